Source: an optimization exercise on an open RTL-to-GDS flow (aim: small area and a short achievable clock period). Production flows keep margins and buffers that such runs may drop. At most, simulation tests tie the RTL to the original design; equivalence was not proved. Runs are listed by start time; runs that overlapped did not see each other's results, and the first one shown may already differ from the original design. The series may have gaps, and a smaller design here may also do less where the tests do not look. No functional check of the RTL was part of runs 3 and 5 to 7. Power is estimated from default activity; no workload was simulated.

$ cat flow/run.sh
#!/bin/bash
# synth_recipe.tcl (not shown) runs the flow's synth.tcl, then flattens the netlist and writes it again
# the make line also repeats each setting of config.mk as NAME=value (left out here)
make -C /OpenROAD-flow-scripts/flow DESIGN_CONFIG=/design/flow/config.mk WORK_HOME=/design/flow/orfs CLKGATE_MAP_FILE= SYNTH_SCRIPT=/design/flow/synth_recipe.tcl finish
$ cat flow/config.mk
export PLATFORM = sky130hd
export DESIGN_NAME = pantry
export DESIGN_NICKNAME = pantry
export VERILOG_FILES = /design/flow/design.v
export SDC_FILE = /design/flow/constraint.sdc
export NUM_CORES = 4
export LEC_CHECK = 0
export CAP_MARGIN = 20
export CORE_MARGIN = 2
export CORE_UTILIZATION = 40
export PLACE_DENSITY = 0.6
export SLEW_MARGIN = 20
$ cat flow/constraint.sdc
create_clock -name core_clock -period 30.0 [get_ports {clk}]
set_input_delay 6.0000 -clock core_clock [delete_from_list [all_inputs] [get_ports {clk}]]
set_output_delay 6.0000 -clock core_clock [all_outputs]
set_load 0.01 [all_outputs]
$ cat flow/design.v
module pantry (
    input  wire        clk,
    input  wire        rst,
    input  wire        cmd_valid,
    input  wire [2:0]  cmd_op,
    input  wire [2:0]  cmd_queue,
    input  wire [31:0] cmd_data,
    output reg         resp_valid,
    output reg  [31:0] resp_data,
    output reg  [15:0] resp_payload,
    output wire [5:0]  pool_free,
    output wire        pool_exhausted,
    output wire [4:0]  reserve_total,
    output reg  [15:0] overrun_count,
    output reg  [15:0] reclaimed_count,
    output wire [7:0]  q_nonempty,
    output wire [7:0]  q_full
);
    localparam NQ = 8;
    localparam NC = 32;
    localparam OP_PUSH   = 3'd0;
    localparam OP_POP    = 3'd1;
    localparam OP_CFG    = 3'd2;
    localparam OP_STATUS = 3'd3;
    localparam OP_W1C    = 3'd4;
    localparam OP_QRESET = 3'd5;
    localparam OP_CCLEAR = 3'd6;
    localparam OP_GCLEAR = 3'd7;
    localparam RESERVE_MAX   = 8;
    localparam RESERVE_LIMIT = 16;
    localparam DEPTH_DEFAULT = 16;
    reg [15:0] cell_payload [0:NC-1];
    reg [15:0] cell_tag     [0:NC-1];
    reg [4:0]  cell_link    [0:NC-1];
    reg        own_used     [0:NC-1];
    reg [2:0]  own_queue    [0:NC-1];
    reg [1:0]  own_epoch    [0:NC-1];
    reg [4:0] head      [0:NQ-1];
    reg [4:0] tail      [0:NQ-1];
    reg [5:0] level     [0:NQ-1];
    reg [1:0] epoch     [0:NQ-1];
    reg [5:0] depth_max [0:NQ-1];
    reg [3:0] reserve   [0:NQ-1];
    reg [5:0] high_mark [0:NQ-1];
    reg [5:0] low_mark  [0:NQ-1];
    reg       overrun   [0:NQ-1];
    reg       hi_crossed[0:NQ-1];
    reg       lo_crossed[0:NQ-1];
    reg       hi_armed  [0:NQ-1];
    reg       lo_armed  [0:NQ-1];
    reg [7:0] hi_count  [0:NQ-1];
    reg [7:0] lo_count  [0:NQ-1];
    reg       sweep_active;
    reg [2:0] sweep_q;
    reg [4:0] sweep_idx;
    integer i;
    reg [5:0] free_cnt;
    reg [4:0] alloc_idx;
    reg       alloc_ok;
    always @(*) begin
        free_cnt  = 6'd0;
        alloc_idx = 5'd0;
        alloc_ok  = 1'b0;
        for (i = 0; i < NC; i = i + 1) begin
            if (!own_used[i]) begin
                free_cnt = free_cnt + 6'd1;
                if (!alloc_ok) begin
                    alloc_idx = i[4:0];
                    alloc_ok  = 1'b1;
                end
            end
        end
    end
    reg [5:0] held_back;
    reg [4:0] res_total;
    always @(*) begin
        held_back = 6'd0;
        res_total = 5'd0;
        for (i = 0; i < NQ; i = i + 1) begin
            res_total = res_total + {1'b0, reserve[i]};
            if ({2'b00, reserve[i]} > level[i])
                held_back = held_back + ({2'b00, reserve[i]} - level[i]);
        end
    end
    reg [NQ-1:0] full_vec;
    reg [NQ-1:0] nonempty_vec;
    always @(*) begin
        for (i = 0; i < NQ; i = i + 1) begin
            full_vec[i] = (level[i] >= depth_max[i])
                       || (free_cnt == 6'd0)
                       || (level[i] >= {2'b00, reserve[i]} && free_cnt <= held_back);
            nonempty_vec[i] = (level[i] != 6'd0);
        end
    end
    assign pool_free      = free_cnt;
    assign pool_exhausted = (free_cnt == 6'd0);
    assign reserve_total  = res_total;
    assign q_full         = full_vec;
    assign q_nonempty     = nonempty_vec;
    wire [2:0] q        = cmd_queue;
    wire       do_push  = cmd_valid && cmd_op == OP_PUSH;
    wire       do_pop   = cmd_valid && cmd_op == OP_POP;
    wire       do_cfg   = cmd_valid && cmd_op == OP_CFG;
    wire       do_stat  = cmd_valid && cmd_op == OP_STATUS;
    wire       do_w1c   = cmd_valid && cmd_op == OP_W1C;
    wire       do_qrst  = cmd_valid && cmd_op == OP_QRESET;
    wire       do_cclr  = cmd_valid && cmd_op == OP_CCLEAR;
    wire       do_gclr  = cmd_valid && cmd_op == OP_GCLEAR;
    wire        push_ok  = do_push && !full_vec[q];
    wire        push_bad = do_push &&  full_vec[q];
    wire        pop_ok   = do_pop && (level[q] != 6'd0);
    wire [4:0]  pop_cell = head[q];
    wire        qrst_ok  = do_qrst && (!sweep_active || sweep_q == q);
    wire [2:0]  cfg_field = cmd_data[18:16];
    wire [15:0] cfg_value = cmd_data[15:0];
    reg         cfg_ok;
    always @(*) begin
        case (cfg_field)
            3'd0: cfg_ok = (cfg_value >= 16'd1) && (cfg_value <= NC);
            3'd1: cfg_ok = (cfg_value <= RESERVE_MAX) && (level[q] == 6'd0)
                        && ({11'd0, res_total} - {12'd0, reserve[q]} + cfg_value <= RESERVE_LIMIT);
            3'd2: cfg_ok = (cfg_value == 16'd0)
                        || (cfg_value > {10'd0, low_mark[q]} && cfg_value <= {10'd0, depth_max[q]});
            3'd3: cfg_ok = (cfg_value == 16'd0) || (cfg_value < {10'd0, high_mark[q]});
            default: cfg_ok = 1'b0;
        endcase
    end
    wire cfg_wr = do_cfg && cfg_ok;
    reg [5:0] level_nx [0:NQ-1];
    reg [5:0] high_nx  [0:NQ-1];
    reg [5:0] low_nx   [0:NQ-1];
    always @(*) begin
        for (i = 0; i < NQ; i = i + 1) begin
            level_nx[i] = level[i];
            high_nx[i]  = high_mark[i];
            low_nx[i]   = low_mark[i];
            if (q == i[2:0]) begin
                if (push_ok)      level_nx[i] = level[i] + 6'd1;
                else if (pop_ok)  level_nx[i] = level[i] - 6'd1;
                else if (qrst_ok) level_nx[i] = 6'd0;
                if (cfg_wr && cfg_field == 3'd2) high_nx[i] = cfg_value[5:0];
                if (cfg_wr && cfg_field == 3'd3) low_nx[i]  = cfg_value[5:0];
            end
        end
    end
    wire hi_cross = push_ok && high_mark[q] != 6'd0 && hi_armed[q]
                    && (level[q] + 6'd1 == high_mark[q]);
    wire lo_cross = pop_ok  && low_mark[q]  != 6'd0 && lo_armed[q]
                    && (level[q] - 6'd1 == low_mark[q]);
    wire sweep_free = sweep_active && own_used[sweep_idx]
                      && own_queue[sweep_idx] == sweep_q
                      && own_epoch[sweep_idx] != epoch[sweep_q];
    always @(posedge clk) begin
        if (push_ok) begin
            cell_payload[alloc_idx] <= cmd_data[15:0];
            cell_tag[alloc_idx]     <= cmd_data[31:16];
            own_queue[alloc_idx]    <= q;
            own_epoch[alloc_idx]    <= epoch[q];
            if (level[q] != 6'd0)
                cell_link[tail[q]] <= alloc_idx;
        end
    end
    always @(posedge clk) begin
        if (rst) begin
            for (i = 0; i < NC; i = i + 1)
                own_used[i] <= 1'b0;
        end else begin
            if (sweep_free)
                own_used[sweep_idx] <= 1'b0;
            if (pop_ok)
                own_used[pop_cell] <= 1'b0;
            if (push_ok)
                own_used[alloc_idx] <= 1'b1;
        end
    end
    always @(posedge clk) begin
        if (rst) begin
            for (i = 0; i < NQ; i = i + 1) begin
                head[i]       <= 5'd0;
                tail[i]       <= 5'd0;
                level[i]      <= 6'd0;
                epoch[i]      <= 2'd0;
                depth_max[i]  <= DEPTH_DEFAULT;
                reserve[i]    <= 4'd0;
                high_mark[i]  <= 6'd0;
                low_mark[i]   <= 6'd0;
                overrun[i]    <= 1'b0;
                hi_crossed[i] <= 1'b0;
                lo_crossed[i] <= 1'b0;
                hi_armed[i]   <= 1'b1;
                lo_armed[i]   <= 1'b0;
                hi_count[i]   <= 8'd0;
                lo_count[i]   <= 8'd0;
            end
        end else begin
            for (i = 0; i < NQ; i = i + 1) begin
                level[i] <= level_nx[i];
                if (level_nx[i] < high_nx[i]) hi_armed[i] <= 1'b1;
                if (level_nx[i] > low_nx[i])  lo_armed[i] <= 1'b1;
            end
            if (push_ok) begin
                if (level[q] == 6'd0)
                    head[q] <= alloc_idx;
                tail[q] <= alloc_idx;
            end
            if (push_bad)
                overrun[q] <= 1'b1;
            if (pop_ok)
                head[q] <= cell_link[pop_cell];
            if (hi_cross) begin
                hi_crossed[q] <= 1'b1;
                hi_armed[q]   <= 1'b0;
                if (hi_count[q] != 8'hFF)
                    hi_count[q] <= hi_count[q] + 8'd1;
            end
            if (lo_cross) begin
                lo_crossed[q] <= 1'b1;
                lo_armed[q]   <= 1'b0;
                if (lo_count[q] != 8'hFF)
                    lo_count[q] <= lo_count[q] + 8'd1;
            end
            if (qrst_ok)
                epoch[q] <= epoch[q] + 2'd1;
            if (cfg_wr) begin
                case (cfg_field)
                    3'd0: depth_max[q] <= cfg_value[5:0];
                    3'd1: reserve[q]   <= cfg_value[3:0];
                    3'd2: high_mark[q] <= cfg_value[5:0];
                    3'd3: low_mark[q]  <= cfg_value[5:0];
                    default: ;
                endcase
            end
            if (do_w1c) begin
                if (cmd_data[1]) overrun[q]    <= 1'b0;
                if (cmd_data[2]) hi_crossed[q] <= 1'b0;
                if (cmd_data[3]) lo_crossed[q] <= 1'b0;
            end
            if (do_cclr) begin
                hi_count[q] <= 8'd0;
                lo_count[q] <= 8'd0;
            end
        end
    end
    always @(posedge clk) begin
        if (rst) begin
            sweep_active    <= 1'b0;
            sweep_q         <= 3'd0;
            sweep_idx       <= 5'd0;
            overrun_count   <= 16'd0;
            reclaimed_count <= 16'd0;
        end else begin
            if (qrst_ok) begin
                sweep_active <= 1'b1;
                sweep_q      <= q;
                sweep_idx    <= 5'd0;
            end else if (sweep_active) begin
                sweep_idx <= sweep_idx + 5'd1;
                if (sweep_idx == NC - 1)
                    sweep_active <= 1'b0;
            end
            if (do_gclr) begin
                overrun_count   <= 16'd0;
                reclaimed_count <= 16'd0;
            end else begin
                if (push_bad && overrun_count != 16'hFFFF)
                    overrun_count <= overrun_count + 16'd1;
                if (sweep_free && reclaimed_count != 16'hFFFF)
                    reclaimed_count <= reclaimed_count + 16'd1;
            end
        end
    end
    always @(posedge clk) begin
        if (rst) begin
            resp_valid   <= 1'b0;
            resp_data    <= 32'd0;
            resp_payload <= 16'd0;
        end else begin
            resp_valid   <= cmd_valid;
            resp_data    <= 32'd0;
            resp_payload <= 16'd0;
            if (cmd_valid) begin
                case (cmd_op)
                    OP_PUSH:   resp_data <= {31'd0, push_ok};
                    OP_POP: begin
                        if (pop_ok) begin
                            resp_data    <= {13'd0, level[q] == 6'd1, 1'b0, 1'b1,
                                             cell_tag[pop_cell]};
                            resp_payload <= cell_payload[pop_cell];
                        end
                    end
                    OP_CFG:    resp_data <= {31'd0, cfg_ok};
                    OP_STATUS: begin
                        resp_data <= {12'd0, sweep_active && sweep_q == q,
                                      lo_crossed[q], hi_crossed[q], overrun[q],
                                      full_vec[q], 9'd0, level[q]};
                        resp_payload <= {hi_count[q], lo_count[q]};
                    end
                    OP_QRESET: resp_data <= {31'd0, qrst_ok};
                    default:   resp_data <= {31'd0, 1'b1};
                endcase
            end
        end
    end
endmodule
==> impl_metrics.sql, run 1 <==
INSERT INTO impl_metrics (metric_group, metric, value, unit) VALUES
('yosys', 'synth-async-reset-ratio', '0', ''),
('yosys', 'synth_ff_type', 'sky130_fd_sc_hd__edfxtp_1', ''),
('setup_path', 'timing.critical_path.to_type', 'output pin', ''),
('clock_network', 'cts_tree', 'done', ''),
('finish', 'syn2layout_area_growth', '12.3', '%'),
('yosys', 'synth_simple_gate_area_frac', '0.154', ''),
('detailed_routing', 'route.vias.total', '68500', ''),
('yosys', 'syn_area', '0.0973', 'sq mm'),
('yosys', 'ys_seq_area_frac', '0.582', ''),
('place', 'dp_hpwl', '182', 'mm'),
('detailed_routing', 'drt_drc_violations_left', '0', ''),
('detailed_routing', 'detailedRoute.firstIterationViolations', '7600', ''),
('detailed_routing', 'finalWirelength', '299', 'mm'),
('yosys', 'yosys.cell_types.count', '112', ''),
('clock_network', 'cts_inserted_buffers', '204', ''),
('detailed_routing', 'viasPerCell', '5.83', ''),
('floorplanning', 'core', '0.243', 'sq mm'),
('timing', 'layout_min_cycle_time', '28560', 'ps'),
('finish', 'most-common-layout-cells', 'sky130_fd_sc_hd__edfxtp_1, sky130_fd_sc_hd__nand2_1, sky130_fd_sc_hd__nor2_1', ''),
('place', 'placed_cells_incl_taps', '11400', ''),
('timing', 'finalWorstSetupSlack', '1440', 'ps'),
('run', 'max-cap-violations', '0', ''),
('timing', 'clock_skew', '90.6', 'ps'),
('grt', 'first_global_vias', '66200', ''),
('timing', 'max_freq', '35.0', 'MHz'),
('clock_network', 'cts.clk_slew.worst_paths', '60', 'ps'),
('yosys', 'synth.yosys.warnings', '6', ''),
('timing', 'final.period_utilization', '0.952', ''),
('setup_path', 'cpPeakStageDelay', '480', 'ps'),
('clock_network', 'cts-root-buf', 'sky130_fd_sc_hd__clkbuf_16', ''),
('floorplanning', 'floorplan.initialDensity', '0.401', ''),
('finish', 'post-route-util', '0.450', ''),
('clock_network', 'cts_num_sinks', '1950', ''),
('floorplanning', 'die_h', '497', 'um'),
('floorplanning', 'pin_count', '150', ''),
('grt', 'number_of_antenna_violations_at_the_first_check_in_global_routing', '10', ''),
('yosys', 'post_synth_inst_count', '8396', ''),
('setup_path', 'worst_path_most_repeated_cell', 'sky130_fd_sc_hd__ha_1', ''),
('grt', 'use_met2', '0.370', ''),
('yosys', 'dominant_combinational_cell_family_by_area_after_synthesis', 'simple AND/OR/NAND/NOR gates', ''),
('finish', 'most_frequent_standard_cell_in_the_layout_excluding_fill_and_tap_cells', 'sky130_fd_sc_hd__edfxtp_1', ''),
('yosys', 'synth_area_per_cell', '11.6', 'sq um'),
('setup_path', 'crit_required', '24000', 'ps'),
('grt', 'grt_usage', '0.235', ''),
('yosys', 'edff_count_synth', '1760', ''),
('yosys', 'synth-adder-area-share', '0.0526', ''),
('grt', 'use_met3', '0.0341', ''),
('timing', 'final.setup.tns', '0', 'ps'),
('timing', 'slew_headroom', '0.161', ''),
('setup_path', 'worst-endpoint-arrival', '22560', 'ps'),
('place', 'gpl.final_weighted_congestion', '0.939', ''),
('clock_network', 'htreeDepth', '4', ''),
('timing', 'final-max-slew-violation-count', '0', ''),
('setup_path', 'critPathKind', 'reg -> out', ''),
('grt', 'gr-max-usage-layer', 'met2', ''),
('finish', 'final_nets', '8784', ''),
('detailed_routing', 'ant_nets', '0', ''),
('grt', 'overflow', '0', ''),
('timing', 'finalSetupViolations', '0', ''),
('grt', 'grt_start_max_net_pins', '189', ''),
('place', 'dpl_worst_slack', '1100', 'ps'),
('grt', 'global_route.usage.met1', '0.318', ''),
('yosys', 'synth-seq-cells', '1950', ''),
('yosys', 'fraction_of_synthesized_area_in_multiplexers', '0.0608', ''),
('finish', 'drive_gt1_frac', '0.101', ''),
('run_status', 'outcome', 'timing/DRC/antenna clean', ''),
('clock_network', 'clock_tree.buffer_depth', '3', ''),
('setup_path', 'critPathSlowestCell', 'sky130_fd_sc_hd__clkdlybuf4s50_1', ''),
('detailed_routing', 'routed_wire_length_per_instance', '25.5', 'um'),
('hold_path', 'worst_hold_path_class', 'reg -> reg', ''),
('clock_network', 'worst_skew_pair.late_latency', '890', 'ps');
-- metal layers --
metal | share of wire | routed length (um)
met1 | 0.41 | 124000
met2 | 0.46 | 137000
met3 | 0.075 | 22500
met4 | 0.053 | 15700
met5 | 0.00016 | 47
-- worst max-delay path: cells and delay by family (launching register included) --
| family | cells | cell delay [ps] |
|---|---|---|
| simple gates | 41 | 5620 |
| buf+inv | 6 | 880 |
| xor+xnor | 2 | 360 |
| flops | 1 | 440 |
| fa+ha+maj | 30 | 9240 |
| mux | 3 | 680 |
| compound gates | 27 | 4460 |
-- flip-flops by register name (all words and copies together), names as in the netlist, 32 cells and up, named ones only --
signal,count
level,48
cell_link,160
high_mark,48
cell_tag,512
low_mark,48
tail,40
cell_payload,512
depth_max,48
own_used,32
own_queue,96
lo_count,64
head,40
own_epoch,64
reserve,32
hi_count,64
-- cell type report --
type | instances | area [sq um]
repair buffers | 296 | 2590
fillers | 21900 | 133000
flip-flops and latches | 1950 | 56700
clock buffers | 248 | 5330
clock inverters | 136 | 1480
multi-input cells | 5665 | 38200
diodes | 8 | 20.0
inverters | 249 | 937
well taps | 3202 | 4010
-- cells in the mapped netlist (19+ instances only) --
| cell type | count | area [sq um] |
|---|---|---|
| sky130_fd_sc_hd__o21bai_1 | 34 | 255 |
| sky130_fd_sc_hd__nor2b_1 | 72 | 450 |
| sky130_fd_sc_hd__nand3b_1 | 19 | 143 |
| sky130_fd_sc_hd__o31ai_1 | 21 | 158 |
| sky130_fd_sc_hd__nor3_1 | 97 | 485 |
| sky130_fd_sc_hd__nand4_1 | 38 | 238 |
| sky130_fd_sc_hd__a31oi_1 | 117 | 732 |
| sky130_fd_sc_hd__dfxtp_1 | 190 | 3800 |
| sky130_fd_sc_hd__clkbuf_1 | 420 | 1580 |
| sky130_fd_sc_hd__mux2_2 | 48 | 541 |
| sky130_fd_sc_hd__inv_1 | 241 | 905 |
| sky130_fd_sc_hd__nand2b_1 | 60 | 375 |
| sky130_fd_sc_hd__xnor2_1 | 149 | 1310 |
| sky130_fd_sc_hd__and2_1 | 57 | 357 |
| sky130_fd_sc_hd__mux4_2 | 169 | 3810 |
| sky130_fd_sc_hd__a21o_1 | 56 | 420 |
| sky130_fd_sc_hd__and3_1 | 243 | 1520 |
| sky130_fd_sc_hd__o22ai_1 | 27 | 169 |
| sky130_fd_sc_hd__a211oi_1 | 93 | 698 |
| sky130_fd_sc_hd__o21ai_1 | 20 | 100 |
| sky130_fd_sc_hd__nand2_1 | 1565 | 5870 |
| sky130_fd_sc_hd__ha_1 | 325 | 4070 |
| sky130_fd_sc_hd__a311oi_1 | 229 | 2010 |
| sky130_fd_sc_hd__buf_1 | 98 | 368 |
| sky130_fd_sc_hd__or3_1 | 35 | 219 |
| sky130_fd_sc_hd__xor2_1 | 80 | 701 |
| sky130_fd_sc_hd__o21ai_0 | 174 | 871 |
| sky130_fd_sc_hd__nor2_1 | 681 | 2560 |
| sky130_fd_sc_hd__a221o_1 | 40 | 400 |
| sky130_fd_sc_hd__edfxtp_1 | 1760 | 52900 |
| sky130_fd_sc_hd__o21a_1 | 26 | 195 |
| sky130_fd_sc_hd__a21oi_1 | 288 | 1440 |
| sky130_fd_sc_hd__fa_1 | 52 | 1040 |
| sky130_fd_sc_hd__a221oi_1 | 20 | 175 |
| sky130_fd_sc_hd__nand3_1 | 397 | 1990 |
| sky130_fd_sc_hd__mux2i_1 | 154 | 1540 |
-- worst paths after layout --
| path | to | slack (ps) | cells past startpoint | startpoint |
|---|---|---|---|---|
| min | tail[0][0]$_SDFFE_PP0P_ | 480 | 2 | tail[0][0]$_SDFFE_PP0P_ |
| max reg2reg | lo_armed[5]$_SDFFE_PP0P_ | 4420 | 128 | own_used[0]$_SDFFCE_PN0P_ |
| min reg2reg | tail[0][0]$_SDFFE_PP0P_ | 480 | 2 | tail[0][0]$_SDFFE_PP0P_ |
| max | q_full[1] | 1440 | 109 | own_used[0]$_SDFFCE_PN0P_ |
-- kinds of logic after synthesis --
family,Yosys count
AND/OR/NAND/NOR,3362
flip-flops,1950
AO/OA/AOI/OAI,1277
buffers and inverters,793
adder cells (fa/ha/maj),378
multiplexers,373
XOR/XNOR,262
other,1
-- what timing repair did --
action | 4_1_cts | 5_1_grt
setup endpoints to repair | 0 | 11
setup buffers | 0 | 9
resized for setup | 0 | 35
hold buffers | 0 | 0
-- stage by stage --
stage / hold slack [ps] / instance area (sq um)
4_1_cts: 475 / 109000
3_3_place_gp: 461 / 102000
5_1_grt: 504 / 109000
2_1_floorplan: 453 / 97300
3_5_place_dp: 467 / 102000
6_report: 481 / 109000
Power of run 1 is not shown: default switching activity piles up to over one toggle a cycle in this logic, so the estimate is an artifact.
==> run 2: changes to the inputs <==
==> flow/design.v (replaced) <==
module pantry (
    input  wire        clk,
    input  wire        rst,
    input  wire        cmd_valid,
    input  wire [2:0]  cmd_op,
    input  wire [2:0]  cmd_queue,
    input  wire [31:0] cmd_data,
    output reg         resp_valid,
    output reg  [31:0] resp_data,
    output reg  [15:0] resp_payload,
    output wire [5:0]  pool_free,
    output wire        pool_exhausted,
    output wire [4:0]  reserve_total,
    output reg  [15:0] overrun_count,
    output reg  [15:0] reclaimed_count,
    output wire [7:0]  q_nonempty,
    output wire [7:0]  q_full
);
    localparam NQ = 8;
    localparam NC = 32;
    localparam OP_PUSH   = 3'd0;
    localparam OP_POP    = 3'd1;
    localparam OP_CFG    = 3'd2;
    localparam OP_STATUS = 3'd3;
    localparam OP_W1C    = 3'd4;
    localparam OP_QRESET = 3'd5;
    localparam OP_CCLEAR = 3'd6;
    localparam OP_GCLEAR = 3'd7;
    integer i;
    reg [31:0] cell_data [0:NC-1];    
    reg [2:0]  cell_q    [0:NC-1];
    reg [1:0]  cell_ep   [0:NC-1];
    reg [4:0]  cell_link [0:NC-1];
    reg [NC-1:0] used;
    reg [NC-1:0] is_head;
    reg [NC-1:0] is_tail;
    reg [5:0] level     [0:NQ-1];
    reg [1:0] epoch     [0:NQ-1];
    reg [5:0] depth_max [0:NQ-1];
    reg [3:0] reserve   [0:NQ-1];
    reg [5:0] high_mark [0:NQ-1];
    reg [5:0] low_mark  [0:NQ-1];
    reg [7:0] hi_count  [0:NQ-1];
    reg [7:0] lo_count  [0:NQ-1];
    reg [NQ-1:0] overrun, hi_crossed, lo_crossed, hi_armed, lo_armed;
    reg [NQ-1:0] ne_r;       
    reg [NQ-1:0] ge_d;       
    reg [NQ-1:0] ge_r;       
    reg [NQ-1:0] full_r;     
    reg [5:0] free_r;
    reg [6:0] s_r;     
    reg       fz_r;    
    reg [4:0] rt_r;    
    reg       sweep_active;
    reg [2:0] sweep_q;
    reg [4:0] sweep_idx;
    reg       pp_v;
    reg [4:0] pp_link;
    assign pool_free      = free_r;
    assign pool_exhausted = fz_r;
    assign reserve_total  = rt_r;
    assign q_nonempty     = ne_r;
    assign q_full         = full_r;
    reg [NC-1:0] alloc_oh;
    reg [4:0]    alloc_idx;
    reg          seen;
    always @(*) begin
        seen      = 1'b0;
        alloc_idx = 5'd0;
        for (i = 0; i < NC; i = i + 1) begin
            alloc_oh[i] = !used[i] && !seen;
            seen = seen || !used[i];
            if (alloc_oh[i]) alloc_idx = alloc_idx | i[4:0];
        end
    end
    wire sweep_free = sweep_active && used[sweep_idx]
                      && cell_q[sweep_idx] == sweep_q
                      && cell_ep[sweep_idx] != epoch[sweep_q];
    wire [NC-1:0] sweep_oh = sweep_free ? (32'd1 << sweep_idx) : 32'd0;
    wire [NC-1:0] fwd_oh   = pp_v ? (32'd1 << pp_link) : 32'd0;
    wire [NC-1:0] head_eff = is_head | fwd_oh;
    wire [2:0]    q  = cmd_queue;
    wire [NQ-1:0] qd = 8'd1 << q;
    wire is_push = cmd_valid && cmd_op == OP_PUSH;
    wire is_pop  = cmd_valid && cmd_op == OP_POP;
    wire is_cfg  = cmd_valid && cmd_op == OP_CFG;
    wire is_w1c  = cmd_valid && cmd_op == OP_W1C;
    wire is_qrst = cmd_valid && cmd_op == OP_QRESET;
    wire is_cclr = cmd_valid && cmd_op == OP_CCLEAR;
    wire is_gclr = cmd_valid && cmd_op == OP_GCLEAR;
    wire [5:0] lq   = level[q];
    wire [1:0] eq   = epoch[q];
    wire [5:0] dq   = depth_max[q];
    wire [3:0] rq   = reserve[q];
    wire [5:0] hq   = high_mark[q];
    wire [5:0] lwq  = low_mark[q];
    wire [7:0] hcq  = hi_count[q];
    wire [7:0] lcq  = lo_count[q];
    wire       ovq  = overrun[q];
    wire       hxq  = hi_crossed[q];
    wire       lxq  = lo_crossed[q];
    wire       haq  = hi_armed[q];
    wire       laq  = lo_armed[q];
    wire       neq  = ne_r[q];
    wire       gdq  = ge_d[q];
    wire       grq  = ge_r[q];
    wire       fuq  = full_r[q];
    wire push_ok  = is_push && !fuq;
    wire push_bad = is_push &&  fuq;
    wire pop_ok   = is_pop  &&  neq;
    wire qrst_ok  = is_qrst && (!sweep_active || sweep_q == q);
    reg [NC-1:0] cq_match;
    always @(*)
        for (i = 0; i < NC; i = i + 1)
            cq_match[i] = (cell_q[i] == q);
    wire [NC-1:0] sel = (is_pop ? head_eff : 32'd0) & cq_match;
    reg [36:0] rd;
    always @(*) begin
        rd = 37'd0;
        for (i = 0; i < NC; i = i + 1)
            rd = rd | (sel[i] ? {cell_link[i], cell_data[i]} : 37'd0);
    end
    wire [2:0]  fld   = cmd_data[18:16];
    wire [15:0] v     = cmd_data[15:0];
    wire        v_hi0 = (v[15:6] == 10'd0);
    wire [5:0]  rt_y  = {1'b0, rt_r} - {2'b00, rq} + {2'b00, v[3:0]};
    reg         cfg_ok;
    always @(*) begin
        case (fld)
            3'd0: cfg_ok = v_hi0 && v[5:0] != 6'd0 && v[5:0] <= 6'd32;
            3'd1: cfg_ok = (v[15:4] == 12'd0) && v[3:0] <= 4'd8 && !neq
                        && rt_y <= 6'd16;
            3'd2: cfg_ok = (v == 16'd0) || (v_hi0 && v[5:0] > lwq && v[5:0] <= dq);
            3'd3: cfg_ok = (v == 16'd0) || (v_hi0 && v[5:0] < hq);
            default: cfg_ok = 1'b0;
        endcase
    end
    wire cfg_wr = is_cfg && cfg_ok;
    wire wr_d = cfg_wr && fld == 3'd0;
    wire wr_r = cfg_wr && fld == 3'd1;
    wire wr_h = cfg_wr && fld == 3'd2;
    wire wr_l = cfg_wr && fld == 3'd3;
    wire [5:0] lq_inc = lq + 6'd1;
    wire [5:0] lq_dec = lq - 6'd1;
    wire [5:0] lq_n  = push_ok ? lq_inc : pop_ok ? lq_dec : qrst_ok ? 6'd0 : lq;
    wire [1:0] eq_n  = qrst_ok ? eq + 2'd1 : eq;
    wire [5:0] dq_n  = wr_d ? v[5:0] : dq;
    wire [3:0] rq_n  = wr_r ? v[3:0] : rq;
    wire [5:0] hq_n  = wr_h ? v[5:0] : hq;
    wire [5:0] lwq_n = wr_l ? v[5:0] : lwq;
    wire hi_cross = push_ok && hq != 6'd0 && haq && lq_inc == hq;
    wire lo_cross = pop_ok  && lwq != 6'd0 && laq && lq_dec == lwq;
    wire [7:0] hcq_n = is_cclr ? 8'd0 : (hi_cross && hcq != 8'hFF) ? hcq + 8'd1 : hcq;
    wire [7:0] lcq_n = is_cclr ? 8'd0 : (lo_cross && lcq != 8'hFF) ? lcq + 8'd1 : lcq;
    wire ovq_n = push_bad || (ovq && !(is_w1c && cmd_data[1]));
    wire hxq_n = hi_cross || (hxq && !(is_w1c && cmd_data[2]));
    wire lxq_n = lo_cross || (lxq && !(is_w1c && cmd_data[3]));
    wire haq_n = !hi_cross && (lq_n < hq_n || haq);
    wire laq_n = !lo_cross && (lq_n > lwq_n || laq);
    wire neq_n = (lq_n != 6'd0);
    wire gdq_n = (lq_n >= dq_n);
    wire grq_n = (lq_n >= {2'b00, rq_n});
    wire [5:0] free_n = free_r + {5'd0, sweep_free} + (pop_ok ? 6'd1 : 6'd0)
                        - (push_ok ? 6'd1 : 6'd0);
    wire [3:0] mn_lr  = (lq < {2'b00, rq}) ? lq[3:0] : rq;
    reg  [6:0] s_d;
    always @(*) begin
        if (push_ok)      s_d = {6'd0, grq};
        else if (pop_ok)  s_d = {7{lq > {2'b00, rq}}};
        else if (qrst_ok) s_d = {3'b000, mn_lr};
        else if (wr_r)    s_d = {3'b000, v[3:0]} - {3'b000, rq};
        else              s_d = 7'd0;
    end
    wire [6:0] s_n    = s_r - {6'd0, sweep_free} + s_d;
    wire       fz_n   = (free_n == 6'd0);
    wire       fleh_n = !s_n[6];
    always @(posedge clk) begin
        for (i = 0; i < NC; i = i + 1) begin
            if (alloc_oh[i]) begin
                cell_data[i] <= cmd_data;
                cell_q[i]    <= q;
                cell_ep[i]   <= eq;
            end
            if (is_tail[i])
                cell_link[i] <= alloc_idx;
        end
    end
    always @(posedge clk) begin
        if (push_ok)
            is_tail <= (is_tail & ~cq_match) | alloc_oh;
    end
    always @(posedge clk) begin
        if (rst) begin
            used    <= {NC{1'b0}};
            is_head <= {NC{1'b0}};
            pp_v    <= 1'b0;
        end else begin
            used <= (used & ~sel & ~sweep_oh) | (push_ok ? alloc_oh : 32'd0);
            if (qrst_ok)
                is_head <= head_eff & ~cq_match;
            else if (push_ok && !neq)
                is_head <= head_eff | alloc_oh;
            else
                is_head <= head_eff & ~sel;
            pp_v <= pop_ok && lq != 6'd1;
        end
        pp_link <= rd[36:32];
    end
    wire [NQ-1:0] q_we = rst ? {NQ{1'b1}} : qd;
    always @(posedge clk) begin
        for (i = 0; i < NQ; i = i + 1) begin
            if (q_we[i]) begin
                level[i]      <= rst ? 6'd0  : lq_n;
                epoch[i]      <= rst ? 2'd0  : eq_n;
                depth_max[i]  <= rst ? 6'd16 : dq_n;
                reserve[i]    <= rst ? 4'd0  : rq_n;
                high_mark[i]  <= rst ? 6'd0  : hq_n;
                low_mark[i]   <= rst ? 6'd0  : lwq_n;
                hi_count[i]   <= rst ? 8'd0  : hcq_n;
                lo_count[i]   <= rst ? 8'd0  : lcq_n;
                overrun[i]    <= !rst && ovq_n;
                hi_crossed[i] <= !rst && hxq_n;
                lo_crossed[i] <= !rst && lxq_n;
                hi_armed[i]   <=  rst || haq_n;
                lo_armed[i]   <= !rst && laq_n;
                ne_r[i]       <= !rst && neq_n;
                ge_d[i]       <= !rst && gdq_n;
                ge_r[i]       <=  rst || grq_n;
            end
        end
    end
    always @(posedge clk) begin
        for (i = 0; i < NQ; i = i + 1)
            full_r[i] <= !rst && ((qd[i] ? gdq_n : ge_d[i]) || fz_n
                                  || ((qd[i] ? grq_n : ge_r[i]) && fleh_n));
    end
    always @(posedge clk) begin
        if (rst) begin
            free_r <= 6'd32;
            s_r    <= 7'h60;     
            fz_r   <= 1'b0;
            rt_r   <= 5'd0;
        end else begin
            free_r <= free_n;
            s_r    <= s_n;
            fz_r   <= fz_n;
            if (wr_r) rt_r <= rt_y[4:0];
        end
    end
    always @(posedge clk) begin
        if (rst) begin
            sweep_active    <= 1'b0;
            sweep_q         <= 3'd0;
            sweep_idx       <= 5'd0;
            overrun_count   <= 16'd0;
            reclaimed_count <= 16'd0;
        end else begin
            if (qrst_ok) begin
                sweep_active <= 1'b1;
                sweep_q      <= q;
                sweep_idx    <= 5'd0;
            end else if (sweep_active) begin
                sweep_idx <= sweep_idx + 5'd1;
                if (sweep_idx == NC - 1)
                    sweep_active <= 1'b0;
            end
            if (is_gclr) begin
                overrun_count   <= 16'd0;
                reclaimed_count <= 16'd0;
            end else begin
                if (push_bad && overrun_count != 16'hFFFF)
                    overrun_count <= overrun_count + 16'd1;
                if (sweep_free && reclaimed_count != 16'hFFFF)
                    reclaimed_count <= reclaimed_count + 16'd1;
            end
        end
    end
    always @(posedge clk) begin
        if (rst) begin
            resp_valid   <= 1'b0;
            resp_data    <= 32'd0;
            resp_payload <= 16'd0;
        end else begin
            resp_valid   <= cmd_valid;
            resp_data    <= 32'd0;
            resp_payload <= 16'd0;
            if (cmd_valid) begin
                case (cmd_op)
                    OP_PUSH:   resp_data <= {31'd0, push_ok};
                    OP_POP: begin
                        resp_data    <= {13'd0, pop_ok && lq == 6'd1, 1'b0, pop_ok,
                                         rd[31:16]};
                        resp_payload <= rd[15:0];
                    end
                    OP_CFG:    resp_data <= {31'd0, cfg_ok};
                    OP_STATUS: begin
                        resp_data <= {12'd0, sweep_active && sweep_q == q,
                                      lxq, hxq, ovq, fuq, 9'd0, lq};
                        resp_payload <= {hcq, lcq};
                    end
                    OP_QRESET: resp_data <= {31'd0, qrst_ok};
                    default:   resp_data <= {31'd0, 1'b1};
                endcase
            end
        end
    end
endmodule
==> run 2 against run 1 <==
Critical path type is now in -> reg. Synthesized cell count decreased by 38%. Highest routed layer unchanged. Critical path depth decreased by 78. First-iteration DRC count increased by 9.3%.
==> impl_metrics.sql, run 2 <==
INSERT INTO impl_metrics (metric_group, metric, value, unit) VALUES
('setup_path', 'reg2regPathDepth', '24', ''),
('grt', 'gr-max-usage-layer', 'met2', ''),
('floorplanning', 'die-area', '0.204', 'sq mm'),
('detailed_routing', 'finalWirelength', '278', 'mm'),
('grt', 'grt_pass1_wl', '389', 'mm'),
('power', 'share_of_power_burned_in_combinational_logic', '0.075', ''),
('setup_path', 'timing.critical_path.fanout_max', '41', ''),
('finish', 'register_name_with_the_most_flops', 'cell_data', ''),
('floorplanning', 'core', '0.199', 'sq mm'),
('finish', 'post-route-util', '0.461', ''),
('yosys', 'synth.yosys.warnings', '13', ''),
('clock_network', 'cts_setup_buffers', '0', ''),
('grt', 'overflow', '0', ''),
('timing', 'final.hold.worst_slack', '498', 'ps'),
('grt', 'use_met3', '0.0562', ''),
('setup_path', 'worst_reg2reg_endpoint', 'full_r[2]$_DFF_P_', ''),
('finish', 'most_frequent_standard_cell_in_the_layout_excluding_fill_and_tap_cells', 'sky130_fd_sc_hd__edfxtp_1', ''),
('setup_path', 'worst-endpoint-arrival', '14850', 'ps'),
('clock_network', 'cts.clk_slew.worst_paths', '60', 'ps'),
('power', 'power_frac_seq', '0.512', ''),
('setup_path', 'crit_required', '30700', 'ps'),
('place', 'dp_hpwl', '156', 'mm'),
('power', 'total_power', '6.15', 'mW'),
('place', 'io_buffers', '137', ''),
('timing', 'tightest_slew', '1220', 'ps'),
('yosys', 'synth_ff_type', 'sky130_fd_sc_hd__edfxtp_1', ''),
('yosys', 'biggest_area_consumer_among_synthesized_cells', 'sky130_fd_sc_hd__edfxtp_1', ''),
('detailed_routing', '1st_pass_router_iterations', '8', ''),
('clock_network', 'cts_tree', 'done', ''),
('floorplanning', 'placement_rows', '164', ''),
('detailed_routing', 'ant_nets', '0', ''),
('finish', 'drive_gt1_frac', '0.133', ''),
('floorplanning', 'floorplan.initialDensity', '0.402', ''),
('floorplanning', 'chipWidth', '451', 'um'),
('power', 'vdd.ir_drop.worst', '0.0608', 'mV'),
('setup_path', 'rrSetupSlack', '21720', 'ps'),
('finish', 'most-common-layout-cells', 'sky130_fd_sc_hd__edfxtp_1, sky130_fd_sc_hd__a22oi_1, sky130_fd_sc_hd__a22o_1', ''),
('detailed_routing', 'route.vias.total', '52300', ''),
('finish', 'syn2layout_area_growth', '14.7', '%'),
('setup_path', 'sort_of_element_at_the_start_of_the_critical_path', 'primary input', ''),
('grt', 'grt_start_max_net_pins', '82', ''),
('clock_network', 'cts_hold_buf', '0', ''),
('yosys', 'synth-seq-cells', '1983', ''),
('timing', 'layout_min_cycle_time', '14150', 'ps'),
('timing', 'final-hold-violation-count', '0', ''),
('clock_network', 'htreeDepth', '4', ''),
('power', 'p_switching', '1.43', 'mW'),
('setup_path', 'setup.worst_path.end', 'full_r[2]$_DFF_P_', ''),
('timing', 'rsz_0062_raised_after_global_routing', 'no', ''),
('power', 'p_leak', '30.5', 'nW'),
('timing', 'clock_skew', '87.1', 'ps'),
('clock_network', 'post_cts_resized', '0', ''),
('grt', 'use_met2', '0.421', ''),
('grt', 'first_global_vias', '49600', ''),
('timing', 'slew_headroom', '0.179', ''),
('yosys', 'ys_seq_area_frac', '0.722', ''),
('floorplanning', 'die_h', '451', 'um'),
('yosys', 'synth_top_cells_by_count', 'sky130_fd_sc_hd__edfxtp_1, sky130_fd_sc_hd__a22oi_1, sky130_fd_sc_hd__nor2_1, sky130_fd_sc_hd__a22o_1, sky130_fd_sc_hd__a221oi_1', ''),
('power', 'power-per-cell-area', '66.9', 'mW/mm^2'),
('grt', 'grt_usage', '0.268', ''),
('detailed_routing', 'drt_drc_violations_left', '0', ''),
('finish', 'largest_register_ffs', '1024', ''),
('run', 'max-cap-violations', '0', ''),
('yosys', 'synth-async-reset-ratio', '0', ''),
('timing', 'final.period_utilization', '0.472', ''),
('clock_network', 'clock_tree.buffer_depth', '3', ''),
('hold_path', 'worst_hold_path_class', 'reg -> reg', ''),
('setup_path', 'critPathKind', 'in -> reg', ''),
('clock_network', 'worst_skew_pair.late_latency', '870', 'ps'),
('floorplanning', 'pin_count', '150', ''),
('yosys', 'yosys.cell_types.count', '110', ''),
('clock_network', 'cts-root-buf', 'sky130_fd_sc_hd__clkbuf_16', ''),
('setup_path', 'cpPeakStageDelay', '800', 'ps'),
('yosys', 'syn_area', '0.0800', 'sq mm'),
('yosys', 'synthTopCellsByArea', 'sky130_fd_sc_hd__edfxtp_1, sky130_fd_sc_hd__dfxtp_1, sky130_fd_sc_hd__a22o_1', ''),
('yosys', 'netlist.area_leader.share', '0.678', ''),
('timing', 'final-max-slew-violation-count', '0', ''),
('yosys', 'edff_count_synth', '1808', ''),
('setup_path', 'timing.critical_path.to_type', 'flip-flop', ''),
('finish', 'layout.filler_cells', '17100', ''),
('timing', 'finalSetupViolations', '0', ''),
('power', 'power_report.internal_total', '4.71', 'mW'),
('yosys', 'most_frequent_cell_after_synthesis', 'sky130_fd_sc_hd__edfxtp_1', ''),
('clock_network', 'cts_num_sinks', '1983', ''),
('detailed_routing', 'routed_wire_length_per_instance', '33.7', 'um'),
('yosys', 'synth_area_per_cell', '15.4', 'sq um'),
('detailed_routing', 'detailedRoute.firstIterationViolations', '8305', ''),
('timing', 'max_freq', '70.7', 'MHz'),
('clock_network', 'cts_inserted_buffers', '203', ''),
('power', 'clkPwrFrac', '0.413', ''),
('grt', 'number_of_antenna_violations_at_the_first_check_in_global_routing', '17', ''),
('setup_path', 'critPathSlowestCell', 'sky130_fd_sc_hd__a311oi_2', ''),
('setup_path', 'worst_setup_path_startpoint', 'cmd_queue[2]', ''),
('power', 'p_sw_frac', '0.233', ''),
('setup_path', 'origin_of_the_critical_flop_to_flop_path', 'sweep_idx[0]$_SDFFE_PP0P_', ''),
('run_status', 'outcome', 'timing/DRC/antenna clean', ''),
('timing', 'final.setup.tns', '0', 'ps'),
('yosys', 'post_synth_inst_count', '5185', ''),
('finish', 'final_nets', '5540', ''),
('detailed_routing', 'viasPerCell', '6.35', ''),
('setup_path', 'worst_path_most_repeated_cell', 'sky130_fd_sc_hd__ha_1', ''),
('grt', 'global_route.usage.met1', '0.365', ''),
('place', 'gpl.final_weighted_congestion', '0.912', '');
[run 2: through the flow]
step / cell area (sq um) / worst slack [ps] / cells
2_1_floorplan: 80100 / 16430 / 5196
3_3_place_gp: 85100 / 15160 / 7855
3_5_place_dp: 85100 / 15080 / 7857
4_1_cts: 91800 / 15920 / 8232
5_1_grt: 91800 / 15340 / 8237
6_report: 91800 / 15850 / 8239
[run 2: worst max-delay path: cells and delay by family]
| family | cells | cell delay, ps |
|---|---|---|
| compound gates | 11 | 3490 |
| xor+xnor | 1 | 170 |
| fa+ha+maj | 5 | 1450 |
| buf+inv | 5 | 1160 |
| simple gates | 9 | 2510 |
[run 2: power by group through the flow]
stage               sequential (mW)  clock [mW]  combinational [mW]
global route                   3.15        2.67               0.498
detailed placement             3.20           0               0.454
CTS                            3.15        2.56               0.457
floorplan                      3.19           0               0.272
finish                         3.15        2.54               0.462
global placement               3.20           0               0.448
[run 2: final cells by class]
| class | instances | area, sq um | share of cell area |
|---|---|---|---|
| repair buffers | 322 | 2780 | 0.0302 |
| multi-input cells | 2775 | 20800 | 0.227 |
| well taps | 2656 | 3320 | 0.0362 |
| clock buffers | 255 | 5360 | 0.0583 |
| diodes | 6 | 15.0 | 0.000164 |
| flip-flops and latches | 1983 | 57800 | 0.629 |
| inverters | 122 | 458 | 0.00499 |
| clock inverters | 120 | 1290 | 0.0140 |
[run 2: worst min path at each step]
stage | startpoint | endpoint | slack (ps) | depth (start not counted)
2_1_floorplan | is_head[14]$_SDFF_PP0_ | is_head[14]$_SDFF_PP0_ | 460 | 2
3_3_place_gp | reclaimed_count[9]$_SDFFE_PP0P_ | reclaimed_count[9]$_SDFFE_PP0P_ | 470 | 2
3_5_place_dp | reclaimed_count[4]$_SDFFE_PP0P_ | reclaimed_count[4]$_SDFFE_PP0P_ | 490 | 2
4_1_cts | reclaimed_count[4]$_SDFFE_PP0P_ | reclaimed_count[4]$_SDFFE_PP0P_ | 500 | 2
5_1_grt | reclaimed_count[9]$_SDFFE_PP0P_ | reclaimed_count[9]$_SDFFE_PP0P_ | 520 | 2
6_report | reclaimed_count[4]$_SDFFE_PP0P_ | reclaimed_count[4]$_SDFFE_PP0P_ | 500 | 2
[run 2: kinds of logic (layout without fill, tap and decap cells)]
family / count (synthesis) / after routing / share of synthesized area
flops: 1983 / 1983 / 0.722
compound gates: 1255 / 1255 / 0.120
simple gates: 1090 / 1090 / 0.0712
buf+inv: 438 / 819 / 0.0244
mux: 175 / 175 / 0.0300
xor+xnor: 151 / 151 / 0.0166
fa+ha+maj: 92 / 92 / 0.0151
other cells: 1 / 18 / 0.0000469
[run 2: metal layers]
metal	routed length (um)	up-vias	part of all wire
met5	27	-	0.000097
met2	128000	3636	0.46
met3	32800	637	0.12
met1	106000	26700	0.38
met4	12000	4	0.043
li1	-	21300	-
==> run 3: changes to the inputs <==
--- a/flow/design.v
+++ b/flow/design.v
@@ -48,7 +48,8 @@
     reg [NQ-1:0] ge_r;       
     reg [NQ-1:0] full_r;     
     reg [5:0] free_r;
-    reg [6:0] s_r;     
+    reg [6:0] s_base;  
+    reg [4:0] s_add;
     reg       fz_r;    
     reg [4:0] rt_r;    
     reg       sweep_active;
@@ -88,6 +89,66 @@
     wire is_qrst = cmd_valid && cmd_op == OP_QRESET;
     wire is_cclr = cmd_valid && cmd_op == OP_CCLEAR;
     wire is_gclr = cmd_valid && cmd_op == OP_GCLEAR;
+    function [5:0] inc6(input [5:0] a);
+        integer k;
+        begin
+            for (k = 0; k < 6; k = k + 1)
+                inc6[k] = a[k] ^ (k == 0 ? 1'b1 : &(a | ~((6'd1 << k) - 6'd1)));
+        end
+    endfunction
+    function [5:0] dec6(input [5:0] a);
+        integer k;
+        begin
+            for (k = 0; k < 6; k = k + 1)
+                dec6[k] = a[k] ^ (k == 0 ? 1'b1 : ~|(a & ((6'd1 << k) - 6'd1)));
+        end
+    endfunction
+    function [7:0] inc8(input [7:0] a);
+        integer k;
+        begin
+            for (k = 0; k < 8; k = k + 1)
+                inc8[k] = a[k] ^ (k == 0 ? 1'b1 : &(a | ~((8'd1 << k) - 8'd1)));
+        end
+    endfunction
+    function [15:0] inc16(input [15:0] a);
+        integer k;
+        begin
+            for (k = 0; k < 16; k = k + 1)
+                inc16[k] = a[k] ^ (k == 0 ? 1'b1 : &(a | ~((16'd1 << k) - 16'd1)));
+        end
+    endfunction
+    function lt6(input [5:0] a, input [5:0] b);
+        integer k;
+        reg r;
+        begin
+            r = 1'b0;
+            for (k = 0; k < 6; k = k + 1)
+                r = (~a[k] & b[k]) | (~(a[k] ^ b[k]) & r);
+            lt6 = r;
+        end
+    endfunction
+    function [6:0] add7(input [6:0] a, input [6:0] b, input cin);
+        integer k, j, m;
+        reg [6:0] g, p, c;
+        reg t;
+        begin
+            g = a & b;
+            p = a ^ b;
+            for (k = 0; k < 7; k = k + 1) begin
+                t = cin;
+                for (m = 0; m < k; m = m + 1)
+                    t = t & p[m];
+                c[k] = t;
+                for (j = 0; j < k; j = j + 1) begin
+                    t = g[j];
+                    for (m = j + 1; m < k; m = m + 1)
+                        t = t & p[m];
+                    c[k] = c[k] | t;
+                end
+            end
+            add7 = p ^ c;
+        end
+    endfunction
     wire [5:0] lq   = level[q];
     wire [1:0] eq   = epoch[q];
     wire [5:0] dq   = depth_max[q];
@@ -120,18 +181,23 @@
         for (i = 0; i < NC; i = i + 1)
             rd = rd | (sel[i] ? {cell_link[i], cell_data[i]} : 37'd0);
     end
+    reg [4:0] rlim [0:NQ-1];
+    always @(*)
+        for (i = 0; i < NQ; i = i + 1)
+            rlim[i] = 5'd16 - rt_r + {1'b0, reserve[i]};
+    wire [4:0] rlim_q = rlim[q];
     wire [2:0]  fld   = cmd_data[18:16];
     wire [15:0] v     = cmd_data[15:0];
     wire        v_hi0 = (v[15:6] == 10'd0);
-    wire [5:0]  rt_y  = {1'b0, rt_r} - {2'b00, rq} + {2'b00, v[3:0]};
+    wire [6:0]  rt_y  = add7({3'b001, v[3:0]}, ~{2'b00, rlim_q}, 1'b1);
     reg         cfg_ok;
     always @(*) begin
         case (fld)
-            3'd0: cfg_ok = v_hi0 && v[5:0] != 6'd0 && v[5:0] <= 6'd32;
-            3'd1: cfg_ok = (v[15:4] == 12'd0) && v[3:0] <= 4'd8 && !neq
-                        && rt_y <= 6'd16;
-            3'd2: cfg_ok = (v == 16'd0) || (v_hi0 && v[5:0] > lwq && v[5:0] <= dq);
-            3'd3: cfg_ok = (v == 16'd0) || (v_hi0 && v[5:0] < hq);
+            3'd0: cfg_ok = v_hi0 && v[5:0] != 6'd0 && (!v[5] || v[4:0] == 5'd0);
+            3'd1: cfg_ok = (v[15:4] == 12'd0) && (!v[3] || v[2:0] == 3'd0) && !neq
+                        && !lt6({1'b0, rlim_q}, {2'b00, v[3:0]});
+            3'd2: cfg_ok = (v == 16'd0) || (v_hi0 && lt6(lwq, v[5:0]) && !lt6(dq, v[5:0]));
+            3'd3: cfg_ok = (v == 16'd0) || (v_hi0 && lt6(v[5:0], hq));
             default: cfg_ok = 1'b0;
         endcase
     end
@@ -140,40 +206,87 @@
     wire wr_r = cfg_wr && fld == 3'd1;
     wire wr_h = cfg_wr && fld == 3'd2;
     wire wr_l = cfg_wr && fld == 3'd3;
-    wire [5:0] lq_inc = lq + 6'd1;
-    wire [5:0] lq_dec = lq - 6'd1;
+    wire [5:0] lq_inc = inc6(lq);
+    wire [5:0] lq_dec = dec6(lq);
     wire [5:0] lq_n  = push_ok ? lq_inc : pop_ok ? lq_dec : qrst_ok ? 6'd0 : lq;
-    wire [1:0] eq_n  = qrst_ok ? eq + 2'd1 : eq;
+    wire [1:0] eq_n  = qrst_ok ? {eq[1] ^ eq[0], ~eq[0]} : eq;
     wire [5:0] dq_n  = wr_d ? v[5:0] : dq;
     wire [3:0] rq_n  = wr_r ? v[3:0] : rq;
     wire [5:0] hq_n  = wr_h ? v[5:0] : hq;
     wire [5:0] lwq_n = wr_l ? v[5:0] : lwq;
     wire hi_cross = push_ok && hq != 6'd0 && haq && lq_inc == hq;
     wire lo_cross = pop_ok  && lwq != 6'd0 && laq && lq_dec == lwq;
-    wire [7:0] hcq_n = is_cclr ? 8'd0 : (hi_cross && hcq != 8'hFF) ? hcq + 8'd1 : hcq;
-    wire [7:0] lcq_n = is_cclr ? 8'd0 : (lo_cross && lcq != 8'hFF) ? lcq + 8'd1 : lcq;
+    wire [7:0] hcq_n = is_cclr ? 8'd0 : (hi_cross && hcq != 8'hFF) ? inc8(hcq) : hcq;
+    wire [7:0] lcq_n = is_cclr ? 8'd0 : (lo_cross && lcq != 8'hFF) ? inc8(lcq) : lcq;
     wire ovq_n = push_bad || (ovq && !(is_w1c && cmd_data[1]));
     wire hxq_n = hi_cross || (hxq && !(is_w1c && cmd_data[2]));
     wire lxq_n = lo_cross || (lxq && !(is_w1c && cmd_data[3]));
-    wire haq_n = !hi_cross && (lq_n < hq_n || haq);
-    wire laq_n = !lo_cross && (lq_n > lwq_n || laq);
-    wire neq_n = (lq_n != 6'd0);
-    wire gdq_n = (lq_n >= dq_n);
-    wire grq_n = (lq_n >= {2'b00, rq_n});
-    wire [5:0] free_n = free_r + {5'd0, sweep_free} + (pop_ok ? 6'd1 : 6'd0)
-                        - (push_ok ? 6'd1 : 6'd0);
-    wire [3:0] mn_lr  = (lq < {2'b00, rq}) ? lq[3:0] : rq;
-    reg  [6:0] s_d;
+    reg haq_n, laq_n, neq_n, gdq_n, grq_n;
+    always @(*) begin
+        haq_n = haq;
+        laq_n = laq;
+        neq_n = neq;
+        gdq_n = gdq;
+        grq_n = grq;
+        if (push_ok) begin
+            haq_n = !hi_cross && (lt6(lq_inc, hq) || haq);
+            laq_n = lt6(lwq, lq_inc) || laq;
+            neq_n = 1'b1;
+            gdq_n = gdq || lq_inc == dq;
+            grq_n = grq || lq_inc == {2'b00, rq};
+        end else if (pop_ok) begin
+            haq_n = lt6(lq_dec, hq) || haq;
+            laq_n = !lo_cross && (lt6(lwq, lq_dec) || laq);
+            neq_n = lq != 6'd1;
+            gdq_n = gdq && lq != dq;
+            grq_n = grq && lq != {2'b00, rq};
+        end else if (qrst_ok) begin
+            haq_n = hq != 6'd0 || haq;
+            neq_n = 1'b0;
+            gdq_n = 1'b0;
+            grq_n = rq == 4'd0;
+        end else if (wr_d) begin
+            gdq_n = !lt6(lq, v[5:0]);
+        end else if (wr_r) begin
+            grq_n = v[3:0] == 4'd0;
+        end else if (wr_h) begin
+            haq_n = lt6(lq, v[5:0]) || haq;
+        end else if (wr_l) begin
+            laq_n = lt6(v[5:0], lq) || laq;
+        end
+    end
+    wire [5:0] fb   = sweep_free ? inc6(free_r) : free_r;
+    wire [5:0] fb_p = inc6(fb);
+    wire [5:0] fb_m = dec6(fb);
+    wire [5:0] free_n = push_ok ? fb_m : pop_ok ? fb_p : fb;
+    wire       fz_n   = push_ok ? (fb == 6'd1) : pop_ok ? 1'b0 : (fb == 6'd0);
+    wire [6:0] s_cur = add7(s_base, {{2{s_add[4]}}, s_add}, 1'b0);
+    wire [6:0] sb    = sweep_free ? add7(s_cur, 7'h7F, 1'b0) : s_cur;
+    wire [5:0] nsb   = ~sb[5:0];      
+    wire [4:0] mn_lr = lt6(lq, {2'b00, rq}) ? lq[4:0] : {1'b0, rq};
+    wire [6:0] w_cfg = add7(sb, {3'b000, v[3:0]}, 1'b0);    
+    wire [6:0] s_cfg = add7({3'b000, v[3:0]}, ~{3'b000, rq}, 1'b1);    
+    reg  [4:0] s_d;
+    reg        s_neg;    
     always @(*) begin
-        if (push_ok)      s_d = {6'd0, grq};
-        else if (pop_ok)  s_d = {7{lq > {2'b00, rq}}};
-        else if (qrst_ok) s_d = {3'b000, mn_lr};
-        else if (wr_r)    s_d = {3'b000, v[3:0]} - {3'b000, rq};
-        else              s_d = 7'd0;
-    end
-    wire [6:0] s_n    = s_r - {6'd0, sweep_free} + s_d;
-    wire       fz_n   = (free_n == 6'd0);
-    wire       fleh_n = !s_n[6];
+        if (push_ok) begin
+            s_d   = {4'd0, grq};
+            s_neg = grq ? (sb[6] && sb[5:0] != 6'h3F) : sb[6];
+        end else if (pop_ok) begin
+            s_d   = (grq && lq != {2'b00, rq}) ? 5'h1F : 5'd0;
+            s_neg = (grq && lq != {2'b00, rq}) ? (sb[6] || sb == 7'd0) : sb[6];
+        end else if (qrst_ok) begin
+            s_d   = mn_lr;
+            s_neg = sb[6] && (!lt6(nsb, lq) || !lt6(nsb, {2'b00, rq}));
+        end else if (wr_r) begin
+            s_d   = s_cfg[4:0];
+            s_neg = w_cfg[6] || (w_cfg[5:4] == 2'b00 && lt6({2'b00, w_cfg[3:0]}, {2'b00, rq}));
+        end else begin
+            s_d   = 5'd0;
+            s_neg = sb[6];
+        end
+    end
+    wire fleh_n = !s_neg;
     always @(posedge clk) begin
         for (i = 0; i < NC; i = i + 1) begin
             if (alloc_oh[i]) begin
@@ -237,12 +350,14 @@
     always @(posedge clk) begin
         if (rst) begin
             free_r <= 6'd32;
-            s_r    <= 7'h60;     
+            s_base <= 7'h60;     
+            s_add  <= 5'd0;
             fz_r   <= 1'b0;
             rt_r   <= 5'd0;
         end else begin
             free_r <= free_n;
-            s_r    <= s_n;
+            s_base <= sb;
+            s_add  <= s_d;
             fz_r   <= fz_n;
             if (wr_r) rt_r <= rt_y[4:0];
         end
@@ -269,9 +384,9 @@
                 reclaimed_count <= 16'd0;
             end else begin
                 if (push_bad && overrun_count != 16'hFFFF)
-                    overrun_count <= overrun_count + 16'd1;
+                    overrun_count <= inc16(overrun_count);
                 if (sweep_free && reclaimed_count != 16'hFFFF)
-                    reclaimed_count <= reclaimed_count + 16'd1;
+                    reclaimed_count <= inc16(reclaimed_count);
             end
         end
     end
==> flow/flow/run.sh (new file) <==
#!/bin/bash
bash standard.sh SETUP_SLACK_MARGIN=21 TNS_END_PERCENT=100 finish > standard.log 2>&1
==> flow/standard.sh (new file) <==
#!/bin/bash
# synth_recipe.tcl (not shown) runs the flow's synth.tcl, then flattens the netlist and writes it again
# the make line also repeats each setting of config.mk as NAME=value (left out here)
make -C /OpenROAD-flow-scripts/flow DESIGN_CONFIG=/design/flow/config.mk WORK_HOME=/design/flow/orfs CLKGATE_MAP_FILE= SYNTH_SCRIPT=/design/flow/synth_recipe.tcl "${@:-finish}"
removed: flow/run.sh
==> run 3 against run 2 <==
Setup slack gained 4400 ps. Largest power group unchanged. Wire length grew 4.0%. Synthesized cell count grew 3.0%. Largest cell class unchanged. Clock power is essentially flat. Count of clock-buffer cells in the layout shrank 13. First-iteration DRC count grew 2.1%. Sequential power is essentially flat. Die area grew 0.47%. Synthesized area grew 0.47%. Sequential cell count grew 5.
==> impl_metrics.sql, run 3 <==
INSERT INTO impl_metrics (metric_group, metric, value, unit) VALUES
('setup_path', 'critPathKind', 'in -> reg', ''),
('setup_path', 'path_cells', 'buf_16 -> buf_16 -> buf_4 -> buf_12 -> buf_16 -> buf_8 -> nor2_4 -> buf_6 -> buf_4 -> a21oi_1 -> o22ai_1 -> o22ai_1 -> ha_1 -> and4_1 -> o21ai_0 -> a21boi_0 -> o21a_1 -> o31ai_1 -> a21o_1 -> a21boi_4 -> nor4bb_4 -> buf_6 -> mux2i_1 -> nor2_2', ''),
('yosys', 'synth.yosys.warnings', '14', ''),
('detailed_routing', '1st_pass_router_iterations', '6', ''),
('finish', 'syn2layout_area_growth', '18.4', '%'),
('grt', 'grt_usage', '0.278', ''),
('finish', 'largest_register_ffs', '1024', ''),
('timing', 'rsz_0062_raised_after_global_routing', 'yes', ''),
('detailed_routing', 'route.vias.total', '53600', ''),
('timing', 'slew_headroom', '0.160', ''),
('place', 'io_buffers', '137', ''),
('setup_path', 'crit_required', '30540', 'ps'),
('yosys', 'synth-seq-cells', '1988', ''),
('setup_path', 'reg2regPathDepth', '28', ''),
('timing', 'final.hold.worst_slack', '522', 'ps'),
('yosys', 'synth_ff_type', 'sky130_fd_sc_hd__edfxtp_1', ''),
('run', 'max-cap-violations', '0', ''),
('power', 'power-per-cell-area', '63.8', 'mW/mm^2'),
('grt', 'overflow', '0', ''),
('finish', 'final_cell_count_no_fill', '8529', ''),
('clock_network', 'cts.clk_slew.worst_paths', '60', 'ps'),
('grt', 'gr-max-usage-layer', 'met2', ''),
('power', 'power_report.internal_total', '4.65', 'mW'),
('floorplanning', 'chipWidth', '452', 'um'),
('yosys', 'edff_count_synth', '1808', ''),
('finish', 'final_nets', '5871', ''),
('yosys', 'syn_area', '0.0804', 'sq mm'),
('run_status', 'outcome', 'timing/DRC/antenna clean', ''),
('clock_network', 'cts_hold_buf', '0', ''),
('setup_path', 'origin_of_the_critical_flop_to_flop_path', 'sweep_idx[0]$_SDFFE_PP0P_', ''),
('place', 'placed_cells_incl_taps', '8020', ''),
('detailed_routing', 'viasPerCell', '6.29', ''),
('grt', 'grt_start_max_net_pins', '64', ''),
('yosys', 'synth-async-reset-ratio', '0', ''),
('power', 'power_frac_seq', '0.516', ''),
('power', 'vdd.ir_drop.worst', '0.0654', 'mV'),
('floorplanning', 'pin_count', '150', ''),
('setup_path', 'rrSetupSlack', '21970', 'ps'),
('timing', 'final.setup.tns', '0', 'ps'),
('floorplanning', 'floorplan.initialDensity', '0.402', ''),
('timing', 'max_freq', '103', 'MHz'),
('grt', 'use_met2', '0.437', ''),
('clock_network', 'cts_tree', 'done', ''),
('power', 'p_leak', '32.3', 'nW'),
('yosys', 'netlist.area_leader.share', '0.675', ''),
('yosys', 'biggest_area_consumer_among_synthesized_cells', 'sky130_fd_sc_hd__edfxtp_1', ''),
('floorplanning', 'die_h', '452', 'um'),
('place', 'dp_hpwl', '158', 'mm'),
('clock_network', 'cts_num_sinks', '1988', ''),
('grt', 'grt_pass1_wl', '403', 'mm'),
('clock_network', 'htreeDepth', '4', ''),
('grt', 'global_route.usage.met1', '0.368', ''),
('timing', 'final.period_utilization', '0.324', ''),
('timing', 'finalSetupViolations', '0', ''),
('timing', 'final-hold-violation-count', '0', ''),
('power', 'share_of_power_burned_in_combinational_logic', '0.070', ''),
('detailed_routing', 'drt_drc_violations_left', '0', ''),
('hold_path', 'worst_hold_path_class', 'reg -> reg', ''),
('setup_path', 'cpPeakStageDelay', '540', 'ps'),
('finish', 'most_frequent_standard_cell_in_the_layout_excluding_fill_and_tap_cells', 'sky130_fd_sc_hd__edfxtp_1', ''),
('setup_path', 'timing.critical_path.to_type', 'flip-flop', ''),
('yosys', 'synthTopCellsByArea', 'sky130_fd_sc_hd__edfxtp_1, sky130_fd_sc_hd__dfxtp_1, sky130_fd_sc_hd__a22oi_1', ''),
('yosys', 'ys_seq_area_frac', '0.720', ''),
('timing', 'final-max-slew-violation-count', '0', ''),
('grt', 'use_met3', '0.0612', ''),
('power', 'p_switching', '1.42', 'mW'),
('yosys', 'most_frequent_cell_after_synthesis', 'sky130_fd_sc_hd__edfxtp_1', ''),
('clock_network', 'cts-root-buf', 'sky130_fd_sc_hd__clkbuf_16', ''),
('setup_path', 'critPathSlowestCell', 'sky130_fd_sc_hd__o22ai_1', ''),
('yosys', 'synth_top_cells_by_count', 'sky130_fd_sc_hd__edfxtp_1, sky130_fd_sc_hd__nor2_1, sky130_fd_sc_hd__a22oi_1, sky130_fd_sc_hd__nand2_1, sky130_fd_sc_hd__a221oi_1', ''),
('power', 'p_sw_frac', '0.234', ''),
('floorplanning', 'placement_rows', '164', ''),
('finish', 'register_name_with_the_most_flops', 'cell_data', ''),
('yosys', 'yosys.cell_types.count', '99', ''),
('setup_path', 'sort_of_element_at_the_start_of_the_critical_path', 'primary input', ''),
('detailed_routing', 'routed_wire_length_per_instance', '33.9', 'um'),
('setup_path', 'timing.critical_path.fanout_max', '8', ''),
('grt', 'first_global_vias', '51200', ''),
('detailed_routing', 'finalWirelength', '289', 'mm'),
('clock_network', 'cts_inserted_buffers', '202', ''),
('timing', 'layout_min_cycle_time', '9720', 'ps'),
('setup_path', 'worst_path_most_repeated_cell', 'sky130_fd_sc_hd__buf_16', ''),
('detailed_routing', 'ant_nets', '0', ''),
('yosys', 'post_synth_inst_count', '5341', ''),
('timing', 'clock_skew', '91.1', 'ps'),
('setup_path', 'setup.worst_path.end', 'high_mark[1][3]$_DFFE_PP_', ''),
('place', 'gpl.final_weighted_congestion', '0.913', ''),
('floorplanning', 'core', '0.200', 'sq mm'),
('detailed_routing', 'detailedRoute.firstIterationViolations', '8482', ''),
('setup_path', 'worst_setup_path_startpoint', 'cmd_queue[2]', ''),
('setup_path', 'worst_reg2reg_endpoint', 'full_r[1]$_DFF_P_', ''),
('power', 'clkPwrFrac', '0.414', ''),
('grt', 'number_of_antenna_violations_at_the_first_check_in_global_routing', '15', ''),
('clock_network', 'clock_tree.buffer_depth', '3', ''),
('timing', 'tightest_slew', '1260', 'ps'),
('setup_path', 'worst-endpoint-arrival', '10260', 'ps'),
('finish', 'most-common-layout-cells', 'sky130_fd_sc_hd__edfxtp_1, sky130_fd_sc_hd__a22oi_1, sky130_fd_sc_hd__nor2_1', ''),
('clock_network', 'worst_skew_pair.late_latency', '890', 'ps'),
('floorplanning', 'die-area', '0.205', 'sq mm'),
('finish', 'drive_gt1_frac', '0.166', ''),
('yosys', 'synth_area_per_cell', '15.1', 'sq um');
-- run 3: cell types whose count changed in the layout (fill, tap and decap cells not counted), moves of 38 or more --
cell and delta:
sky130_fd_sc_hd__a22o_1 -48, sky130_fd_sc_hd__o21ai_0 +38, sky130_fd_sc_hd__buf_6 +51, sky130_fd_sc_hd__nand2_1 +44, sky130_fd_sc_hd__buf_4 +40, sky130_fd_sc_hd__a22oi_1 +65
-- run 3: stage by stage --
step / cell area, sq um / total power, mW / utilization / setup slack (ps)
after global routing: 95200 / 6.23 / 0.476 / 20130
after global placement: 85700 / 3.54 / 0.429 / 17420
after detailed placement: 85800 / 3.55 / 0.429 / 17320
final: 95200 / 6.07 / 0.476 / 20280
after CTS: 94600 / 6.07 / 0.473 / 20260
after floorplan: 80800 / 3.39 / - / 19430
-- run 3: logic make-up after synthesis --
family,after synthesis,share of synthesized area
adder cells (fa/ha/maj),133,0.0210
AND/OR/NAND/NOR,1117,0.0681
buffers and inverters,433,0.0228
AO/OA/AOI/OAI,1320,0.121
flip-flops,1988,0.720
other,1,0.0000466
XOR/XNOR,183,0.0199
multiplexers,166,0.0266
-- run 3: timing repair --
| action | in CTS | in global routing |
|---|---|---|
| gates cloned | 15 | 1 |
| setup endpoints to repair | 502 | 397 |
| gates resized for setup | 231 | 79 |
| setup buffers | 96 | 17 |
| pin swaps | 40 | 30 |
-- run 3: metal layers --
| metal | share of wire | up-vias |
|---|---|---|
| met3 | 0.11 | 721 |
| li1 | - | 22000 |
| met4 | 0.050 | 10 |
| met5 | 0.00026 | - |
| met2 | 0.46 | 3431 |
| met1 | 0.38 | 27500 |
-- run 3: power groups by stage --
stage | Clock [mW] | Sequential, mW | Combinational, mW
detailed placement | 0 | 3.19 | 0.357
global route | 2.64 | 3.14 | 0.451
finish | 2.52 | 3.13 | 0.425
CTS | 2.53 | 3.13 | 0.405
global placement | 0 | 3.19 | 0.354
floorplan | 0 | 3.18 | 0.208
-- run 3: critical path: cells and delay by family --
kind | cells | cell delay, ps
adder cells (fa/ha/maj) | 1 | 370
multiplexers | 1 | 240
AO/OA/AOI/OAI | 9 | 1730
AND/OR/NAND/NOR | 4 | 650
buffers and inverters | 9 | 1230
-- run 3: worst min path at each step --
stage,startpoint,to,cells after the start
2_1_floorplan,is_head[14]$_SDFF_PP0_,is_head[14]$_SDFF_PP0_,2
3_3_place_gp,is_head[14]$_SDFF_PP0_,is_head[14]$_SDFF_PP0_,2
3_5_place_dp,is_head[14]$_SDFF_PP0_,is_head[14]$_SDFF_PP0_,2
4_1_cts,overrun_count[15]$_SDFFE_PP0P_,overrun_count[14]$_SDFFE_PP0P_,2
5_1_grt,overrun_count[15]$_SDFFE_PP0P_,overrun_count[14]$_SDFFE_PP0P_,2
6_report,overrun_count[15]$_SDFFE_PP0P_,overrun_count[14]$_SDFFE_PP0P_,2
-- run 3: area by class of cell --
type,instances,area (sq um)
Multi-Input combinational cell,2931,22300
Sequential cell,1988,57900
Timing Repair Buffer,449,4570
Fill cell,17000,105000
Clock inverter,130,1360
Tap cell,2656,3320
Inverter,125,502
Antenna cell,8,20.0
Clock buffer,242,5280
==> run 4: changes to the inputs <==
--- a/flow/design.v
+++ b/flow/design.v
@@ -181,21 +181,21 @@
         for (i = 0; i < NC; i = i + 1)
             rd = rd | (sel[i] ? {cell_link[i], cell_data[i]} : 37'd0);
     end
-    reg [4:0] rlim [0:NQ-1];
+    reg [4:0] rt_oth [0:NQ-1];
     always @(*)
         for (i = 0; i < NQ; i = i + 1)
-            rlim[i] = 5'd16 - rt_r + {1'b0, reserve[i]};
-    wire [4:0] rlim_q = rlim[q];
+            rt_oth[i] = rt_r - {1'b0, reserve[i]};
+    wire [4:0] rt_xq = rt_oth[q];
     wire [2:0]  fld   = cmd_data[18:16];
     wire [15:0] v     = cmd_data[15:0];
     wire        v_hi0 = (v[15:6] == 10'd0);
-    wire [6:0]  rt_y  = add7({3'b001, v[3:0]}, ~{2'b00, rlim_q}, 1'b1);
+    wire [6:0]  rt_y  = add7({2'b00, rt_xq}, {3'b000, v[3:0]}, 1'b0);
     reg         cfg_ok;
     always @(*) begin
         case (fld)
             3'd0: cfg_ok = v_hi0 && v[5:0] != 6'd0 && (!v[5] || v[4:0] == 5'd0);
             3'd1: cfg_ok = (v[15:4] == 12'd0) && (!v[3] || v[2:0] == 3'd0) && !neq
-                        && !lt6({1'b0, rlim_q}, {2'b00, v[3:0]});
+                        && (!rt_y[5] && (!rt_y[4] || rt_y[3:0] == 4'd0));
             3'd2: cfg_ok = (v == 16'd0) || (v_hi0 && lt6(lwq, v[5:0]) && !lt6(dq, v[5:0]));
             3'd3: cfg_ok = (v == 16'd0) || (v_hi0 && lt6(v[5:0], hq));
             default: cfg_ok = 1'b0;
==> run 4 against run 3 <==
Still clean. Sequential power hardly changed. Die area is 0.25% higher. Count of clock-buffer cells in the layout is 26 higher. Cell count is 1.6% lower. First-iteration DRC count is 14% lower. Maximum frequency is 2.8% higher. Sequential share of layout area is 0.86 points higher. Sequential cell count stayed put. Critical endpoint is now full_r[2]$_DFF_P_. Largest cell class unchanged.
==> impl_metrics.sql, run 4 <==
INSERT INTO impl_metrics (metric_group, metric, value, unit) VALUES
('detailed_routing', 'finalWirelength', '282', 'mm'),
('yosys', 'synth_area_per_cell', '15.3', 'sq um'),
('clock_network', 'worst_skew_pair.late_latency', '870', 'ps'),
('grt', 'overflow', '0', ''),
('grt', 'first_global_vias', '50500', ''),
('yosys', 'synth-seq-cells', '1988', ''),
('floorplanning', 'pin_count', '150', ''),
('timing', 'clock_skew', '73.7', 'ps'),
('yosys', 'biggest_area_consumer_among_synthesized_cells', 'sky130_fd_sc_hd__edfxtp_1', ''),
('grt', 'number_of_antenna_violations_at_the_first_check_in_global_routing', '9', ''),
('hold_path', 'hold-path-cell-count', '2', ''),
('yosys', 'synth_top_cells_by_count', 'sky130_fd_sc_hd__edfxtp_1, sky130_fd_sc_hd__nor2_1, sky130_fd_sc_hd__a22oi_1, sky130_fd_sc_hd__nand2_1, sky130_fd_sc_hd__a22o_1', ''),
('detailed_routing', 'ant_nets', '0', ''),
('clock_network', 'cts.clk_slew.worst_paths', '60', 'ps'),
('finish', 'final_nets', '5738', ''),
('yosys', 'synthTopCellsByArea', 'sky130_fd_sc_hd__edfxtp_1, sky130_fd_sc_hd__dfxtp_1, sky130_fd_sc_hd__a22oi_1', ''),
('yosys', 'post_synth_inst_count', '5281', ''),
('detailed_routing', 'routed_wire_length_per_instance', '33.6', 'um'),
('setup_path', 'crit_required', '30770', 'ps'),
('place', 'io_buffers', '137', ''),
('detailed_routing', 'route.vias.total', '52700', ''),
('finish', 'syn2layout_area_growth', '16.5', '%'),
('timing', 'final.period_utilization', '0.315', ''),
('timing', 'slew_headroom', '0.152', ''),
('detailed_routing', 'viasPerCell', '6.28', ''),
('hold_path', 'worst_hold_path_class', 'reg -> reg', ''),
('yosys', 'yosys.cell_types.count', '103', ''),
('yosys', 'most_frequent_cell_after_synthesis', 'sky130_fd_sc_hd__edfxtp_1', ''),
('setup_path', 'timing.critical_path.to_type', 'flip-flop', ''),
('clock_network', 'cts_inserted_buffers', '200', ''),
('setup_path', 'timing.critical_path.fanout_max', '8', ''),
('timing', 'tightest_slew', '1270', 'ps'),
('grt', 'grt_pass1_wl', '391', 'mm'),
('timing', 'final-max-slew-violation-count', '0', ''),
('yosys', 'synth-async-reset-ratio', '0', ''),
('place', 'placed_area', '0.0860', 'sq mm'),
('yosys', 'synth_ff_type', 'sky130_fd_sc_hd__edfxtp_1', ''),
('finish', 'most_frequent_standard_cell_in_the_layout_excluding_fill_and_tap_cells', 'sky130_fd_sc_hd__edfxtp_1', ''),
('clock_network', 'clock_tree.buffer_depth', '3', ''),
('floorplanning', 'placement_rows', '164', ''),
('clock_network', 'cts_num_sinks', '1988', ''),
('finish', 'finish.instance_area', '0.0939', 'sq mm'),
('detailed_routing', 'detailedRoute.firstIterationViolations', '7261', ''),
('floorplanning', 'chipWidth', '453', 'um'),
('setup_path', 'reg2regPathDepth', '26', ''),
('detailed_routing', 'drt_drc_violations_left', '0', ''),
('floorplanning', 'die-area', '0.205', 'sq mm'),
('yosys', 'edff_count_synth', '1808', ''),
('place', 'placed_cells_incl_taps', '7939', ''),
('timing', 'max_freq', '106', 'MHz'),
('grt', 'grt_usage', '0.270', ''),
('clock_network', 'htreeDepth', '4', ''),
('place', 'gpl.final_weighted_congestion', '0.909', ''),
('grt', 'grt_start_max_net_pins', '71', ''),
('yosys', 'ys_seq_area_frac', '0.718', ''),
('power', 'vdd.ir_drop.worst', '0.0676', 'mV'),
('run_status', 'outcome', 'timing/DRC/antenna clean', ''),
('finish', 'final_cell_count_no_fill', '8396', ''),
('yosys', 'netlist.area_leader.share', '0.673', ''),
('yosys', 'syn_area', '0.0806', 'sq mm'),
('finish', 'register_name_with_the_most_flops', 'cell_data', ''),
('finish', 'most-common-layout-cells', 'sky130_fd_sc_hd__edfxtp_1, sky130_fd_sc_hd__a22oi_1, sky130_fd_sc_hd__nor2_1', ''),
('setup_path', 'sort_of_element_at_the_start_of_the_critical_path', 'primary input', ''),
('timing', 'final.setup.tns', '0', 'ps'),
('power', 'p_leak', '31.8', 'nW'),
('timing', 'finalSetupViolations', '0', ''),
('floorplanning', 'core', '0.200', 'sq mm'),
('yosys', 'synth.yosys.warnings', '14', ''),
('setup_path', 'critPathKind', 'in -> reg', ''),
('clock_network', 'cts_tree', 'done', ''),
('detailed_routing', '1st_pass_router_iterations', '6', ''),
('timing', 'rsz_0062_raised_after_global_routing', 'yes', ''),
('finish', 'drive_gt1_frac', '0.154', ''),
('place', 'dp_hpwl', '155', 'mm'),
('run', 'max-cap-violations', '0', ''),
('timing', 'layout_min_cycle_time', '9460', 'ps'),
('floorplanning', 'floorplan.initialDensity', '0.403', ''),
('clock_network', 'cts-root-buf', 'sky130_fd_sc_hd__clkbuf_16', ''),
('finish', 'largest_register_ffs', '1024', ''),
('timing', 'final-hold-violation-count', '0', ''),
('floorplanning', 'die_h', '453', 'um'),
('setup_path', 'worst-endpoint-arrival', '10220', 'ps'),
('power', 'power-per-cell-area', '63.6', 'mW/mm^2');
[run 4: cell count changes in the layout (fill, tap and decap cells not counted), moves of 13 or more]
cell / before / now
sky130_fd_sc_hd__a221oi_1: 208 / 181
sky130_fd_sc_hd__nor2_1: 257 / 243
sky130_fd_sc_hd__clkinv_2: 45 / 32
sky130_fd_sc_hd__mux4_2: 35 / 56
sky130_fd_sc_hd__nand3b_1: 13 / 33
sky130_fd_sc_hd__a21o_1: 43 / 56
sky130_fd_sc_hd__clkbuf_1: 33 / 51
sky130_fd_sc_hd__o21ai_0: 136 / 79
sky130_fd_sc_hd__buf_6: 56 / 11
sky130_fd_sc_hd__nor2_4: 41 / 19
sky130_fd_sc_hd__a22oi_1: 307 / 286
[run 4: stage by stage]
stage	worst slack, ps	hold WS, ps	power (mW)	utilization
3_5_place_dp	17760	472	3.55	0.430
5_1_grt	20440	515	6.14	0.469
4_1_cts	20600	480	5.98	0.468
3_3_place_gp	17850	472	3.54	0.430
6_report	20540	480	5.97	0.469
2_1_floorplan	20110	456	3.40	-
[run 4: layout make-up]
cell class	count	area, sq um
flip-flops and latches	1988	57900
repair buffers	384	3710
inverters	104	407
multi-input cells	2886	22200
clock inverters	106	920
well taps	2656	3320
fillers	17100	106000
diodes	4	10.0
clock buffers	268	5450
[run 4: where the power goes]
| group | total [mW] | leakage [nW] | switching (mW) | internal [mW] |
|---|---|---|---|---|
| clock network | 2.44 | 3.11 | 1.09 | 1.35 |
| registers | 3.13 | 18.5 | 0.0279 | 3.10 |
| logic | 0.403 | 10.2 | 0.259 | 0.144 |
[run 4: per-layer routing]
| layer | vias up | track usage | part of all wire |
|---|---|---|---|
| met4 | 4 | 0.110 | 0.045 |
| met2 | 3317 | 0.432 | 0.47 |
| met3 | 655 | 0.0582 | 0.11 |
| met5 | - | 0 | 0.000078 |
| li1 | 21600 | - | - |
| met1 | 27200 | 0.357 | 0.38 |
[run 4: critical path, cell delays in order]
cell and delay (ps):
sky130_fd_sc_hd__clkbuf_16 140, sky130_fd_sc_hd__buf_16 130, sky130_fd_sc_hd__buf_16 120, sky130_fd_sc_hd__mux4_2 520
sky130_fd_sc_hd__nand2_2 90, sky130_fd_sc_hd__a21oi_4 70, sky130_fd_sc_hd__ha_4 170, sky130_fd_sc_hd__fa_2 530
sky130_fd_sc_hd__inv_2 60, sky130_fd_sc_hd__fa_2 560, sky130_fd_sc_hd__nor3_4 60, sky130_fd_sc_hd__nor2b_4 120
sky130_fd_sc_hd__maj3_2 310, sky130_fd_sc_hd__a22o_4 250, sky130_fd_sc_hd__nand3_4 120, sky130_fd_sc_hd__nand2_1 70
sky130_fd_sc_hd__o211ai_1 210, sky130_fd_sc_hd__a32o_2 190, sky130_fd_sc_hd__a31oi_4 40, sky130_fd_sc_hd__buf_12 190
sky130_fd_sc_hd__o32ai_4 260
[run 4: cells by family (layout without fill, tap and decap cells)]
group / count (synthesis) / in the layout / share of synthesized area
multiplexers: 187 / 187 / 0.0325
XOR/XNOR: 182 / 182 / 0.0200
other: 1 / 16 / 0.0000465
AND/OR/NAND/NOR: 1153 / 1154 / 0.0725
adder cells (fa/ha/maj): 134 / 134 / 0.0211
buffers and inverters: 420 / 862 / 0.0224
AO/OA/AOI/OAI: 1216 / 1217 / 0.113
flip-flops: 1988 / 1988 / 0.718
[run 4: worst paths after layout]
kind	to	from	slack [ps]
worst max-delay path	full_r[2]$_DFF_P_	cmd_queue[0]	20540
worst min-delay path	overrun_count[1]$_SDFFE_PP0P_	overrun_count[1]$_SDFFE_PP0P_	480
worst max register to register	full_r[4]$_DFF_P_	sweep_idx[4]$_SDFFE_PP0P_	22300
worst min register to register	overrun_count[1]$_SDFFE_PP0P_	overrun_count[1]$_SDFFE_PP0P_	480
[run 4: what timing repair did]
| action | CTS | global route |
|---|---|---|
| pin swaps | 23 | 9 |
| cloned | 13 | 1 |
| hold endpoints to repair | 0 | 0 |
| setup endpoints to repair | 604 | 368 |
| setup buffers | 53 | 11 |
| hold buffers | 0 | 0 |
| resized for setup | 121 | 37 |
==> run 5: changes to the inputs <==
--- a/flow/design.v
+++ b/flow/design.v
@@ -49,7 +49,7 @@
     reg [NQ-1:0] full_r;     
     reg [5:0] free_r;
     reg [6:0] s_base;  
-    reg [4:0] s_add;
+    reg [3:0] s_pa, s_pb;
     reg       fz_r;    
     reg [4:0] rt_r;    
     reg       sweep_active;
@@ -118,15 +118,32 @@
         end
     endfunction
     function lt6(input [5:0] a, input [5:0] b);
-        integer k;
-        reg r;
+        integer k, j;
+        reg r, t;
         begin
             r = 1'b0;
-            for (k = 0; k < 6; k = k + 1)
-                r = (~a[k] & b[k]) | (~(a[k] ^ b[k]) & r);
+            for (k = 0; k < 6; k = k + 1) begin
+                t = ~a[k] & b[k];
+                for (j = k + 1; j < 6; j = j + 1)
+                    t = t & ~(a[j] ^ b[j]);
+                r = r | t;
+            end
             lt6 = r;
         end
     endfunction
+    function eqinc6(input [5:0] a, input [5:0] b);
+        integer k;
+        reg r, c;
+        begin
+            r = 1'b1;
+            c = 1'b1;
+            for (k = 0; k < 6; k = k + 1) begin
+                r = r & ((a[k] ^ b[k]) == c);
+                c = c & a[k];
+            end
+            eqinc6 = r;
+        end
+    endfunction
     function [6:0] add7(input [6:0] a, input [6:0] b, input cin);
         integer k, j, m;
         reg [6:0] g, p, c;
@@ -181,21 +198,21 @@
         for (i = 0; i < NC; i = i + 1)
             rd = rd | (sel[i] ? {cell_link[i], cell_data[i]} : 37'd0);
     end
-    reg [4:0] rt_oth [0:NQ-1];
+    reg [4:0] rlim [0:NQ-1];
     always @(*)
         for (i = 0; i < NQ; i = i + 1)
-            rt_oth[i] = rt_r - {1'b0, reserve[i]};
-    wire [4:0] rt_xq = rt_oth[q];
+            rlim[i] = 5'd16 - rt_r + {1'b0, reserve[i]};
+    wire [4:0] rlim_q = rlim[q];
     wire [2:0]  fld   = cmd_data[18:16];
     wire [15:0] v     = cmd_data[15:0];
     wire        v_hi0 = (v[15:6] == 10'd0);
-    wire [6:0]  rt_y  = add7({2'b00, rt_xq}, {3'b000, v[3:0]}, 1'b0);
+    wire [6:0]  rt_y  = add7({3'b001, v[3:0]}, ~{2'b00, rlim_q}, 1'b1);
     reg         cfg_ok;
     always @(*) begin
         case (fld)
             3'd0: cfg_ok = v_hi0 && v[5:0] != 6'd0 && (!v[5] || v[4:0] == 5'd0);
             3'd1: cfg_ok = (v[15:4] == 12'd0) && (!v[3] || v[2:0] == 3'd0) && !neq
-                        && (!rt_y[5] && (!rt_y[4] || rt_y[3:0] == 4'd0));
+                        && !lt6({1'b0, rlim_q}, {2'b00, v[3:0]});
             3'd2: cfg_ok = (v == 16'd0) || (v_hi0 && lt6(lwq, v[5:0]) && !lt6(dq, v[5:0]));
             3'd3: cfg_ok = (v == 16'd0) || (v_hi0 && lt6(v[5:0], hq));
             default: cfg_ok = 1'b0;
@@ -214,8 +231,8 @@
     wire [3:0] rq_n  = wr_r ? v[3:0] : rq;
     wire [5:0] hq_n  = wr_h ? v[5:0] : hq;
     wire [5:0] lwq_n = wr_l ? v[5:0] : lwq;
-    wire hi_cross = push_ok && hq != 6'd0 && haq && lq_inc == hq;
-    wire lo_cross = pop_ok  && lwq != 6'd0 && laq && lq_dec == lwq;
+    wire hi_cross = push_ok && hq != 6'd0 && haq && eqinc6(lq, hq);
+    wire lo_cross = pop_ok  && lwq != 6'd0 && laq && eqinc6(lwq, lq);
     wire [7:0] hcq_n = is_cclr ? 8'd0 : (hi_cross && hcq != 8'hFF) ? inc8(hcq) : hcq;
     wire [7:0] lcq_n = is_cclr ? 8'd0 : (lo_cross && lcq != 8'hFF) ? inc8(lcq) : lcq;
     wire ovq_n = push_bad || (ovq && !(is_w1c && cmd_data[1]));
@@ -229,14 +246,14 @@
         gdq_n = gdq;
         grq_n = grq;
         if (push_ok) begin
-            haq_n = !hi_cross && (lt6(lq_inc, hq) || haq);
-            laq_n = lt6(lwq, lq_inc) || laq;
+            haq_n = !hi_cross && ((lt6(lq, hq) && !eqinc6(lq, hq)) || haq);
+            laq_n = !lt6(lq, lwq) || laq;
             neq_n = 1'b1;
-            gdq_n = gdq || lq_inc == dq;
-            grq_n = grq || lq_inc == {2'b00, rq};
+            gdq_n = gdq || eqinc6(lq, dq);
+            grq_n = grq || eqinc6(lq, {2'b00, rq});
         end else if (pop_ok) begin
-            haq_n = lt6(lq_dec, hq) || haq;
-            laq_n = !lo_cross && (lt6(lwq, lq_dec) || laq);
+            haq_n = lt6(lq, hq) || lq == hq || haq;
+            laq_n = !lo_cross && ((lt6(lwq, lq) && !eqinc6(lwq, lq)) || laq);
             neq_n = lq != 6'd1;
             gdq_n = gdq && lq != dq;
             grq_n = grq && lq != {2'b00, rq};
@@ -260,30 +277,31 @@
     wire [5:0] fb_m = dec6(fb);
     wire [5:0] free_n = push_ok ? fb_m : pop_ok ? fb_p : fb;
     wire       fz_n   = push_ok ? (fb == 6'd1) : pop_ok ? 1'b0 : (fb == 6'd0);
-    wire [6:0] s_cur = add7(s_base, {{2{s_add[4]}}, s_add}, 1'b0);
+    wire [6:0] s_cur = add7(add7(s_base, {3'b000, s_pa}, 1'b0), ~{3'b000, s_pb}, 1'b1);
     wire [6:0] sb    = sweep_free ? add7(s_cur, 7'h7F, 1'b0) : s_cur;
     wire [5:0] nsb   = ~sb[5:0];      
-    wire [4:0] mn_lr = lt6(lq, {2'b00, rq}) ? lq[4:0] : {1'b0, rq};
     wire [6:0] w_cfg = add7(sb, {3'b000, v[3:0]}, 1'b0);    
-    wire [6:0] s_cfg = add7({3'b000, v[3:0]}, ~{3'b000, rq}, 1'b1);    
-    reg  [4:0] s_d;
+    wire       mn_l  = lt6(lq, {2'b00, rq});
+    reg  [3:0] s_pa_n, s_pb_n;
     reg        s_neg;    
     always @(*) begin
+        s_pa_n = 4'd0;
+        s_pb_n = 4'd0;
         if (push_ok) begin
-            s_d   = {4'd0, grq};
-            s_neg = grq ? (sb[6] && sb[5:0] != 6'h3F) : sb[6];
+            s_pa_n = {3'd0, grq};
+            s_neg  = grq ? (sb[6] && sb[5:0] != 6'h3F) : sb[6];
         end else if (pop_ok) begin
-            s_d   = (grq && lq != {2'b00, rq}) ? 5'h1F : 5'd0;
-            s_neg = (grq && lq != {2'b00, rq}) ? (sb[6] || sb == 7'd0) : sb[6];
+            s_pb_n = {3'd0, grq && lq != {2'b00, rq}};
+            s_neg  = (grq && lq != {2'b00, rq}) ? (sb[6] || sb == 7'd0) : sb[6];
         end else if (qrst_ok) begin
-            s_d   = mn_lr;
-            s_neg = sb[6] && (!lt6(nsb, lq) || !lt6(nsb, {2'b00, rq}));
+            s_pa_n = mn_l ? lq[3:0] : rq;
+            s_neg  = sb[6] && (!lt6(nsb, lq) || !lt6(nsb, {2'b00, rq}));
         end else if (wr_r) begin
-            s_d   = s_cfg[4:0];
-            s_neg = w_cfg[6] || (w_cfg[5:4] == 2'b00 && lt6({2'b00, w_cfg[3:0]}, {2'b00, rq}));
+            s_pa_n = v[3:0];
+            s_pb_n = rq;
+            s_neg  = w_cfg[6] || (w_cfg[5:4] == 2'b00 && lt6({2'b00, w_cfg[3:0]}, {2'b00, rq}));
         end else begin
-            s_d   = 5'd0;
-            s_neg = sb[6];
+            s_neg  = sb[6];
         end
     end
     wire fleh_n = !s_neg;
@@ -351,13 +369,15 @@
         if (rst) begin
             free_r <= 6'd32;
             s_base <= 7'h60;     
-            s_add  <= 5'd0;
+            s_pa   <= 4'd0;
+            s_pb   <= 4'd0;
             fz_r   <= 1'b0;
             rt_r   <= 5'd0;
         end else begin
             free_r <= free_n;
             s_base <= sb;
-            s_add  <= s_d;
+            s_pa   <= s_pa_n;
+            s_pb   <= s_pb_n;
             fz_r   <= fz_n;
             if (wr_r) rt_r <= rt_y[4:0];
         end
==> run 5 against run 4 <==
Register-to-register slack got worse by 880 ps. Largest power group unchanged. Still clean on timing, DRC and antenna. Clock power rose by 7%. Design area rose by 2.0%. Wire length is 3.5% higher. Sequential share of layout area decreased by 1.2 points. Largest cell class unchanged. Maximum frequency down 2.8%. Setup slack got worse by 270 ps. Power is 4.9% higher. Combinational power rose by about 30%. Synthesized cell count up 1.1%. Critical endpoint is now full_r[7]$_DFF_P_. Count of clock-buffer cells in the layout is 3 lower.
==> impl_metrics.sql, run 5 <==
INSERT INTO impl_metrics (metric_group, metric, value, unit) VALUES
('yosys', 'edff_count_synth', '1808', ''),
('finish', 'multi_input_logic_area', '0.0225', 'sq mm'),
('power', 'power_frac_seq', '0.503', ''),
('clock_network', 'cts_inserted_buffers', '202', ''),
('timing', 'slew_headroom', '0.0576', ''),
('timing', 'clock_skew', '73.8', 'ps'),
('setup_path', 'path_cells', 'clkbuf_16 -> buf_16 -> mux4_2 -> nand2_2 -> a21oi_4 -> fa_1 -> inv_2 -> ha_4 -> a21o_1 -> a21o_1 -> a21oi_2 -> o2111ai_4 -> buf_4 -> buf_6 -> buf_6 -> a211oi_4 -> nor4_2 -> o311a_2 -> a221oi_1 -> o31ai_2', ''),
('power', 'power_report.internal_total', '4.78', 'mW'),
('detailed_routing', 'ant_nets', '0', ''),
('detailed_routing', '1st_pass_router_iterations', '8', ''),
('finish', 'finish.instance_area', '0.0958', 'sq mm'),
('finish', 'register_name_with_the_most_flops', 'cell_data', ''),
('detailed_routing', 'detailedRoute.firstIterationViolations', '8506', ''),
('floorplanning', 'core', '0.200', 'sq mm'),
('finish', 'syn2layout_area_growth', '19.0', '%'),
('yosys', 'synth-seq-cells', '1991', ''),
('power', 'share_of_power_burned_in_combinational_logic', '0.083', ''),
('setup_path', 'critPathSlowestCell', 'sky130_fd_sc_hd__mux4_2', ''),
('clock_network', 'worst_skew_pair.late_latency', '900', 'ps'),
('yosys', 'syn_area', '0.0805', 'sq mm'),
('finish', 'largest_register_ffs', '1024', ''),
('grt', 'grt_pass1_wl', '401', 'mm'),
('run_status', 'outcome', 'timing/DRC/antenna clean', ''),
('setup_path', 'sort_of_element_at_the_start_of_the_critical_path', 'primary input', ''),
('detailed_routing', 'drt_drc_violations_left', '0', ''),
('grt', 'number_of_antenna_violations_at_the_first_check_in_global_routing', '14', ''),
('setup_path', 'cpLargestDelayFamily', 'compound AO/OA/AOI/OAI gates', ''),
('yosys', 'synth-async-reset-ratio', '0', ''),
('floorplanning', 'placement_rows', '164', ''),
('yosys', 'synth_simple_gate_area_frac', '0.0701', ''),
('power', 'p_sw_frac', '0.237', ''),
('yosys', 'dominant_combinational_cell_family_by_area_after_synthesis', 'compound AO/OA/AOI/OAI gates', ''),
('detailed_routing', 'routed_wire_length_per_instance', '34.2', 'um'),
('floorplanning', 'floorplan.initialDensity', '0.403', ''),
('floorplanning', 'chipWidth', '453', 'um'),
('yosys', 'synth_top_cells_by_count', 'sky130_fd_sc_hd__edfxtp_1, sky130_fd_sc_hd__nor2_1, sky130_fd_sc_hd__a22oi_1, sky130_fd_sc_hd__nand2_1, sky130_fd_sc_hd__a221oi_1', ''),
('place', 'gpl.final_weighted_congestion', '0.912', ''),
('timing', 'final-max-slew-violation-count', '0', ''),
('setup_path', 'timing.critical_path.to_type', 'flip-flop', ''),
('place', 'io_buffers', '137', ''),
('yosys', 'fraction_of_synthesized_area_in_multiplexers', '0.0308', ''),
('yosys', 'most_frequent_cell_after_synthesis', 'sky130_fd_sc_hd__edfxtp_1', ''),
('timing', 'final-hold-violation-count', '0', ''),
('setup_path', 'cpPeakStageDelay', '540', 'ps'),
('yosys', 'netlist.area_leader.share', '0.674', ''),
('place', 'dp_hpwl', '160', 'mm'),
('yosys', 'synth-adder-area-share', '0.0203', ''),
('yosys', 'synth-compound-area-share', '0.117', ''),
('setup_path', 'cp.buffers_inverters', '6', ''),
('grt', 'grt_usage', '0.277', ''),
('timing', 'final.setup.tns', '0', 'ps'),
('finish', 'most-common-layout-cells', 'sky130_fd_sc_hd__edfxtp_1, sky130_fd_sc_hd__a22oi_1, sky130_fd_sc_hd__nor2_1', ''),
('detailed_routing', 'viasPerCell', '6.35', ''),
('finish', 'layout.filler_cells', '17000', ''),
('finish', 'sequential_cell_area', '0.0580', 'sq mm'),
('timing', 'finalSetupViolations', '0', ''),
('place', 'placed_area', '0.0859', 'sq mm'),
('yosys', 'yosys.cell_types.count', '92', ''),
('yosys', 'synthTopCellsByArea', 'sky130_fd_sc_hd__edfxtp_1, sky130_fd_sc_hd__dfxtp_1, sky130_fd_sc_hd__a22oi_1', ''),
('clock_network', 'htreeDepth', '4', ''),
('timing', 'layout_min_cycle_time', '9730', 'ps'),
('clock_network', 'cts-root-buf', 'sky130_fd_sc_hd__clkbuf_16', ''),
('floorplanning', 'die-area', '0.205', 'sq mm'),
('yosys', 'synth_ff_type', 'sky130_fd_sc_hd__edfxtp_1', ''),
('yosys', 'synth.yosys.warnings', '14', ''),
('detailed_routing', 'finalWirelength', '292', 'mm'),
('timing', 'tightest_slew', '1410', 'ps'),
('finish', 'final_nets', '5882', ''),
('clock_network', 'cts.clk_slew.worst_paths', '60', 'ps'),
('run', 'max-cap-violations', '0', ''),
('finish', 'drive_gt1_frac', '0.166', ''),
('power', 'vdd.ir_drop.worst', '0.0577', 'mV'),
('hold_path', 'worst_hold_path_class', 'reg -> reg', ''),
('timing', 'final.period_utilization', '0.324', ''),
('power', 'clkPwrFrac', '0.414', ''),
('yosys', 'post_synth_inst_count', '5341', ''),
('grt', 'grt_start_max_net_pins', '55', ''),
('timing', 'max_freq', '103', 'MHz'),
('clock_network', 'cts_num_sinks', '1991', ''),
('setup_path', 'worst-endpoint-arrival', '10440', 'ps'),
('yosys', 'xor_xnor_cell_area_share_of_the_yosys_netlist', '0.0200', ''),
('yosys', 'biggest_area_consumer_among_synthesized_cells', 'sky130_fd_sc_hd__edfxtp_1', ''),
('yosys', 'synth_area_per_cell', '15.1', 'sq um'),
('power', 'p_switching', '1.49', 'mW'),
('setup_path', 'critPathKind', 'in -> reg', ''),
('floorplanning', 'die_h', '453', 'um'),
('clock_network', 'cts_tree', 'done', ''),
('floorplanning', 'pin_count', '150', ''),
('clock_network', 'clock_tree.buffer_depth', '3', ''),
('timing', 'rsz_0062_raised_after_global_routing', 'yes', ''),
('grt', 'first_global_vias', '50800', ''),
('detailed_routing', 'route.vias.total', '54300', ''),
('setup_path', 'timing.critical_path.fanout_max', '23', ''),
('power', 'p_leak', '32.6', 'nW'),
('yosys', 'ys_seq_area_frac', '0.720', ''),
('finish', 'most_frequent_standard_cell_in_the_layout_excluding_fill_and_tap_cells', 'sky130_fd_sc_hd__edfxtp_1', ''),
('power', 'power-per-cell-area', '65.5', 'mW/mm^2'),
('grt', 'overflow', '0', ''),
('setup_path', 'crit_required', '30720', 'ps');
-- run 5: layer usage --
metal / routed length (um) / track usage / share of wire / up-vias
li1: - / - / - / 22000
met1: 110000 / 0.370 / 0.38 / 27900
met2: 133000 / 0.430 / 0.45 / 3732
met3: 34700 / 0.0645 / 0.12 / 712
met4: 15200 / 0.126 / 0.052 / 10
met5: 80 / 0 / 0.00027 / -
-- run 5: cells by family (layout without fill, tap and decap cells) --
family | after synthesis | in the layout
compound gates | 1267 | 1270
xor+xnor | 183 | 183
fa+ha+maj | 129 | 129
buf+inv | 427 | 954
flops | 1991 | 1991
mux | 182 | 182
other cells | 1 | 19
simple gates | 1161 | 1161
-- run 5: through the flow --
step	total power [mW]	std cells	worst slack, ps	hold WS [ps]	util
detailed placement	3.65	8011	17470	491	0.430
global route	6.43	8541	20230	531	0.479
global placement	3.64	8011	17480	480	0.430
CTS	6.23	8452	20460	505	0.472
floorplan	3.46	5352	19720	459	-
finish	6.27	8545	20270	505	0.479
-- run 5: repair_timing --
item                                    CTS  global route
resized for setup                       157           151
endpoints found under the setup margin  657           405
pin swaps                                31            37
cloned                                   17             8
hold buffers                              0             0
setup buffers                            50            75
-- run 5: final cells by class --
class | instances | area share
well taps | 2656 | 0.0347
clock inverters | 109 | 0.0150
diodes | 7 | 0.000183
multi-input cells | 2937 | 0.235
repair buffers | 462 | 0.0487
flip-flops and latches | 1991 | 0.605
inverters | 118 | 0.00508
clock buffers | 265 | 0.0564
-- run 5: power groups by stage --
stage | sequential [mW] | clock (mW) | combinational, mW
floorplan | 3.19 | 0 | 0.271
global placement | 3.21 | 0 | 0.437
detailed placement | 3.21 | 0 | 0.442
CTS | 3.15 | 2.61 | 0.478
global route | 3.16 | 2.72 | 0.555
finish | 3.15 | 2.60 | 0.523
-- run 5: path summary, 6_finish.rpt --
path	startpoint	to	slack (ps)	cells past startpoint
max reg2reg	sweep_idx[4]$_SDFFE_PP0P_	full_r[5]$_DFF_P_	21420	27
min reg2reg	is_head[14]$_SDFF_PP0_	is_head[14]$_SDFF_PP0_	500	2
min	is_head[14]$_SDFF_PP0_	is_head[14]$_SDFF_PP0_	500	2
max	cmd_queue[1]	full_r[7]$_DFF_P_	20270	20
-- run 5: tightest hold or removal path, stage by stage, from the launching register on --
cell and delay, ps:
sky130_fd_sc_hd__dfxtp_1 310, sky130_fd_sc_hd__a21oi_1 50, sky130_fd_sc_hd__a21oi_1 110
==> run 6: changes to the inputs <==
--- a/flow/design.v
+++ b/flow/design.v
@@ -198,15 +198,16 @@
         for (i = 0; i < NC; i = i + 1)
             rd = rd | (sel[i] ? {cell_link[i], cell_data[i]} : 37'd0);
     end
+    wire [4:0] rlim_b = 5'd16 - rt_r;
     reg [4:0] rlim [0:NQ-1];
     always @(*)
         for (i = 0; i < NQ; i = i + 1)
-            rlim[i] = 5'd16 - rt_r + {1'b0, reserve[i]};
+            rlim[i] = add7({2'b00, rlim_b}, {3'b000, reserve[i]}, 1'b0);
     wire [4:0] rlim_q = rlim[q];
     wire [2:0]  fld   = cmd_data[18:16];
     wire [15:0] v     = cmd_data[15:0];
     wire        v_hi0 = (v[15:6] == 10'd0);
-    wire [6:0]  rt_y  = add7({3'b001, v[3:0]}, ~{2'b00, rlim_q}, 1'b1);
+    wire [6:0]  rt_y  = add7(add7({2'b00, rt_r}, {3'b000, v[3:0]}, 1'b0), ~{3'b000, rq}, 1'b1);
     reg         cfg_ok;
     always @(*) begin
         case (fld)
==> run 6 against run 5 <==
Critical path depth is the same. Largest power group unchanged. Register-to-register slack improved by 410 ps. Cell count is 2.5% higher. Critical endpoint is now hi_count[7][3]$_DFFE_PP_. Synthesized area grew 2.1%. Sequential cell count did not move.
==> impl_metrics.sql, run 6 <==
INSERT INTO impl_metrics (metric_group, metric, value, unit) VALUES
('finish', 'most-common-layout-cells', 'sky130_fd_sc_hd__edfxtp_1, sky130_fd_sc_hd__a22oi_1, sky130_fd_sc_hd__buf_4', ''),
('place', 'placed_area', '0.0877', 'sq mm'),
('setup_path', 'cpPeakStageDelay', '410', 'ps'),
('power', 'p_leak', '33.2', 'nW'),
('finish', 'register_name_with_the_most_flops', 'cell_data', ''),
('timing', 'tightest_slew', '1280', 'ps'),
('finish', 'syn2layout_area_growth', '18.7', '%'),
('yosys', 'dominant_combinational_cell_family_by_area_after_synthesis', 'compound AO/OA/AOI/OAI gates', ''),
('hold_path', 'hold-path-cell-count', '2', ''),
('grt', 'grt_start_max_net_pins', '80', ''),
('hold_path', 'hp-start', 'sweep_idx[4]$_SDFFE_PP0P_', ''),
('yosys', 'synth-adder-area-share', '0.0286', ''),
('setup_path', 'timing.critical_path.fanout_max', '8', ''),
('floorplanning', 'floorplan.initialDensity', '0.402', ''),
('yosys', 'synth_simple_gate_area_frac', '0.0690', ''),
('setup_path', 'reg2regPathDepth', '26', ''),
('setup_path', 'crit_required', '30650', 'ps'),
('setup_path', 'path_cells', 'buf_16 -> buf_16 -> buf_12 -> buf_16 -> mux2_4 -> a222oi_1 -> nand2_1 -> o221a_4 -> ha_4 -> ha_4 -> ha_4 -> xor2_1 -> nand3_1 -> nor4_4 -> nand2b_1 -> or3_4 -> or2_4 -> nor2_2 -> xnor2_1 -> nor2_2', ''),
('place', 'io_buffers', '137', ''),
('yosys', 'synth-async-reset-ratio', '0', ''),
('setup_path', 'sort_of_element_at_the_start_of_the_critical_path', 'primary input', ''),
('yosys', 'netlist.area_leader.share', '0.661', ''),
('floorplanning', 'die-area', '0.209', 'sq mm'),
('clock_network', 'cts_hold_buf', '0', ''),
('detailed_routing', 'drt_drc_violations_left', '0', ''),
('clock_network', 'cts_tree', 'done', ''),
('grt', 'grt_usage', '0.284', ''),
('floorplanning', 'placement_rows', '166', ''),
('yosys', 'synth.yosys.warnings', '14', ''),
('timing', 'max_freq', '107', 'MHz'),
('clock_network', 'worst_skew_pair.late_latency', '880', 'ps'),
('power', 'vdd.ir_drop.worst', '0.0614', 'mV'),
('yosys', 'synth-compound-area-share', '0.125', ''),
('clock_network', 'cts_num_sinks', '1991', ''),
('finish', 'most_frequent_standard_cell_in_the_layout_excluding_fill_and_tap_cells', 'sky130_fd_sc_hd__edfxtp_1', ''),
('yosys', 'synthTopCellsByArea', 'sky130_fd_sc_hd__edfxtp_1, sky130_fd_sc_hd__dfxtp_1, sky130_fd_sc_hd__a22oi_1', ''),
('detailed_routing', '1st_pass_router_iterations', '6', ''),
('clock_network', 'clock_tree.buffer_depth', '3', ''),
('run', 'max-cap-violations', '0', ''),
('timing', 'final.setup.tns', '0', 'ps'),
('setup_path', 'worst_reg2reg_endpoint', 'full_r[1]$_DFF_P_', ''),
('floorplanning', 'die_h', '457', 'um'),
('yosys', 'synth_ff_type', 'sky130_fd_sc_hd__edfxtp_1', ''),
('timing', 'layout_min_cycle_time', '9300', 'ps'),
('grt', 'first_global_vias', '53200', ''),
('timing', 'clock_skew', '70.7', 'ps'),
('yosys', 'synth-seq-cells', '1991', ''),
('floorplanning', 'pin_count', '150', ''),
('hold_path', 'worst_hold_path_class', 'reg -> reg', ''),
('finish', 'finish.instance_area', '0.0975', 'sq mm'),
('place', 'gpl.final_weighted_congestion', '0.953', ''),
('yosys', 'synth_top_cells_by_count', 'sky130_fd_sc_hd__edfxtp_1, sky130_fd_sc_hd__a22oi_1, sky130_fd_sc_hd__nor2_1, sky130_fd_sc_hd__nand2_1, sky130_fd_sc_hd__a21oi_1', ''),
('finish', 'sequential_cell_area', '0.0580', 'sq mm'),
('grt', 'use_met3', '0.0637', ''),
('setup_path', 'timing.critical_path.to_type', 'flip-flop', ''),
('grt', 'overflow', '0', ''),
('grt', 'grt_pass1_wl', '420', 'mm'),
('timing', 'rsz_0062_raised_after_global_routing', 'yes', ''),
('run_status', 'outcome', 'timing/DRC/antenna clean', ''),
('grt', 'global_route.usage.met1', '0.391', ''),
('detailed_routing', 'viasPerCell', '6.42', ''),
('timing', 'final-max-slew-violation-count', '0', ''),
('power', 'power-per-cell-area', '62.6', 'mW/mm^2'),
('finish', 'final_cell_count_no_fill', '8762', ''),
('setup_path', 'critPathSlowestCell', 'sky130_fd_sc_hd__or3_4', ''),
('yosys', 'edff_count_synth', '1808', ''),
('detailed_routing', 'detailedRoute.firstIterationViolations', '8803', ''),
('setup_path', 'rrSetupSlack', '21830', 'ps'),
('finish', 'final_nets', '6126', ''),
('place', 'dp_hpwl', '170', 'mm'),
('setup_path', 'origin_of_the_critical_flop_to_flop_path', 'sweep_idx[1]$_SDFFE_PP0P_', ''),
('setup_path', 'critPathKind', 'in -> reg', ''),
('timing', 'final-hold-violation-count', '0', ''),
('clock_network', 'cts_inserted_buffers', '197', ''),
('floorplanning', 'core', '0.204', 'sq mm'),
('clock_network', 'cts-root-buf', 'sky130_fd_sc_hd__clkbuf_16', ''),
('grt', 'use_met2', '0.438', ''),
('hold_path', 'min_to', 'sweep_idx[4]$_SDFFE_PP0P_', ''),
('clock_network', 'cts.clk_slew.worst_paths', '60', 'ps'),
('yosys', 'ys_seq_area_frac', '0.705', ''),
('detailed_routing', 'ant_nets', '0', ''),
('finish', 'layout.filler_cells', '17600', ''),
('yosys', 'xor_xnor_cell_area_share_of_the_yosys_netlist', '0.0208', ''),
('setup_path', 'cp.buffers_inverters', '4', ''),
('setup_path', 'cpLargestDelayFamily', 'simple AND/OR/NAND/NOR gates', ''),
('yosys', 'post_synth_inst_count', '5506', ''),
('floorplanning', 'chipWidth', '457', 'um'),
('yosys', 'biggest_area_consumer_among_synthesized_cells', 'sky130_fd_sc_hd__edfxtp_1', ''),
('finish', 'multi_input_logic_area', '0.0242', 'sq mm'),
('timing', 'slew_headroom', '0.148', ''),
('detailed_routing', 'finalWirelength', '305', 'mm'),
('timing', 'finalSetupViolations', '0', ''),
('setup_path', 'worst-endpoint-arrival', '9950', 'ps'),
('place', 'placed_cells_incl_taps', '8214', ''),
('grt', 'gr-max-usage-layer', 'met2', ''),
('yosys', 'syn_area', '0.0822', 'sq mm'),
('yosys', 'yosys.cell_types.count', '106', ''),
('clock_network', 'htreeDepth', '4', ''),
('detailed_routing', 'routed_wire_length_per_instance', '34.8', 'um'),
('yosys', 'synth_area_per_cell', '14.9', 'sq um'),
('yosys', 'fraction_of_synthesized_area_in_multiplexers', '0.0274', ''),
('yosys', 'most_frequent_cell_after_synthesis', 'sky130_fd_sc_hd__edfxtp_1', ''),
('finish', 'drive_gt1_frac', '0.175', ''),
('finish', 'largest_register_ffs', '1024', ''),
('timing', 'final.period_utilization', '0.310', ''),
('detailed_routing', 'route.vias.total', '56300', ''),
('grt', 'number_of_antenna_violations_at_the_first_check_in_global_routing', '13', '');
-- run 6: cell types whose count changed after synthesis, sizes merged, moves of 26 or more --
cell    change
nand2      -59
a22oi      +39
clkbuf     -29
ha         +44
nor2b      +27
o21a       +26
buf        +42
-- run 6: tightest hold or removal path, cell delays in order, from the launching register on --
cell,delay [ps]
sky130_fd_sc_hd__dfxtp_2,310
sky130_fd_sc_hd__nor2_1,70
sky130_fd_sc_hd__a2111oi_0,60
-- run 6: worst max path at each step --
stage                      start                       end  slack (ps)  depth (start not counted)
floorplan           cmd_queue[1]         full_r[0]$_DFF_P_       19900                         27
global placement    cmd_queue[0]         full_r[0]$_DFF_P_       17380                         19
detailed placement  cmd_queue[0]         full_r[1]$_DFF_P_       17900                         19
CTS                 cmd_queue[0]         full_r[2]$_DFF_P_       20910                         22
global route        cmd_queue[0]  hi_count[7][3]$_DFFE_PP_       20620                         21
finish              cmd_queue[2]  hi_count[7][3]$_DFFE_PP_       20700                         20
-- run 6: kinds of logic (layout without fill, tap and decap cells) --
group,count (synthesis),count (layout)
multiplexers,171,171
adder cells (fa/ha/maj),181,181
AO/OA/AOI/OAI,1379,1379
buffers and inverters,453,1006
AND/OR/NAND/NOR,1135,1135
XOR/XNOR,195,195
flip-flops,1991,1991
other,1,16
-- run 6: through the flow --
step	utilization	hold slack [ps]	worst slack [ps]	power, mW
2_1_floorplan	-	477	19900	3.46
3_3_place_gp	0.429	476	17380	3.63
3_5_place_dp	0.429	483	17900	3.64
4_1_cts	0.472	492	20910	6.08
5_1_grt	0.477	536	20620	6.26
6_report	0.477	488	20700	6.11
-- run 6: timing repair --
item / in CTS / in global routing
cloned: 24 / 0
hold endpoints to repair: 0 / 0
setup endpoints to repair: 553 / 376
gates resized for setup: 207 / 139
pin swaps: 55 / 49
setup buffers: 118 / 37
-- run 6: area by class of cell --
type,instances,share of cell area
Tap cell,2688,0.0345
Multi-Input combinational cell,3073,0.248
Antenna cell,4,0.000103
Sequential cell,1991,0.594
Timing Repair Buffer,510,0.0531
Clock buffer,279,0.0564
Clock inverter,86,0.00812
Inverter,131,0.00540
-- run 6: power breakdown --
group / total [mW] / switching, mW / internal, mW
combinational: 0.536 / 0.343 / 0.193
clock: 2.42 / 1.08 / 1.34
sequential: 3.15 / 0.0348 / 3.11
-- run 6: metal layers --
metal / up-vias / part of all wire
met5: - / 0.00024
met4: 10 / 0.048
met3: 752 / 0.12
met2: 3910 / 0.45
met1: 28900 / 0.38
li1: 22700 / -
==> run 7: changes to the inputs <==
--- a/flow/config.mk
+++ b/flow/config.mk
@@ -8,5 +8,7 @@
 export CAP_MARGIN = 20
 export CORE_MARGIN = 2
 export CORE_UTILIZATION = 40
+export CTS_CLUSTER_DIAMETER = 70
+export CTS_CLUSTER_SIZE = 22
 export PLACE_DENSITY = 0.6
 export SLEW_MARGIN = 20
==> run 7 against run 6 <==
Core utilization shrank 1.3 points. Wire length shrank 0.80%. First-iteration DRC count down 0.53%. Combinational power shrank 2%. Sequential power barely moved. Hold slack better by 5.9 ps. Critical path depth increased by 1. Sequential cell count stayed put. Sequential share of layout area increased by 1.7 points. Count of clock-buffer cells in the layout down 113. Highest routed layer unchanged.
==> impl_metrics.sql, run 7 <==
INSERT INTO impl_metrics (metric_group, metric, value, unit) VALUES
('clock_network', 'cts_tree', 'done', ''),
('hold_path', 'worst_hold_path_class', 'reg -> reg', ''),
('floorplanning', 'placement_rows', '166', ''),
('yosys', 'synth_ff_type', 'sky130_fd_sc_hd__edfxtp_1', ''),
('yosys', 'dominant_combinational_cell_family_by_area_after_synthesis', 'compound AO/OA/AOI/OAI gates', ''),
('detailed_routing', 'viasPerCell', '6.46', ''),
('grt', 'first_global_vias', '52400', ''),
('grt', 'grt_usage', '0.282', ''),
('yosys', 'biggest_area_consumer_among_synthesized_cells', 'sky130_fd_sc_hd__edfxtp_1', ''),
('timing', 'layout_min_cycle_time', '9360', 'ps'),
('finish', 'final_nets', '6035', ''),
('setup_path', 'timing.critical_path.fanout_max', '8', ''),
('yosys', 'synth-compound-area-share', '0.125', ''),
('yosys', 'ys_seq_area_frac', '0.705', ''),
('yosys', 'synth_top_cells_by_count', 'sky130_fd_sc_hd__edfxtp_1, sky130_fd_sc_hd__a22oi_1, sky130_fd_sc_hd__nor2_1, sky130_fd_sc_hd__nand2_1, sky130_fd_sc_hd__a21oi_1', ''),
('timing', 'final.period_utilization', '0.312', ''),
('floorplanning', 'floorplan.initialDensity', '0.402', ''),
('yosys', 'xor_xnor_cell_area_share_of_the_yosys_netlist', '0.0208', ''),
('yosys', 'yosys.cell_types.count', '106', ''),
('clock_network', 'cts.clk_slew.worst_paths', '90', 'ps'),
('yosys', 'synth-adder-area-share', '0.0286', ''),
('clock_network', 'cts_inserted_buffers', '117', ''),
('finish', 'syn2layout_area_growth', '15.5', '%'),
('power', 'p_sw_frac', '0.245', ''),
('place', 'dp_hpwl', '170', 'mm'),
('yosys', 'syn_area', '0.0822', 'sq mm'),
('place', 'io_buffers', '137', ''),
('grt', 'number_of_antenna_violations_at_the_first_check_in_global_routing', '12', ''),
('detailed_routing', 'route.vias.total', '55600', ''),
('finish', 'drive_gt1_frac', '0.156', ''),
('power', 'p_leak', '32.0', 'nW'),
('floorplanning', 'chipWidth', '457', 'um'),
('detailed_routing', 'drt_drc_violations_left', '0', ''),
('yosys', 'synth_simple_gate_area_frac', '0.0690', ''),
('setup_path', 'critPathKind', 'in -> reg', ''),
('setup_path', 'rrSetupSlack', '21880', 'ps'),
('run_status', 'outcome', 'timing/DRC/antenna clean', ''),
('timing', 'rsz_0062_raised_after_global_routing', 'yes', ''),
('floorplanning', 'die_h', '457', 'um'),
('power', 'total_power', '5.50', 'mW'),
('timing', 'final-max-slew-violation-count', '0', ''),
('setup_path', 'worst_setup_path_startpoint', 'cmd_queue[0]', ''),
('finish', 'most-common-layout-cells', 'sky130_fd_sc_hd__edfxtp_1, sky130_fd_sc_hd__a22oi_1, sky130_fd_sc_hd__buf_4', ''),
('finish', 'register_name_with_the_most_flops', 'cell_data', ''),
('timing', 'finalSetupViolations', '0', ''),
('yosys', 'synth-async-reset-ratio', '0', ''),
('yosys', 'netlist.area_leader.share', '0.661', ''),
('timing', 'final.setup.tns', '0', 'ps'),
('finish', 'most_frequent_standard_cell_in_the_layout_excluding_fill_and_tap_cells', 'sky130_fd_sc_hd__edfxtp_1', ''),
('power', 'power_frac_seq', '0.572', ''),
('power', 'power-per-cell-area', '57.9', 'mW/mm^2'),
('floorplanning', 'pin_count', '150', ''),
('detailed_routing', 'detailedRoute.firstIterationViolations', '8756', ''),
('setup_path', 'worst-endpoint-arrival', '9910', 'ps'),
('yosys', 'edff_count_synth', '1808', ''),
('setup_path', 'sort_of_element_at_the_start_of_the_critical_path', 'primary input', ''),
('yosys', 'fraction_of_synthesized_area_in_multiplexers', '0.0274', ''),
('timing', 'max_freq', '107', 'MHz'),
('timing', 'tightest_slew', '1250', 'ps'),
('place', 'gpl.final_weighted_congestion', '0.953', ''),
('finish', 'largest_register_ffs', '1024', ''),
('timing', 'clock_skew', '62.5', 'ps'),
('floorplanning', 'die-area', '0.209', 'sq mm'),
('floorplanning', 'core', '0.204', 'sq mm'),
('yosys', 'synth_area_per_cell', '14.9', 'sq um'),
('yosys', 'synth-seq-cells', '1991', ''),
('detailed_routing', 'ant_nets', '0', ''),
('clock_network', 'cts-root-buf', 'sky130_fd_sc_hd__clkbuf_16', ''),
('detailed_routing', '1st_pass_router_iterations', '6', ''),
('finish', 'layout.filler_cells', '17800', ''),
('yosys', 'most_frequent_cell_after_synthesis', 'sky130_fd_sc_hd__edfxtp_1', ''),
('clock_network', 'clock_tree.buffer_depth', '3', ''),
('grt', 'overflow', '0', ''),
('clock_network', 'htreeDepth', '3', ''),
('detailed_routing', 'finalWirelength', '302', 'mm'),
('finish', 'final_cell_count_no_fill', '8605', ''),
('yosys', 'synthTopCellsByArea', 'sky130_fd_sc_hd__edfxtp_1, sky130_fd_sc_hd__dfxtp_1, sky130_fd_sc_hd__a22oi_1', ''),
('yosys', 'synth.yosys.warnings', '14', ''),
('setup_path', 'timing.critical_path.to_type', 'flip-flop', ''),
('hold_path', 'hp-start', 'sweep_idx[4]$_SDFFE_PP0P_', ''),
('power', 'p_switching', '1.35', 'mW'),
('clock_network', 'worst_skew_pair.late_latency', '850', 'ps'),
('setup_path', 'crit_required', '30550', 'ps'),
('setup_path', 'origin_of_the_critical_flop_to_flop_path', 'sweep_idx[1]$_SDFFE_PP0P_', ''),
('grt', 'grt_pass1_wl', '418', 'mm'),
('detailed_routing', 'routed_wire_length_per_instance', '35.2', 'um'),
('grt', 'grt_start_max_net_pins', '80', ''),
('power', 'power_report.internal_total', '4.15', 'mW'),
('clock_network', 'cts_hold_buf', '0', ''),
('run', 'max-cap-violations', '0', ''),
('timing', 'slew_headroom', '0.170', ''),
('power', 'share_of_power_burned_in_combinational_logic', '0.095', ''),
('yosys', 'post_synth_inst_count', '5506', ''),
('clock_network', 'cts_num_sinks', '1991', ''),
('timing', 'final.hold.worst_slack', '494', 'ps'),
('timing', 'final-hold-violation-count', '0', ''),
('place', 'placed_cells_incl_taps', '8214', ''),
('power', 'clkPwrFrac', '0.333', ''),
('power', 'vdd.ir_drop.worst', '0.0503', 'mV');
==> run 7: path summary, 6_finish.rpt <==
kind,to,cells past startpoint
worst max-delay path,hi_count[3][5]$_DFFE_PP_,21
worst min-delay path,sweep_idx[4]$_SDFFE_PP0P_,2
worst max register to register,full_r[1]$_DFF_P_,26
worst min register to register,sweep_idx[4]$_SDFFE_PP0P_,2
==> run 7: critical path, cell delays in order <==
cell                        delay [ps]
sky130_fd_sc_hd__clkbuf_16         150
sky130_fd_sc_hd__buf_16            150
sky130_fd_sc_hd__nand2b_4          140
sky130_fd_sc_hd__nor2_1             50
sky130_fd_sc_hd__buf_6             140
sky130_fd_sc_hd__a22o_4            280
sky130_fd_sc_hd__a221oi_4          220
sky130_fd_sc_hd__mux2i_4           140
sky130_fd_sc_hd__buf_4             180
sky130_fd_sc_hd__buf_4             140
sky130_fd_sc_hd__ha_4              160
sky130_fd_sc_hd__ha_4              180
sky130_fd_sc_hd__ha_4              180
sky130_fd_sc_hd__xnor2_4           130
sky130_fd_sc_hd__nor4_4            310
sky130_fd_sc_hd__nand2b_1          110
sky130_fd_sc_hd__or3_4             470
sky130_fd_sc_hd__or2_4             340
sky130_fd_sc_hd__nor2_4            140
sky130_fd_sc_hd__xor2_2            180
sky130_fd_sc_hd__nor2_4             80
==> run 7: logic make-up (layout without fill, tap and decap cells) <==
kind of cell / after synthesis / after routing
other cells: 1 / 15
buf+inv: 453 / 849
fa+ha+maj: 181 / 181
xor+xnor: 195 / 195
compound gates: 1379 / 1379
mux: 171 / 171
simple gates: 1135 / 1136
flops: 1991 / 1991
==> run 7: area by class of cell <==
type,count,area [sq um],area share
Inverter,131,527,0.00555
Clock buffer,166,3150,0.0332
Timing Repair Buffer,498,5100,0.0537
Clock inverter,54,812,0.00856
Tap cell,2688,3360,0.0354
Multi-Input combinational cell,3074,24000,0.253
Antenna cell,3,7.51,0.0000791
Sequential cell,1991,58000,0.611
==> run 7: power groups by stage <==
stage / logic, mW / registers, mW / clock network [mW]
2_1_floorplan: 0.263 / 3.19 / 0
3_3_place_gp: 0.429 / 3.20 / 0
3_5_place_dp: 0.434 / 3.20 / 0
4_1_cts: 0.498 / 3.14 / 1.84
5_1_grt: 0.550 / 3.15 / 1.93
6_report: 0.523 / 3.14 / 1.83
==> run 7: repair_timing <==
item                       in CTS  in global routing
setup buffers                 116                 24
setup endpoints to repair     553                390
gates cloned                   27                  0
pin swaps                      61                 32
gates resized for setup       212                 71
==> run 7: through the flow <==
| stage | instance area (sq um) | worst slack, ps | util |
|---|---|---|---|
| final | 94900 | 20640 | 0.464 |
| after global routing | 94900 | 20560 | 0.464 |
| after CTS | 94300 | 20840 | 0.462 |
| after detailed placement | 87700 | 17900 | 0.429 |
| after global placement | 87700 | 17380 | 0.429 |
| after floorplan | 82700 | 19900 | - |
==> run 7: metal layers <==
| layer | vias up | GRT usage | routed length (um) |
|---|---|---|---|
| met5 | - | 0 | 69 |
| met4 | 10 | 0.111 | 14700 |
| met3 | 716 | 0.0578 | 37100 |
| met2 | 3966 | 0.434 | 135000 |
| met1 | 28500 | 0.393 | 116000 |
| li1 | 22400 | - | - |
==> run 8: changes to the inputs <==
--- a/flow/design.v
+++ b/flow/design.v
@@ -198,22 +198,17 @@
         for (i = 0; i < NC; i = i + 1)
             rd = rd | (sel[i] ? {cell_link[i], cell_data[i]} : 37'd0);
     end
-    wire [4:0] rlim_b = 5'd16 - rt_r;
-    reg [4:0] rlim [0:NQ-1];
-    always @(*)
-        for (i = 0; i < NQ; i = i + 1)
-            rlim[i] = add7({2'b00, rlim_b}, {3'b000, reserve[i]}, 1'b0);
-    wire [4:0] rlim_q = rlim[q];
+    wire [6:0] rt_v = add7({2'b00, rt_r}, {3'b000, cmd_data[3:0]}, 1'b0);
     wire [2:0]  fld   = cmd_data[18:16];
     wire [15:0] v     = cmd_data[15:0];
     wire        v_hi0 = (v[15:6] == 10'd0);
-    wire [6:0]  rt_y  = add7(add7({2'b00, rt_r}, {3'b000, v[3:0]}, 1'b0), ~{3'b000, rq}, 1'b1);
+    wire [6:0]  rt_y  = add7({2'b00, rt_r}, add7({3'b000, v[3:0]}, ~{3'b000, rq}, 1'b1), 1'b0);
     reg         cfg_ok;
     always @(*) begin
         case (fld)
             3'd0: cfg_ok = v_hi0 && v[5:0] != 6'd0 && (!v[5] || v[4:0] == 5'd0);
             3'd1: cfg_ok = (v[15:4] == 12'd0) && (!v[3] || v[2:0] == 3'd0) && !neq
-                        && !lt6({1'b0, rlim_q}, {2'b00, v[3:0]});
+                        && !lt6({1'b1, rq}, rt_v[5:0]);
             3'd2: cfg_ok = (v == 16'd0) || (v_hi0 && lt6(lwq, v[5:0]) && !lt6(dq, v[5:0]));
             3'd3: cfg_ok = (v == 16'd0) || (v_hi0 && lt6(v[5:0], hq));
             default: cfg_ok = 1'b0;
--- a/flow/config.mk
+++ b/flow/config.mk
@@ -8,7 +8,5 @@
 export CAP_MARGIN = 20
 export CORE_MARGIN = 2
 export CORE_UTILIZATION = 40
-export CTS_CLUSTER_DIAMETER = 70
-export CTS_CLUSTER_SIZE = 22
 export PLACE_DENSITY = 0.6
 export SLEW_MARGIN = 20
==> run 8 against run 7 <==
Combinational power decreased by 9.9%. Sequential share of layout area fell by 0.13 points. Hold slack worse by 16 ps. Register-to-register slack got worse by 580 ps. Count of clock-buffer cells in the layout up 106. Global-route usage decreased by 0.50 points. Die area is 1.6% lower. Power rose by 11%. First-iteration DRC count down 5.7%. Core utilization increased by 0.76 points. Largest power group unchanged.
==> impl_metrics.sql, run 8 <==
INSERT INTO impl_metrics (metric_group, metric, value, unit) VALUES
('detailed_routing', 'route.vias.total', '53900', ''),
('yosys', 'post_synth_inst_count', '5361', ''),
('yosys', 'biggest_area_consumer_among_synthesized_cells', 'sky130_fd_sc_hd__edfxtp_1', ''),
('floorplanning', 'pin_count', '150', ''),
('timing', 'final-max-slew-violation-count', '0', ''),
('place', 'dp_hpwl', '163', 'mm'),
('setup_path', 'timing.critical_path.fanout_max', '25', ''),
('timing', 'rsz_0062_raised_after_global_routing', 'yes', ''),
('setup_path', 'cpPeakStageDelay', '740', 'ps'),
('setup_path', 'cpLargestDelayFamily', 'buffers and inverters', ''),
('run_status', 'outcome', 'timing/DRC/antenna clean', ''),
('finish', 'largest_register_ffs', '1024', ''),
('finish', 'syn2layout_area_growth', '17.6', '%'),
('yosys', 'synth-async-reset-ratio', '0', ''),
('setup_path', 'rrSetupSlack', '21300', 'ps'),
('power', 'power_report.internal_total', '4.69', 'mW'),
('yosys', 'edff_count_synth', '1808', ''),
('grt', 'grt_start_max_net_pins', '84', ''),
('setup_path', 'sort_of_element_at_the_start_of_the_critical_path', 'primary input', ''),
('clock_network', 'cts.clk_slew.worst_paths', '60', 'ps'),
('grt', 'grt_usage', '0.277', ''),
('yosys', 'synth-seq-cells', '1991', ''),
('setup_path', 'critPathKind', 'in -> reg', ''),
('yosys', 'ys_seq_area_frac', '0.717', ''),
('detailed_routing', 'viasPerCell', '6.30', ''),
('timing', 'clock_skew', '64.8', 'ps'),
('timing', 'tightest_slew', '1230', 'ps'),
('finish', 'final_nets', '5883', ''),
('detailed_routing', 'drt_drc_violations_left', '0', ''),
('power', 'power-per-cell-area', '64.4', 'mW/mm^2'),
('power', 'power_frac_seq', '0.514', ''),
('setup_path', 'path_cells', 'clkdlybuf4s50_1 -> nand2b_1 -> nor3_2 -> nand2_1 -> buf_4 -> inv_4 -> a22oi_1 -> or2_2 -> a21oi_1', ''),
('timing', 'finalSetupViolations', '0', ''),
('detailed_routing', '1st_pass_router_iterations', '8', ''),
('grt', 'first_global_vias', '51300', ''),
('clock_network', 'htreeDepth', '4', ''),
('place', 'io_buffers', '137', ''),
('detailed_routing', 'routed_wire_length_per_instance', '34.3', 'um'),
('place', 'gpl.final_weighted_congestion', '0.937', ''),
('grt', 'grt_pass1_wl', '402', 'mm'),
('yosys', 'yosys.cell_types.count', '104', ''),
('setup_path', 'worst-endpoint-arrival', '9680', 'ps'),
('timing', 'final.period_utilization', '0.304', ''),
('grt', 'overflow', '0', ''),
('timing', 'slew_headroom', '0.178', ''),
('yosys', 'synth_top_cells_by_count', 'sky130_fd_sc_hd__edfxtp_1, sky130_fd_sc_hd__a22oi_1, sky130_fd_sc_hd__nor2_1, sky130_fd_sc_hd__nand2_1, sky130_fd_sc_hd__a22o_1', ''),
('yosys', 'most_frequent_cell_after_synthesis', 'sky130_fd_sc_hd__edfxtp_1', ''),
('run', 'max-cap-violations', '0', ''),
('timing', 'max_freq', '110', 'MHz'),
('yosys', 'syn_area', '0.0808', 'sq mm'),
('yosys', 'synth.yosys.warnings', '13', ''),
('hold_path', 'worst_hold_path_class', 'reg -> reg', ''),
('detailed_routing', 'ant_nets', '0', ''),
('power', 'share_of_power_burned_in_combinational_logic', '0.077', ''),
('clock_network', 'cts-root-buf', 'sky130_fd_sc_hd__clkbuf_16', ''),
('setup_path', 'timing.critical_path.to_type', 'flip-flop', ''),
('power', 'p_sw_frac', '0.233', ''),
('power', 'clkPwrFrac', '0.410', ''),
('detailed_routing', 'detailedRoute.firstIterationViolations', '8261', ''),
('setup_path', 'crit_required', '30540', 'ps'),
('clock_network', 'cts_num_sinks', '1991', ''),
('grt', 'number_of_antenna_violations_at_the_first_check_in_global_routing', '18', ''),
('floorplanning', 'placement_rows', '165', ''),
('clock_network', 'cts_tree', 'done', ''),
('finish', 'register_name_with_the_most_flops', 'cell_data', ''),
('detailed_routing', 'finalWirelength', '294', 'mm'),
('floorplanning', 'chipWidth', '454', 'um'),
('yosys', 'synth_area_per_cell', '15.1', 'sq um'),
('floorplanning', 'floorplan.initialDensity', '0.401', ''),
('finish', 'most_frequent_standard_cell_in_the_layout_excluding_fill_and_tap_cells', 'sky130_fd_sc_hd__edfxtp_1', ''),
('setup_path', 'cp.buffers_inverters', '3', ''),
('clock_network', 'cts_inserted_buffers', '201', ''),
('finish', 'drive_gt1_frac', '0.157', ''),
('yosys', 'synth_ff_type', 'sky130_fd_sc_hd__edfxtp_1', ''),
('timing', 'final.hold.worst_slack', '477', 'ps'),
('power', 'p_switching', '1.42', 'mW'),
('clock_network', 'clock_tree.buffer_depth', '3', ''),
('floorplanning', 'die-area', '0.206', 'sq mm'),
('floorplanning', 'core', '0.201', 'sq mm'),
('yosys', 'netlist.area_leader.share', '0.672', ''),
('timing', 'final.setup.tns', '0', 'ps'),
('finish', 'layout.filler_cells', '17400', ''),
('power', 'p_leak', '32.2', 'nW'),
('floorplanning', 'die_h', '454', 'um'),
('power', 'vdd.ir_drop.worst', '0.0557', 'mV'),
('yosys', 'synthTopCellsByArea', 'sky130_fd_sc_hd__edfxtp_1, sky130_fd_sc_hd__dfxtp_1, sky130_fd_sc_hd__a22oi_1', ''),
('setup_path', 'critPathSlowestCell', 'sky130_fd_sc_hd__clkdlybuf4s50_1', ''),
('clock_network', 'worst_skew_pair.late_latency', '870', 'ps'),
('timing', 'final-hold-violation-count', '0', ''),
('finish', 'most-common-layout-cells', 'sky130_fd_sc_hd__edfxtp_1, sky130_fd_sc_hd__a22oi_1, sky130_fd_sc_hd__nor2_1', ''),
('timing', 'layout_min_cycle_time', '9130', 'ps');
==> run 8: path summary, 6_finish.rpt <==
| path | from | to | cells past startpoint |
|---|---|---|---|
| worst max-delay path | cmd_valid | level[7][5]$_DFFE_PP_ | 9 |
| worst min-delay path | overrun_count[1]$_SDFFE_PP0P_ | overrun_count[1]$_SDFFE_PP0P_ | 2 |
| worst max register to register | sweep_idx[1]$_SDFFE_PP0P_ | full_r[6]$_DFF_P_ | 30 |
| worst min register to register | overrun_count[1]$_SDFFE_PP0P_ | overrun_count[1]$_SDFFE_PP0P_ | 2 |
==> run 8: timing repair <==
item | 4_1_cts | 5_1_grt
setup endpoints to repair | 574 | 343
setup buffers | 44 | 57
cloned | 17 | 10
pin swaps | 24 | 36
gates resized for setup | 144 | 86
hold buffers | 0 | 0
==> run 8: power by group through the flow <==
| stage | registers [mW] | logic (mW) | clock network [mW] |
|---|---|---|---|
| 6_report | 3.14 | 0.471 | 2.51 |
| 5_1_grt | 3.15 | 0.501 | 2.62 |
| 4_1_cts | 3.14 | 0.437 | 2.52 |
| 3_5_place_dp | 3.20 | 0.404 | 0 |
| 3_3_place_gp | 3.20 | 0.401 | 0 |
| 2_1_floorplan | 3.19 | 0.249 | 0 |
==> run 8: kinds of logic (layout without fill, tap and decap cells) <==
family,after synthesis,after routing,share of synthesized area
other,1,18,0.0000464
and+or+nand+nor,1153,1153,0.0707
DFF,1991,1991,0.717
xor gates and xnor gates,177,177,0.0192
muxes,185,185,0.0303
adders and majority gates,139,139,0.0219
buffers and inverters,444,945,0.0240
AOI/OAI and AO/OA,1271,1272,0.117
==> run 8: cell type report <==
| class | instances | area, sq um | area share |
|---|---|---|---|
| Clock inverter | 101 | 1050 | 0.0110 |
| Multi-Input combinational cell | 2938 | 22200 | 0.233 |
| Timing Repair Buffer | 436 | 4540 | 0.0477 |
| Tap cell | 2672 | 3340 | 0.0352 |
| Clock buffer | 272 | 5470 | 0.0575 |
| Sequential cell | 1991 | 58000 | 0.610 |
| Antenna cell | 6 | 15.0 | 0.000158 |
| Inverter | 136 | 534 | 0.00562 |
==> run 8: worst min-delay path: stages, from the launching register on <==
cell                      delay, ps
sky130_fd_sc_hd__dfxtp_1        320
sky130_fd_sc_hd__nand2_1         60
sky130_fd_sc_hd__a21oi_1         50
==> run 8: metal layers <==
metal | track usage | wire [um] | part of all wire | vias to the layer above
met4 | 0.117 | 14000 | 0.048 | 8
li1 | - | - | - | 22000
met5 | 0 | 58 | 0.00020 | -
met1 | 0.372 | 111000 | 0.38 | 27600
met2 | 0.436 | 134000 | 0.46 | 3703
met3 | 0.0594 | 34200 | 0.12 | 675
==> run 8: stage by stage <==
step	util	setup slack (ps)	instances	total power [mW]	instance area [sq um]
6_report	0.472	20870	8552	6.12	95100
5_1_grt	0.472	20830	8548	6.27	95100
4_1_cts	0.467	20860	8477	6.10	94000
3_5_place_dp	0.427	18080	8043	3.61	86100
3_3_place_gp	0.427	18230	8043	3.60	86100
2_1_floorplan	-	19900	5372	3.44	81300
==> run 9: changes to the inputs <==
==> flow/run.sh (new file) <==
#!/bin/bash
# synth_recipe.tcl (not shown) runs the flow's synth.tcl, then flattens the netlist and writes it again
# the make line also repeats each setting of config.mk as NAME=value (left out here)
make -C /OpenROAD-flow-scripts/flow DESIGN_CONFIG=/design/flow/config.mk WORK_HOME=/design/flow/orfs CLKGATE_MAP_FILE= SYNTH_SCRIPT=/design/flow/synth_recipe.tcl finish
removed: flow/flow/run.sh
removed: flow/standard.sh
==> run 9 against run 8 <==
Still clean on timing, DRC and antenna. Synthesized cell count is the same. Hold slack lost 1.5 ps. Global-route usage shrank 1.0 points. Critical path depth grew 11. Sequential share of layout area grew 1.5 points. Count of clock-buffer cells in the layout shrank 3. Sequential cell count is the same. Sequential power is essentially flat. First-iteration DRC count shrank 2.9%. Critical endpoint is now ge_d[3]$_DFFE_PP_. Largest power group unchanged.
==> impl_metrics.sql, run 9 <==
INSERT INTO impl_metrics (metric_group, metric, value, unit) VALUES
('clock_network', 'clock_tree.buffer_depth', '3', ''),
('timing', 'clock_skew', '86.6', 'ps'),
('place', 'io_buffers', '137', ''),
('setup_path', 'timing.critical_path.to_type', 'flip-flop', ''),
('finish', 'syn2layout_area_growth', '14.7', '%'),
('yosys', 'synth_area_per_cell', '15.1', 'sq um'),
('setup_path', 'sort_of_element_at_the_start_of_the_critical_path', 'primary input', ''),
('floorplanning', 'placement_rows', '165', ''),
('floorplanning', 'die-area', '0.206', 'sq mm'),
('clock_network', 'cts_num_sinks', '1991', ''),
('finish', 'most_frequent_standard_cell_in_the_layout_excluding_fill_and_tap_cells', 'sky130_fd_sc_hd__edfxtp_1', ''),
('floorplanning', 'pin_count', '150', ''),
('run_status', 'outcome', 'timing/DRC/antenna clean', ''),
('detailed_routing', 'drt_drc_violations_left', '0', ''),
('finish', 'layout.filler_cells', '17400', ''),
('setup_path', 'worst-endpoint-arrival', '12420', 'ps'),
('clock_network', 'cts_tree', 'done', ''),
('place', 'gpl.final_weighted_congestion', '0.936', ''),
('finish', 'finish.instance_area', '0.0927', 'sq mm'),
('finish', 'largest_register_ffs', '1024', ''),
('detailed_routing', '1st_pass_router_iterations', '6', ''),
('grt', 'grt_usage', '0.267', ''),
('setup_path', 'critPathKind', 'in -> reg', ''),
('finish', 'most-common-layout-cells', 'sky130_fd_sc_hd__edfxtp_1, sky130_fd_sc_hd__a22oi_1, sky130_fd_sc_hd__nor2_1', ''),
('grt', 'number_of_antenna_violations_at_the_first_check_in_global_routing', '14', ''),
('timing', 'final-hold-violation-count', '0', ''),
('yosys', 'post_synth_inst_count', '5361', ''),
('yosys', 'most_frequent_cell_after_synthesis', 'sky130_fd_sc_hd__edfxtp_1', ''),
('setup_path', 'crit_required', '30580', 'ps'),
('floorplanning', 'core', '0.201', 'sq mm'),
('timing', 'final.setup.tns', '0', 'ps'),
('yosys', 'syn_area', '0.0808', 'sq mm'),
('power', 'vdd.ir_drop.worst', '0.0472', 'mV'),
('detailed_routing', 'detailedRoute.firstIterationViolations', '8020', ''),
('hold_path', 'worst_hold_path_class', 'reg -> reg', ''),
('detailed_routing', 'viasPerCell', '6.27', ''),
('power', 'p_leak', '31.2', 'nW'),
('finish', 'register_name_with_the_most_flops', 'cell_data', ''),
('timing', 'rsz_0062_raised_after_global_routing', 'no', ''),
('grt', 'grt_pass1_wl', '389', 'mm'),
('clock_network', 'cts_setup_buffers', '0', ''),
('floorplanning', 'floorplan.initialDensity', '0.401', ''),
('yosys', 'yosys.cell_types.count', '104', ''),
('clock_network', 'worst_skew_pair.late_latency', '900', 'ps'),
('yosys', 'synth-seq-cells', '1991', ''),
('timing', 'final-max-slew-violation-count', '0', ''),
('yosys', 'synthTopCellsByArea', 'sky130_fd_sc_hd__edfxtp_1, sky130_fd_sc_hd__dfxtp_1, sky130_fd_sc_hd__a22oi_1', ''),
('timing', 'max_freq', '84.5', 'MHz'),
('detailed_routing', 'finalWirelength', '280', 'mm'),
('place', 'placed_area', '0.0859', 'sq mm'),
('yosys', 'synth_ff_type', 'sky130_fd_sc_hd__edfxtp_1', ''),
('detailed_routing', 'ant_nets', '0', ''),
('yosys', 'synth.yosys.warnings', '13', ''),
('yosys', 'ys_seq_area_frac', '0.717', ''),
('timing', 'slew_headroom', '0.202', ''),
('finish', 'multi_input_logic_area', '0.0214', 'sq mm'),
('detailed_routing', 'routed_wire_length_per_instance', '33.2', 'um'),
('yosys', 'biggest_area_consumer_among_synthesized_cells', 'sky130_fd_sc_hd__edfxtp_1', ''),
('run', 'max-cap-violations', '0', ''),
('detailed_routing', 'route.vias.total', '52900', ''),
('finish', 'sequential_cell_area', '0.0580', 'sq mm'),
('setup_path', 'timing.critical_path.fanout_max', '33', ''),
('timing', 'layout_min_cycle_time', '11840', 'ps'),
('yosys', 'synth_top_cells_by_count', 'sky130_fd_sc_hd__edfxtp_1, sky130_fd_sc_hd__a22oi_1, sky130_fd_sc_hd__nor2_1, sky130_fd_sc_hd__nand2_1, sky130_fd_sc_hd__a22o_1', ''),
('power', 'power-per-cell-area', '65.9', 'mW/mm^2'),
('timing', 'tightest_slew', '1190', 'ps'),
('grt', 'overflow', '0', ''),
('clock_network', 'cts_hold_buf', '0', ''),
('yosys', 'edff_count_synth', '1808', ''),
('timing', 'finalSetupViolations', '0', ''),
('clock_network', 'cts-root-buf', 'sky130_fd_sc_hd__clkbuf_16', ''),
('finish', 'final_nets', '5761', ''),
('place', 'dp_hpwl', '159', 'mm'),
('floorplanning', 'die_h', '454', 'um'),
('yosys', 'netlist.area_leader.share', '0.672', ''),
('grt', 'first_global_vias', '50300', ''),
('floorplanning', 'chipWidth', '454', 'um'),
('yosys', 'synth-async-reset-ratio', '0', ''),
('clock_network', 'cts.clk_slew.worst_paths', '60', 'ps'),
('clock_network', 'cts_inserted_buffers', '199', ''),
('grt', 'grt_start_max_net_pins', '100', ''),
('finish', 'drive_gt1_frac', '0.123', ''),
('clock_network', 'post_cts_resized', '0', ''),
('clock_network', 'htreeDepth', '4', ''),
('timing', 'final.period_utilization', '0.395', '');
==> run 9: worst paths after layout <==
| path | startpoint | endpoint | slack, ps | cells past startpoint |
|---|---|---|---|---|
| hold reg to reg | overrun_count[1]$_SDFFE_PP0P_ | overrun_count[1]$_SDFFE_PP0P_ | 480 | 2 |
| hold / removal | overrun_count[1]$_SDFFE_PP0P_ | overrun_count[1]$_SDFFE_PP0P_ | 480 | 2 |
| setup reg to reg | sweep_idx[1]$_SDFFE_PP0P_ | full_r[7]$_DFF_P_ | 21430 | 30 |
| setup / recovery | cmd_queue[0] | ge_d[3]$_DFFE_PP_ | 18160 | 20 |
==> run 9: area by class of cell <==
cell class | count | share of cell area
inverter | 136 | 0.00551
clock inverter | 108 | 0.0135
multi-input combinational | 2937 | 0.231
timing repair buffer | 317 | 0.0297
tap | 2672 | 0.0361
clock buffer | 269 | 0.0592
sequential | 1991 | 0.625
antenna | 4 | 0.000108
==> run 9: cell families after synthesis <==
family	Yosys count	synth area share
and+or+nand+nor	1153	0.0707
other	1	0.0000464
DFF	1991	0.717
buffers and inverters	444	0.0240
muxes	185	0.0303
adders and majority gates	139	0.0219
AOI/OAI and AO/OA	1271	0.117
xor gates and xnor gates	177	0.0192
==> run 9: metrics by stage <==
stage / power, mW / utilization / hold WS (ps) / setup WS, ps / cells
3_3_place_gp: 3.59 / 0.426 / 470 / 17610 / 8051
6_report: 6.11 / 0.460 / 476 / 18160 / 8434
4_1_cts: 6.12 / 0.460 / 478 / 18320 / 8429
2_1_floorplan: 3.43 / - / 459 / 19050 / 5372
5_1_grt: 6.27 / 0.460 / 511 / 17860 / 8430
3_5_place_dp: 3.59 / 0.426 / 470 / 17470 / 8052
==> run 9: worst max-delay path, stage by stage <==
cell and delay, ps:
sky130_fd_sc_hd__clkbuf_8 230, sky130_fd_sc_hd__inv_2 240, sky130_fd_sc_hd__buf_4 490, sky130_fd_sc_hd__nand2_1 110
sky130_fd_sc_hd__o2bb2ai_1 150, sky130_fd_sc_hd__o22ai_1 150, sky130_fd_sc_hd__a21oi_1 60, sky130_fd_sc_hd__nor2_1 600
sky130_fd_sc_hd__inv_1 230, sky130_fd_sc_hd__ha_1 340, sky130_fd_sc_hd__a21o_1 170, sky130_fd_sc_hd__a21oi_1 150
sky130_fd_sc_hd__maj3_1 180, sky130_fd_sc_hd__or4b_1 500, sky130_fd_sc_hd__and2_1 240, sky130_fd_sc_hd__nor3b_2 870
sky130_fd_sc_hd__mux2i_1 280, sky130_fd_sc_hd__a311oi_1 110, sky130_fd_sc_hd__a31oi_1 700, sky130_fd_sc_hd__nor2b_1 520
==> run 9: routing by layer <==
layer / track usage / vias up / routed length (um)
met3: 0.0535 / 602 / 31600
met2: 0.422 / 3512 / 128000
li1: - / 21700 / -
met5: 0 / - / 38
met1: 0.366 / 27000 / 109000
met4: 0.0973 / 8 / 11400
==> run 9: power by group <==
part	total (mW)	switching [mW]	internal (mW)
clock network	2.56	1.10	1.46
logic	0.403	0.269	0.134
registers	3.14	0.0281	3.11
==> run 10: changes to the inputs <==
==> flow/flow/run.sh (new file) <==
#!/bin/bash
bash standard.sh SETUP_SLACK_MARGIN=21 TNS_END_PERCENT=100 finish > standard.log 2>&1
==> flow/standard.sh (new file) <==
#!/bin/bash
# synth_recipe.tcl (not shown) runs the flow's synth.tcl, then flattens the netlist and writes it again
# the make line also repeats each setting of config.mk as NAME=value (left out here)
make -C /OpenROAD-flow-scripts/flow DESIGN_CONFIG=/design/flow/config.mk WORK_HOME=/design/flow/orfs CLKGATE_MAP_FILE= SYNTH_SCRIPT=/design/flow/synth_recipe.tcl "${@:-finish}"
--- a/flow/config.mk
+++ b/flow/config.mk
@@ -8,5 +8,7 @@
 export CAP_MARGIN = 20
 export CORE_MARGIN = 2
 export CORE_UTILIZATION = 40
+export CTS_CLUSTER_DIAMETER = 85
+export CTS_CLUSTER_SIZE = 26
 export PLACE_DENSITY = 0.6
 export SLEW_MARGIN = 20
removed: flow/run.sh
==> run 10 against run 9 <==
Synthesized area unchanged. Highest routed layer unchanged. Clock skew down 23 ps. Count of clock-buffer cells in the layout down 130. Power down 13%. Still clean. First-iteration DRC count up 4.6%.
==> impl_metrics.sql, run 10 <==
INSERT INTO impl_metrics (metric_group, metric, value, unit) VALUES
('timing', 'final.hold.worst_slack', '481', 'ps'),
('hold_path', 'worst_hold_path_class', 'reg -> reg', ''),
('floorplanning', 'placement_rows', '165', ''),
('setup_path', 'path_cells', 'clkdlybuf4s50_1 -> nand2b_1 -> or2_2 -> buf_12 -> nor3_2 -> buf_4 -> a22o_1 -> a221oi_1 -> nand4_1 -> a21oi_4 -> nand3_1 -> a2111oi_4 -> nor2_1', ''),
('finish', 'post-route-util', '0.459', ''),
('setup_path', 'crit_required', '30670', 'ps'),
('finish', 'most-common-layout-cells', 'sky130_fd_sc_hd__edfxtp_1, sky130_fd_sc_hd__a22oi_1, sky130_fd_sc_hd__nor2_1', ''),
('timing', 'rsz_0062_raised_after_global_routing', 'yes', ''),
('finish', 'drive_gt1_frac', '0.145', ''),
('timing', 'slew_headroom', '0.171', ''),
('finish', 'most_frequent_standard_cell_in_the_layout_excluding_fill_and_tap_cells', 'sky130_fd_sc_hd__edfxtp_1', ''),
('floorplanning', 'core', '0.201', 'sq mm'),
('setup_path', 'timing.critical_path.fanout_max', '30', ''),
('clock_network', 'cts-root-buf', 'sky130_fd_sc_hd__clkbuf_16', ''),
('timing', 'clock_skew', '63.4', 'ps'),
('floorplanning', 'die_h', '454', 'um'),
('power', 'vdd.ir_drop.worst', '0.0476', 'mV'),
('place', 'dp_hpwl', '163', 'mm'),
('place', 'io_buffers', '137', ''),
('timing', 'finalSetupViolations', '0', ''),
('yosys', 'synth_top_cells_by_count', 'sky130_fd_sc_hd__edfxtp_1, sky130_fd_sc_hd__a22oi_1, sky130_fd_sc_hd__nor2_1, sky130_fd_sc_hd__nand2_1, sky130_fd_sc_hd__a22o_1', ''),
('setup_path', 'worst-endpoint-arrival', '9730', 'ps'),
('detailed_routing', 'viasPerCell', '6.37', ''),
('run_status', 'outcome', 'timing/DRC/antenna clean', ''),
('detailed_routing', 'route.vias.total', '53400', ''),
('setup_path', 'critPathKind', 'in -> reg', ''),
('grt', 'grt_pass1_wl', '400', 'mm'),
('clock_network', 'cts_tree', 'done', ''),
('floorplanning', 'chipWidth', '454', 'um'),
('timing', 'final.setup.tns', '0', 'ps'),
('grt', 'overflow', '0', ''),
('floorplanning', 'floorplan.initialDensity', '0.401', ''),
('finish', 'register_name_with_the_most_flops', 'cell_data', ''),
('floorplanning', 'die-area', '0.206', 'sq mm'),
('finish', 'syn2layout_area_growth', '14.3', '%'),
('yosys', 'biggest_area_consumer_among_synthesized_cells', 'sky130_fd_sc_hd__edfxtp_1', ''),
('timing', 'layout_min_cycle_time', '9070', 'ps'),
('grt', 'number_of_antenna_violations_at_the_first_check_in_global_routing', '12', ''),
('clock_network', 'cts_num_sinks', '1991', ''),
('detailed_routing', 'ant_nets', '0', ''),
('setup_path', 'critPathSlowestCell', 'sky130_fd_sc_hd__clkdlybuf4s50_1', ''),
('detailed_routing', 'finalWirelength', '292', 'mm'),
('clock_network', 'clock_tree.buffer_depth', '3', ''),
('place', 'placed_cells_incl_taps', '8043', ''),
('timing', 'tightest_slew', '1240', 'ps'),
('grt', 'grt_usage', '0.276', ''),
('clock_network', 'worst_skew_pair.late_latency', '830', 'ps'),
('setup_path', 'sort_of_element_at_the_start_of_the_critical_path', 'primary input', ''),
('yosys', 'most_frequent_cell_after_synthesis', 'sky130_fd_sc_hd__edfxtp_1', ''),
('yosys', 'synth-seq-cells', '1991', ''),
('floorplanning', 'pin_count', '150', ''),
('timing', 'max_freq', '110', 'MHz'),
('yosys', 'edff_count_synth', '1808', ''),
('clock_network', 'htreeDepth', '3', ''),
('setup_path', 'timing.critical_path.to_type', 'flip-flop', ''),
('clock_network', 'cts.clk_slew.worst_paths', '90', 'ps'),
('power', 'p_leak', '30.9', 'nW'),
('finish', 'final_nets', '5795', ''),
('finish', 'largest_register_ffs', '1024', ''),
('grt', 'grt_start_max_net_pins', '84', ''),
('detailed_routing', 'routed_wire_length_per_instance', '34.9', 'um'),
('finish', 'final_cell_count_no_fill', '8377', ''),
('place', 'gpl.final_weighted_congestion', '0.937', ''),
('yosys', 'synthTopCellsByArea', 'sky130_fd_sc_hd__edfxtp_1, sky130_fd_sc_hd__dfxtp_1, sky130_fd_sc_hd__a22oi_1', ''),
('yosys', 'syn_area', '0.0808', 'sq mm'),
('detailed_routing', 'drt_drc_violations_left', '0', ''),
('yosys', 'post_synth_inst_count', '5361', ''),
('timing', 'final-max-slew-violation-count', '0', ''),
('detailed_routing', 'detailedRoute.firstIterationViolations', '8391', ''),
('yosys', 'synth_area_per_cell', '15.1', 'sq um'),
('detailed_routing', '1st_pass_router_iterations', '9', ''),
('grt', 'first_global_vias', '50400', ''),
('yosys', 'ys_seq_area_frac', '0.717', ''),
('yosys', 'yosys.cell_types.count', '104', ''),
('timing', 'final-hold-violation-count', '0', ''),
('clock_network', 'cts_inserted_buffers', '100', ''),
('timing', 'final.period_utilization', '0.302', ''),
('yosys', 'netlist.area_leader.share', '0.672', ''),
('yosys', 'synth_ff_type', 'sky130_fd_sc_hd__edfxtp_1', ''),
('yosys', 'synth.yosys.warnings', '13', ''),
('finish', 'layout.filler_cells', '17600', ''),
('yosys', 'synth-async-reset-ratio', '0', ''),
('setup_path', 'cpPeakStageDelay', '650', 'ps'),
('run', 'max-cap-violations', '0', ''),
('power', 'power-per-cell-area', '57.3', 'mW/mm^2');
==> run 10: cell counts after synthesis <==
No cell type changed its count.
==> run 10: through the flow <==
stage | power, mW | cell area, sq um | setup WS [ps]
floorplan | 3.44 | 81300 | 19900
CTS | 5.27 | 91400 | 20920
global route | 5.43 | 92400 | 20870
global placement | 3.60 | 86100 | 18230
finish | 5.30 | 92400 | 20930
detailed placement | 3.61 | 86100 | 18080
==> run 10: area by class of cell <==
type / count / area [sq um] / share of cell area
Antenna cell: 4 / 10.0 / 0.000108
Tap cell: 2672 / 3340 / 0.0362
Inverter: 136 / 533 / 0.00577
Sequential cell: 1991 / 58000 / 0.627
Clock buffer: 139 / 2720 / 0.0294
Timing Repair Buffer: 448 / 4840 / 0.0523
Clock inverter: 48 / 713 / 0.00772
Multi-Input combinational cell: 2939 / 22300 / 0.241
==> run 10: path summary, 6_finish.rpt <==
| path | from | end | slack [ps] | cells past startpoint |
|---|---|---|---|---|
| setup / recovery | cmd_valid | resp_data[0]$_SDFF_PP0_ | 20930 | 13 |
| hold reg to reg | overrun_count[1]$_SDFFE_PP0P_ | overrun_count[1]$_SDFFE_PP0P_ | 480 | 2 |
| hold / removal | overrun_count[1]$_SDFFE_PP0P_ | overrun_count[1]$_SDFFE_PP0P_ | 480 | 2 |
| setup reg to reg | sweep_idx[0]$_SDFFE_PP0P_ | full_r[1]$_DFF_P_ | 21220 | 30 |
==> run 10: report_power, final <==
group	internal (mW)	switching [mW]	leakage, nW	total [mW]
Clock	0.718	0.957	1.64	1.67
Sequential	3.11	0.0302	18.6	3.14
Combinational	0.177	0.306	10.7	0.483
==> run 10: worst max-delay path: cells and delay by family <==
kind | cells | cell delay, ps
and+or+nand+nor | 6 | 1040
AOI/OAI and AO/OA | 4 | 1330
buffers and inverters | 3 | 1260
==> run 10: repair_timing <==
item,in CTS,in global routing
gates cloned,23,9
setup buffers,70,38
pin swaps,37,32
gates resized for setup,176,97
endpoints found under the setup margin,582,328
hold buffers,0,0
==> run 10: cell families after synthesis <==
family / count (synthesis) / synth area share
AND/OR/NAND/NOR: 1153 / 0.0707
XOR/XNOR: 177 / 0.0192
AO/OA/AOI/OAI: 1271 / 0.117
flip-flops: 1991 / 0.717
adder cells (fa/ha/maj): 139 / 0.0219
other: 1 / 0.0000464
buffers and inverters: 444 / 0.0240
multiplexers: 185 / 0.0303
==> run 10: metal layers <==
metal,GRT usage,up-vias,wire [um],part of all wire
met1,0.376,27600,113000,0.39
met5,0,-,47,0.00016
met3,0.0517,564,32200,0.11
met4,0.112,6,13300,0.046
met2,0.435,3527,134000,0.46
li1,-,21700,-,-
==> run 11: changes to the inputs <==
--- a/flow/config.mk
+++ b/flow/config.mk
@@ -8,7 +8,7 @@
 export CAP_MARGIN = 20
 export CORE_MARGIN = 2
 export CORE_UTILIZATION = 40
-export CTS_CLUSTER_DIAMETER = 85
-export CTS_CLUSTER_SIZE = 26
+export CTS_CLUSTER_DIAMETER = 70
+export CTS_CLUSTER_SIZE = 22
 export PLACE_DENSITY = 0.6
 export SLEW_MARGIN = 20
==> run 11 against run 10 <==
Clock power increased by 8%. Hold slack got worse by 2.0 ps. Count of clock-buffer cells in the layout increased by 24. Die area unchanged. First-iteration DRC count decreased by 4.5%. Maximum frequency decreased by 0.45%. Sequential cell count unchanged. Non-clock buffer count decreased by 6. Synthesized area unchanged. Core utilization increased by 0.20 points. Clock skew increased by 17 ps. Largest cell class unchanged. Largest power group unchanged. Highest routed layer unchanged.
==> impl_metrics.sql, run 11 <==
INSERT INTO impl_metrics (metric_group, metric, value, unit) VALUES
('setup_path', 'reg2regPathDepth', '29', ''),
('power', 'power-per-cell-area', '58.5', 'mW/mm^2'),
('floorplanning', 'floorplan.initialDensity', '0.401', ''),
('power', 'share_of_power_burned_in_combinational_logic', '0.088', ''),
('yosys', 'syn_area', '0.0808', 'sq mm'),
('setup_path', 'worst_setup_path_startpoint', 'cmd_data[12]', ''),
('timing', 'max_freq', '110', 'MHz'),
('yosys', 'synth_top_cells_by_count', 'sky130_fd_sc_hd__edfxtp_1, sky130_fd_sc_hd__a22oi_1, sky130_fd_sc_hd__nor2_1, sky130_fd_sc_hd__nand2_1, sky130_fd_sc_hd__a22o_1', ''),
('detailed_routing', 'routed_wire_length_per_instance', '34.8', 'um'),
('clock_network', 'cts_hold_buf', '0', ''),
('run', 'max-cap-violations', '0', ''),
('yosys', 'netlist.area_leader.share', '0.672', ''),
('grt', 'number_of_antenna_violations_at_the_first_check_in_global_routing', '16', ''),
('grt', 'grt_pass1_wl', '401', 'mm'),
('yosys', 'synth-async-reset-ratio', '0', ''),
('yosys', 'post_synth_inst_count', '5361', ''),
('setup_path', 'origin_of_the_critical_flop_to_flop_path', 'sweep_idx[0]$_SDFFE_PP0P_', ''),
('grt', 'first_global_vias', '50600', ''),
('power', 'power_report.internal_total', '4.10', 'mW'),
('detailed_routing', 'ant_nets', '0', ''),
('yosys', 'synth_ff_type', 'sky130_fd_sc_hd__edfxtp_1', ''),
('hold_path', 'worst_hold_path_class', 'reg -> reg', ''),
('run_status', 'outcome', 'timing/DRC/antenna clean', ''),
('finish', 'post-route-util', '0.461', ''),
('place', 'gpl.final_weighted_congestion', '0.937', ''),
('yosys', 'synth.yosys.warnings', '13', ''),
('grt', 'grt_start_max_net_pins', '84', ''),
('setup_path', 'crit_required', '30740', 'ps'),
('setup_path', 'cpPeakStageDelay', '580', 'ps'),
('clock_network', 'cts-root-buf', 'sky130_fd_sc_hd__clkbuf_16', ''),
('clock_network', 'cts_inserted_buffers', '120', ''),
('yosys', 'edff_count_synth', '1808', ''),
('clock_network', 'cts_tree', 'done', ''),
('hold_path', 'hp-start', 'overrun_count[1]$_SDFFE_PP0P_', ''),
('place', 'io_buffers', '137', ''),
('power', 'p_sw_frac', '0.245', ''),
('clock_network', 'htreeDepth', '3', ''),
('setup_path', 'worst-endpoint-arrival', '9840', 'ps'),
('timing', 'final-max-slew-violation-count', '0', ''),
('power', 'clkPwrFrac', '0.334', ''),
('floorplanning', 'chipWidth', '454', 'um'),
('clock_network', 'worst_skew_pair.late_latency', '860', 'ps'),
('floorplanning', 'core', '0.201', 'sq mm'),
('floorplanning', 'die_h', '454', 'um'),
('timing', 'rsz_0062_raised_after_global_routing', 'yes', ''),
('finish', 'syn2layout_area_growth', '14.8', '%'),
('yosys', 'most_frequent_cell_after_synthesis', 'sky130_fd_sc_hd__edfxtp_1', ''),
('clock_network', 'cts_num_sinks', '1991', ''),
('hold_path', 'hold-path-cell-count', '2', ''),
('setup_path', 'rrSetupSlack', '21430', 'ps'),
('finish', 'most-common-layout-cells', 'sky130_fd_sc_hd__edfxtp_1, sky130_fd_sc_hd__a22oi_1, sky130_fd_sc_hd__nor2_1', ''),
('timing', 'slew_headroom', '0.133', ''),
('timing', 'final-hold-violation-count', '0', ''),
('timing', 'clock_skew', '80.3', 'ps'),
('finish', 'drive_gt1_frac', '0.147', ''),
('place', 'placed_area', '0.0861', 'sq mm'),
('setup_path', 'sort_of_element_at_the_start_of_the_critical_path', 'primary input', ''),
('yosys', 'yosys.cell_types.count', '104', ''),
('detailed_routing', 'route.vias.total', '53400', ''),
('clock_network', 'clock_tree.buffer_depth', '3', ''),
('finish', 'final_nets', '5808', ''),
('power', 'p_leak', '31.1', 'nW'),
('finish', 'antenna_cells', '0', ''),
('finish', 'register_name_with_the_most_flops', 'cell_data', ''),
('yosys', 'synthTopCellsByArea', 'sky130_fd_sc_hd__edfxtp_1, sky130_fd_sc_hd__dfxtp_1, sky130_fd_sc_hd__a22oi_1', ''),
('detailed_routing', 'detailedRoute.firstIterationViolations', '8011', ''),
('timing', 'final.setup.tns', '0', 'ps'),
('timing', 'finalSetupViolations', '0', ''),
('timing', 'layout_min_cycle_time', '9110', 'ps'),
('setup_path', 'worst_reg2reg_endpoint', 'full_r[1]$_DFF_P_', ''),
('detailed_routing', 'drt_drc_violations_left', '0', ''),
('detailed_routing', 'viasPerCell', '6.36', ''),
('power', 'power_frac_seq', '0.578', ''),
('floorplanning', 'placement_rows', '165', ''),
('timing', 'final.period_utilization', '0.304', ''),
('power', 'vdd.ir_drop.worst', '0.0512', 'mV'),
('setup_path', 'critPathKind', 'in -> reg', ''),
('setup_path', 'critPathSlowestCell', 'sky130_fd_sc_hd__or4_4', ''),
('power', 'p_switching', '1.33', 'mW'),
('timing', 'tightest_slew', '1300', 'ps'),
('detailed_routing', '1st_pass_router_iterations', '6', ''),
('yosys', 'ys_seq_area_frac', '0.717', ''),
('hold_path', 'min_to', 'overrun_count[1]$_SDFFE_PP0P_', ''),
('finish', 'most_frequent_standard_cell_in_the_layout_excluding_fill_and_tap_cells', 'sky130_fd_sc_hd__edfxtp_1', ''),
('floorplanning', 'die-area', '0.206', 'sq mm'),
('floorplanning', 'pin_count', '150', ''),
('finish', 'layout.filler_cells', '17600', ''),
('grt', 'overflow', '0', ''),
('yosys', 'synth_area_per_cell', '15.1', 'sq um'),
('grt', 'grt_usage', '0.276', ''),
('finish', 'largest_register_ffs', '1024', ''),
('place', 'dp_hpwl', '163', 'mm'),
('yosys', 'synth-seq-cells', '1991', ''),
('setup_path', 'path_cells', 'dlygate4sd2_1 -> buf_12 -> or4_4 -> nor4_4 -> buf_6 -> nand2_1 -> or4b_4 -> buf_4 -> nor3_4 -> nor2_1 -> a21oi_2 -> nand3_2 -> a31oi_4 -> mux2i_1 -> or2_1 -> a31oi_1', ''),
('setup_path', 'timing.critical_path.to_type', 'flip-flop', ''),
('clock_network', 'cts.clk_slew.worst_paths', '80', 'ps'),
('setup_path', 'timing.critical_path.fanout_max', '17', ''),
('detailed_routing', 'finalWirelength', '293', 'mm'),
('yosys', 'biggest_area_consumer_among_synthesized_cells', 'sky130_fd_sc_hd__edfxtp_1', ''),
('timing', 'final.hold.worst_slack', '480', 'ps'),
('finish', 'finish.instance_area', '0.0928', 'sq mm');
-- run 11: cell counts after synthesis --
No cell type changed its count.
-- run 11: worst max-delay path, delay by kind of cell --
kind	cells	cell delay, ps
and+or+nand+nor	8	2110
buffers and inverters	4	900
AOI/OAI and AO/OA	3	680
muxes	1	120
-- run 11: per-stage QoR --
step,power (mW),std cells,setup slack (ps)
floorplan,3.44,5372,19900
finish,5.43,8398,20890
detailed placement,3.61,8043,18080
CTS,5.41,8343,20840
global placement,3.60,8043,18230
global route,5.56,8398,20890
-- run 11: power groups by stage --
stage               registers (mW)  logic, mW  clock network (mW)
detailed placement            3.20      0.404                   0
finish                        3.14      0.476                1.81
CTS                           3.14      0.444                1.82
global route                  3.14      0.505                1.91
floorplan                     3.19      0.249                   0
global placement              3.20      0.401                   0
-- run 11: kinds of logic after synthesis --
family          after synthesis  synth area share
buf+inv                     444            0.0240
flops                      1991             0.717
other cells                   1         0.0000464
xor+xnor                    177            0.0192
simple gates               1153            0.0707
mux                         185            0.0303
compound gates             1271             0.117
fa+ha+maj                   139            0.0219
-- run 11: layer usage --
metal | GRT usage | routed length (um)
met5 | 0 | 62
met4 | 0.109 | 14600
met3 | 0.0529 | 32800
met2 | 0.437 | 133000
met1 | 0.377 | 112000
-- run 11: worst max-delay path by stage --
| stage | slack (ps) | end | depth (start not counted) |
|---|---|---|---|
| after floorplan | 19900 | full_r[6]$_DFF_P_ | 23 |
| after global placement | 18230 | lo_count[3][5]$_DFFE_PP_ | 17 |
| after detailed placement | 18080 | lo_count[1][1]$_DFFE_PP_ | 16 |
| after CTS | 20840 | lo_count[7][1]$_DFFE_PP_ | 17 |
| after global routing | 20890 | full_r[3]$_DFF_P_ | 22 |
| final | 20890 | full_r[1]$_DFF_P_ | 16 |
-- run 11: timing repair --
item | CTS | global route
endpoints found under the setup margin | 582 | 333
gates cloned | 21 | 9
setup buffers | 60 | 44
pin swaps | 28 | 48
gates resized for setup | 166 | 100
-- run 11: cell type report --
cell class,count,area (sq um),area share
sequential,1991,58000,0.625
clock buffer,163,3220,0.0347
multi-input combinational,2938,22300,0.241
clock inverter,56,741,0.00798
tap,2672,3340,0.0360
timing repair buffer,442,4670,0.0503
inverter,136,541,0.00582
==> run 12: changes to the inputs <==
==> flow/flow/run.sh (replaced) <==
#!/bin/bash
bash standard.sh SETUP_SLACK_MARGIN=22.5 TNS_END_PERCENT=100 finish > standard.log 2>&1
==> run 12 against run 11 <==
Sequential share of layout area shrank 4.9 points. Synthesized cell count is the same. Die area is the same. Wire length grew 6.5%.
==> impl_metrics.sql, run 12 <==
INSERT INTO impl_metrics (metric_group, metric, value, unit) VALUES
('run_status', 'outcome', 'timing/DRC/antenna clean', ''),
('setup_path', 'origin_of_the_critical_flop_to_flop_path', 'sweep_idx[1]$_SDFFE_PP0P_', ''),
('detailed_routing', 'detailedRoute.firstIterationViolations', '8481', ''),
('timing', 'clock_skew', '77.3', 'ps'),
('timing', 'tightest_slew', '1270', 'ps'),
('hold_path', 'worst_hold_path_class', 'reg -> reg', ''),
('detailed_routing', 'finalWirelength', '312', 'mm'),
('setup_path', 'timing.critical_path.to_type', 'flip-flop', ''),
('clock_network', 'cts_hold_buf', '0', ''),
('run', 'max-cap-violations', '0', ''),
('setup_path', 'rrSetupSlack', '21660', 'ps'),
('yosys', 'biggest_area_consumer_among_synthesized_cells', 'sky130_fd_sc_hd__edfxtp_1', ''),
('setup_path', 'cpPeakStageDelay', '300', 'ps'),
('grt', 'grt_start_max_net_pins', '84', ''),
('timing', 'layout_min_cycle_time', '9170', 'ps'),
('yosys', 'synth-seq-cells', '1991', ''),
('power', 'power_frac_seq', '0.571', ''),
('yosys', 'most_frequent_cell_after_synthesis', 'sky130_fd_sc_hd__edfxtp_1', ''),
('yosys', 'post_synth_inst_count', '5361', ''),
('grt', 'first_global_vias', '52000', ''),
('yosys', 'synth.yosys.warnings', '13', ''),
('floorplanning', 'floorplan.initialDensity', '0.401', ''),
('floorplanning', 'chipWidth', '454', 'um'),
('timing', 'finalSetupViolations', '0', ''),
('setup_path', 'path_cells', 'clkbuf_16 -> buf_12 -> buf_16 -> buf_8 -> mux2_4 -> a22o_1 -> a221oi_2 -> nor2_2 -> inv_2 -> ha_4 -> a31o_2 -> a21o_1 -> a21o_1 -> a21o_1 -> a21o_1 -> a31oi_4 -> o21ai_4 -> nor3b_4 -> buf_6 -> mux2i_1 -> nor2_2 -> buf_6', ''),
('timing', 'rsz_0062_raised_after_global_routing', 'yes', ''),
('setup_path', 'crit_required', '30550', 'ps'),
('timing', 'final-max-slew-violation-count', '0', ''),
('finish', 'syn2layout_area_growth', '24.8', '%'),
('power', 'power-per-cell-area', '54.5', 'mW/mm^2'),
('setup_path', 'critPathKind', 'in -> reg', ''),
('setup_path', 'setup.worst_path.end', 'high_mark[1][2]$_DFFE_PP_', ''),
('power', 'clkPwrFrac', '0.331', ''),
('grt', 'number_of_antenna_violations_at_the_first_check_in_global_routing', '10', ''),
('power', 'power_report.internal_total', '4.14', 'mW'),
('yosys', 'syn_area', '0.0808', 'sq mm'),
('clock_network', 'cts.clk_slew.worst_paths', '80', 'ps'),
('place', 'io_buffers', '137', ''),
('grt', 'grt_usage', '0.291', ''),
('detailed_routing', 'route.vias.total', '56100', ''),
('power', 'p_sw_frac', '0.247', ''),
('yosys', 'netlist.area_leader.share', '0.672', ''),
('floorplanning', 'pin_count', '150', ''),
('finish', 'layout.filler_cells', '16700', ''),
('clock_network', 'worst_skew_pair.late_latency', '850', 'ps'),
('yosys', 'synth_area_per_cell', '15.1', 'sq um'),
('timing', 'final.period_utilization', '0.306', ''),
('finish', 'most-common-layout-cells', 'sky130_fd_sc_hd__edfxtp_1, sky130_fd_sc_hd__buf_4, sky130_fd_sc_hd__a22oi_1', ''),
('floorplanning', 'core', '0.201', 'sq mm'),
('timing', 'slew_headroom', '0.145', ''),
('detailed_routing', 'ant_nets', '0', ''),
('yosys', 'synthTopCellsByArea', 'sky130_fd_sc_hd__edfxtp_1, sky130_fd_sc_hd__dfxtp_1, sky130_fd_sc_hd__a22oi_1', ''),
('timing', 'final.setup.tns', '0', 'ps'),
('setup_path', 'worst_reg2reg_endpoint', 'full_r[1]$_DFF_P_', ''),
('clock_network', 'cts_tree', 'done', ''),
('floorplanning', 'placement_rows', '165', ''),
('finish', 'final_nets', '6173', ''),
('setup_path', 'worst-endpoint-arrival', '9720', 'ps'),
('detailed_routing', 'viasPerCell', '6.40', ''),
('timing', 'max_freq', '109', 'MHz'),
('detailed_routing', '1st_pass_router_iterations', '6', ''),
('clock_network', 'htreeDepth', '3', ''),
('power', 'vdd.ir_drop.worst', '0.0510', 'mV'),
('setup_path', 'worst_path_most_repeated_cell', 'sky130_fd_sc_hd__a21o_1', ''),
('yosys', 'synth_ff_type', 'sky130_fd_sc_hd__edfxtp_1', ''),
('setup_path', 'sort_of_element_at_the_start_of_the_critical_path', 'primary input', ''),
('finish', 'most_frequent_standard_cell_in_the_layout_excluding_fill_and_tap_cells', 'sky130_fd_sc_hd__edfxtp_1', ''),
('yosys', 'synth_top_cells_by_count', 'sky130_fd_sc_hd__edfxtp_1, sky130_fd_sc_hd__a22oi_1, sky130_fd_sc_hd__nor2_1, sky130_fd_sc_hd__nand2_1, sky130_fd_sc_hd__a22o_1', ''),
('grt', 'grt_pass1_wl', '419', 'mm'),
('detailed_routing', 'drt_drc_violations_left', '0', ''),
('clock_network', 'cts_inserted_buffers', '119', ''),
('place', 'gpl.final_weighted_congestion', '0.900', ''),
('power', 'share_of_power_burned_in_combinational_logic', '0.098', ''),
('setup_path', 'timing.critical_path.fanout_max', '8', ''),
('floorplanning', 'die_h', '454', 'um'),
('clock_network', 'cts_num_sinks', '1991', ''),
('setup_path', 'critPathSlowestCell', 'sky130_fd_sc_hd__a221oi_2', ''),
('setup_path', 'reg2regPathDepth', '30', ''),
('clock_network', 'clock_tree.buffer_depth', '3', ''),
('yosys', 'synth-async-reset-ratio', '0', ''),
('place', 'placed_cells_incl_taps', '8055', ''),
('finish', 'drive_gt1_frac', '0.268', ''),
('finish', 'register_name_with_the_most_flops', 'cell_data', ''),
('timing', 'final-hold-violation-count', '0', ''),
('yosys', 'edff_count_synth', '1808', ''),
('finish', 'largest_register_ffs', '1024', ''),
('power', 'p_switching', '1.35', 'mW'),
('floorplanning', 'die-area', '0.206', 'sq mm'),
('yosys', 'ys_seq_area_frac', '0.717', ''),
('place', 'dp_hpwl', '160', 'mm'),
('setup_path', 'worst_setup_path_startpoint', 'cmd_queue[1]', ''),
('clock_network', 'cts-root-buf', 'sky130_fd_sc_hd__clkbuf_16', ''),
('grt', 'overflow', '0', ''),
('finish', 'final_cell_count_no_fill', '8769', ''),
('power', 'p_leak', '35.0', 'nW'),
('detailed_routing', 'routed_wire_length_per_instance', '35.5', 'um'),
('yosys', 'yosys.cell_types.count', '104', '');
-- run 12: cell types whose count changed in the layout (fill, tap and decap cells not counted), sizes merged, moves of 2 or more --
cell,before,now
bufbuf,12,17
clkdlybuf4s50,118,22
clkdlybuf4s15,3,33
buf,286,658
dlymetal6s2s,2,0
diode,0,5
bufinv,3,5
dlygate4sd2,2,44
clkinv,24,22
nor2,306,308
clkbuf,182,193
-- run 12: worst max-delay path: cells and delay by family --
kind / cells / cell delay [ps]
AND/OR/NAND/NOR: 3 / 320
multiplexers: 2 / 470
AO/OA/AOI/OAI: 9 / 1680
buffers and inverters: 7 / 1010
adder cells (fa/ha/maj): 1 / 210
-- run 12: repair_timing --
action / CTS / global route
endpoints found under the setup margin: 1213 / 667
resized for setup: 912 / 407
setup buffers: 267 / 159
gates cloned: 53 / 11
hold endpoints to repair: 0 / 0
pin swaps: 180 / 211
-- run 12: final cells by class --
cell class / instances / area [sq um] / area share
diodes: 5 / 12.5 / 0.000124
flip-flops and latches: 1991 / 58000 / 0.575
clock buffers: 162 / 3170 / 0.0314
inverters: 136 / 557 / 0.00552
multi-input cells: 2941 / 25000 / 0.248
repair buffers: 805 / 9980 / 0.0989
well taps: 2672 / 3340 / 0.0331
clock inverters: 57 / 774 / 0.00768
-- run 12: power by group through the flow --
stage | Combinational (mW) | Sequential [mW] | Clock (mW)
2_1_floorplan | 0.257 | 3.19 | 0
3_5_place_dp | 0.402 | 3.20 | 0
5_1_grt | 0.569 | 3.14 | 1.92
3_3_place_gp | 0.397 | 3.20 | 0
6_report | 0.538 | 3.14 | 1.82
4_1_cts | 0.490 | 3.13 | 1.82
-- run 12: metrics by stage --
step                hold WS, ps   util  total power [mW]  instance area, sq um  setup slack (ps)
detailed placement          482  0.430              3.60                 86700             18060
finish                      490  0.501              5.49                101000             20830
CTS                         495  0.483              5.45                 97300             20920
global route                513  0.501              5.63                101000             20720
floorplan                   478      -              3.45                 82500             19900
global placement            468  0.429              3.59                 86500             18060
-- run 12: logic make-up (layout without fill, tap and decap cells) --
logic type | count (synthesis) | in the layout | synth area share
DFF | 1991 | 1991 | 0.717
xor gates and xnor gates | 177 | 177 | 0.0192
buffers and inverters | 444 | 1160 | 0.0240
adders and majority gates | 139 | 139 | 0.0219
muxes | 185 | 185 | 0.0303
AOI/OAI and AO/OA | 1271 | 1272 | 0.117
other | 1 | 17 | 0.0000464
and+or+nand+nor | 1153 | 1156 | 0.0707
-- run 12: worst min-delay path by stage --
stage,start,end,cells after the start
3_5_place_dp,reclaimed_count[15]$_SDFFE_PP0P_,reclaimed_count[15]$_SDFFE_PP0P_,2
2_1_floorplan,used[0]$_SDFF_PP0_,is_tail[0]$_DFFE_PP_,1
5_1_grt,overrun_count[2]$_SDFFE_PP0P_,overrun_count[2]$_SDFFE_PP0P_,2
4_1_cts,overrun_count[8]$_SDFFE_PP0P_,overrun_count[8]$_SDFFE_PP0P_,2
6_report,overrun_count[2]$_SDFFE_PP0P_,overrun_count[2]$_SDFFE_PP0P_,2
3_3_place_gp,overrun_count[1]$_SDFFE_PP0P_,overrun_count[1]$_SDFFE_PP0P_,2
-- run 12: metal layers --
layer  vias up  global-route usage  routed length (um)
li1      22500                   -                   -
met1     28600               0.378              111000
met2      4078               0.464              142000
met3       939              0.0570               37200
met4         6               0.150               21900
met5         -                   0                  43
==> run 13: changes to the inputs <==
==> flow/flow/run.sh (replaced) <==
#!/bin/bash
bash standard.sh SETUP_SLACK_MARGIN=21 TNS_END_PERCENT=100 finish > standard.log 2>&1
--- a/flow/config.mk
+++ b/flow/config.mk
@@ -7,8 +7,8 @@
 export LEC_CHECK = 0
 export CAP_MARGIN = 20
 export CORE_MARGIN = 2
-export CORE_UTILIZATION = 40
+export CORE_UTILIZATION = 50
 export CTS_CLUSTER_DIAMETER = 70
 export CTS_CLUSTER_SIZE = 22
-export PLACE_DENSITY = 0.6
+export PLACE_DENSITY = 0.7
 export SLEW_MARGIN = 20
==> run 13 against run 12 <==
Power shrank 2.4%. Sequential share of layout area grew 5.4 points. Critical endpoint is now full_r[6]$_DFF_P_. Register-to-register slack lost 140 ps.
==> impl_metrics.sql, run 13 <==
INSERT INTO impl_metrics (metric_group, metric, value, unit) VALUES
('setup_path', 'crit_required', '30730', 'ps'),
('place', 'io_buffers', '137', ''),
('timing', 'layout_min_cycle_time', '9130', 'ps'),
('power', 'vdd.ir_drop.worst', '0.0675', 'mV'),
('clock_network', 'htreeDepth', '3', ''),
('setup_path', 'cpLargestDelayFamily', 'simple AND/OR/NAND/NOR gates', ''),
('setup_path', 'critPathSlowestCell', 'sky130_fd_sc_hd__or4b_4', ''),
('timing', 'rsz_0062_raised_after_global_routing', 'yes', ''),
('yosys', 'netlist.area_leader.share', '0.672', ''),
('clock_network', 'cts.clk_slew.worst_paths', '80', 'ps'),
('finish', 'register_name_with_the_most_flops', 'cell_data', ''),
('timing', 'finalSetupViolations', '0', ''),
('detailed_routing', 'viasPerCell', '6.79', ''),
('clock_network', 'cts_tree', 'done', ''),
('hold_path', 'hp-start', 'overrun_count[4]$_SDFFE_PP0P_', ''),
('detailed_routing', 'finalWirelength', '273', 'mm'),
('setup_path', 'timing.critical_path.fanout_max', '5', ''),
('setup_path', 'cp.buffers_inverters', '3', ''),
('yosys', 'synth_top_cells_by_count', 'sky130_fd_sc_hd__edfxtp_1, sky130_fd_sc_hd__a22oi_1, sky130_fd_sc_hd__nor2_1, sky130_fd_sc_hd__nand2_1, sky130_fd_sc_hd__a22o_1', ''),
('finish', 'most_frequent_standard_cell_in_the_layout_excluding_fill_and_tap_cells', 'sky130_fd_sc_hd__edfxtp_1', ''),
('yosys', 'ys_seq_area_frac', '0.717', ''),
('yosys', 'synth-async-reset-ratio', '0', ''),
('finish', 'syn2layout_area_growth', '13.9', '%'),
('setup_path', 'origin_of_the_critical_flop_to_flop_path', 'sweep_idx[1]$_SDFFE_PP0P_', ''),
('power', 'power-per-cell-area', '58.2', 'mW/mm^2'),
('place', 'dp_hpwl', '149', 'mm'),
('grt', 'grt_pass1_wl', '378', 'mm'),
('floorplanning', 'floorplan.initialDensity', '0.503', ''),
('clock_network', 'cts_hold_buf', '0', ''),
('finish', 'final_cell_count_no_fill', '7879', ''),
('hold_path', 'worst_hold_path_class', 'reg -> reg', ''),
('detailed_routing', 'route.vias.total', '53500', ''),
('finish', 'final_nets', '5797', ''),
('grt', 'number_of_antenna_violations_at_the_first_check_in_global_routing', '14', ''),
('floorplanning', 'die-area', '0.165', 'sq mm'),
('timing', 'final.period_utilization', '0.304', ''),
('detailed_routing', '1st_pass_router_iterations', '7', ''),
('timing', 'slew_headroom', '0.143', ''),
('yosys', 'synth.yosys.warnings', '13', ''),
('setup_path', 'worst_reg2reg_endpoint', 'full_r[1]$_DFF_P_', ''),
('place', 'gpl.final_weighted_congestion', '0.945', ''),
('grt', 'overflow', '0', ''),
('detailed_routing', 'drt_drc_violations_left', '0', ''),
('hold_path', 'min_to', 'overrun_count[4]$_SDFFE_PP0P_', ''),
('detailed_routing', 'ant_nets', '0', ''),
('hold_path', 'hold-path-cell-count', '2', ''),
('yosys', 'synthTopCellsByArea', 'sky130_fd_sc_hd__edfxtp_1, sky130_fd_sc_hd__dfxtp_1, sky130_fd_sc_hd__a22oi_1', ''),
('setup_path', 'rrSetupSlack', '21520', 'ps'),
('setup_path', 'worst-endpoint-arrival', '9860', 'ps'),
('timing', 'final-max-slew-violation-count', '0', ''),
('yosys', 'synth_ff_type', 'sky130_fd_sc_hd__edfxtp_1', ''),
('setup_path', 'sort_of_element_at_the_start_of_the_critical_path', 'primary input', ''),
('run_status', 'outcome', 'timing/DRC/antenna clean', ''),
('floorplanning', 'chipWidth', '406', 'um'),
('grt', 'grt_usage', '0.325', ''),
('timing', 'final.setup.tns', '0', 'ps'),
('setup_path', 'path_cells', 'clkbuf_16 -> buf_12 -> buf_6 -> nor2_4 -> a22o_1 -> a221o_1 -> o21ai_4 -> ha_2 -> a21o_1 -> a21oi_2 -> maj3_2 -> or4b_4 -> and2_4 -> nor3b_4 -> mux2i_1 -> a311oi_2 -> a31oi_4 -> and4b_1 -> a211oi_2', ''),
('floorplanning', 'die_h', '406', 'um'),
('yosys', 'post_synth_inst_count', '5361', ''),
('timing', 'max_freq', '110', 'MHz'),
('setup_path', 'cpPeakStageDelay', '520', 'ps'),
('clock_network', 'cts_num_sinks', '1991', ''),
('setup_path', 'reg2regPathDepth', '31', ''),
('detailed_routing', 'detailedRoute.firstIterationViolations', '9481', ''),
('clock_network', 'clock_tree.buffer_depth', '3', ''),
('clock_network', 'cts_inserted_buffers', '113', ''),
('run', 'max-cap-violations', '0', ''),
('floorplanning', 'placement_rows', '147', ''),
('timing', 'final-hold-violation-count', '0', ''),
('yosys', 'most_frequent_cell_after_synthesis', 'sky130_fd_sc_hd__edfxtp_1', ''),
('finish', 'drive_gt1_frac', '0.149', ''),
('power', 'p_leak', '30.9', 'nW'),
('yosys', 'syn_area', '0.0808', 'sq mm'),
('timing', 'tightest_slew', '1280', 'ps'),
('yosys', 'synth_area_per_cell', '15.1', 'sq um'),
('setup_path', 'critPathKind', 'in -> reg', ''),
('clock_network', 'worst_skew_pair.late_latency', '830', 'ps'),
('yosys', 'yosys.cell_types.count', '104', ''),
('floorplanning', 'pin_count', '150', ''),
('yosys', 'synth-seq-cells', '1991', ''),
('floorplanning', 'core', '0.161', 'sq mm'),
('yosys', 'biggest_area_consumer_among_synthesized_cells', 'sky130_fd_sc_hd__edfxtp_1', ''),
('detailed_routing', 'routed_wire_length_per_instance', '34.7', 'um'),
('finish', 'most-common-layout-cells', 'sky130_fd_sc_hd__edfxtp_1, sky130_fd_sc_hd__a22oi_1, sky130_fd_sc_hd__nor2_1', ''),
('finish', 'largest_register_ffs', '1024', ''),
('yosys', 'edff_count_synth', '1808', ''),
('timing', 'clock_skew', '117', 'ps'),
('clock_network', 'cts-root-buf', 'sky130_fd_sc_hd__clkbuf_16', ''),
('setup_path', 'timing.critical_path.to_type', 'flip-flop', ''),
('place', 'placed_cells_incl_taps', '7518', ''),
('grt', 'first_global_vias', '49800', ''),
('grt', 'grt_start_max_net_pins', '66', '');
==> run 13: cell counts after synthesis <==
No cell type changed its count.
==> run 13: routing by layer <==
layer  share of wire  track usage
met5         0.00029            0
met4           0.055        0.143
met3            0.13       0.0737
met2            0.46        0.510
met1            0.35        0.434
==> run 13: worst reg2reg max path: cells and delay by family (launching register included) <==
kind	cells	cell delay [ps]
compound gates	11	2130
flops	1	940
fa+ha+maj	5	2110
buf+inv	2	340
mux	1	130
xor+xnor	1	270
simple gates	11	2490
==> run 13: metrics by stage <==
| stage | setup WS, ps | hold WS, ps | total power, mW | instance area (sq um) | util |
|---|---|---|---|---|---|
| finish | 20870 | 494 | 5.36 | 92100 | 0.574 |
| global route | 20840 | 533 | 5.49 | 92100 | 0.574 |
| CTS | 20870 | 498 | 5.33 | 91200 | 0.568 |
| detailed placement | 18170 | 484 | 3.59 | 85400 | 0.532 |
| global placement | 18190 | 470 | 3.58 | 85300 | 0.531 |
| floorplan | 19900 | 459 | 3.44 | 81300 | - |
==> run 13: area by class of cell <==
| type | instances | area [sq um] |
|---|---|---|
| diodes | 6 | 15.0 |
| clock buffers | 159 | 3020 |
| clock inverters | 51 | 737 |
| fillers | 12300 | 68500 |
| inverters | 136 | 544 |
| multi-input cells | 2939 | 22400 |
| flip-flops and latches | 1991 | 58000 |
| well taps | 2160 | 2700 |
| repair buffers | 437 | 4690 |
==> run 13: report_power, final <==
part           total [mW]  switching, mW  internal, mW
Sequential           3.14         0.0288          3.11
Clock                1.75          0.947         0.799
Combinational       0.480          0.300         0.180
==> run 13: how the worst max path moves through the flow <==
| stage | from | endpoint | slack (ps) | cells after the start |
|---|---|---|---|---|
| 2_1_floorplan | cmd_queue[1] | full_r[6]$_DFF_P_ | 19900 | 23 |
| 3_3_place_gp | cmd_queue[0] | full_r[6]$_DFF_P_ | 18190 | 19 |
| 3_5_place_dp | cmd_queue[0] | lo_armed[5]$_DFFE_PP_ | 18170 | 16 |
| 4_1_cts | cmd_queue[1] | hi_count[0][3]$_DFFE_PP_ | 20870 | 16 |
| 5_1_grt | cmd_queue[1] | full_r[6]$_DFF_P_ | 20840 | 19 |
| 6_report | cmd_queue[1] | full_r[6]$_DFF_P_ | 20870 | 19 |
==> run 13: logic make-up after synthesis <==
family,Yosys count,share of synthesized area
adder cells (fa/ha/maj),139,0.0219
XOR/XNOR,177,0.0192
flip-flops,1991,0.717
buffers and inverters,444,0.0240
AO/OA/AOI/OAI,1271,0.117
other,1,0.0000464
multiplexers,185,0.0303
AND/OR/NAND/NOR,1153,0.0707
==> run 13: repair_timing <==
| action | in CTS | in global routing |
|---|---|---|
| pin swaps | 51 | 45 |
| gates cloned | 21 | 5 |
| endpoints found under the setup margin | 539 | 315 |
| setup buffers | 86 | 30 |
| gates resized for setup | 211 | 103 |
| hold endpoints to repair | 0 | 0 |
==> run 14: changes to the inputs <==
==> flow/flow/run.sh (replaced) <==
#!/bin/bash
bash standard.sh SETUP_SLACK_MARGIN=20.3 TNS_END_PERCENT=100 finish > standard.log 2>&1
--- a/flow/config.mk
+++ b/flow/config.mk
@@ -7,8 +7,8 @@
 export LEC_CHECK = 0
 export CAP_MARGIN = 20
 export CORE_MARGIN = 2
-export CORE_UTILIZATION = 50
+export CORE_UTILIZATION = 40
 export CTS_CLUSTER_DIAMETER = 70
 export CTS_CLUSTER_SIZE = 22
-export PLACE_DENSITY = 0.7
+export PLACE_DENSITY = 0.6
 export SLEW_MARGIN = 20
==> run 14 against run 13 <==
Setup slack got worse by 620 ps. Clock power is 5% higher. Sequential power is essentially flat. Global-route usage fell by 5.5 points. Sequential cell count unchanged. Power increased by 0.72%. First-iteration DRC count shrank 19%. Core utilization decreased by 12 points. Hold slack hardly changed. Synthesized cell count stayed put. Count of clock-buffer cells in the layout grew 12. Design area fell by 1.2%. Largest cell class unchanged. Highest routed layer unchanged.
==> impl_metrics.sql, run 14 <==
INSERT INTO impl_metrics (metric_group, metric, value, unit) VALUES
('run_status', 'outcome', 'timing/DRC/antenna clean', ''),
('grt', 'grt_pass1_wl', '391', 'mm'),
('yosys', 'syn_area', '0.0808', 'sq mm'),
('clock_network', 'cts_tree', 'done', ''),
('power', 'p_leak', '30.2', 'nW'),
('power', 'p_sw_frac', '0.242', ''),
('yosys', 'synth-compound-area-share', '0.117', ''),
('timing', 'clock_skew', '62.7', 'ps'),
('detailed_routing', 'route.vias.total', '52400', ''),
('timing', 'tightest_slew', '1230', 'ps'),
('clock_network', 'htreeDepth', '3', ''),
('place', 'gpl.final_weighted_congestion', '0.941', ''),
('setup_path', 'timing.critical_path.fanout_max', '33', ''),
('setup_path', 'path_cells', 'clkdlybuf4s50_1 -> nand2b_1 -> or2_2 -> buf_6 -> nor3_2 -> buf_4 -> a22oi_1 -> nand3_1 -> nor3_1 -> a31oi_1', ''),
('yosys', 'netlist.area_leader.share', '0.672', ''),
('yosys', 'synth-async-reset-ratio', '0', ''),
('finish', 'syn2layout_area_growth', '12.5', '%'),
('floorplanning', 'chipWidth', '454', 'um'),
('timing', 'final-hold-violation-count', '0', ''),
('floorplanning', 'core', '0.201', 'sq mm'),
('setup_path', 'timing.critical_path.to_type', 'flip-flop', ''),
('floorplanning', 'placement_rows', '165', ''),
('finish', 'most_frequent_standard_cell_in_the_layout_excluding_fill_and_tap_cells', 'sky130_fd_sc_hd__edfxtp_1', ''),
('detailed_routing', 'drt_drc_violations_left', '0', ''),
('clock_network', 'cts_hold_buf', '0', ''),
('power', 'clkPwrFrac', '0.340', ''),
('floorplanning', 'floorplan.initialDensity', '0.401', ''),
('yosys', 'synth_simple_gate_area_frac', '0.0707', ''),
('yosys', 'xor_xnor_cell_area_share_of_the_yosys_netlist', '0.0192', ''),
('yosys', 'synth-adder-area-share', '0.0219', ''),
('power', 'vdd.ir_drop.worst', '0.0631', 'mV'),
('run', 'max-cap-violations', '0', ''),
('yosys', 'synth-seq-cells', '1991', ''),
('detailed_routing', 'detailedRoute.firstIterationViolations', '7666', ''),
('detailed_routing', '1st_pass_router_iterations', '6', ''),
('power', 'power_report.internal_total', '4.09', 'mW'),
('timing', 'slew_headroom', '0.179', ''),
('timing', 'final.setup.tns', '0', 'ps'),
('detailed_routing', 'finalWirelength', '285', 'mm'),
('finish', 'final_nets', '5703', ''),
('floorplanning', 'die_h', '454', 'um'),
('setup_path', 'cpLargestDelayFamily', 'simple AND/OR/NAND/NOR gates', ''),
('timing', 'finalWorstSetupSlack', '20250', 'ps'),
('yosys', 'synthTopCellsByArea', 'sky130_fd_sc_hd__edfxtp_1, sky130_fd_sc_hd__dfxtp_1, sky130_fd_sc_hd__a22oi_1', ''),
('timing', 'max_freq', '103', 'MHz'),
('finish', 'post-route-util', '0.451', ''),
('yosys', 'fraction_of_synthesized_area_in_multiplexers', '0.0303', ''),
('setup_path', 'crit_required', '30640', 'ps'),
('grt', 'overflow', '0', ''),
('timing', 'layout_min_cycle_time', '9750', 'ps'),
('detailed_routing', 'ant_nets', '0', ''),
('detailed_routing', 'viasPerCell', '6.31', ''),
('power', 'p_switching', '1.31', 'mW'),
('finish', 'largest_register_ffs', '1024', ''),
('yosys', 'synth.yosys.warnings', '13', ''),
('floorplanning', 'pin_count', '150', ''),
('grt', 'grt_usage', '0.270', ''),
('yosys', 'ys_seq_area_frac', '0.717', ''),
('timing', 'final-max-slew-violation-count', '0', ''),
('timing', 'rsz_0062_raised_after_global_routing', 'no', ''),
('timing', 'finalSetupViolations', '0', ''),
('setup_path', 'worst-endpoint-arrival', '10400', 'ps'),
('clock_network', 'cts_inserted_buffers', '121', ''),
('setup_path', 'critPathSlowestCell', 'sky130_fd_sc_hd__buf_4', ''),
('setup_path', 'cp.buffers_inverters', '3', ''),
('place', 'dpl_worst_slack', '17560', 'ps'),
('power', 'power_frac_seq', '0.581', ''),
('yosys', 'yosys.cell_types.count', '104', ''),
('setup_path', 'critPathKind', 'in -> reg', ''),
('timing', 'final.period_utilization', '0.325', ''),
('setup_path', 'cpPeakStageDelay', '800', 'ps'),
('finish', 'most-common-layout-cells', 'sky130_fd_sc_hd__edfxtp_1, sky130_fd_sc_hd__a22oi_1, sky130_fd_sc_hd__nor2_1', ''),
('yosys', 'biggest_area_consumer_among_synthesized_cells', 'sky130_fd_sc_hd__edfxtp_1', ''),
('clock_network', 'cts-root-buf', 'sky130_fd_sc_hd__clkbuf_16', ''),
('grt', 'number_of_antenna_violations_at_the_first_check_in_global_routing', '13', ''),
('clock_network', 'cts.clk_slew.worst_paths', '90', 'ps'),
('power', 'power-per-cell-area', '59.4', 'mW/mm^2'),
('power', 'share_of_power_burned_in_combinational_logic', '0.079', ''),
('yosys', 'synth_area_per_cell', '15.1', 'sq um'),
('place', 'io_buffers', '137', ''),
('floorplanning', 'die-area', '0.206', 'sq mm'),
('yosys', 'synth_ff_type', 'sky130_fd_sc_hd__edfxtp_1', ''),
('yosys', 'synth_top_cells_by_count', 'sky130_fd_sc_hd__edfxtp_1, sky130_fd_sc_hd__a22oi_1, sky130_fd_sc_hd__nor2_1, sky130_fd_sc_hd__nand2_1, sky130_fd_sc_hd__a22o_1', ''),
('yosys', 'edff_count_synth', '1808', ''),
('yosys', 'post_synth_inst_count', '5361', ''),
('grt', 'grt_start_max_net_pins', '84', ''),
('detailed_routing', 'routed_wire_length_per_instance', '34.3', 'um'),
('yosys', 'most_frequent_cell_after_synthesis', 'sky130_fd_sc_hd__edfxtp_1', ''),
('clock_network', 'clock_tree.buffer_depth', '3', ''),
('yosys', 'dominant_combinational_cell_family_by_area_after_synthesis', 'compound AO/OA/AOI/OAI gates', ''),
('timing', 'final.hold.worst_slack', '494', 'ps'),
('finish', 'drive_gt1_frac', '0.120', ''),
('place', 'dp_hpwl', '161', 'mm'),
('finish', 'register_name_with_the_most_flops', 'cell_data', ''),
('grt', 'first_global_vias', '49900', ''),
('setup_path', 'sort_of_element_at_the_start_of_the_critical_path', 'primary input', ''),
('clock_network', 'worst_skew_pair.late_latency', '840', 'ps'),
('power', 'total_power', '5.40', 'mW'),
('hold_path', 'worst_hold_path_class', 'reg -> reg', ''),
('clock_network', 'cts_num_sinks', '1991', '');
run 14: power groups by stage:
stage	sequential [mW]	clock (mW)	combinational, mW
after CTS	3.14	1.85	0.417
after global placement	3.20	0	0.399
after global routing	3.14	1.94	0.459
final	3.14	1.84	0.428
after detailed placement	3.20	0	0.404
after floorplan	3.19	0	0.247
run 14: worst paths after layout:
path                                                     from                            end  slack, ps  cells after the start
worst max-delay path                                cmd_op[1]     resp_payload[2]$_SDFF_PP0_      20250                     10
worst min register to register  overrun_count[1]$_SDFFE_PP0P_  overrun_count[1]$_SDFFE_PP0P_        490                      2
worst max register to register      sweep_idx[1]$_SDFFE_PP0P_              full_r[7]$_DFF_P_      21770                     26
worst min-delay path            overrun_count[1]$_SDFFE_PP0P_  overrun_count[1]$_SDFFE_PP0P_        490                      2
run 14: logic make-up (layout without fill, tap and decap cells):
| kind of cell | Yosys count | after routing |
|---|---|---|
| compound gates | 1271 | 1271 |
| simple gates | 1153 | 1153 |
| xor+xnor | 177 | 177 |
| mux | 185 | 185 |
| fa+ha+maj | 139 | 139 |
| flops | 1991 | 1991 |
| other cells | 1 | 18 |
| buf+inv | 444 | 702 |
run 14: final cells by class:
class                   instances  area [sq um]
well taps                    2672          3340
repair buffers                337          3280
fillers                     17700        111000
multi-input cells            2937         21800
diodes                          6          15.0
clock buffers                 171          3280
flip-flops and latches       1991         58000
inverters                     136           517
clock inverters                58           795
run 14: through the flow:
step	instance area, sq um	instances
after floorplan	81200	5372
after global placement	86100	8046
after detailed placement	86200	8049
after CTS	90800	8293
after global routing	91000	8303
final	91000	8308
run 14: repair_timing:
| item | 4_1_cts | 5_1_grt |
|---|---|---|
| cloned | 6 | 4 |
| pin swaps | 5 | 4 |
| hold endpoints to repair | 0 | 0 |
| setup endpoints to repair | 507 | 213 |
| resized for setup | 61 | 18 |
| setup buffers | 9 | 5 |
run 14: routing by layer:
metal / global-route usage / vias up / wire [um]
met1: 0.361 / 27000 / 109000
met5: 0 / - / 242
met4: 0.103 / 10 / 12900
met2: 0.434 / 3294 / 132000
met3: 0.0526 / 606 / 30500
li1: - / 21500 / -
run 14: worst register-to-register path: stages (launching register included):
cell,delay (ps)
sky130_fd_sc_hd__dfxtp_1,850
sky130_fd_sc_hd__ha_1,410
sky130_fd_sc_hd__buf_4,320
sky130_fd_sc_hd__nor2b_1,640
sky130_fd_sc_hd__o221ai_1,230
sky130_fd_sc_hd__o211ai_1,390
sky130_fd_sc_hd__nor2_2,140
sky130_fd_sc_hd__a2111oi_4,390
sky130_fd_sc_hd__xnor2_1,180
sky130_fd_sc_hd__a211oi_4,370
sky130_fd_sc_hd__buf_4,440
sky130_fd_sc_hd__nand2_1,160
sky130_fd_sc_hd__xnor2_1,480
sky130_fd_sc_hd__ha_1,370
sky130_fd_sc_hd__o21a_1,130
sky130_fd_sc_hd__o21a_1,180
sky130_fd_sc_hd__or2_2,300
sky130_fd_sc_hd__ha_1,280
sky130_fd_sc_hd__o21ai_0,70
sky130_fd_sc_hd__a21oi_1,320
sky130_fd_sc_hd__and3_1,210
sky130_fd_sc_hd__o211ai_1,90
sky130_fd_sc_hd__mux2i_1,210
sky130_fd_sc_hd__a22oi_2,110
sky130_fd_sc_hd__a2bb2oi_2,560
sky130_fd_sc_hd__or2_1,200
sky130_fd_sc_hd__a31oi_1,80

==> static timing again, ports no longer ideal <==
The flow's constraints put no driver on any port. The routed layouts listed below were extracted and timed again, unchanged, in two steps. Step 1 (the two cells are an assumption about what drives the block):
set clk [get_ports {clk}]
set_driving_cell -lib_cell sky130_fd_sc_hd__clkbuf_16 $clk
set_driving_cell -lib_cell sky130_fd_sc_hd__buf_2 [delete_from_list [all_inputs] $clk]
Step 2 moves the port delays by t, midway between the first and last clock arrival at a register: inputs arrive t later, outputs are due t later. That takes back most of the time a late clock gives input paths. Slacks: ideal / step 1 / step 2; pairs: ideal / step 1.
run | t, ns | setup slack, ns | worst setup path after step 2 | worst data-port slew with drivers (ns)
run 1 | 0.945 | 1.442 / 1.344 / 2.288 | register to output | 0.16
run 2 | 0.915 | 15.852 / 15.896 / 14.981 | input to register | 0.20
run 3 | 0.940 | 20.277 / 20.134 / 19.194 | input to register | 0.31
run 4 | 0.920 | 20.544 / 20.364 / 19.444 | input to register | 0.26
run 5 | 0.948 | 20.274 / 19.935 / 18.987 | input to register | 0.44
run 6 | 0.933 | 20.696 / 20.543 / 19.610 | input to register | 0.33
run 7 | 0.908 | 20.642 / 20.512 / 19.604 | input to register | 0.27
run 8 | 0.926 | 20.868 / 20.809 / 19.882 | input to register | 0.25
run 9 | 0.945 | 18.159 / 18.215 / 17.270 | input to register | 0.15
run 10 | 0.885 | 20.935 / 20.771 / 19.885 | input to register | 0.30
run 11 | 0.904 | 20.893 / 20.785 / 19.881 | input to register | 0.25
run 12 | 0.900 | 20.830 / 20.687 / 19.787 | input to register | 0.27
run 13 | 0.855 | 20.870 / 20.638 / 19.784 | input to register | 0.35
run 14 | 0.890 | 20.245 / 20.174 / 19.284 | input to register | 0.29
After both steps every run listed still meets setup and hold. For run 5, which loses most, drivers alone change the setup slack by -0.339 ns; drivers and shift together by -1.287 ns.
